Background: an optimization exercise with open tools, aiming at small area, a short achievable clock period and few clock cycles per item. Do not read the settings as production practice.
Only simulation tests tie the RTL to the original design; equivalence was not proved.
The runs stand in the order in which they began. Some may have run side by side, so a run need not build on the results above it, and the first need not be the original design.
The series may have gaps, and a smaller design here may also do less where the tests do not look.

==> flow/design.v <==
module crc_helper (
    input  wire        clk,
    input  wire        rst,
    input  wire        start,
    output wire        start_ready,
    input  wire [7:0]  fn,
    input  wire [13:0] len,
    input  wire [63:0] poly,
    input  wire [63:0] init,
    input  wire [63:0] xorout,
    input  wire [31:0] cfg,
    input  wire [15:0] oldw,
    input  wire [15:0] neww,
    input  wire        in_valid,
    output wire        in_ready,
    input  wire [63:0] in_data,
    output reg         done,
    output reg  [7:0]  status,
    output reg  [63:0] result
);
    localparam [7:0] FN_CRC32    = 8'h01;
    localparam [7:0] FN_CRC32C   = 8'h02;
    localparam [7:0] FN_CRC8     = 8'h03;
    localparam [7:0] FN_CRC16    = 8'h04;
    localparam [7:0] FN_CRC32K   = 8'h05;
    localparam [7:0] FN_CRC64    = 8'h06;
    localparam [7:0] FN_CRCPROG  = 8'h07;
    localparam [7:0] FN_CSUM     = 8'h10;
    localparam [7:0] FN_CSUMUPD  = 8'h11;
    localparam [7:0] ST_OK          = 8'h00;
    localparam [7:0] ST_BAD_OPERAND = 8'h04;
    localparam [13:0] MAX_LEN = 14'd9216;
    localparam [1:0] S_IDLE = 2'd0;
    localparam [1:0] S_RUN  = 2'd1;
    localparam [1:0] S_FIN  = 2'd2;
    reg [1:0] state;
    assign start_ready = (state == S_IDLE);
    assign in_ready    = (state == S_RUN);
    reg        d_crc;       
    reg        d_csum;      
    reg        d_upd;       
    reg [6:0]  d_width;
    reg [63:0] d_poly;
    reg [63:0] d_init;
    reg [63:0] d_xor;
    reg        d_refin;
    reg        d_refout;
    reg        d_bad;
    always @* begin
        d_crc    = 1'b0;
        d_csum   = 1'b0;
        d_upd    = 1'b0;
        d_width  = 7'd32;
        d_poly   = 64'd0;
        d_init   = 64'd0;
        d_xor    = 64'd0;
        d_refin  = 1'b0;
        d_refout = 1'b0;
        d_bad    = 1'b0;
        case (fn)
            FN_CRC32: begin
                d_crc = 1'b1; d_width = 7'd32; d_poly = 64'h04C11DB7;
                d_init = 64'hFFFFFFFF; d_xor = 64'hFFFFFFFF;
                d_refin = 1'b1; d_refout = 1'b1;
            end
            FN_CRC32C: begin
                d_crc = 1'b1; d_width = 7'd32; d_poly = 64'h1EDC6F41;
                d_init = 64'hFFFFFFFF; d_xor = 64'hFFFFFFFF;
                d_refin = 1'b1; d_refout = 1'b1;
            end
            FN_CRC8: begin
                d_crc = 1'b1; d_width = 7'd8; d_poly = 64'h1D;
                d_init = 64'hFF; d_xor = 64'hFF;
            end
            FN_CRC16: begin
                d_crc = 1'b1; d_width = 7'd16; d_poly = 64'h1021;
                d_init = 64'hFFFF; d_xor = 64'h0;
            end
            FN_CRC32K: begin
                d_crc = 1'b1; d_width = 7'd32; d_poly = 64'hF4ACFB13;
                d_init = 64'hFFFFFFFF; d_xor = 64'hFFFFFFFF;
                d_refin = 1'b1; d_refout = 1'b1;
            end
            FN_CRC64: begin
                d_crc = 1'b1; d_width = 7'd64; d_poly = 64'h42F0E1EBA9EA3693;
            end
            FN_CRCPROG: begin
                d_crc = 1'b1; d_width = cfg[6:0]; d_poly = poly;
                d_init = init; d_xor = xorout;
                d_refin = cfg[12]; d_refout = cfg[13];
                if (cfg[6:0] < 7'd8 || cfg[6:0] > 7'd64 || (cfg & ~32'h0000_307F) != 32'd0)
                    d_bad = 1'b1;
            end
            FN_CSUM:    d_csum = 1'b1;
            FN_CSUMUPD: d_upd  = 1'b1;
            default:    d_bad  = 1'b1;
        endcase
        if ((d_crc || d_csum) && len > MAX_LEN)
            d_bad = 1'b1;
    end
    reg [63:0] d_mask;
    always @* begin
        if (d_width >= 7'd64)
            d_mask = {64{1'b1}};
        else
            d_mask = ({{63{1'b0}}, 1'b1} << d_width) - 64'd1;
    end
    reg [17:0] upd_sum;
    reg [16:0] upd_f1;
    reg [15:0] upd_f2;
    always @* begin
        upd_sum = {2'b00, ~init[15:0]} + {2'b00, ~oldw} + {2'b00, neww};
        upd_f1  = {1'b0, upd_sum[15:0]} + {15'd0, upd_sum[17:16]};
        upd_f2  = upd_f1[15:0] + {15'd0, upd_f1[16]};
    end
    reg        op_csum;
    reg [6:0]  op_width;
    reg [63:0] op_poly;      
    reg [63:0] op_xor;       
    reg        op_refin;
    reg        op_refout;
    reg [10:0] beats_left;
    reg [3:0]  last_bytes;   
    reg [63:0] crc;          
    reg [31:0] acc;          
    reg [7:0]  byte_en;
    reg [63:0] crc_next;
    reg [31:0] acc_next;
    reg [7:0]  b;
    reg        fb;
    integer    i, j;
    always @* begin
        for (i = 0; i < 8; i = i + 1)
            byte_en[i] = (beats_left != 11'd1) || (i < last_bytes);
        crc_next = crc;
        for (i = 0; i < 8; i = i + 1) begin
            b = in_data[8*i +: 8];
            if (op_refin)
                for (j = 0; j < 8; j = j + 1)
                    b[j] = in_data[8*i + 7 - j];
            if (byte_en[i]) begin
                for (j = 7; j >= 0; j = j - 1) begin
                    fb = crc_next[63] ^ b[j];
                    crc_next = {crc_next[62:0], 1'b0} ^ (fb ? op_poly : 64'd0);
                end
            end
        end
        acc_next = acc;
        for (i = 0; i < 4; i = i + 1)
            acc_next = acc_next
                     + {16'd0, (byte_en[2*i]   ? in_data[16*i +: 8]     : 8'd0),
                               (byte_en[2*i+1] ? in_data[16*i + 8 +: 8] : 8'd0)};
    end
    reg [63:0] crc_out;
    reg [63:0] crc_rev;
    reg [16:0] csum_f1;
    reg [15:0] csum_f2;
    always @* begin
        crc_out = crc >> (7'd64 - op_width);
        for (i = 0; i < 64; i = i + 1)
            crc_rev[i] = crc[63 - i];
        if (op_refout)
            crc_out = crc_rev;
        crc_out = crc_out ^ op_xor;
        csum_f1 = {1'b0, acc[15:0]} + {1'b0, acc[31:16]};
        csum_f2 = csum_f1[15:0] + {15'd0, csum_f1[16]};
    end
    always @(posedge clk) begin
        if (rst) begin
            state  <= S_IDLE;
            done   <= 1'b0;
            status <= ST_OK;
            result <= 64'd0;
        end else begin
            done <= 1'b0;
            case (state)
                S_IDLE: begin
                    if (start) begin
                        op_csum    <= d_csum;
                        op_width   <= d_width;
                        op_poly    <= d_poly << (7'd64 - d_width);
                        op_xor     <= d_xor & d_mask;
                        op_refin   <= d_refin;
                        op_refout  <= d_refout;
                        beats_left <= len[13:3] + {10'd0, (len[2:0] != 3'd0)};
                        last_bytes <= (len[2:0] == 3'd0) ? 4'd8 : {1'b0, len[2:0]};
                        crc        <= d_init << (7'd64 - d_width);
                        acc        <= {16'd0, init[15:0]};
                        if (d_bad) begin
                            done   <= 1'b1;
                            status <= ST_BAD_OPERAND;
                            result <= 64'd0;
                        end else if (d_upd) begin
                            done   <= 1'b1;
                            status <= ST_OK;
                            result <= {48'd0, ~upd_f2};
                        end else if (len == 14'd0) begin
                            state  <= S_FIN;
                        end else begin
                            state  <= S_RUN;
                        end
                    end
                end
                S_RUN: begin
                    if (in_valid) begin
                        crc        <= crc_next;
                        acc        <= acc_next;
                        beats_left <= beats_left - 11'd1;
                        if (beats_left == 11'd1)
                            state <= S_FIN;
                    end
                end
                S_FIN: begin
                    done   <= 1'b1;
                    status <= ST_OK;
                    result <= op_csum ? {48'd0, csum_f2} : crc_out;
                    state  <= S_IDLE;
                end
                default: state <= S_IDLE;
            endcase
        end
    end
endmodule
==> flow/run.sh <==
#!/bin/bash
# synth_recipe.tcl (not shown) runs the flow's synth.tcl, then flattens the netlist and writes it again
# the make line also repeats each setting of config.mk as NAME=value (left out here)
make -C /OpenROAD-flow-scripts/flow DESIGN_CONFIG=/design/flow/config.mk WORK_HOME=/design/flow/orfs CLKGATE_MAP_FILE= SYNTH_SCRIPT=/design/flow/synth_recipe.tcl finish
==> flow/config.mk <==
export PLATFORM = sky130hd
export DESIGN_NAME = crc_helper
export DESIGN_NICKNAME = crc_helper
export VERILOG_FILES = /design/flow/design.v
export SDC_FILE = /design/flow/constraint.sdc
export NUM_CORES = 4
export LEC_CHECK = 0
export CAP_MARGIN = 20
export CORE_MARGIN = 2
export CORE_UTILIZATION = 30
export SETUP_SLACK_MARGIN = 1.5
export SLEW_MARGIN = 20
==> flow/constraint.sdc <==
create_clock -name core_clock -period 40.0 [get_ports {clk}]
set_input_delay 8.0000 -clock core_clock [delete_from_list [all_inputs] [get_ports {clk}]]
set_output_delay 8.0000 -clock core_clock [all_outputs]
set_load 0.01 [all_outputs]
==> insert_results.sql, run 1 <==
INSERT INTO impl_metrics (metric_group, metric, value, unit) VALUES
('outcome', 'run_status', 'timing/DRC/antenna clean', ''),
('sta', 'report.final.hold_viol_count', '0', ''),
('sta', 'max_slew.worst_pin.slew', '1.29', 'ns'),
('route', 'wirelength', '481', 'mm'),
('route', 'viasPerCell', '5.51', ''),
('sta', 'skew', '0.0475', 'ns'),
('cells_and_area', 'layout.nets', '15000', ''),
('grt', 'grt_max_degree', '89', ''),
('floorplan', 'pin_count', '421', ''),
('route', 'vias', '104000', ''),
('critical_path', 'critPathArrivalTime', '37.50', 'ns'),
('placement', 'gp_congestion', '1.06', ''),
('floorplan', 'die_width', '582', 'um'),
('floorplan', 'design.core.area', '333000', 'um2'),
('floorplan', 'placementRows', '212', ''),
('sta', 'clock_period_minus_worst_slack', '37.19', 'ns'),
('grt', 'grt_pass1_vias', '94200', ''),
('logic_synthesis', 'ys_types', '138', ''),
('cells_and_area', 'multi_input_area', '87100', 'um2'),
('critical_path', 'start_kind', 'primary input', ''),
('route', 'drt_iter0_drc', '14400', ''),
('sta', 'finalSetupViolCount', '0', ''),
('grt', 'number_of_antenna_violations_at_the_first_check_in_global_routing', '26', ''),
('route', 'dr_wl_cell', '25.4', 'um'),
('cells_and_area', 'seqCellArea', '8840', 'um2'),
('clock_tree', 'cts_max_level', '2', ''),
('logic_synthesis', 'syn_area', '100000', 'um2'),
('sta', 'slew_viol_final', '0', ''),
('clock_tree', 'clock_tree_from_tritoncts', 'done', ''),
('route', 'detail_route.drc_violations', '0', ''),
('critical_path', 'worst_setup_path_end_kind', 'register', ''),
('placement', 'numPortBuffers', '413', ''),
('grt', 'aggregate_global_routing_overflow', '0', ''),
('clock_tree', 'clkLatencyLatePin', '0.64', 'ns'),
('cells_and_area', 'finalCoreUtilization', '0.332', ''),
('critical_path', 'critPathRequiredTime', '40.31', 'ns'),
('placement', 'dpl_worst_slack', '-0.103', 'ns'),
('clock_tree', 'hold_buffers', '0', ''),
('logic_synthesis', 'synth.yosys.seq_area_share', '0.0881', ''),
('grt', 'global_route.usage.total', '0.268', ''),
('floorplan', 'initial_utilization', '0.301', ''),
('clock_tree', 'clockBufferDepth', '3', ''),
('clock_tree', 'cts.root.buffer_cell', 'clkbuf_16', ''),
('sta', 'max_clock_freq', '0.0269', 'GHz'),
('logic_synthesis', 'synth_top_flop_cell', 'edfxtp_1', ''),
('floorplan', 'die_area', '339000', 'um2'),
('cells_and_area', 'layout.cells.most_common', 'nand2_1', ''),
('route', 'antenna_left', '0', ''),
('min_path', 'hold_path.class', 'register to register', ''),
('clock_tree', 'clock-sinks', '317', ''),
('cells_and_area', 'mostFrequentLayoutCells', '3,826 x nand2_1, 3,537 x xnor2_1, 1,376 x nor2_1', ''),
('floorplan', 'die_h', '582', 'um'),
('sta', 'fin_crit_sh', '0.930', ''),
('critical_path', 'timing.critical_path.fanout_max', '43', ''),
('sta', 'hold_ws', '0.491', 'ns'),
('sta', 'relSlewSlack', '0.128', ''),
('critical_path', 'category_of_the_most_critical_setup_path', 'primary input to register', ''),
('clock_tree', 'cts_inserted_buffers', '36', ''),
('sta', 'final_critical_path_setup_slack', '2.81', 'ns'),
('clock_tree', 'clock_pin_slew_on_the_worst_setup_and_hold_paths', '0.07', 'ns'),
('sta', 'grt_setup_unrepaired', 'no', ''),
('logic_synthesis', 'yosys_warnings', '1', ''),
('grt', 'grt_first_pass_wirelength', '688', 'mm'),
('critical_path', 'slowest_stage', 'nor3_2', ''),
('cells_and_area', 'layout.cells.non_filler', '19000', ''),
('cells_and_area', 'synthToLayoutAreaGrowth', '10.1', '%'),
('logic_synthesis', 'postSynthAreaPerCell', '6.68', 'um2'),
('critical_path', 'worst_path_largest_cell_delay', '0.63', 'ns'),
('route', 'detailedRoute.firstPassIterationCount', '12', ''),
('logic_synthesis', 'yosys_register_bits', '317', ''),
('cells_and_area', 'num-fill-cells', '35800', ''),
('run', 'timing.max_cap.violations', '0', ''),
('logic_synthesis', 'async_reset_ff_frac', '0', ''),
('placement', 'placedCellCount', '18900', ''),
('placement', 'post-dp-hpwl', '360', 'mm'),
('cells_and_area', 'drive_gt1_frac', '0.0612', ''),
('logic_synthesis', 'netlist_instances', '15000', ''),
('logic_synthesis', 'number_of_synthesized_flops_with_an_enable_pin', '249', '');
-- what timing repair did --
item / in CTS / in global routing
resized for setup: 14 / 89
setup endpoints to repair: 64 / 64
setup buffers: 5 / 22
gates cloned: 0 / 2
pin swaps: 2 / 16
-- state kept, by name, indices dropped and copies added, names as in the netlist --
signal / count
crc: 64
op_poly: 64
op_xor: 64
result: 64
acc: 32
beats_left: 11
op_width: 7
last_bytes: 4
state: 2
done: 1
op_csum: 1
op_refin: 1
op_refout: 1
status: 1
-- cell families (layout without fill, tap and decap cells) --
family,after synthesis,after routing,synth area share
mux,495,495,0.0573
simple gates,6154,6155,0.250
flops,317,317,0.0881
other cells,1,17,0.0000374
buf+inv,1502,1042,0.0576
fa+ha+maj,138,138,0.0221
xor+xnor,4087,4087,0.374
compound gates,2326,2327,0.151
-- worst max-delay path: cells and delay by family --
kind	cells	cell delay, ns
mux	5	1.21
buf+inv	9	2.10
xor+xnor	23	7.08
simple gates	21	6.62
compound gates	42	12.28
-- metrics by stage --
step / TNS [ns] / area, um2
3_3_place_gp: 0 / 108000
2_1_floorplan: 0 / 100000
3_5_place_dp: -2.33 / 108000
4_1_cts: 0 / 110000
5_1_grt: 0 / 110000
6_report: 0 / 111000
-- area by class of cell --
cell class | count | area share
Tap cell | 4387 | 0.0497
Timing Repair Buffer | 804 | 0.0651
Antenna cell | 10 | 0.000226
Sequential cell | 317 | 0.0800
Clock buffer | 42 | 0.00836
Multi-Input combinational cell | 13200 | 0.788
Clock inverter | 23 | 0.00296
Inverter | 173 | 0.00592
-- per-layer routing --
metal	share of wire	wire, um	vias up	track usage
met5	0.00018	85	-	0
met4	0.051	24500	12	0.115
met3	0.10	50100	972	0.0522
met2	0.43	208000	5913	0.410
met1	0.41	198000	49300	0.366
li1	-	-	48300	-
-- final timing paths --
kind / start / end / slack (ns) / cells after the start
max: in_data[6] / crc[36] / 2.81 / 100
min reg2reg: result[1] / result[1] / 0.49 / 2
max reg2reg: op_poly[63] / crc[36] / 8.87 / 99
min: result[1] / result[1] / 0.49 / 2
-- cells in the mapped netlist (63+ instances only) --
cell	count	share of area
nand2_1	3843	0.14
xnor2_1	3578	0.31
nor2_1	1390	0.052
clkbuf_1	891	0.033
a21oi_1	778	0.039
o21ai_0	491	0.024
buf_1	381	0.014
xor2_1	372	0.032
mux2i_1	371	0.037
nand3_1	285	0.014
edfxtp_1	249	0.075
nor3_1	139	0.0069
inv_1	136	0.0051
a22oi_1	118	0.0088
o211ai_1	111	0.0083
xnor3_1	105	0.024
a211oi_1	98	0.0073
and2_1	97	0.0060
and3_1	94	0.0059
ha_1	72	0.0090
dfxtp_1	68	0.014
fa_1	66	0.013
mux2_2	63	0.0071
Testbench counts, summed over its fixed seeds: cycles 32,081, bytes 249,318.
Power of run 1 is left out: the tool's default activity adds up to more than one toggle a clock period on the data nets, which glitch-free logic cannot reach.
==> run 2, diff against run 1 <==
==> flow/design.v (replaced) <==
module crc_helper (
    input  wire        clk,
    input  wire        rst,
    input  wire        start,
    output wire        start_ready,
    input  wire [7:0]  fn,
    input  wire [13:0] len,
    input  wire [63:0] poly,
    input  wire [63:0] init,
    input  wire [63:0] xorout,
    input  wire [31:0] cfg,
    input  wire [15:0] oldw,
    input  wire [15:0] neww,
    input  wire        in_valid,
    output wire        in_ready,
    input  wire [63:0] in_data,
    output reg         done,
    output wire [7:0]  status,
    output reg  [63:0] result
);
    localparam [2:0] S_IDLE = 3'd0;
    localparam [2:0] S_DEC  = 3'd1;
    localparam [2:0] S_ALN  = 3'd2;
    localparam [2:0] S_RUN  = 3'd3;
    localparam [2:0] S_OUT  = 3'd4;
    localparam [2:0] S_FIN  = 3'd5;
    reg  [2:0]  st;
    reg         sr;           
    reg         ir;           
    reg         bad_r;        
    reg  [7:0]  fnr;
    reg  [6:0]  wr;
    reg         rin_r, rout_r, rsv_r;
    reg  [13:0] rem;          
    reg  [63:0] dreg;         
    reg  [3:0]  dbytes;       
    reg  [5:0]  cnt;          
    reg  [63:0] crc;          
    reg  [63:0] p;            
    assign start_ready = sr;
    assign in_ready    = ir;
    assign status      = {5'd0, bad_r, 2'd0};
    wire f32   = (fnr == 8'h01);
    wire f32c  = (fnr == 8'h02);
    wire f8    = (fnr == 8'h03);
    wire f16   = (fnr == 8'h04);
    wire f32k  = (fnr == 8'h05);
    wire f64   = (fnr == 8'h06);
    wire fprog = (fnr == 8'h07);
    wire fcsum = (fnr == 8'h10);
    wire fupd  = (fnr == 8'h11);
    wire fcrc  = f32 | f32c | f8 | f16 | f32k | f64 | fprog;
    wire fsum  = fcsum | fupd;
    wire refin  = fprog ? rin_r  : (f32 | f32c | f32k);
    wire refout = fprog ? rout_r : (f32 | f32c | f32k);
    wire bad = ~(fcrc | fsum)
             | ((fcrc | fcsum) & (rem > 14'd9216))
             | (fprog & ((wr < 7'd8) | (wr > 7'd64) | rsv_r));
    reg [63:0] cinit, cpoly;
    always @* begin
        cinit = 64'd0; cpoly = 64'd0;
        if (f32)  begin cinit = 64'hFFFFFFFF_00000000; cpoly = 64'h04C11DB7_00000000; end
        if (f32c) begin cinit = 64'hFFFFFFFF_00000000; cpoly = 64'h1EDC6F41_00000000; end
        if (f8)   begin cinit = 64'hFF000000_00000000; cpoly = 64'h1D000000_00000000; end
        if (f16)  begin cinit = 64'hFFFF0000_00000000; cpoly = 64'h10210000_00000000; end
        if (f32k) begin cinit = 64'hFFFFFFFF_00000000; cpoly = 64'hF4ACFB13_00000000; end
        if (f64)  begin cinit = 64'd0;                 cpoly = 64'h42F0E1EB_A9EA3693; end
    end
    function [7:0] rev8(input [7:0] x);
        integer k;
        for (k = 0; k < 8; k = k + 1) rev8[k] = x[7 - k];
    endfunction
    function [63:0] gbyte(input [63:0] r, input [7:0] b, input [63:0] pp);
        integer k;
        reg fb;
        begin
            for (k = 7; k >= 0; k = k - 1) begin
                fb = r[63] ^ b[k];
                r = {r[62:0], 1'b0} ^ (fb ? pp : 64'd0);
            end
            gbyte = r;
        end
    endfunction
    function [31:0] f32beat(input [31:0] r, input [63:0] d, input [31:0] pp);
        integer k;
        reg fb;
        begin
            for (k = 0; k < 64; k = k + 1) begin
                fb = r[31] ^ d[k];
                r = {r[30:0], 1'b0} ^ (fb ? pp : 32'd0);
            end
            f32beat = r;
        end
    endfunction
    wire [7:0]  gb0 = refin ? rev8(dreg[7:0])  : dreg[7:0];
    wire [7:0]  gb1 = refin ? rev8(dreg[15:8]) : dreg[15:8];
    wire [63:0] g1  = gbyte(crc, gb0, p);
    wire [63:0] g2  = gbyte(g1,  gb1, p);
    wire [63:0] gout = (dbytes == 4'd1) ? g1 : g2;
    wire [31:0] e32  = f32beat(crc[63:32], dreg, 32'h04C11DB7);
    wire [31:0] e32c = f32beat(crc[63:32], dreg, 32'h1EDC6F41);
    reg  [28:0] acc_n;
    reg  [7:0]  bm;
    integer i;
    always @* begin
        for (i = 0; i < 8; i = i + 1) bm[i] = (i < dbytes);
        acc_n = crc[28:0];
        for (i = 0; i < 4; i = i + 1)
            acc_n = acc_n + {13'd0, (bm[2*i]   ? dreg[16*i +: 8]     : 8'd0),
                                    (bm[2*i+1] ? dreg[16*i + 8 +: 8] : 8'd0)};
    end
    reg [63:0] rv, wmask, crc_res;
    reg [16:0] cs1;
    reg [15:0] cs2;
    always @* begin
        for (i = 0; i < 64; i = i + 1) rv[i] = crc[63 - i];
        for (i = 0; i < 64; i = i + 1) wmask[i] = (i < wr);
        crc_res = refout ? rv : crc;
        if (fprog) crc_res = crc_res ^ (result & wmask);
        else if (f32 | f32c | f32k) crc_res = crc_res ^ 64'hFFFFFFFF;
        else if (f8) crc_res = crc_res ^ 64'hFF;
        cs1 = {1'b0, crc[15:0]} + {4'd0, crc[28:16]};
        cs2 = cs1[15:0] + {15'd0, cs1[16]};
    end
    wire cap   = in_valid & ir;
    wire full  = (dbytes == 4'd8);
    wire ded   = (f32 | f32c) & full;
    wire one   = ded | fsum;                       
    wire run   = (st == S_RUN) & (dbytes != 4'd0);
    wire cons  = run & (one | (dbytes <= 4'd2));   
    wire [3:0] db_left = cons ? 4'd0 : (run ? dbytes - 4'd2 : dbytes);
    wire [13:0] rem_cap = (rem > 14'd8) ? rem - 14'd8 : 14'd0;
    wire [3:0]  nb_cap  = (rem >= 14'd8) ? 4'd8 : {1'b0, rem[2:0]};
    wire [13:0] rem_n   = cap ? rem_cap : rem;
    wire [3:0]  db_n    = cap ? nb_cap : db_left;
    wire [5:0]  rot_w   = fprog ? wr[5:0] : (f8 ? 6'd8 : (f16 ? 6'd16 : 6'd0));
    wire        need_out = fcrc & ~refout & (rot_w != 6'd0);
    wire        ir_run = (rem_n != 14'd0) &
                         ((db_n <= 4'd2) | ((db_n == 4'd8) & (f32 | f32c | fsum)));
    always @(posedge clk) begin
        if (rst) begin
            st     <= S_IDLE;
            sr     <= 1'b1;
            ir     <= 1'b0;
            done   <= 1'b0;
            bad_r  <= 1'b0;
            dbytes <= 4'd0;
        end else begin
            done <= 1'b0;
            if (sr)
                dreg <= {16'd0, neww[7:0], neww[15:8], ~oldw[7:0], ~oldw[15:8],
                         ~init[7:0], ~init[15:8]};
            else if (ir)
                dreg <= in_data;
            else if (run)
                dreg <= {16'd0, dreg[63:16]};
            dbytes <= db_n;
            rem    <= rem_n;
            ir     <= 1'b0;
            case (st)
                S_IDLE: begin
                    if (start) begin
                        st    <= S_DEC;
                        sr    <= 1'b0;
                        ir    <= (fn != 8'h11);    
                        fnr   <= fn;
                        wr    <= cfg[6:0];
                        rin_r <= cfg[12];
                        rout_r <= cfg[13];
                        rsv_r <= |(cfg & ~32'h0000_307F);
                        rem   <= len;
                        crc   <= init;
                        p     <= poly;
                        result <= xorout;
                        dbytes <= 4'd0;
                    end
                end
                S_DEC: begin
                    cnt <= 6'd0 - {wr[5:0]};    
                    if (bad) begin
                        result <= 64'd0;
                        bad_r  <= 1'b1;
                        done   <= 1'b1;
                        st     <= S_IDLE;
                        sr     <= 1'b1;
                        rem    <= 14'd0;
                    end else if (fupd) begin
                        crc    <= 64'd0;
                        rem    <= 14'd0;
                        dbytes <= 4'd8;
                        st     <= S_RUN;
                    end else begin
                        if (fcsum) crc <= {48'd0, crc[15:0]};
                        else if (!fprog) begin
                            crc <= cinit;
                            p   <= cpoly;
                        end
                        if (fprog & (wr != 7'd64)) begin
                            st <= S_ALN;
                            ir <= (rem_n != 14'd0) & (db_n == 4'd0);
                        end else begin
                            st <= S_RUN;
                            ir <= ir_run;
                        end
                    end
                end
                S_ALN: begin
                    if (cnt >= 6'd8) begin
                        crc <= {crc[55:0], 8'd0};
                        p   <= {p[55:0], 8'd0};
                        cnt <= cnt - 6'd8;
                    end else begin
                        crc <= {crc[62:0], 1'b0};
                        p   <= {p[62:0], 1'b0};
                        cnt <= cnt - 6'd1;
                    end
                    if (cnt == 6'd1 || cnt == 6'd8) st <= S_RUN;
                    ir <= (cnt == 6'd1 || cnt == 6'd8) ? ir_run : ((rem_n != 14'd0) & (db_n == 4'd0));
                end
                S_RUN: begin
                    if (run) begin
                        if (fsum)      crc[28:0]  <= acc_n;
                        else if (ded)  crc[63:32] <= f32 ? e32 : e32c;
                        else           crc        <= gout;
                    end
                    cnt <= rot_w;
                    ir <= ir_run;
                    if (rem_n == 14'd0 && db_n == 4'd0)
                        st <= need_out ? S_OUT : S_FIN;
                end
                S_OUT: begin
                    if (cnt >= 6'd8) begin
                        crc <= {crc[55:0], crc[63:56]};
                        cnt <= cnt - 6'd8;
                    end else begin
                        crc <= {crc[62:0], crc[63]};
                        cnt <= cnt - 6'd1;
                    end
                    if (cnt == 6'd1 || cnt == 6'd8) st <= S_FIN;
                end
                S_FIN: begin
                    done   <= 1'b1;
                    bad_r  <= 1'b0;
                    result <= fupd  ? {48'd0, ~cs2} :
                              fcsum ? {48'd0, cs2}  : crc_res;
                    st     <= S_IDLE;
                    sr     <= 1'b1;
                end
                default: begin
                    st <= S_IDLE;
                    sr <= 1'b1;
                end
            endcase
        end
    end
endmodule
==> insert_results.sql, run 2 <==
INSERT INTO impl_metrics (metric_group, metric, value, unit) VALUES
('logic_synthesis', 'synth-adder-area-share', '0.0298', ''),
('logic_synthesis', 'synth_top_area_frac', '0.293', ''),
('sta', 'report.final.hold_viol_count', '0', ''),
('cells_and_area', 'mostFrequentLayoutCells', '1,730 x xnor2_1, 1,326 x nand2_1, 413 x clkdlybuf4s50_1', ''),
('floorplan', 'initial_utilization', '0.302', ''),
('placement', 'numPortBuffers', '413', ''),
('logic_synthesis', 'number_of_synthesized_flops_with_an_enable_pin', '294', ''),
('critical_path', 'worst_path_largest_cell_delay', '1.00', 'ns'),
('critical_path', 'critPathArrivalTime', '13.83', 'ns'),
('grt', 'global_route.usage.total', '0.275', ''),
('route', 'detail_route.drc_violations', '0', ''),
('logic_synthesis', 'yosys.area_share.simple', '0.153', ''),
('grt', 'groute.layer.met2.usage', '0.429', ''),
('clock_tree', 'clockBufferDepth', '3', ''),
('clock_tree', 'clkLatencyLatePin', '0.66', 'ns'),
('critical_path', 'critPathRequiredTime', '40.39', 'ns'),
('grt', 'aggregate_global_routing_overflow', '0', ''),
('sta', 'slew_viol_final', '0', ''),
('critical_path', 'critPathMostFrequentCell', 'xnor2_1', ''),
('route', 'drt_iter0_drc', '6872', ''),
('grt', 'most_crowded_layer_after_global_routing', 'met2', ''),
('logic_synthesis', 'synth_xor_xnor_area_share', '0.440', ''),
('clock_tree', 'clock-sinks', '305', ''),
('floorplan', 'placementRows', '152', ''),
('placement', 'post-dp-hpwl', '187', 'mm'),
('logic_synthesis', 'post-synth-top-count-cell', 'xnor2_1', ''),
('clock_tree', 'number_of_setup_buffers_added_after_cts', '0', ''),
('cells_and_area', 'synthToLayoutAreaGrowth', '15.5', '%'),
('floorplan', 'die_h', '420', 'um'),
('cells_and_area', 'layout.cells.most_common', 'xnor2_1', ''),
('logic_synthesis', 'yosys_warnings', '1', ''),
('logic_synthesis', 'ys_types', '85', ''),
('sta', 'hold_ws', '0.585', 'ns'),
('critical_path', 'path_delay_family', 'compound AO/OA/AOI/OAI gates', ''),
('logic_synthesis', 'synth.yosys.seq_area_share', '0.174', ''),
('critical_path', 'category_of_the_most_critical_setup_path', 'register to register', ''),
('sta', 'max_clock_freq', '0.0744', 'GHz'),
('sta', 'clock_period_minus_worst_slack', '13.44', 'ns'),
('logic_synthesis', 'async_reset_ff_frac', '0', ''),
('logic_synthesis', 'yosys_register_bits', '305', ''),
('logic_synthesis', 'main_combinational_cell_family_by_area_after_synthesis', 'XOR/XNOR gates', ''),
('sta', 'finalSetupViolCount', '0', ''),
('logic_synthesis', 'synth_commonest_cells', '1,736 x xnor2_1, 1,329 x nand2_1, 379 x clkbuf_1', ''),
('floorplan', 'die_width', '420', 'um'),
('logic_synthesis', 'netlist_instances', '6366', ''),
('grt', 'grt_pass1_vias', '46400', ''),
('sta', 'fin_tns_setup', '0', 'ns'),
('logic_synthesis', 'synth_top_flop_cell', 'edfxtp_1', ''),
('critical_path', 'slowest_stage', 'clkinv_1', ''),
('logic_synthesis', 'muxShareOfSynthArea', '0.0283', ''),
('grt', 'globalRouteMet1Util', '0.333', ''),
('floorplan', 'die_area', '176000', 'um2'),
('clock_tree', 'clock_pin_slew_on_the_worst_setup_and_hold_paths', '0.06', 'ns'),
('clock_tree', 'cts.root.buffer_cell', 'clkbuf_16', ''),
('logic_synthesis', 'syn_area', '51900', 'um2'),
('grt', 'grt_first_pass_wirelength', '351', 'mm'),
('floorplan', 'design.core.area', '172000', 'um2'),
('route', 'dr_wl_cell', '28.3', 'um'),
('cells_and_area', 'layout.nets', '6942', ''),
('cells_and_area', 'drive_gt1_frac', '0.0571', ''),
('critical_path', 'worst_setup_path_end_kind', 'register', ''),
('clock_tree', 'post_cts_resized', '0', ''),
('clock_tree', 'clock_tree_from_tritoncts', 'done', ''),
('route', 'vias', '48900', ''),
('logic_synthesis', 'postSynthAreaPerCell', '8.16', 'um2'),
('clock_tree', 'cts_max_level', '2', ''),
('logic_synthesis', 'biggest_area_contributors_in_the_synthesized_netlist', 'xnor2_1 29%, edfxtp_1 17%, nand2_1 9.6%, xor2_1 5.7%, xnor3_1 5.1%', ''),
('grt', 'number_of_antenna_violations_at_the_first_check_in_global_routing', '22', ''),
('floorplan', 'pin_count', '421', ''),
('placement', 'gp_congestion', '1.06', ''),
('outcome', 'run_status', 'timing/DRC/antenna clean', ''),
('grt', 'met3_usage', '0.0586', ''),
('route', 'antenna_left', '0', ''),
('clock_tree', 'cts_inserted_buffers', '42', ''),
('sta', 'skew', '0.0320', 'ns'),
('min_path', 'hold_path.class', 'register to register', ''),
('route', 'wirelength', '251', 'mm'),
('critical_path', 'start_kind', 'register', ''),
('sta', 'max_slew.worst_pin.slew', '1.27', 'ns'),
('sta', 'fin_crit_sh', '0.336', ''),
('grt', 'grt_max_degree', '85', ''),
('sta', 'relSlewSlack', '0.149', ''),
('route', 'detailedRoute.firstPassIterationCount', '6', ''),
('clock_tree', 'hold_buffers', '0', ''),
('critical_path', 'timing.critical_path.fanout_max', '46', ''),
('route', 'viasPerCell', '5.52', ''),
('critical_path', 'worst-path-buf-inv', '4', ''),
('placement', 'dpl-instance-area', '58500', 'um2'),
('cells_and_area', 'design_area', '60000', 'um2'),
('run', 'timing.max_cap.violations', '0', ''),
('logic_synthesis', 'synth-compound-area-share', '0.133', ''),
('sta', 'grt_setup_unrepaired', 'no', ''),
('logic_synthesis', 'post-synth-top-area-cell', 'xnor2_1', '');
==> run 2: per-stage QoR <==
stage	util	setup WS, ns	cells
5_1_grt	0.349	25.83	8851
3_5_place_dp	0.341	27.80	8763
4_1_cts	0.349	27.70	8840
6_report	0.349	26.56	8856
3_3_place_gp	0.341	28.04	8762
2_1_floorplan	-	26.31	6372
==> run 2: final cells by class <==
class | instances | area (um2)
Timing Repair Buffer | 586 | 5450
Multi-Input combinational cell | 5512 | 40900
Clock inverter | 20 | 220
Inverter | 54 | 203
Tap cell | 2310 | 2890
Fill cell | 17700 | 112000
Clock buffer | 57 | 1180
Sequential cell | 305 | 9060
Antenna cell | 12 | 30.0
==> run 2: per-layer routing <==
layer,share of wire,wire [um]
met1,0.37,92600
met2,0.44,111000
met3,0.099,24800
met4,0.087,21900
met5,0.00036,90
==> run 2: kinds of logic (layout without fill, tap and decap cells) <==
family | count (synthesis) | after routing
compound gates | 1076 | 1076
xor+xnor | 2291 | 2291
fa+ha+maj | 95 | 95
buf+inv | 555 | 717
flops | 305 | 305
mux | 146 | 146
other cells | 1 | 19
simple gates | 1897 | 1897
==> run 2: worst paths after layout <==
path | from | to | slack, ns | cells past startpoint
max | fnr[0] | crc[59] | 26.56 | 32
min | bad_r | bad_r | 0.59 | 2
max reg2reg | fnr[0] | crc[59] | 26.56 | 32
min reg2reg | bad_r | bad_r | 0.59 | 2
==> run 2: tightest hold or removal path, delay by kind of cell (launching register included) <==
family         cells  cell delay [ns]
AO/OA/AOI/OAI      2             0.19
flip-flops         1             0.35
Testbench counts for the RTL of run 2, summed over its fixed seeds: cycles 57,079, bytes 249,318.
Power of run 2 is left out for the same reason.
==> run 3, diff against run 2 <==
==> flow/design.v (replaced) <==
module crc_helper (
    input  wire        clk,
    input  wire        rst,
    input  wire        start,
    output wire        start_ready,
    input  wire [7:0]  fn,
    input  wire [13:0] len,
    input  wire [63:0] poly,
    input  wire [63:0] init,
    input  wire [63:0] xorout,
    input  wire [31:0] cfg,
    input  wire [15:0] oldw,
    input  wire [15:0] neww,
    input  wire        in_valid,
    output wire        in_ready,
    input  wire [63:0] in_data,
    output reg         done,
    output wire [7:0]  status,
    output reg  [63:0] result
);
    reg         s_idle, s_dec, s_aln, s_run, s_out, s_fin;
    reg         ir;           
    reg         bad_r;        
    reg  [7:0]  fnr;
    reg  [6:0]  wr;
    reg         rin_r, rout_r, rsv_r;
    reg  [13:0] rem;          
    reg  [63:0] dreg;         
    reg  [3:0]  dbytes;       
    reg  [5:0]  cnt;          
    reg  [63:0] crc;          
    reg  [63:0] p;            
    reg         refin, kded, k32, k8, ksum;
    assign start_ready = s_idle;
    assign in_ready    = ir;
    assign status      = {5'd0, bad_r, 2'd0};
    wire f32   = (fnr == 8'h01);
    wire f32c  = (fnr == 8'h02);
    wire f8    = (fnr == 8'h03);
    wire f16   = (fnr == 8'h04);
    wire f32k  = (fnr == 8'h05);
    wire f64   = (fnr == 8'h06);
    wire fprog = (fnr == 8'h07);
    wire fcsum = (fnr == 8'h10);
    wire fupd  = (fnr == 8'h11);
    wire fcrc  = f32 | f32c | f8 | f16 | f32k | f64 | fprog;
    wire fsum  = fcsum | fupd;
    wire fded  = f32 | f32c | f8;
    wire refout = fprog ? rout_r : (f32 | f32c | f32k);
    wire bad = ~(fcrc | fsum)
             | ((fcrc | fcsum) & (rem > 14'd9216))
             | (fprog & ((wr < 7'd8) | (wr > 7'd64) | rsv_r));
    reg [63:0] cinit, cpoly;
    always @* begin
        cinit = 64'd0; cpoly = 64'd0;
        if (f32)  begin cinit = 64'hFFFFFFFF_00000000; cpoly = 64'h04C11DB7_00000000; end
        if (f32c) begin cinit = 64'hFFFFFFFF_00000000; cpoly = 64'h1EDC6F41_00000000; end
        if (f8)   begin cinit = 64'hFF000000_00000000; cpoly = 64'h1D000000_00000000; end
        if (f16)  begin cinit = 64'hFFFF0000_00000000; cpoly = 64'h10210000_00000000; end
        if (f32k) begin cinit = 64'hFFFFFFFF_00000000; cpoly = 64'hF4ACFB13_00000000; end
        if (f64)  begin cinit = 64'd0;                 cpoly = 64'h42F0E1EB_A9EA3693; end
    end
    function [7:0] rev8(input [7:0] x);
        integer k;
        for (k = 0; k < 8; k = k + 1) rev8[k] = x[7 - k];
    endfunction
    function [63:0] gbyte(input [63:0] r, input [7:0] b, input [63:0] pp);
        integer k;
        reg fb;
        begin
            for (k = 7; k >= 0; k = k - 1) begin
                fb = r[63] ^ b[k];
                r = {r[62:0], 1'b0} ^ (fb ? pp : 64'd0);
            end
            gbyte = r;
        end
    endfunction
    function [31:0] m32beat;
        input [31:0] r;
        input [63:0] d;
        begin
            m32beat[0] = ^(r & 32'hb4e5b025) ^ ^(d & 64'h826880efa40da72d);
            m32beat[1] = ^(r & 32'hdd2ed06e) ^ ^(d & 64'hc35cc098760b74bb);
            m32beat[2] = ^(r & 32'h0eb810f9) ^ ^(d & 64'he3c6e0a39f081d70);
            m32beat[3] = ^(r & 32'h1d7021f3) ^ ^(d & 64'h71e37051cf840eb8);
            m32beat[4] = ^(r & 32'h8e05f3c2) ^ ^(d & 64'hba9938c743cfa071);
            m32beat[5] = ^(r & 32'ha8ee57a0) ^ ^(d & 64'hdf241c8c05ea7715);
            m32beat[6] = ^(r & 32'h51dcaf40) ^ ^(d & 64'h6f920e4602f53b8a);
            m32beat[7] = ^(r & 32'h175ceea5) ^ ^(d & 64'hb5a187cca5773ae8);
            m32beat[8] = ^(r & 32'h9a5c6d6f) ^ ^(d & 64'hd8b84309f6b63a59);
            m32beat[9] = ^(r & 32'h34b8dadf) ^ ^(d & 64'h6c5c2184fb5b1d2c);
            m32beat[10] = ^(r & 32'hdd94059b) ^ ^(d & 64'hb446902dd9a029bb);
            m32beat[11] = ^(r & 32'h0fcdbb12) ^ ^(d & 64'hd84bc8f948ddb3f0);
            m32beat[12] = ^(r & 32'hab7ec600) ^ ^(d & 64'hee4d649300637ed5);
            m32beat[13] = ^(r & 32'h56fd8c01) ^ ^(d & 64'h7726b2498031bf6a);
            m32beat[14] = ^(r & 32'hadfb1803) ^ ^(d & 64'h3b935924c018dfb5);
            m32beat[15] = ^(r & 32'h5bf63006) ^ ^(d & 64'h1dc9ac92600c6fda);
            m32beat[16] = ^(r & 32'h0309d029) ^ ^(d & 64'h8c8c56a6940b90c0);
            m32beat[17] = ^(r & 32'h0613a052) ^ ^(d & 64'h46462b534a05c860);
            m32beat[18] = ^(r & 32'h0c2740a5) ^ ^(d & 64'h232315a9a502e430);
            m32beat[19] = ^(r & 32'h184e814b) ^ ^(d & 64'h11918ad4d2817218);
            m32beat[20] = ^(r & 32'h309d0296) ^ ^(d & 64'h08c8c56a6940b90c);
            m32beat[21] = ^(r & 32'h613a052c) ^ ^(d & 64'h046462b534a05c86);
            m32beat[22] = ^(r & 32'h7691ba7c) ^ ^(d & 64'h805ab1b53e5d896e);
            m32beat[23] = ^(r & 32'h59c6c4dc) ^ ^(d & 64'hc245d8353b23639a);
            m32beat[24] = ^(r & 32'hb38d89b9) ^ ^(d & 64'h6122ec1a9d91b1cd);
            m32beat[25] = ^(r & 32'h671b1372) ^ ^(d & 64'h3091760d4ec8d8e6);
            m32beat[26] = ^(r & 32'h7ad396c0) ^ ^(d & 64'h9a203be90369cb5e);
            m32beat[27] = ^(r & 32'hf5a72d81) ^ ^(d & 64'h4d101df481b4e5af);
            m32beat[28] = ^(r & 32'heb4e5b02) ^ ^(d & 64'h26880efa40da72d7);
            m32beat[29] = ^(r & 32'hd69cb604) ^ ^(d & 64'h1344077d206d396b);
            m32beat[30] = ^(r & 32'had396c09) ^ ^(d & 64'h09a203be90369cb5);
            m32beat[31] = ^(r & 32'h5a72d812) ^ ^(d & 64'h04d101df481b4e5a);
        end
    endfunction
    function [31:0] m32cbeat;
        input [31:0] r;
        input [63:0] d;
        begin
            m32cbeat[0] = ^(r & 32'h4869ec38) ^ ^(d & 64'h8fc8e57b1c379612);
            m32cbeat[1] = ^(r & 32'h90d3d871) ^ ^(d & 64'h47e472bd8e1bcb09);
            m32cbeat[2] = ^(r & 32'h21a7b0e3) ^ ^(d & 64'h23f2395ec70de584);
            m32cbeat[3] = ^(r & 32'h434f61c6) ^ ^(d & 64'h11f91caf6386f2c2);
            m32cbeat[4] = ^(r & 32'h869ec38d) ^ ^(d & 64'h08fc8e57b1c37961);
            m32cbeat[5] = ^(r & 32'h0d3d871b) ^ ^(d & 64'h047e472bd8e1bcb0);
            m32cbeat[6] = ^(r & 32'h5212e20f) ^ ^(d & 64'h8df7c6eef047484a);
            m32cbeat[7] = ^(r & 32'ha425c41e) ^ ^(d & 64'h46fbe3777823a425);
            m32cbeat[8] = ^(r & 32'h00226405) ^ ^(d & 64'hacb514c0a0264400);
            m32cbeat[9] = ^(r & 32'h482d2432) ^ ^(d & 64'hd9926f1b4c24b412);
            m32cbeat[10] = ^(r & 32'hd833a45d) ^ ^(d & 64'he301d2f6ba25cc1b);
            m32cbeat[11] = ^(r & 32'hf80ea482) ^ ^(d & 64'hfe480c004125701f);
            m32cbeat[12] = ^(r & 32'hf01d4904) ^ ^(d & 64'h7f2406002092b80f);
            m32cbeat[13] = ^(r & 32'ha8537e30) ^ ^(d & 64'hb05ae67b0c7eca15);
            m32cbeat[14] = ^(r & 32'h18cf1059) ^ ^(d & 64'hd7e596469a08f318);
            m32cbeat[15] = ^(r & 32'h319e20b2) ^ ^(d & 64'h6bf2cb234d04798c);
            m32cbeat[16] = ^(r & 32'h633c4165) ^ ^(d & 64'h35f96591a6823cc6);
            m32cbeat[17] = ^(r & 32'hc67882cb) ^ ^(d & 64'h1afcb2c8d3411e63);
            m32cbeat[18] = ^(r & 32'hc498e9ae) ^ ^(d & 64'h82b6bc1f75971923);
            m32cbeat[19] = ^(r & 32'hc1583f65) ^ ^(d & 64'hce93bb74a6fc1a83);
            m32cbeat[20] = ^(r & 32'hcad992f2) ^ ^(d & 64'he88138c14f499b53);
            m32cbeat[21] = ^(r & 32'h95b325e5) ^ ^(d & 64'h74409c60a7a4cda9);
            m32cbeat[22] = ^(r & 32'h630fa7f2) ^ ^(d & 64'hb5e8ab4b4fe5f0c6);
            m32cbeat[23] = ^(r & 32'h8e76a3dd) ^ ^(d & 64'hd53cb0debbc56e71);
            m32cbeat[24] = ^(r & 32'h1ced47ba) ^ ^(d & 64'h6a9e586f5de2b738);
            m32cbeat[25] = ^(r & 32'h71b3634d) ^ ^(d & 64'hba87c94cb2c6cd8e);
            m32cbeat[26] = ^(r & 32'hab0f2aa2) ^ ^(d & 64'hd28b01dd4554f0d5);
            m32cbeat[27] = ^(r & 32'h1e77b97d) ^ ^(d & 64'he68d6595be9dee78);
            m32cbeat[28] = ^(r & 32'h74869ec3) ^ ^(d & 64'hfc8e57b1c379612e);
            m32cbeat[29] = ^(r & 32'he90d3d87) ^ ^(d & 64'h7e472bd8e1bcb097);
            m32cbeat[30] = ^(r & 32'hd21a7b0e) ^ ^(d & 64'h3f2395ec70de584b);
            m32cbeat[31] = ^(r & 32'ha434f61c) ^ ^(d & 64'h1f91caf6386f2c25);
        end
    endfunction
    function [7:0] m8beat;
        input [7:0] r;
        input [63:0] d;
        begin
            m8beat[0] = ^(r & 8'h35) ^ ^(d & 64'h71a40393ec04b535);
            m8beat[1] = ^(r & 8'h6b) ^ ^(d & 64'he2480726d9096a6b);
            m8beat[2] = ^(r & 8'he3) ^ ^(d & 64'hb5350ddf5e1761e3);
            m8beat[3] = ^(r & 8'hf3) ^ ^(d & 64'h1bcf192d512a77f3);
            m8beat[4] = ^(r & 8'hd3) ^ ^(d & 64'h473a30c94e505bd3);
            m8beat[5] = ^(r & 8'ha6) ^ ^(d & 64'h8e7460929da0b6a6);
            m8beat[6] = ^(r & 8'h4d) ^ ^(d & 64'h1ce9c0243b416d4d);
            m8beat[7] = ^(r & 8'h9a) ^ ^(d & 64'h38d281497682da9a);
        end
    endfunction
    wire [7:0]  gb0 = refin ? rev8(dreg[7:0])  : dreg[7:0];
    wire [7:0]  gb1 = refin ? rev8(dreg[15:8]) : dreg[15:8];
    wire [63:0] g1  = gbyte(crc, gb0, p);
    wire [63:0] g2  = gbyte(g1,  gb1, p);
    wire [63:0] gout = (dbytes == 4'd1) ? g1 : g2;
    wire [31:0] e32  = m32beat(crc[63:32], dreg);
    wire [31:0] e32c = m32cbeat(crc[63:32], dreg);
    wire [7:0]  e8   = m8beat(crc[63:56], dreg);
    reg  [28:0] acc_n;
    reg  [7:0]  bm;
    integer i;
    always @* begin
        for (i = 0; i < 8; i = i + 1) bm[i] = (i < dbytes);
        acc_n = crc[28:0];
        for (i = 0; i < 4; i = i + 1)
            acc_n = acc_n + {13'd0, (bm[2*i]   ? dreg[16*i +: 8]     : 8'd0),
                                    (bm[2*i+1] ? dreg[16*i + 8 +: 8] : 8'd0)};
    end
    reg [63:0] rv, wmask, crc_res;
    reg [16:0] cs1;
    reg [15:0] cs2;
    always @* begin
        for (i = 0; i < 64; i = i + 1) rv[i] = crc[63 - i];
        for (i = 0; i < 64; i = i + 1) wmask[i] = (i < wr);
        crc_res = refout ? rv : crc;
        if (fprog) crc_res = crc_res ^ (result & wmask);
        else if (f32 | f32c | f32k) crc_res = crc_res ^ 64'hFFFFFFFF;
        else if (f8) crc_res = crc_res ^ 64'hFF;
        cs1 = {1'b0, crc[15:0]} + {4'd0, crc[28:16]};
        cs2 = cs1[15:0] + {15'd0, cs1[16]};
    end
    wire cap   = in_valid & ir;
    wire run   = s_run & (dbytes != 4'd0);
    wire one   = ksum | (kded & (dbytes == 4'd8));    
    wire use_gen = run & ~one;
    wire [3:0]  db_after = run ? ((one | (dbytes <= 4'd2)) ? 4'd0 : dbytes - 4'd2) : dbytes;
    wire [13:0] rem_cap = (rem > 14'd8) ? rem - 14'd8 : 14'd0;
    wire [3:0]  nb_cap  = (rem >= 14'd8) ? 4'd8 : {1'b0, rem[2:0]};
    wire em_cap   = s_dec ? ((nb_cap <= 4'd2) | fsum | (fded & (nb_cap == 4'd8)))
                          : ((nb_cap <= 4'd2) | ksum | (kded & (nb_cap == 4'd8)));
    wire em_nocap = s_dec ? ((db_after <= 4'd2) | fsum | (fded & (db_after == 4'd8)))
                          : ((db_after <= 4'd2) | ksum | (kded & (db_after == 4'd8)));
    wire ir_run_cap   = (rem_cap != 14'd0) & em_cap;
    wire ir_run_nocap = (rem != 14'd0) & em_nocap;
    wire ir_hold_cap   = 1'b0;
    wire ir_hold_nocap = (rem != 14'd0) & (db_after == 4'd0);
    wire [5:0]  rot_w    = fprog ? wr[5:0] : (f8 ? 6'd8 : (f16 ? 6'd16 : 6'd0));
    wire        need_out = fcrc & ~refout & (rot_w != 6'd0);
    wire        aln_last = (cnt == 6'd1) | (cnt == 6'd8);
    wire        go_aln   = fprog & (wr != 7'd64);
    wire        run_end  = (rem == 14'd0) & (db_after == 4'd0);
    reg ir_nc, ir_c;
    always @* begin
        ir_nc = 1'b0; ir_c = 1'b0;
        if (s_dec) begin
            if (go_aln) begin ir_nc = ir_hold_nocap; ir_c = ir_hold_cap; end
            else if (!bad & !fupd) begin ir_nc = ir_run_nocap; ir_c = ir_run_cap; end
        end
        if (s_aln) begin
            if (aln_last) begin ir_nc = ir_run_nocap; ir_c = ir_run_cap; end
            else          begin ir_nc = ir_hold_nocap; ir_c = ir_hold_cap; end
        end
        if (s_run) begin ir_nc = ir_run_nocap; ir_c = ir_run_cap; end
    end
    always @(posedge clk) begin
        if (s_dec) begin
            refin <= fprog ? rin_r : (f32 | f32c | f32k);
            kded  <= fded;
            k32   <= f32;
            k8    <= f8;
            ksum  <= fsum;
        end
    end
    always @(posedge clk) begin
        if (rst) begin
            s_idle <= 1'b1;
            s_dec  <= 1'b0;
            s_aln  <= 1'b0;
            s_run  <= 1'b0;
            s_out  <= 1'b0;
            s_fin  <= 1'b0;
            ir     <= 1'b0;
            done   <= 1'b0;
        end else begin
            ir     <= s_idle ? (start & (fn != 8'h11)) : (cap ? ir_c : ir_nc);
            done   <= (s_dec & bad) | s_fin;
            s_idle <= s_idle ? ~start : ((s_dec & bad) | s_fin);
            s_dec  <= s_idle & start;
            s_aln  <= s_dec ? (~bad & ~fupd & go_aln) : (s_aln & ~aln_last);
            s_run  <= (s_dec & ~bad & (fupd | ~go_aln)) | (s_aln & aln_last) | (s_run & ~run_end);
            s_out  <= (s_run & run_end & need_out) | (s_out & ~aln_last);
            s_fin  <= (s_run & run_end & ~need_out) | (s_out & aln_last);
        end
    end
    always @(posedge clk) begin
        if (s_idle)
            dreg <= {16'd0, neww[7:0], neww[15:8], ~oldw[7:0], ~oldw[15:8],
                     ~init[7:0], ~init[15:8]};
        else if (ir)
            dreg <= in_data;
        else if (use_gen)
            dreg <= {16'd0, dreg[63:16]};
        if (s_idle)     dbytes <= 4'd0;
        else if (s_dec & fupd) dbytes <= 4'd8;
        else            dbytes <= cap ? nb_cap : db_after;
        if (s_idle)     rem <= len;
        else if (s_dec & (bad | fupd)) rem <= 14'd0;
        else if (cap)   rem <= rem_cap;
        if (s_idle) begin
            fnr    <= fn;
            wr     <= cfg[6:0];
            rin_r  <= cfg[12];
            rout_r <= cfg[13];
            rsv_r  <= |(cfg & ~32'h0000_307F);
            crc    <= init;
            p      <= poly;
            result <= xorout;
        end
        if (s_dec) begin
            cnt   <= 6'd0 - {wr[5:0]};    
            bad_r <= bad;
            if (bad)
                result <= 64'd0;
            else if (fupd)
                crc <= 64'd0;
            else if (fcsum)
                crc <= {48'd0, crc[15:0]};
            else if (!fprog) begin
                crc <= cinit;
                p   <= cpoly;
            end
        end
        if (s_aln) begin
            if (cnt >= 6'd8) begin
                crc <= {crc[55:0], 8'd0};
                p   <= {p[55:0], 8'd0};
                cnt <= cnt - 6'd8;
            end else begin
                crc <= {crc[62:0], 1'b0};
                p   <= {p[62:0], 1'b0};
                cnt <= cnt - 6'd1;
            end
        end
        if (s_run) begin
            if (run) begin
                if (ksum)              crc[28:0]  <= acc_n;
                else if (one & k8)     crc[63:56] <= e8;
                else if (one)          crc[63:32] <= k32 ? e32 : e32c;
                else                   crc        <= gout;
            end
            cnt <= rot_w;
        end
        if (s_out) begin
            if (cnt >= 6'd8) begin
                crc <= {crc[55:0], crc[63:56]};
                cnt <= cnt - 6'd8;
            end else begin
                crc <= {crc[62:0], crc[63]};
                cnt <= cnt - 6'd1;
            end
        end
        if (s_fin)
            result <= fupd  ? {48'd0, ~cs2} :
                      fcsum ? {48'd0, cs2}  : crc_res;
    end
endmodule
==> insert_results.sql, run 3 <==
INSERT INTO impl_metrics (metric_group, metric, value, unit) VALUES
('cells_and_area', 'design_area', '59700', 'um2'),
('route', 'detailedRoute.firstPassIterationCount', '6', ''),
('clock_tree', 'clock_tree_from_tritoncts', 'done', ''),
('logic_synthesis', 'post-synth-top-area-cell', 'xnor2_1', ''),
('clock_tree', 'cts.root.buffer_cell', 'clkbuf_16', ''),
('cells_and_area', 'synthToLayoutAreaGrowth', '16.9', '%'),
('logic_synthesis', 'synth.yosys.seq_area_share', '0.140', ''),
('critical_path', 'category_of_the_most_critical_setup_path', 'register to register', ''),
('grt', 'global_route.usage.total', '0.317', ''),
('route', 'vias', '53200', ''),
('route', 'dr_wl_cell', '31.3', 'um'),
('logic_synthesis', 'syn_area', '51100', 'um2'),
('sta', 'grt_setup_unrepaired', 'no', ''),
('floorplan', 'design.core.area', '169000', 'um2'),
('placement', 'dpl-instance-area', '58200', 'um2'),
('sta', 'finalSetupViolCount', '0', ''),
('floorplan', 'initial_utilization', '0.302', ''),
('sta', 'skew', '0.0743', 'ns'),
('logic_synthesis', 'netlist_instances', '6728', ''),
('route', 'detail_route.drc_violations', '0', ''),
('min_path', 'hold_path.class', 'register to register', ''),
('clock_tree', 'cts_max_level', '2', ''),
('sta', 'fin_crit_sh', '0.264', ''),
('clock_tree', 'cts_inserted_buffers', '42', ''),
('clock_tree', 'clockBufferDepth', '3', ''),
('clock_tree', 'clkLatencyLatePin', '0.68', 'ns'),
('critical_path', 'timing.critical_path.fanout_max', '49', ''),
('sta', 'fin_tns_setup', '0', 'ns'),
('logic_synthesis', 'yosys_warnings', '1', ''),
('route', 'drt_iter0_drc', '7982', ''),
('grt', 'grt_first_pass_wirelength', '394', 'mm'),
('cells_and_area', 'layout.cells.most_common', 'xnor2_1', ''),
('clock_tree', 'clock_pin_slew_on_the_worst_setup_and_hold_paths', '0.07', 'ns'),
('grt', 'aggregate_global_routing_overflow', '0', ''),
('outcome', 'run_status', 'timing/DRC/antenna clean', ''),
('sta', 'max_slew.worst_pin.slew', '1.31', 'ns'),
('clock_tree', 'post_cts_resized', '0', ''),
('floorplan', 'die_area', '173000', 'um2'),
('logic_synthesis', 'synth_commonest_cells', '1,790 x xnor2_1, 1,143 x nand2_1, 454 x clkbuf_1', ''),
('placement', 'gp_congestion', '1.08', ''),
('floorplan', 'pin_count', '421', ''),
('placement', 'numPortBuffers', '413', ''),
('sta', 'relSlewSlack', '0.121', ''),
('logic_synthesis', 'ys_types', '107', ''),
('logic_synthesis', 'async_reset_ff_frac', '0', ''),
('critical_path', 'critPathArrivalTime', '11.09', 'ns'),
('logic_synthesis', 'postSynthAreaPerCell', '7.59', 'um2'),
('logic_synthesis', 'synth_top_flop_cell', 'dfxtp_1', ''),
('grt', 'grt_pass1_vias', '49600', ''),
('floorplan', 'placementRows', '151', ''),
('floorplan', 'die_width', '417', 'um'),
('floorplan', 'die_h', '417', 'um'),
('cells_and_area', 'layout.nets', '7326', ''),
('logic_synthesis', 'synth_top_area_frac', '0.307', ''),
('clock_tree', 'hold_buffers', '0', ''),
('critical_path', 'critPathRequiredTime', '40.54', 'ns'),
('critical_path', 'start_kind', 'register', ''),
('sta', 'clock_period_minus_worst_slack', '10.55', 'ns'),
('logic_synthesis', 'number_of_synthesized_flops_with_an_enable_pin', '92', ''),
('cells_and_area', 'drive_gt1_frac', '0.0740', ''),
('sta', 'max_clock_freq', '0.0948', 'GHz'),
('logic_synthesis', 'post-synth-top-count-cell', 'xnor2_1', ''),
('grt', 'grt_max_degree', '121', ''),
('logic_synthesis', 'biggest_area_contributors_in_the_synthesized_netlist', 'xnor2_1 31%, dfxtp_1 8.6%, nand2_1 8.4%, mux2i_1 6.0%, xor2_1 5.4%', ''),
('cells_and_area', 'mostFrequentLayoutCells', '1,771 x xnor2_1, 1,140 x nand2_1, 413 x clkdlybuf4s50_1', ''),
('route', 'antenna_left', '0', ''),
('critical_path', 'r2r_setup_slack', '29.45', 'ns'),
('sta', 'report.final.hold_viol_count', '0', ''),
('grt', 'number_of_antenna_violations_at_the_first_check_in_global_routing', '13', ''),
('critical_path', 'worst_setup_path_end_kind', 'register', ''),
('run', 'timing.max_cap.violations', '0', ''),
('sta', 'slew_viol_final', '0', ''),
('placement', 'post-dp-hpwl', '214', 'mm'),
('route', 'viasPerCell', '5.82', ''),
('cells_and_area', 'num-fill-cells', '17800', ''),
('logic_synthesis', 'yosys_register_bits', '312', ''),
('route', 'wirelength', '287', 'mm'),
('clock_tree', 'clock-sinks', '312', ''),
('clock_tree', 'number_of_setup_buffers_added_after_cts', '0', '');
run 3: changes by cell type after synthesis, sizes merged, moves of 39 or more:
cell | before | now
a22o | 67 | 25
a31oi | 20 | 81
clkbuf | 380 | 454
dfxtp | 11 | 220
edfxtp | 294 | 92
mux2i | 141 | 307
nand2 | 1329 | 1146
nand3 | 65 | 110
nor2 | 201 | 244
o21ai | 249 | 339
o22ai | 23 | 127
xnor3 | 125 | 62
xor2 | 358 | 319
run 3: per-layer routing:
metal  wire length [um]  track usage
met4              23800        0.221
met2             118000        0.464
met3              31900       0.0694
met5                 28            0
met1             113000        0.411
run 3: critical path, cell delays in order (launching register included):
cell and delay [ns]:
edfxtp_1 0.94, mux2i_4 0.45, mux2i_1 0.92, a211oi_1 0.21, a311oi_2 0.34, xnor3_1 0.52
xor2_2 0.53, a21oi_1 0.22, a311o_1 0.41, and4bb_2 0.27, o21ai_1 0.32, nand2_2 0.44
buf_4 0.44, nor3_1 0.18, a2111oi_0 0.09, buf_4 0.22, or4_1 0.54, and3_1 0.22
xor2_1 0.18, a31oi_1 0.43, and3_1 0.22, buf_4 0.46, o21a_1 0.26, xor3_2 0.51
buf_4 0.48, nand2_1 0.12, xor2_1 0.16, a211oi_1 0.25
run 3: cell families after synthesis:
logic type,after synthesis,share of synthesized area
AO/OA/AOI/OAI,1243,0.154
XOR/XNOR,2184,0.395
adder cells (fa/ha/maj),96,0.0306
buffers and inverters,685,0.0528
flip-flops,312,0.140
multiplexers,344,0.0688
other,1,0.0000735
AND/OR/NAND/NOR,1863,0.158
run 3: final cells by class:
| type | count | area, um2 | share of cell area |
|---|---|---|---|
| multi-input cells | 5737 | 41600 | 0.697 |
| repair buffers | 707 | 6350 | 0.107 |
| well taps | 2218 | 2780 | 0.0465 |
| flip-flops and latches | 312 | 7180 | 0.120 |
| clock buffers | 53 | 1130 | 0.0190 |
| clock inverters | 25 | 267 | 0.00447 |
| diodes | 12 | 30.0 | 0.000503 |
| inverters | 84 | 318 | 0.00533 |
run 3: through the flow:
stage / hold WS, ns / setup WS [ns] / instances / util
6_report: 0.539 / 29.45 / 9148 / 0.352
3_3_place_gp: 0.510 / 29.69 / 9054 / 0.343
2_1_floorplan: 0.492 / 30.82 / 6734 / -
5_1_grt: 0.556 / 28.88 / 9137 / 0.352
4_1_cts: 0.536 / 29.45 / 9133 / 0.352
3_5_place_dp: 0.525 / 29.52 / 9055 / 0.344
run 3: final timing paths:
check / start / depth (start not counted) / to
max reg2reg: refin / 27 / crc[2]
max: refin / 27 / crc[2]
min: p[15] / 2 / p[23]
min reg2reg: p[15] / 2 / p[23]
Testbench counts for the RTL of run 3, summed over its fixed seeds: cycles 51,748, bytes 249,318.
Power of run 3 is left out for the same reason.
==> run 4, diff against run 3 <==
--- a/flow/design.v
+++ b/flow/design.v
@@ -30,7 +30,10 @@
     reg  [5:0]  cnt;          
     reg  [63:0] crc;          
     reg  [63:0] p;            
-    reg         refin, kded, k32, k8, ksum;
+    reg         refin, kded, ksum;
+    reg         k_crc32;
+    reg         k_crc32c;
+    reg         k_crc8;
     assign start_ready = s_idle;
     assign in_ready    = ir;
     assign status      = {5'd0, bad_r, 2'd0};
@@ -47,6 +50,7 @@
     wire fsum  = fcsum | fupd;
     wire fded  = f32 | f32c | f8;
     wire refout = fprog ? rout_r : (f32 | f32c | f32k);
+    wire refin_d = fprog ? rin_r : (f32 | f32c | f32k);
     wire bad = ~(fcrc | fsum)
              | ((fcrc | fcsum) & (rem > 14'd9216))
              | (fprog & ((wr < 7'd8) | (wr > 7'd64) | rsv_r));
@@ -75,104 +79,102 @@
             gbyte = r;
         end
     endfunction
-    function [31:0] m32beat;
+    function [31:0] m_crc32;
         input [31:0] r;
         input [63:0] d;
         begin
-            m32beat[0] = ^(r & 32'hb4e5b025) ^ ^(d & 64'h826880efa40da72d);
-            m32beat[1] = ^(r & 32'hdd2ed06e) ^ ^(d & 64'hc35cc098760b74bb);
-            m32beat[2] = ^(r & 32'h0eb810f9) ^ ^(d & 64'he3c6e0a39f081d70);
-            m32beat[3] = ^(r & 32'h1d7021f3) ^ ^(d & 64'h71e37051cf840eb8);
-            m32beat[4] = ^(r & 32'h8e05f3c2) ^ ^(d & 64'hba9938c743cfa071);
-            m32beat[5] = ^(r & 32'ha8ee57a0) ^ ^(d & 64'hdf241c8c05ea7715);
-            m32beat[6] = ^(r & 32'h51dcaf40) ^ ^(d & 64'h6f920e4602f53b8a);
-            m32beat[7] = ^(r & 32'h175ceea5) ^ ^(d & 64'hb5a187cca5773ae8);
-            m32beat[8] = ^(r & 32'h9a5c6d6f) ^ ^(d & 64'hd8b84309f6b63a59);
-            m32beat[9] = ^(r & 32'h34b8dadf) ^ ^(d & 64'h6c5c2184fb5b1d2c);
-            m32beat[10] = ^(r & 32'hdd94059b) ^ ^(d & 64'hb446902dd9a029bb);
-            m32beat[11] = ^(r & 32'h0fcdbb12) ^ ^(d & 64'hd84bc8f948ddb3f0);
-            m32beat[12] = ^(r & 32'hab7ec600) ^ ^(d & 64'hee4d649300637ed5);
-            m32beat[13] = ^(r & 32'h56fd8c01) ^ ^(d & 64'h7726b2498031bf6a);
-            m32beat[14] = ^(r & 32'hadfb1803) ^ ^(d & 64'h3b935924c018dfb5);
-            m32beat[15] = ^(r & 32'h5bf63006) ^ ^(d & 64'h1dc9ac92600c6fda);
-            m32beat[16] = ^(r & 32'h0309d029) ^ ^(d & 64'h8c8c56a6940b90c0);
-            m32beat[17] = ^(r & 32'h0613a052) ^ ^(d & 64'h46462b534a05c860);
-            m32beat[18] = ^(r & 32'h0c2740a5) ^ ^(d & 64'h232315a9a502e430);
-            m32beat[19] = ^(r & 32'h184e814b) ^ ^(d & 64'h11918ad4d2817218);
-            m32beat[20] = ^(r & 32'h309d0296) ^ ^(d & 64'h08c8c56a6940b90c);
-            m32beat[21] = ^(r & 32'h613a052c) ^ ^(d & 64'h046462b534a05c86);
-            m32beat[22] = ^(r & 32'h7691ba7c) ^ ^(d & 64'h805ab1b53e5d896e);
-            m32beat[23] = ^(r & 32'h59c6c4dc) ^ ^(d & 64'hc245d8353b23639a);
-            m32beat[24] = ^(r & 32'hb38d89b9) ^ ^(d & 64'h6122ec1a9d91b1cd);
-            m32beat[25] = ^(r & 32'h671b1372) ^ ^(d & 64'h3091760d4ec8d8e6);
-            m32beat[26] = ^(r & 32'h7ad396c0) ^ ^(d & 64'h9a203be90369cb5e);
-            m32beat[27] = ^(r & 32'hf5a72d81) ^ ^(d & 64'h4d101df481b4e5af);
-            m32beat[28] = ^(r & 32'heb4e5b02) ^ ^(d & 64'h26880efa40da72d7);
-            m32beat[29] = ^(r & 32'hd69cb604) ^ ^(d & 64'h1344077d206d396b);
-            m32beat[30] = ^(r & 32'had396c09) ^ ^(d & 64'h09a203be90369cb5);
-            m32beat[31] = ^(r & 32'h5a72d812) ^ ^(d & 64'h04d101df481b4e5a);
+            m_crc32[0] = ^(r & 32'hb4e5b025) ^ ^(d & 64'h411601f725b0e5b4);
+            m_crc32[1] = ^(r & 32'hdd2ed06e) ^ ^(d & 64'hc33a03196ed02edd);
+            m_crc32[2] = ^(r & 32'h0eb810f9) ^ ^(d & 64'hc76307c5f910b80e);
+            m_crc32[3] = ^(r & 32'h1d7021f3) ^ ^(d & 64'h8ec70e8af321701d);
+            m_crc32[4] = ^(r & 32'h8e05f3c2) ^ ^(d & 64'h5d991ce3c2f3058e);
+            m_crc32[5] = ^(r & 32'ha8ee57a0) ^ ^(d & 64'hfb243831a057eea8);
+            m_crc32[6] = ^(r & 32'h51dcaf40) ^ ^(d & 64'hf649706240afdc51);
+            m_crc32[7] = ^(r & 32'h175ceea5) ^ ^(d & 64'had85e133a5ee5c17);
+            m_crc32[8] = ^(r & 32'h9a5c6d6f) ^ ^(d & 64'h1b1dc2906f6d5c9a);
+            m_crc32[9] = ^(r & 32'h34b8dadf) ^ ^(d & 64'h363a8421dfdab834);
+            m_crc32[10] = ^(r & 32'hdd94059b) ^ ^(d & 64'h2d6209b49b0594dd);
+            m_crc32[11] = ^(r & 32'h0fcdbb12) ^ ^(d & 64'h1bd2139f12bbcd0f);
+            m_crc32[12] = ^(r & 32'hab7ec600) ^ ^(d & 64'h77b226c900c67eab);
+            m_crc32[13] = ^(r & 32'h56fd8c01) ^ ^(d & 64'hee644d92018cfd56);
+            m_crc32[14] = ^(r & 32'hadfb1803) ^ ^(d & 64'hdcc99a240318fbad);
+            m_crc32[15] = ^(r & 32'h5bf63006) ^ ^(d & 64'hb89335490630f65b);
+            m_crc32[16] = ^(r & 32'h0309d029) ^ ^(d & 64'h31316a6529d00903);
+            m_crc32[17] = ^(r & 32'h0613a052) ^ ^(d & 64'h6262d4ca52a01306);
+            m_crc32[18] = ^(r & 32'h0c2740a5) ^ ^(d & 64'hc4c4a895a540270c);
+            m_crc32[19] = ^(r & 32'h184e814b) ^ ^(d & 64'h8889512b4b814e18);
+            m_crc32[20] = ^(r & 32'h309d0296) ^ ^(d & 64'h1013a35696029d30);
+            m_crc32[21] = ^(r & 32'h613a052c) ^ ^(d & 64'h202646ad2c053a61);
+            m_crc32[22] = ^(r & 32'h7691ba7c) ^ ^(d & 64'h015a8dad7cba9176);
+            m_crc32[23] = ^(r & 32'h59c6c4dc) ^ ^(d & 64'h43a21bacdcc4c659);
+            m_crc32[24] = ^(r & 32'hb38d89b9) ^ ^(d & 64'h86443758b9898db3);
+            m_crc32[25] = ^(r & 32'h671b1372) ^ ^(d & 64'h0c896eb072131b67);
+            m_crc32[26] = ^(r & 32'h7ad396c0) ^ ^(d & 64'h5904dc97c096d37a);
+            m_crc32[27] = ^(r & 32'hf5a72d81) ^ ^(d & 64'hb208b82f812da7f5);
+            m_crc32[28] = ^(r & 32'heb4e5b02) ^ ^(d & 64'h6411705f025b4eeb);
+            m_crc32[29] = ^(r & 32'hd69cb604) ^ ^(d & 64'hc822e0be04b69cd6);
+            m_crc32[30] = ^(r & 32'had396c09) ^ ^(d & 64'h9045c07d096c39ad);
+            m_crc32[31] = ^(r & 32'h5a72d812) ^ ^(d & 64'h208b80fb12d8725a);
         end
     endfunction
-    function [31:0] m32cbeat;
+    function [31:0] m_crc32c;
         input [31:0] r;
         input [63:0] d;
         begin
-            m32cbeat[0] = ^(r & 32'h4869ec38) ^ ^(d & 64'h8fc8e57b1c379612);
-            m32cbeat[1] = ^(r & 32'h90d3d871) ^ ^(d & 64'h47e472bd8e1bcb09);
-            m32cbeat[2] = ^(r & 32'h21a7b0e3) ^ ^(d & 64'h23f2395ec70de584);
-            m32cbeat[3] = ^(r & 32'h434f61c6) ^ ^(d & 64'h11f91caf6386f2c2);
-            m32cbeat[4] = ^(r & 32'h869ec38d) ^ ^(d & 64'h08fc8e57b1c37961);
-            m32cbeat[5] = ^(r & 32'h0d3d871b) ^ ^(d & 64'h047e472bd8e1bcb0);
-            m32cbeat[6] = ^(r & 32'h5212e20f) ^ ^(d & 64'h8df7c6eef047484a);
-            m32cbeat[7] = ^(r & 32'ha425c41e) ^ ^(d & 64'h46fbe3777823a425);
-            m32cbeat[8] = ^(r & 32'h00226405) ^ ^(d & 64'hacb514c0a0264400);
-            m32cbeat[9] = ^(r & 32'h482d2432) ^ ^(d & 64'hd9926f1b4c24b412);
-            m32cbeat[10] = ^(r & 32'hd833a45d) ^ ^(d & 64'he301d2f6ba25cc1b);
-            m32cbeat[11] = ^(r & 32'hf80ea482) ^ ^(d & 64'hfe480c004125701f);
-            m32cbeat[12] = ^(r & 32'hf01d4904) ^ ^(d & 64'h7f2406002092b80f);
-            m32cbeat[13] = ^(r & 32'ha8537e30) ^ ^(d & 64'hb05ae67b0c7eca15);
-            m32cbeat[14] = ^(r & 32'h18cf1059) ^ ^(d & 64'hd7e596469a08f318);
-            m32cbeat[15] = ^(r & 32'h319e20b2) ^ ^(d & 64'h6bf2cb234d04798c);
-            m32cbeat[16] = ^(r & 32'h633c4165) ^ ^(d & 64'h35f96591a6823cc6);
-            m32cbeat[17] = ^(r & 32'hc67882cb) ^ ^(d & 64'h1afcb2c8d3411e63);
-            m32cbeat[18] = ^(r & 32'hc498e9ae) ^ ^(d & 64'h82b6bc1f75971923);
-            m32cbeat[19] = ^(r & 32'hc1583f65) ^ ^(d & 64'hce93bb74a6fc1a83);
-            m32cbeat[20] = ^(r & 32'hcad992f2) ^ ^(d & 64'he88138c14f499b53);
-            m32cbeat[21] = ^(r & 32'h95b325e5) ^ ^(d & 64'h74409c60a7a4cda9);
-            m32cbeat[22] = ^(r & 32'h630fa7f2) ^ ^(d & 64'hb5e8ab4b4fe5f0c6);
-            m32cbeat[23] = ^(r & 32'h8e76a3dd) ^ ^(d & 64'hd53cb0debbc56e71);
-            m32cbeat[24] = ^(r & 32'h1ced47ba) ^ ^(d & 64'h6a9e586f5de2b738);
-            m32cbeat[25] = ^(r & 32'h71b3634d) ^ ^(d & 64'hba87c94cb2c6cd8e);
-            m32cbeat[26] = ^(r & 32'hab0f2aa2) ^ ^(d & 64'hd28b01dd4554f0d5);
-            m32cbeat[27] = ^(r & 32'h1e77b97d) ^ ^(d & 64'he68d6595be9dee78);
-            m32cbeat[28] = ^(r & 32'h74869ec3) ^ ^(d & 64'hfc8e57b1c379612e);
-            m32cbeat[29] = ^(r & 32'he90d3d87) ^ ^(d & 64'h7e472bd8e1bcb097);
-            m32cbeat[30] = ^(r & 32'hd21a7b0e) ^ ^(d & 64'h3f2395ec70de584b);
-            m32cbeat[31] = ^(r & 32'ha434f61c) ^ ^(d & 64'h1f91caf6386f2c25);
+            m_crc32c[0] = ^(r & 32'h4869ec38) ^ ^(d & 64'hf113a7de38ec6948);
+            m_crc32c[1] = ^(r & 32'h90d3d871) ^ ^(d & 64'he2274ebd71d8d390);
+            m_crc32c[2] = ^(r & 32'h21a7b0e3) ^ ^(d & 64'hc44f9c7ae3b0a721);
+            m_crc32c[3] = ^(r & 32'h434f61c6) ^ ^(d & 64'h889f38f5c6614f43);
+            m_crc32c[4] = ^(r & 32'h869ec38d) ^ ^(d & 64'h103f71ea8dc39e86);
+            m_crc32c[5] = ^(r & 32'h0d3d871b) ^ ^(d & 64'h207ee2d41b873d0d);
+            m_crc32c[6] = ^(r & 32'h5212e20f) ^ ^(d & 64'hb1ef63770fe21252);
+            m_crc32c[7] = ^(r & 32'ha425c41e) ^ ^(d & 64'h62dfc7ee1ec425a4);
+            m_crc32c[8] = ^(r & 32'h00226405) ^ ^(d & 64'h35ad280305642200);
+            m_crc32c[9] = ^(r & 32'h482d2432) ^ ^(d & 64'h9b49f6d832242d48);
+            m_crc32c[10] = ^(r & 32'hd833a45d) ^ ^(d & 64'hc7804b6f5da433d8);
+            m_crc32c[11] = ^(r & 32'hf80ea482) ^ ^(d & 64'h7f12300082a40ef8);
+            m_crc32c[12] = ^(r & 32'hf01d4904) ^ ^(d & 64'hfe24600004491df0);
+            m_crc32c[13] = ^(r & 32'ha8537e30) ^ ^(d & 64'h0d5a67de307e53a8);
+            m_crc32c[14] = ^(r & 32'h18cf1059) ^ ^(d & 64'heba769625910cf18);
+            m_crc32c[15] = ^(r & 32'h319e20b2) ^ ^(d & 64'hd64fd3c4b2209e31);
+            m_crc32c[16] = ^(r & 32'h633c4165) ^ ^(d & 64'hac9fa68965413c63);
+            m_crc32c[17] = ^(r & 32'hc67882cb) ^ ^(d & 64'h583f4d13cb8278c6);
+            m_crc32c[18] = ^(r & 32'hc498e9ae) ^ ^(d & 64'h416d3df8aee998c4);
+            m_crc32c[19] = ^(r & 32'hc1583f65) ^ ^(d & 64'h73c9dd2e653f58c1);
+            m_crc32c[20] = ^(r & 32'hcad992f2) ^ ^(d & 64'h17811c83f292d9ca);
+            m_crc32c[21] = ^(r & 32'h95b325e5) ^ ^(d & 64'h2e023906e525b395);
+            m_crc32c[22] = ^(r & 32'h630fa7f2) ^ ^(d & 64'had17d5d2f2a70f63);
+            m_crc32c[23] = ^(r & 32'h8e76a3dd) ^ ^(d & 64'hab3c0d7bdda3768e);
+            m_crc32c[24] = ^(r & 32'h1ced47ba) ^ ^(d & 64'h56791af6ba47ed1c);
+            m_crc32c[25] = ^(r & 32'h71b3634d) ^ ^(d & 64'h5de193324d63b371);
+            m_crc32c[26] = ^(r & 32'hab0f2aa2) ^ ^(d & 64'h4bd180bba22a0fab);
+            m_crc32c[27] = ^(r & 32'h1e77b97d) ^ ^(d & 64'h67b1a6a97db9771e);
+            m_crc32c[28] = ^(r & 32'h74869ec3) ^ ^(d & 64'h3f71ea8dc39e8674);
+            m_crc32c[29] = ^(r & 32'he90d3d87) ^ ^(d & 64'h7ee2d41b873d0de9);
+            m_crc32c[30] = ^(r & 32'hd21a7b0e) ^ ^(d & 64'hfcc4a9370e7b1ad2);
+            m_crc32c[31] = ^(r & 32'ha434f61c) ^ ^(d & 64'hf889536f1cf634a4);
         end
     endfunction
-    function [7:0] m8beat;
+    function [7:0] m_crc8;
         input [7:0] r;
         input [63:0] d;
         begin
-            m8beat[0] = ^(r & 8'h35) ^ ^(d & 64'h71a40393ec04b535);
-            m8beat[1] = ^(r & 8'h6b) ^ ^(d & 64'he2480726d9096a6b);
-            m8beat[2] = ^(r & 8'he3) ^ ^(d & 64'hb5350ddf5e1761e3);
-            m8beat[3] = ^(r & 8'hf3) ^ ^(d & 64'h1bcf192d512a77f3);
-            m8beat[4] = ^(r & 8'hd3) ^ ^(d & 64'h473a30c94e505bd3);
-            m8beat[5] = ^(r & 8'ha6) ^ ^(d & 64'h8e7460929da0b6a6);
-            m8beat[6] = ^(r & 8'h4d) ^ ^(d & 64'h1ce9c0243b416d4d);
-            m8beat[7] = ^(r & 8'h9a) ^ ^(d & 64'h38d281497682da9a);
+            m_crc8[0] = ^(r & 8'h35) ^ ^(d & 64'h71a40393ec04b535);
+            m_crc8[1] = ^(r & 8'h6b) ^ ^(d & 64'he2480726d9096a6b);
+            m_crc8[2] = ^(r & 8'he3) ^ ^(d & 64'hb5350ddf5e1761e3);
+            m_crc8[3] = ^(r & 8'hf3) ^ ^(d & 64'h1bcf192d512a77f3);
+            m_crc8[4] = ^(r & 8'hd3) ^ ^(d & 64'h473a30c94e505bd3);
+            m_crc8[5] = ^(r & 8'ha6) ^ ^(d & 64'h8e7460929da0b6a6);
+            m_crc8[6] = ^(r & 8'h4d) ^ ^(d & 64'h1ce9c0243b416d4d);
+            m_crc8[7] = ^(r & 8'h9a) ^ ^(d & 64'h38d281497682da9a);
         end
     endfunction
-    wire [7:0]  gb0 = refin ? rev8(dreg[7:0])  : dreg[7:0];
-    wire [7:0]  gb1 = refin ? rev8(dreg[15:8]) : dreg[15:8];
-    wire [63:0] g1  = gbyte(crc, gb0, p);
-    wire [63:0] g2  = gbyte(g1,  gb1, p);
+    wire [63:0] g1  = gbyte(crc, dreg[7:0],  p);
+    wire [63:0] g2  = gbyte(g1,  dreg[15:8], p);
     wire [63:0] gout = (dbytes == 4'd1) ? g1 : g2;
-    wire [31:0] e32  = m32beat(crc[63:32], dreg);
-    wire [31:0] e32c = m32cbeat(crc[63:32], dreg);
-    wire [7:0]  e8   = m8beat(crc[63:56], dreg);
+    wire [31:0] e_crc32 = m_crc32(crc[63:32], dreg);
+    wire [31:0] e_crc32c = m_crc32c(crc[63:32], dreg);
+    wire [7:0] e_crc8 = m_crc8(crc[63:56], dreg);
     reg  [28:0] acc_n;
     reg  [7:0]  bm;
     integer i;
@@ -197,6 +199,9 @@
         cs2 = cs1[15:0] + {15'd0, cs1[16]};
     end
     wire cap   = in_valid & ir;
+    wire rsel  = s_dec ? refin_d : refin;
+    reg [63:0] din_rev;
+    always @* for (i = 0; i < 64; i = i + 1) din_rev[i] = in_data[(i & ~7) + 7 - (i & 7)];
     wire run   = s_run & (dbytes != 4'd0);
     wire one   = ksum | (kded & (dbytes == 4'd8));    
     wire use_gen = run & ~one;
@@ -231,10 +236,11 @@
     end
     always @(posedge clk) begin
         if (s_dec) begin
-            refin <= fprog ? rin_r : (f32 | f32c | f32k);
+            refin <= refin_d;
             kded  <= fded;
-            k32   <= f32;
-            k8    <= f8;
+            k_crc32 <= f32;
+            k_crc32c <= f32c;
+            k_crc8 <= f8;
             ksum  <= fsum;
         end
     end
@@ -264,7 +270,7 @@
             dreg <= {16'd0, neww[7:0], neww[15:8], ~oldw[7:0], ~oldw[15:8],
                      ~init[7:0], ~init[15:8]};
         else if (ir)
-            dreg <= in_data;
+            dreg <= rsel ? din_rev : in_data;
         else if (use_gen)
             dreg <= {16'd0, dreg[63:16]};
         if (s_idle)     dbytes <= 4'd0;
@@ -311,8 +317,9 @@
         if (s_run) begin
             if (run) begin
                 if (ksum)              crc[28:0]  <= acc_n;
-                else if (one & k8)     crc[63:56] <= e8;
-                else if (one)          crc[63:32] <= k32 ? e32 : e32c;
+                else if (one & k_crc32) crc[63:32] <= e_crc32;
+                else if (one & k_crc32c) crc[63:32] <= e_crc32c;
+                else if (one) crc[63:56] <= e_crc8;
                 else                   crc        <= gout;
             end
             cnt <= rot_w;
==> insert_results.sql, run 4 <==
INSERT INTO impl_metrics (metric_group, metric, value, unit) VALUES
('outcome', 'run_status', 'timing/DRC/antenna clean', ''),
('floorplan', 'design.core.area', '167000', 'um2'),
('min_path', 'hold_path.class', 'register to register', ''),
('clock_tree', 'clkLatencyLatePin', '0.71', 'ns'),
('floorplan', 'die_h', '415', 'um'),
('route', 'viasPerCell', '5.76', ''),
('route', 'antenna_left', '0', ''),
('critical_path', 'start_kind', 'register', ''),
('logic_synthesis', 'async_reset_ff_frac', '0', ''),
('sta', 'report.final.hold_viol_count', '0', ''),
('floorplan', 'die_width', '415', 'um'),
('clock_tree', 'number_of_setup_buffers_added_after_cts', '0', ''),
('sta', 'fin_tns_setup', '0', 'ns'),
('floorplan', 'pin_count', '421', ''),
('placement', 'gp_congestion', '1.06', ''),
('logic_synthesis', 'yosys_register_bits', '312', ''),
('grt', 'grt_pass1_vias', '49600', ''),
('clock_tree', 'clock_pin_slew_on_the_worst_setup_and_hold_paths', '0.06', 'ns'),
('placement', 'dpl_worst_slack', '29.47', 'ns'),
('sta', 'finalSetupViolCount', '0', ''),
('logic_synthesis', 'synth_top_flop_cell', 'dfxtp_1', ''),
('critical_path', 'timing.critical_path.fanout_max', '39', ''),
('clock_tree', 'post_cts_resized', '0', ''),
('clock_tree', 'cts_inserted_buffers', '47', ''),
('min_path', 'holdPathStages', '2', ''),
('logic_synthesis', 'yosys_warnings', '1', ''),
('floorplan', 'placementRows', '150', ''),
('critical_path', 'slowest_stage', 'dfxtp_1', ''),
('critical_path', 'worst_path_largest_cell_delay', '0.95', 'ns'),
('sta', 'grt_setup_unrepaired', 'no', ''),
('cells_and_area', 'drive_gt1_frac', '0.0806', ''),
('cells_and_area', 'layout.cells.most_common', 'xnor2_1', ''),
('grt', 'grt_max_degree', '79', ''),
('logic_synthesis', 'synth_commonest_cells', '1,862 x xnor2_1, 1,395 x nand2_1, 438 x clkbuf_1', ''),
('sta', 'max_clock_freq', '0.0922', 'GHz'),
('critical_path', 'worst-path-buf-inv', '7', ''),
('cells_and_area', 'layout.nets', '7435', ''),
('cells_and_area', 'mostFrequentLayoutCells', '1,829 x xnor2_1, 1,393 x nand2_1, 413 x clkdlybuf4s50_1', ''),
('critical_path', 'crit_path_end', 'crc[9]', ''),
('grt', 'number_of_antenna_violations_at_the_first_check_in_global_routing', '33', ''),
('critical_path', 'r2r_setup_slack', '29.15', 'ns'),
('clock_tree', 'clock-sinks', '312', ''),
('logic_synthesis', 'post-synth-top-area-cell', 'xnor2_1', ''),
('sta', 'slew_viol_final', '0', ''),
('floorplan', 'die_area', '172000', 'um2'),
('critical_path', 'number_of_cell_instances_on_the_worst_register_to_register_path', '31', ''),
('placement', 'post-dp-hpwl', '230', 'mm'),
('critical_path', 'critPathArrivalTime', '11.41', 'ns'),
('grt', 'aggregate_global_routing_overflow', '0', ''),
('critical_path', 'critPathRequiredTime', '40.56', 'ns'),
('run', 'timing.max_cap.violations', '0', ''),
('sta', 'hold_ws', '0.511', 'ns'),
('cells_and_area', 'synthToLayoutAreaGrowth', '18.2', '%'),
('sta', 'fin_crit_sh', '0.271', ''),
('critical_path', 'rr_startpoint', 'crc[63]', ''),
('logic_synthesis', 'post-synth-top-count-cell', 'xnor2_1', ''),
('route', 'detailedRoute.firstPassIterationCount', '7', ''),
('grt', 'global_route.usage.total', '0.339', ''),
('sta', 'clock_period_minus_worst_slack', '10.85', 'ns'),
('cells_and_area', 'layout.cells.non_filler', '9264', ''),
('sta', 'relSlewSlack', '0.166', ''),
('route', 'detail_route.drc_violations', '0', ''),
('route', 'dr_wl_cell', '33.0', 'um'),
('clock_tree', 'clock_tree_from_tritoncts', 'done', ''),
('logic_synthesis', 'synth.yosys.seq_area_share', '0.141', ''),
('critical_path', 'category_of_the_most_critical_setup_path', 'register to register', ''),
('logic_synthesis', 'synth_top_area_frac', '0.322', ''),
('critical_path', 'worstReg2RegEnd', 'crc[9]', ''),
('logic_synthesis', 'postSynthAreaPerCell', '7.44', 'um2'),
('placement', 'numPortBuffers', '413', ''),
('sta', 'max_slew.worst_pin.slew', '1.25', 'ns'),
('critical_path', 'path_delay_family', 'buffers and inverters', ''),
('sta', 'final_critical_path_setup_slack', '29.15', 'ns'),
('clock_tree', 'clockBufferDepth', '3', ''),
('critical_path', 'critPathMostFrequentCell', 'buf_4', ''),
('logic_synthesis', 'syn_area', '50700', 'um2'),
('logic_synthesis', 'number_of_synthesized_flops_with_an_enable_pin', '91', ''),
('logic_synthesis', 'netlist_instances', '6810', ''),
('logic_synthesis', 'biggest_area_contributors_in_the_synthesized_netlist', 'xnor2_1 32%, nand2_1 10%, dfxtp_1 8.7%, mux2i_1 6.3%, xor2_1 5.9%', ''),
('placement', 'placedCellCount', '9148', ''),
('sta', 'skew', '0.0569', 'ns'),
('critical_path', 'worst_setup_path_end_kind', 'register', ''),
('logic_synthesis', 'ys_types', '111', ''),
('route', 'vias', '53300', ''),
('route', 'drt_iter0_drc', '8061', ''),
('critical_path', 'setup.worst_path.start', 'crc[63]', ''),
('critical_path', 'crit_cells', '31', ''),
('floorplan', 'initial_utilization', '0.303', ''),
('route', 'wirelength', '305', 'mm'),
('clock_tree', 'cts.root.buffer_cell', 'clkbuf_16', ''),
('grt', 'grt_first_pass_wirelength', '415', 'mm'),
('clock_tree', 'cts_max_level', '2', ''),
('clock_tree', 'hold_buffers', '0', '');
run 4: per-stage QoR:
step           area (um2)   util
2_1_floorplan       50700      -
3_3_place_gp        58100  0.347
3_5_place_dp        58100  0.347
4_1_cts             59800  0.357
5_1_grt             59800  0.357
6_report            59900  0.358
run 4: per-layer routing:
layer,GRT usage,wire length (um)
met1,0.425,117000
met2,0.517,130000
met3,0.0845,33500
met4,0.219,24900
met5,0,46
run 4: cells by family after synthesis:
logic type / after synthesis / synth area share
AND/OR/NAND/NOR: 1976 / 0.162
buffers and inverters: 668 / 0.0514
multiplexers: 370 / 0.0743
XOR/XNOR: 2235 / 0.395
other: 1 / 0.0000740
flip-flops: 312 / 0.141
AO/OA/AOI/OAI: 1152 / 0.145
adder cells (fa/ha/maj): 96 / 0.0308
run 4: worst min path at each step:
stage	startpoint	end	slack [ns]
global placement	p[58]	p[59]	0.49
detailed placement	p[58]	p[59]	0.51
global route	p[11]	p[12]	0.53
floorplan	rem[2]	dbytes[2]	0.51
finish	p[11]	p[12]	0.51
CTS	p[11]	p[12]	0.52
run 4: layout make-up:
cell class | instances | area, um2
Multi-Input combinational cell | 5836 | 41400
Timing Repair Buffer | 725 | 6480
Inverter | 71 | 267
Clock inverter | 29 | 378
Clock buffer | 59 | 1310
Tap cell | 2204 | 2760
Sequential cell | 312 | 7170
Antenna cell | 28 | 70.1
Fill cell | 17500 | 108000
run 4: worst register-to-register path: cells and delay by family, from the launching register on:
family                    cells  cell delay (ns)
buffers and inverters         7             3.19
AOI/OAI and AO/OA            11             2.71
xor gates and xnor gates      7             1.98
and+or+nand+nor               5             1.49
DFF                           1             0.95
muxes                         1             0.41
Testbench counts for the RTL of run 4, summed over its fixed seeds: cycles 51,748, bytes 249,318.
Power of run 4 is left out for the same reason.
==> run 5, diff against run 4 <==
==> flow/flow/run.sh (new file) <==
#!/bin/bash
# The standard layout, with repair_timing asked for more setup slack than
# the standard margin so that it sizes the paths that set the achieved period.
# The clock period and the constraints are the design's, unchanged.
set -euo pipefail
bash standard.sh SETUP_SLACK_MARGIN=31 finish > standard_make.log 2>&1
==> flow/standard.sh (new file) <==
#!/bin/bash
# synth_recipe.tcl (not shown) runs the flow's synth.tcl, then flattens the netlist and writes it again
# the make line also repeats each setting of config.mk as NAME=value (left out here)
make -C /OpenROAD-flow-scripts/flow DESIGN_CONFIG=/design/flow/config.mk WORK_HOME=/design/flow/orfs CLKGATE_MAP_FILE= SYNTH_SCRIPT=/design/flow/synth_recipe.tcl "${@:-finish}"
--- a/flow/config.mk
+++ b/flow/config.mk
@@ -8,5 +8,4 @@
 export CAP_MARGIN = 20
 export CORE_MARGIN = 2
 export CORE_UTILIZATION = 30
-export SETUP_SLACK_MARGIN = 1.5
 export SLEW_MARGIN = 20
removed: flow/run.sh
==> insert_results.sql, run 5 <==
INSERT INTO impl_metrics (metric_group, metric, value, unit) VALUES
('min_path', 'hold_path.class', 'register to register', ''),
('sta', 'fin_crit_sh', '0.230', ''),
('clock_tree', 'clockBufferDepth', '3', ''),
('critical_path', 'worst_path_largest_cell_delay', '0.38', 'ns'),
('placement', 'numPortBuffers', '413', ''),
('sta', 'finalSetupViolCount', '0', ''),
('floorplan', 'placementRows', '150', ''),
('sta', 'report.final.hold_viol_count', '0', ''),
('sta', 'slew_viol_final', '0', ''),
('route', 'wirelength', '312', 'mm'),
('logic_synthesis', 'syn_area', '50700', 'um2'),
('min_path', 'worst_hold_path.endpoint', 'p[59]', ''),
('route', 'antenna_left', '0', ''),
('critical_path', 'worstReg2RegEnd', 'crc[36]', ''),
('sta', 'grt_setup_unrepaired', 'yes', ''),
('route', 'viasPerCell', '5.79', ''),
('min_path', 'holdPathStages', '2', ''),
('critical_path', 'number_of_cell_instances_on_the_worst_register_to_register_path', '29', ''),
('floorplan', 'initial_utilization', '0.303', ''),
('grt', 'number_of_antenna_violations_at_the_first_check_in_global_routing', '38', ''),
('critical_path', 'setup.worst_path.start', 'bad_r', ''),
('logic_synthesis', 'netlist_instances', '6810', ''),
('grt', 'grt_pass1_vias', '50400', ''),
('sta', 'skew', '0.0388', 'ns'),
('logic_synthesis', 'yosys_register_bits', '312', ''),
('critical_path', 'timing.critical_path.fanout_max', '1', ''),
('critical_path', 'worst-path-buf-inv', '1', ''),
('grt', 'aggregate_global_routing_overflow', '0', ''),
('logic_synthesis', 'postSynthAreaPerCell', '7.44', 'um2'),
('route', 'detail_route.drc_violations', '0', ''),
('clock_tree', 'clock_pin_slew_on_the_worst_setup_and_hold_paths', '0.06', 'ns'),
('placement', 'dpl-instance-area', '58100', 'um2'),
('cells_and_area', 'drive_gt1_frac', '0.128', ''),
('cells_and_area', 'layout.cells.most_common', 'xnor2_1', ''),
('clock_tree', 'hold_buffers', '0', ''),
('critical_path', 'r2r_setup_slack', '31.18', 'ns'),
('route', 'drt_iter0_drc', '8031', ''),
('critical_path', 'timing.critical_path.cells', 'buf_6', ''),
('clock_tree', 'cts_max_level', '2', ''),
('clock_tree', 'clkLatencyLatePin', '0.68', 'ns'),
('clock_tree', 'clock-sinks', '312', ''),
('outcome', 'run_status', 'timing/DRC/antenna clean', ''),
('cells_and_area', 'mostFrequentLayoutCells', '1,825 x xnor2_1, 1,391 x nand2_1, 400 x buf_4', ''),
('logic_synthesis', 'synth_top_flop_cell', 'dfxtp_1', ''),
('cells_and_area', 'design_area', '61600', 'um2'),
('clock_tree', 'cts.root.buffer_cell', 'clkbuf_16', ''),
('floorplan', 'die_width', '415', 'um'),
('run', 'timing.max_cap.violations', '0', ''),
('min_path', 'timing.hold.worst.start', 'p[58]', ''),
('critical_path', 'critPathRequiredTime', '32.00', 'ns'),
('logic_synthesis', 'yosys_warnings', '1', ''),
('critical_path', 'critPathArrivalTime', '1.19', 'ns'),
('placement', 'gp_congestion', '1.06', ''),
('critical_path', 'worst_setup_path_end_kind', 'output pin', ''),
('clock_tree', 'clock_tree_from_tritoncts', 'done', ''),
('cells_and_area', 'layout.nets', '7541', ''),
('cells_and_area', 'synthToLayoutAreaGrowth', '21.5', '%'),
('logic_synthesis', 'number_of_synthesized_flops_with_an_enable_pin', '91', ''),
('critical_path', 'rr_startpoint', 'dreg[6]', ''),
('floorplan', 'die_h', '415', 'um'),
('cells_and_area', 'finalCoreUtilization', '0.368', ''),
('sta', 'max_clock_freq', '0.109', 'GHz'),
('placement', 'post-dp-hpwl', '233', 'mm'),
('floorplan', 'design.core.area', '167000', 'um2'),
('logic_synthesis', 'biggest_area_contributors_in_the_synthesized_netlist', 'xnor2_1 32%, nand2_1 10%, dfxtp_1 8.7%, mux2i_1 6.3%, xor2_1 5.9%', ''),
('critical_path', 'start_kind', 'register', ''),
('grt', 'global_route.usage.total', '0.347', ''),
('route', 'dr_wl_cell', '33.3', 'um'),
('clock_tree', 'cts_inserted_buffers', '46', ''),
('logic_synthesis', 'async_reset_ff_frac', '0', ''),
('route', 'vias', '54300', ''),
('logic_synthesis', 'post-synth-top-count-cell', 'xnor2_1', ''),
('sta', 'relSlewSlack', '0.0728', ''),
('sta', 'max_slew.worst_pin.slew', '1.38', 'ns'),
('grt', 'grt_first_pass_wirelength', '423', 'mm'),
('critical_path', 'category_of_the_most_critical_setup_path', 'register to output pin', ''),
('floorplan', 'die_area', '172000', 'um2'),
('logic_synthesis', 'synth_commonest_cells', '1,862 x xnor2_1, 1,395 x nand2_1, 438 x clkbuf_1', ''),
('critical_path', 'slowest_stage', 'edfxtp_1', ''),
('sta', 'clock_period_minus_worst_slack', '9.19', 'ns'),
('logic_synthesis', 'synth_top_area_frac', '0.322', ''),
('logic_synthesis', 'post-synth-top-area-cell', 'xnor2_1', ''),
('logic_synthesis', 'synth.yosys.seq_area_share', '0.141', ''),
('route', 'detailedRoute.firstPassIterationCount', '7', ''),
('grt', 'grt_max_degree', '79', ''),
('cells_and_area', 'num-fill-cells', '17500', ''),
('logic_synthesis', 'ys_types', '111', ''),
('critical_path', 'path_delay_family', 'flip-flops', ''),
('sta', 'fin_tns_setup', '0', 'ns'),
('floorplan', 'pin_count', '421', '');
==> run 5: cell families (layout without fill, tap and decap cells) <==
family          after synthesis  count (layout)  synth area share
compound gates             1152            1152             0.145
buf+inv                     668             987            0.0514
other cells                   1              33         0.0000740
xor+xnor                   2235            2235             0.395
flops                       312             312             0.141
simple gates               1976            1978             0.162
mux                         370             370            0.0743
fa+ha+maj                    96              96            0.0308
==> run 5: metal layers <==
metal / wire, um / global-route usage / vias up
met5: 70 / 0 / -
met4: 24800 / 0.219 / 12
met3: 34000 / 0.0884 / 993
met2: 133000 / 0.530 / 3747
met1: 120000 / 0.433 / 26400
li1: - / - / 23200
==> run 5: final cells by class <==
class | count | area (um2) | area share
Multi-Input combinational cell | 5838 | 42100 | 0.684
Timing Repair Buffer | 830 | 7490 | 0.122
Antenna cell | 26 | 65.1 | 0.00106
Clock inverter | 24 | 360 | 0.00585
Tap cell | 2204 | 2760 | 0.0448
Clock buffer | 62 | 1260 | 0.0205
Sequential cell | 312 | 7280 | 0.118
Inverter | 71 | 267 | 0.00433
==> run 5: through the flow <==
step           worst slack, ns  hold WS (ns)  instances
3_3_place_gp             29.60         0.476       9145
2_1_floorplan            30.84         0.508       6816
3_5_place_dp             29.51         0.476       9145
6_report                 30.81         0.502       9367
5_1_grt                  30.77         0.496       9357
4_1_cts                  30.78         0.485       9305
==> run 5: worst max path at each step <==
stage	to	slack (ns)	depth (start not counted)
global placement	crc[7]	29.60	30
floorplan	crc[37]	30.84	11
detailed placement	crc[7]	29.51	30
finish	status[2]	30.81	1
global route	status[2]	30.77	1
CTS	status[2]	30.78	1
==> run 5: what timing repair did <==
item | 4_1_cts | 5_1_grt
gates cloned | 2 | 0
endpoints found under the setup margin | 134 | 139
gates resized for setup | 539 | 118
pin swaps | 37 | 57
setup buffers | 72 | 35
Power of run 5 is left out for the same reason.
==> run 6, diff against run 5 <==
--- a/flow/design.v
+++ b/flow/design.v
@@ -64,10 +64,6 @@
         if (f32k) begin cinit = 64'hFFFFFFFF_00000000; cpoly = 64'hF4ACFB13_00000000; end
         if (f64)  begin cinit = 64'd0;                 cpoly = 64'h42F0E1EB_A9EA3693; end
     end
-    function [7:0] rev8(input [7:0] x);
-        integer k;
-        for (k = 0; k < 8; k = k + 1) rev8[k] = x[7 - k];
-    endfunction
     function [63:0] gbyte(input [63:0] r, input [7:0] b, input [63:0] pp);
         integer k;
         reg fb;
@@ -303,17 +299,19 @@
                 p   <= cpoly;
             end
         end
-        if (s_aln) begin
+        if (s_aln | s_out) begin
             if (cnt >= 6'd8) begin
-                crc <= {crc[55:0], 8'd0};
-                p   <= {p[55:0], 8'd0};
+                crc <= {crc[55:0], s_out ? crc[63:56] : 8'd0};
                 cnt <= cnt - 6'd8;
             end else begin
-                crc <= {crc[62:0], 1'b0};
-                p   <= {p[62:0], 1'b0};
+                crc <= {crc[62:0], s_out & crc[63]};
                 cnt <= cnt - 6'd1;
             end
         end
+        if (s_aln) begin
+            if (cnt >= 6'd8) p <= {p[55:0], 8'd0};
+            else             p <= {p[62:0], 1'b0};
+        end
         if (s_run) begin
             if (run) begin
                 if (ksum)              crc[28:0]  <= acc_n;
@@ -324,15 +322,6 @@
             end
             cnt <= rot_w;
         end
-        if (s_out) begin
-            if (cnt >= 6'd8) begin
-                crc <= {crc[55:0], crc[63:56]};
-                cnt <= cnt - 6'd8;
-            end else begin
-                crc <= {crc[62:0], crc[63]};
-                cnt <= cnt - 6'd1;
-            end
-        end
         if (s_fin)
             result <= fupd  ? {48'd0, ~cs2} :
                       fcsum ? {48'd0, cs2}  : crc_res;
==> insert_results.sql, run 6 <==
INSERT INTO impl_metrics (metric_group, metric, value, unit) VALUES
('sta', 'report.final.hold_viol_count', '0', ''),
('clock_tree', 'clockBufferDepth', '3', ''),
('grt', 'aggregate_global_routing_overflow', '0', ''),
('placement', 'dpl_worst_slack', '29.51', 'ns'),
('floorplan', 'design.core.area', '163000', 'um2'),
('logic_synthesis', 'biggest_area_contributors_in_the_synthesized_netlist', 'xnor2_1 34%, nand2_1 11%, dfxtp_1 9.0%, mux2i_1 6.8%, xor2_1 5.7%', ''),
('critical_path', 'worst-path-buf-inv', '1', ''),
('route', 'detail_route.drc_violations', '0', ''),
('route', 'antenna_left', '0', ''),
('grt', 'groute.layer.met2.usage', '0.485', ''),
('floorplan', 'die_h', '410', 'um'),
('sta', 'fin_tns_setup', '0', 'ns'),
('floorplan', 'pin_count', '421', ''),
('critical_path', 'number_of_cell_instances_on_the_worst_register_to_register_path', '30', ''),
('logic_synthesis', 'number_of_synthesized_flops_with_an_enable_pin', '91', ''),
('placement', 'gp_congestion', '1.05', ''),
('logic_synthesis', 'postSynthAreaPerCell', '7.57', 'um2'),
('grt', 'most_crowded_layer_after_global_routing', 'met2', ''),
('route', 'drt_iter0_drc', '6808', ''),
('route', 'detailedRoute.firstPassIterationCount', '8', ''),
('sta', 'max_clock_freq', '0.109', 'GHz'),
('sta', 'finalSetupViolCount', '0', ''),
('critical_path', 'category_of_the_most_critical_setup_path', 'register to output pin', ''),
('grt', 'met3_usage', '0.0858', ''),
('cells_and_area', 'finalCoreUtilization', '0.363', ''),
('grt', 'grt_first_pass_wirelength', '385', 'mm'),
('critical_path', 'critPathRequiredTime', '32.00', 'ns'),
('cells_and_area', 'layout.cells.most_common', 'xnor2_1', ''),
('critical_path', 'path_delay_family', 'flip-flops', ''),
('grt', 'global_route.usage.total', '0.322', ''),
('critical_path', 'timing.critical_path.fanout_max', '3', ''),
('cells_and_area', 'mostFrequentLayoutCells', '1,861 x xnor2_1, 1,386 x nand2_1, 335 x mux2i_1', ''),
('clock_tree', 'cts_max_level', '2', ''),
('critical_path', 'crit_cells', '1', ''),
('critical_path', 'timing.critical_path.cells', 'buf_6', ''),
('logic_synthesis', 'synth_top_area_frac', '0.335', ''),
('grt', 'number_of_antenna_violations_at_the_first_check_in_global_routing', '9', ''),
('placement', 'post-dp-hpwl', '212', 'mm'),
('clock_tree', 'cts_inserted_buffers', '47', ''),
('outcome', 'run_status', 'timing/DRC/antenna clean', ''),
('floorplan', 'die_area', '168000', 'um2'),
('cells_and_area', 'drive_gt1_frac', '0.109', ''),
('route', 'vias', '49800', ''),
('grt', 'grt_pass1_vias', '47100', ''),
('grt', 'globalRouteMet1Util', '0.417', ''),
('clock_tree', 'clkLatencyLatePin', '0.71', 'ns'),
('logic_synthesis', 'yosys_register_bits', '312', ''),
('logic_synthesis', 'synth.yosys.seq_area_share', '0.145', ''),
('floorplan', 'die_width', '410', 'um'),
('min_path', 'hold_path.class', 'register to register', ''),
('floorplan', 'placementRows', '148', ''),
('logic_synthesis', 'netlist_instances', '6526', ''),
('logic_synthesis', 'yosys_warnings', '1', ''),
('clock_tree', 'clock_tree_from_tritoncts', 'done', ''),
('sta', 'fin_crit_sh', '0.229', ''),
('cells_and_area', 'layout.nets', '7205', ''),
('sta', 'clock_period_minus_worst_slack', '9.17', 'ns'),
('min_path', 'holdPathStages', '2', ''),
('logic_synthesis', 'post-synth-top-area-cell', 'xnor2_1', ''),
('critical_path', 'worst_path_largest_cell_delay', '0.37', 'ns'),
('sta', 'grt_setup_unrepaired', 'yes', ''),
('sta', 'max_slew.worst_pin.slew', '1.35', 'ns'),
('grt', 'grt_max_degree', '124', ''),
('critical_path', 'slowest_stage', 'dfxtp_4', ''),
('critical_path', 'worst_setup_path_end_kind', 'output pin', ''),
('critical_path', 'start_kind', 'register', ''),
('logic_synthesis', 'async_reset_ff_frac', '0', ''),
('cells_and_area', 'synthToLayoutAreaGrowth', '19.8', '%'),
('clock_tree', 'clock-sinks', '312', ''),
('sta', 'slew_viol_final', '0', ''),
('clock_tree', 'clock_pin_slew_on_the_worst_setup_and_hold_paths', '0.06', 'ns'),
('floorplan', 'initial_utilization', '0.303', ''),
('clock_tree', 'cts.root.buffer_cell', 'clkbuf_16', ''),
('route', 'wirelength', '281', 'mm'),
('placement', 'numPortBuffers', '413', ''),
('logic_synthesis', 'ys_types', '104', ''),
('route', 'viasPerCell', '5.55', ''),
('sta', 'skew', '0.0847', 'ns'),
('sta', 'final_critical_path_setup_slack', '30.83', 'ns'),
('logic_synthesis', 'post-synth-top-count-cell', 'xnor2_1', ''),
('clock_tree', 'hold_buffers', '0', ''),
('route', 'dr_wl_cell', '31.3', 'um'),
('sta', 'relSlewSlack', '0.0994', ''),
('critical_path', 'critPathArrivalTime', '1.17', 'ns'),
('logic_synthesis', 'synth_top_flop_cell', 'dfxtp_1', ''),
('logic_synthesis', 'syn_area', '49400', 'um2'),
('logic_synthesis', 'synth_commonest_cells', '1,890 x xnor2_1, 1,389 x nand2_1, 415 x clkbuf_1', ''),
('run', 'timing.max_cap.violations', '0', '');
[run 6: cells by family (layout without fill, tap and decap cells)]
kind of cell,after synthesis,after routing,share of synthesized area
xor gates and xnor gates,2253,2254,0.409
other,1,13,0.0000759
buffers and inverters,632,900,0.0508
muxes,366,366,0.0751
adders and majority gates,96,96,0.0316
AOI/OAI and AO/OA,936,936,0.125
DFF,312,312,0.145
and+or+nand+nor,1930,1930,0.163
[run 6: repair_timing]
action	CTS	global route
setup buffers	55	10
endpoints found under the setup margin	133	148
pin swaps	8	23
resized for setup	453	53
gates cloned	1	1
[run 6: path summary, 6_finish.rpt]
kind	startpoint	end	slack, ns
setup / recovery	result[11]	result[11]	30.83
hold / removal	p[4]	p[5]	0.50
setup reg to reg	crc[63]	crc[58]	31.36
hold reg to reg	p[4]	p[5]	0.50
[run 6: per-layer routing]
| metal | part of all wire | vias up |
|---|---|---|
| li1 | - | 21900 |
| met5 | 0.000068 | - |
| met3 | 0.11 | 674 |
| met2 | 0.42 | 2903 |
| met1 | 0.40 | 24300 |
| met4 | 0.066 | 4 |
[run 6: per-stage QoR]
step	area [um2]	std cells	hold slack (ns)
floorplan	49400	6532	0.511
finish	59200	8982	0.499
global route	59200	8977	0.533
global placement	56500	8819	0.494
detailed placement	56600	8821	0.499
CTS	58900	8964	0.505
[run 6: layout make-up]
cell class                 count  area [um2]
antenna                        6        15.0
clock buffer                  60        1310
clock inverter                27         265
fill                       16900      104000
inverter                      57         214
multi-input combinational   5589       40400
sequential                   312        7290
tap                         2175        2720
timing repair buffer         756        6940
Testbench counts for the RTL of run 6, summed over its fixed seeds: cycles 51,748, bytes 249,318.
Power of run 6 is left out for the same reason.
==> run 7, diff against run 6 <==
==> flow/flow/run.sh (replaced) <==
#!/bin/bash
# The standard layout, with repair_timing asked for more setup slack than
# the standard margin so that it sizes the paths that set the achieved period,
# ports buffered with buf_2 cells, and larger clock sink clusters (a shallower
# clock tree). The clock period and the constraints are the design's.
set -euo pipefail
bash standard.sh SETUP_SLACK_MARGIN=31 \
    'BUFFER_PORTS_ARGS=-buffer_cell sky130_fd_sc_hd__buf_2' \
    finish > standard_make.log 2>&1
--- a/flow/config.mk
+++ b/flow/config.mk
@@ -7,5 +7,5 @@
 export LEC_CHECK = 0
 export CAP_MARGIN = 20
 export CORE_MARGIN = 2
-export CORE_UTILIZATION = 30
+export CORE_UTILIZATION = 50
 export SLEW_MARGIN = 20
==> insert_results.sql, run 7 <==
INSERT INTO impl_metrics (metric_group, metric, value, unit) VALUES
('sta', 'max_clock_freq', '0.109', 'GHz'),
('critical_path', 'worst_path_largest_cell_delay', '0.39', 'ns'),
('critical_path', 'number_of_cell_instances_on_the_worst_register_to_register_path', '31', ''),
('clock_tree', 'clock_tree_from_tritoncts', 'done', ''),
('sta', 'finalSetupViolCount', '0', ''),
('logic_synthesis', 'synth_top_area_frac', '0.335', ''),
('min_path', 'holdPathStages', '2', ''),
('clock_tree', 'cts_max_level', '2', ''),
('critical_path', 'worst-path-buf-inv', '1', ''),
('floorplan', 'die_h', '318', 'um'),
('run', 'timing.max_cap.violations', '0', ''),
('sta', 'clock_period_minus_worst_slack', '9.19', 'ns'),
('critical_path', 'setup.worst_path.start', 'bad_r', ''),
('floorplan', 'die_width', '318', 'um'),
('logic_synthesis', 'synth.yosys.seq_area_share', '0.145', ''),
('cells_and_area', 'layout.cells.most_common', 'xnor2_1', ''),
('route', 'drt_iter0_drc', '7510', ''),
('outcome', 'run_status', 'timing/DRC/antenna clean', ''),
('grt', 'grt_pass1_vias', '47400', ''),
('critical_path', 'slowest_stage', 'edfxtp_1', ''),
('critical_path', 'critPathRequiredTime', '32.00', 'ns'),
('grt', 'global_route.usage.total', '0.487', ''),
('logic_synthesis', 'postSynthAreaPerCell', '7.57', 'um2'),
('critical_path', 'category_of_the_most_critical_setup_path', 'register to output pin', ''),
('route', 'viasPerCell', '6.26', ''),
('cells_and_area', 'drive_gt1_frac', '0.153', ''),
('route', 'antenna_left', '0', ''),
('placement', 'dpl-instance-area', '53100', 'um2'),
('sta', 'grt_setup_unrepaired', 'yes', ''),
('clock_tree', 'cts.root.buffer_cell', 'clkbuf_16', ''),
('logic_synthesis', 'yosys_register_bits', '312', ''),
('sta', 'fin_tns_setup', '0', 'ns'),
('grt', 'grt_max_degree', '113', ''),
('route', 'detail_route.drc_violations', '0', ''),
('cells_and_area', 'layout.nets', '7192', ''),
('floorplan', 'design.core.area', '98100', 'um2'),
('route', 'wirelength', '257', 'mm'),
('critical_path', 'timing.critical_path.cells', 'buf_2', ''),
('clock_tree', 'clkLatencyLatePin', '0.65', 'ns'),
('cells_and_area', 'synthToLayoutAreaGrowth', '13.1', '%'),
('sta', 'max_slew.worst_pin.slew', '1.33', 'ns'),
('logic_synthesis', 'synth_top_flop_cell', 'dfxtp_1', ''),
('placement', 'post-dp-hpwl', '194', 'mm'),
('clock_tree', 'clockBufferDepth', '3', ''),
('grt', 'number_of_antenna_violations_at_the_first_check_in_global_routing', '12', ''),
('route', 'detailedRoute.firstPassIterationCount', '6', ''),
('critical_path', 'timing.critical_path.fanout_max', '1', ''),
('logic_synthesis', 'async_reset_ff_frac', '0', ''),
('sta', 'hold_ws', '0.501', 'ns'),
('critical_path', 'r2r_setup_slack', '31.38', 'ns'),
('cells_and_area', 'mostFrequentLayoutCells', '1,865 x xnor2_1, 1,389 x nand2_1, 346 x buf_2', ''),
('logic_synthesis', 'yosys_warnings', '1', ''),
('floorplan', 'initial_utilization', '0.503', ''),
('min_path', 'hold_path.class', 'register to register', ''),
('logic_synthesis', 'number_of_synthesized_flops_with_an_enable_pin', '91', ''),
('clock_tree', 'clock_pin_slew_on_the_worst_setup_and_hold_paths', '0.06', 'ns'),
('floorplan', 'pin_count', '421', ''),
('critical_path', 'worstReg2RegEnd', 'crc[52]', ''),
('sta', 'relSlewSlack', '0.110', ''),
('logic_synthesis', 'netlist_instances', '6526', ''),
('critical_path', 'path_delay_family', 'flip-flops', ''),
('floorplan', 'placementRows', '115', ''),
('logic_synthesis', 'ys_types', '104', ''),
('grt', 'aggregate_global_routing_overflow', '0', ''),
('sta', 'fin_crit_sh', '0.230', ''),
('placement', 'numPortBuffers', '413', ''),
('logic_synthesis', 'synth_commonest_cells', '1,890 x xnor2_1, 1,389 x nand2_1, 415 x clkbuf_1', ''),
('route', 'dr_wl_cell', '31.8', 'um'),
('critical_path', 'start_kind', 'register', ''),
('sta', 'slew_viol_final', '0', ''),
('logic_synthesis', 'syn_area', '49400', 'um2'),
('logic_synthesis', 'post-synth-top-area-cell', 'xnor2_1', ''),
('clock_tree', 'cts_inserted_buffers', '44', ''),
('floorplan', 'die_area', '101000', 'um2'),
('sta', 'report.final.hold_viol_count', '0', ''),
('logic_synthesis', 'post-synth-top-count-cell', 'xnor2_1', ''),
('critical_path', 'crit_path_end', 'status[2]', ''),
('placement', 'gp_congestion', '1.13', ''),
('route', 'vias', '50600', ''),
('sta', 'skew', '0.0434', 'ns'),
('logic_synthesis', 'biggest_area_contributors_in_the_synthesized_netlist', 'xnor2_1 34%, nand2_1 11%, dfxtp_1 9.0%, mux2i_1 6.8%, xor2_1 5.7%', ''),
('critical_path', 'worst_setup_path_end_kind', 'output pin', ''),
('clock_tree', 'hold_buffers', '0', ''),
('cells_and_area', 'design_area', '55900', 'um2'),
('grt', 'grt_first_pass_wirelength', '357', 'mm'),
('critical_path', 'critPathArrivalTime', '1.19', 'ns'),
('critical_path', 'crit_cells', '1', ''),
('clock_tree', 'clock-sinks', '312', ''),
('critical_path', 'rr_startpoint', 'dreg[7]', '');
==> run 7: routing by layer <==
layer / global-route usage / wire [um] / vias up
li1: - / - / 21900
met1: 0.620 / 97600 / 24100
met2: 0.717 / 105000 / 3714
met3: 0.146 / 33500 / 913
met4: 0.307 / 20900 / 14
met5: 0 / 100 / -
==> run 7: cells by family (layout without fill, tap and decap cells) <==
kind of cell | count (synthesis) | in the layout | share of synthesized area
buffers and inverters | 632 | 881 | 0.0508
AND/OR/NAND/NOR | 1930 | 1933 | 0.163
XOR/XNOR | 2253 | 2253 | 0.409
AO/OA/AOI/OAI | 936 | 936 | 0.125
other | 1 | 12 | 0.0000759
flip-flops | 312 | 312 | 0.145
adder cells (fa/ha/maj) | 96 | 96 | 0.0316
multiplexers | 366 | 366 | 0.0751
==> run 7: how the worst min path moves through the flow <==
stage / from / end / slack [ns]
floorplan: s_fin / result[14] / 0.51
global route: p[28] / p[29] / 0.52
global placement: p[28] / p[29] / 0.48
CTS: p[28] / p[29] / 0.50
detailed placement: p[28] / p[29] / 0.50
finish: p[28] / p[29] / 0.50
==> run 7: final cells by class <==
class                   instances  area, um2
diodes                          5       12.5
clock buffers                  61       1230
clock inverters                19        241
fillers                      9091      42300
inverters                      57        218
multi-input cells            5591      40200
flip-flops and latches        312       7260
well taps                    1287       1610
repair buffers                744       5090
==> run 7: timing repair <==
action / in CTS / in global routing
cloned: 1 / 2
pin swaps: 1 / 2
setup buffers: 61 / 16
setup endpoints to repair: 132 / 132
gates resized for setup: 147 / 27
==> run 7: stage by stage <==
step / worst slack [ns] / std cells / utilization
2_1_floorplan: 30.96 / 6532 / -
3_5_place_dp: 29.59 / 7911 / 0.541
5_1_grt: 30.80 / 8073 / 0.569
6_report: 30.81 / 8076 / 0.569
4_1_cts: 30.78 / 8053 / 0.567
3_3_place_gp: 29.81 / 7911 / 0.541
Power of run 7 is left out for the same reason.
==> run 8, diff against run 7 <==
--- a/flow/design.v
+++ b/flow/design.v
@@ -262,6 +262,7 @@
         end
     end
     always @(posedge clk) begin
+        bad_r <= s_dec & bad;
         if (s_idle)
             dreg <= {16'd0, neww[7:0], neww[15:8], ~oldw[7:0], ~oldw[15:8],
                      ~init[7:0], ~init[15:8]};
@@ -287,7 +288,6 @@
         end
         if (s_dec) begin
             cnt   <= 6'd0 - {wr[5:0]};    
-            bad_r <= bad;
             if (bad)
                 result <= 64'd0;
             else if (fupd)
--- a/flow/config.mk
+++ b/flow/config.mk
@@ -7,5 +7,5 @@
 export LEC_CHECK = 0
 export CAP_MARGIN = 20
 export CORE_MARGIN = 2
-export CORE_UTILIZATION = 50
+export CORE_UTILIZATION = 30
 export SLEW_MARGIN = 20
==> insert_results.sql, run 8 <==
INSERT INTO impl_metrics (metric_group, metric, value, unit) VALUES
('logic_synthesis', 'synth.yosys.seq_area_share', '0.144', ''),
('min_path', 'timing.hold.worst.start', 'dreg[59]', ''),
('floorplan', 'pin_count', '421', ''),
('route', 'dr_wl_cell', '29.8', 'um'),
('logic_synthesis', 'yosys_register_bits', '312', ''),
('route', 'wirelength', '272', 'mm'),
('critical_path', 'category_of_the_most_critical_setup_path', 'register to output pin', ''),
('clock_tree', 'cts_inserted_buffers', '42', ''),
('grt', 'globalRouteMet1Util', '0.416', ''),
('route', 'viasPerCell', '5.69', ''),
('sta', 'clock_period_minus_worst_slack', '9.11', 'ns'),
('critical_path', 'timing.critical_path.fanout_max', '3', ''),
('cells_and_area', 'drive_gt1_frac', '0.155', ''),
('critical_path', 'timing.critical_path.cells', 'buf_6', ''),
('clock_tree', 'clock_pin_slew_on_the_worst_setup_and_hold_paths', '0.07', 'ns'),
('route', 'antenna_left', '0', ''),
('clock_tree', 'clockBufferDepth', '3', ''),
('grt', 'aggregate_global_routing_overflow', '0', ''),
('sta', 'finalSetupViolCount', '0', ''),
('sta', 'fin_crit_sh', '0.228', ''),
('logic_synthesis', 'number_of_synthesized_flops_with_an_enable_pin', '90', ''),
('sta', 'skew', '0.0351', 'ns'),
('sta', 'max_slew.worst_pin.slew', '1.35', 'ns'),
('grt', 'grt_max_degree', '107', ''),
('placement', 'numPortBuffers', '413', ''),
('outcome', 'run_status', 'timing/DRC/antenna clean', ''),
('route', 'detailedRoute.firstPassIterationCount', '7', ''),
('placement', 'post-dp-hpwl', '204', 'mm'),
('logic_synthesis', 'post-synth-top-area-cell', 'xnor2_1', ''),
('cells_and_area', 'layout.cells.most_common', 'xnor2_1', ''),
('placement', 'gp_congestion', '1.02', ''),
('grt', 'grt_first_pass_wirelength', '375', 'mm'),
('critical_path', 'rr_startpoint', 'dreg[5]', ''),
('clock_tree', 'cts_max_level', '2', ''),
('logic_synthesis', 'netlist_instances', '6644', ''),
('critical_path', 'start_kind', 'register', ''),
('sta', 'slew_viol_final', '0', ''),
('critical_path', 'critPathRequiredTime', '32.00', 'ns'),
('cells_and_area', 'num-fill-cells', '17400', ''),
('clock_tree', 'cts.root.buffer_cell', 'clkbuf_16', ''),
('critical_path', 'critPathArrivalTime', '1.11', 'ns'),
('clock_tree', 'clock_tree_from_tritoncts', 'done', ''),
('critical_path', 'slowest_stage', 'dfxtp_4', ''),
('grt', 'met3_usage', '0.0894', ''),
('min_path', 'hold_path.class', 'register to register', ''),
('logic_synthesis', 'synth_top_area_frac', '0.312', ''),
('critical_path', 'setup.worst_path.start', 'result[22]', ''),
('critical_path', 'worst_path_largest_cell_delay', '0.36', 'ns'),
('logic_synthesis', 'syn_area', '49800', 'um2'),
('sta', 'fin_tns_setup', '0', 'ns'),
('sta', 'relSlewSlack', '0.0907', ''),
('cells_and_area', 'synthToLayoutAreaGrowth', '15.3', '%'),
('grt', 'grt_pass1_vias', '47700', ''),
('route', 'drt_iter0_drc', '8302', ''),
('floorplan', 'placementRows', '149', ''),
('logic_synthesis', 'synth_commonest_cells', '1,771 x xnor2_1, 1,402 x nand2_1, 415 x clkbuf_1', ''),
('logic_synthesis', 'postSynthAreaPerCell', '7.49', 'um2'),
('route', 'vias', '51900', ''),
('critical_path', 'worst-path-buf-inv', '1', ''),
('floorplan', 'die_h', '411', 'um'),
('route', 'detail_route.drc_violations', '0', ''),
('sta', 'max_clock_freq', '0.110', 'GHz'),
('logic_synthesis', 'ys_types', '107', ''),
('cells_and_area', 'seqCellArea', '7260', 'um2'),
('floorplan', 'die_area', '169000', 'um2'),
('critical_path', 'worst_setup_path_end_kind', 'output pin', ''),
('logic_synthesis', 'yosys_warnings', '1', ''),
('cells_and_area', 'layout.nets', '7326', ''),
('logic_synthesis', 'synth_top_flop_cell', 'dfxtp_1', ''),
('grt', 'number_of_antenna_violations_at_the_first_check_in_global_routing', '34', ''),
('critical_path', 'path_delay_family', 'flip-flops', ''),
('clock_tree', 'clock-sinks', '312', ''),
('floorplan', 'die_width', '411', 'um'),
('sta', 'report.final.hold_viol_count', '0', ''),
('floorplan', 'design.core.area', '165000', 'um2'),
('logic_synthesis', 'async_reset_ff_frac', '0', ''),
('logic_synthesis', 'biggest_area_contributors_in_the_synthesized_netlist', 'xnor2_1 31%, nand2_1 11%, dfxtp_1 8.9%, mux2i_1 6.4%, xor2_1 5.8%', ''),
('sta', 'grt_setup_unrepaired', 'yes', ''),
('grt', 'most_crowded_layer_after_global_routing', 'met2', ''),
('grt', 'groute.layer.met2.usage', '0.444', ''),
('floorplan', 'initial_utilization', '0.302', ''),
('clock_tree', 'clkLatencyLatePin', '0.63', 'ns'),
('cells_and_area', 'mostFrequentLayoutCells', '1,750 x xnor2_1, 1,399 x nand2_1, 355 x buf_4', ''),
('cells_and_area', 'multi_input_area', '40400', 'um2'),
('logic_synthesis', 'post-synth-top-count-cell', 'xnor2_1', ''),
('clock_tree', 'hold_buffers', '0', ''),
('grt', 'global_route.usage.total', '0.307', ''),
('run', 'timing.max_cap.violations', '0', '');
[run 8: worst paths after layout]
kind / endpoint / slack (ns) / cells past startpoint
hold / removal: dreg[59] / 0.51 / 2
hold reg to reg: dreg[59] / 0.51 / 2
setup reg to reg: crc[40] / 31.11 / 27
setup / recovery: result[22] / 30.89 / 1
[run 8: area by class of cell]
class | instances | share of cell area
antenna | 17 | 0.000741
clock buffer | 50 | 0.0197
clock inverter | 28 | 0.00447
inverter | 72 | 0.00478
multi-input combinational | 5676 | 0.704
sequential | 312 | 0.126
tap | 2189 | 0.0477
timing repair buffer | 779 | 0.0924
timing repair inverter | 1 | 0.0000872
[run 8: per-stage QoR]
step	cell area [um2]	hold WS, ns	util	setup slack (ns)	cells
2_1_floorplan	49800	0.492	-	31.01	6650
3_3_place_gp	54600	0.477	0.332	30.07	8945
3_5_place_dp	54700	0.489	0.332	29.92	8946
4_1_cts	57100	0.506	0.346	30.87	9085
5_1_grt	57400	0.564	0.348	30.87	9118
6_report	57400	0.509	0.348	30.89	9124
[run 8: routing by layer]
layer,vias up,share of wire
li1,22400,-
met1,24900,0.40
met2,3862,0.41
met3,695,0.14
met4,26,0.058
met5,-,0.00088
[run 8: cells by family (layout without fill, tap and decap cells)]
family	after synthesis	in the layout	synth area share
xor+xnor	2151	2151	0.392
other cells	1	24	0.0000754
fa+ha+maj	96	96	0.0314
mux	347	347	0.0707
simple gates	2064	2065	0.178
buf+inv	663	930	0.0534
flops	312	312	0.144
compound gates	1010	1010	0.131
[run 8: repair_timing]
item	CTS	global route
pin swaps	2	3
endpoints found under the setup margin	132	131
gates resized for setup	146	28
gates cloned	1	1
endpoints found under the hold margin	0	0
setup buffers	60	21
Testbench counts for the RTL of run 8, summed over its fixed seeds: cycles 51,748, bytes 249,318.
Power of run 8 is left out for the same reason.
==> run 9, diff against run 8 <==
==> flow/flow/run.sh (replaced) <==
#!/bin/bash
# The standard layout, with repair_timing asked for more setup slack than the
# standard margin so that it sizes the paths that set the achieved period, and
# the ports buffered with buf_2 cells. The clock period and the constraints are
# the design's, unchanged.
set -euo pipefail
bash standard.sh SETUP_SLACK_MARGIN=31 \
    'BUFFER_PORTS_ARGS=-buffer_cell sky130_fd_sc_hd__buf_2' \
    finish > standard_make.log 2>&1
--- a/flow/config.mk
+++ b/flow/config.mk
@@ -7,5 +7,5 @@
 export LEC_CHECK = 0
 export CAP_MARGIN = 20
 export CORE_MARGIN = 2
-export CORE_UTILIZATION = 30
+export CORE_UTILIZATION = 50
 export SLEW_MARGIN = 20
==> insert_results.sql, run 9 <==
INSERT INTO impl_metrics (metric_group, metric, value, unit) VALUES
('cells_and_area', 'layout.nets', '7294', ''),
('sta', 'relSlewSlack', '0.153', ''),
('clock_tree', 'clock_tree_from_tritoncts', 'done', ''),
('logic_synthesis', 'number_of_synthesized_flops_with_an_enable_pin', '90', ''),
('logic_synthesis', 'ys_types', '107', ''),
('route', 'antenna_left', '0', ''),
('cells_and_area', 'drive_gt1_frac', '0.152', ''),
('sta', 'max_slew.worst_pin.slew', '1.26', 'ns'),
('sta', 'finalSetupViolCount', '0', ''),
('logic_synthesis', 'synth.yosys.seq_area_share', '0.144', ''),
('clock_tree', 'cts.root.buffer_cell', 'clkbuf_16', ''),
('clock_tree', 'clock_pin_slew_on_the_worst_setup_and_hold_paths', '0.07', 'ns'),
('placement', 'numPortBuffers', '413', ''),
('route', 'viasPerCell', '6.38', ''),
('run', 'timing.max_cap.violations', '0', ''),
('route', 'detailedRoute.firstPassIterationCount', '9', ''),
('critical_path', 'critPathArrivalTime', '1.13', 'ns'),
('critical_path', 'category_of_the_most_critical_setup_path', 'register to output pin', ''),
('critical_path', 'timing.critical_path.fanout_max', '3', ''),
('critical_path', 'start_kind', 'register', ''),
('grt', 'grt_max_degree', '85', ''),
('floorplan', 'initial_utilization', '0.505', ''),
('critical_path', 'r2r_setup_slack', '31.21', 'ns'),
('clock_tree', 'clkLatencyLatePin', '0.62', 'ns'),
('placement', 'post-dp-hpwl', '194', 'mm'),
('sta', 'clock_period_minus_worst_slack', '9.13', 'ns'),
('route', 'vias', '52300', ''),
('grt', 'global_route.usage.total', '0.493', ''),
('floorplan', 'pin_count', '421', ''),
('route', 'wirelength', '261', 'mm'),
('sta', 'slew_viol_final', '0', ''),
('critical_path', 'critPathRequiredTime', '32.00', 'ns'),
('logic_synthesis', 'postSynthAreaPerCell', '7.49', 'um2'),
('critical_path', 'path_delay_family', 'flip-flops', ''),
('cells_and_area', 'num-fill-cells', '9437', ''),
('route', 'dr_wl_cell', '31.9', 'um'),
('grt', 'grt_first_pass_wirelength', '363', 'mm'),
('sta', 'grt_setup_unrepaired', 'yes', ''),
('logic_synthesis', 'netlist_instances', '6644', ''),
('logic_synthesis', 'synth_top_flop_cell', 'dfxtp_1', ''),
('floorplan', 'design.core.area', '98600', 'um2'),
('logic_synthesis', 'post-synth-top-count-cell', 'xnor2_1', ''),
('logic_synthesis', 'synth_commonest_cells', '1,771 x xnor2_1, 1,402 x nand2_1, 415 x clkbuf_1', ''),
('critical_path', 'timing.critical_path.cells', 'buf_6', ''),
('critical_path', 'worst_setup_path_end_kind', 'output pin', ''),
('critical_path', 'worst-path-buf-inv', '1', ''),
('logic_synthesis', 'biggest_area_contributors_in_the_synthesized_netlist', 'xnor2_1 31%, nand2_1 11%, dfxtp_1 8.9%, mux2i_1 6.4%, xor2_1 5.8%', ''),
('logic_synthesis', 'async_reset_ff_frac', '0', ''),
('sta', 'fin_tns_setup', '0', 'ns'),
('cells_and_area', 'synthToLayoutAreaGrowth', '12.9', '%'),
('clock_tree', 'cts_max_level', '2', ''),
('floorplan', 'die_width', '319', 'um'),
('logic_synthesis', 'post-synth-top-area-cell', 'xnor2_1', ''),
('logic_synthesis', 'synth_top_area_frac', '0.312', ''),
('grt', 'aggregate_global_routing_overflow', '0', ''),
('min_path', 'hold_path.class', 'register to register', ''),
('critical_path', 'worst_path_largest_cell_delay', '0.39', 'ns'),
('cells_and_area', 'layout.cells.most_common', 'xnor2_1', ''),
('placement', 'gp_congestion', '1.06', ''),
('floorplan', 'die_area', '102000', 'um2'),
('cells_and_area', 'multi_input_area', '40400', 'um2'),
('clock_tree', 'clockBufferDepth', '3', ''),
('cells_and_area', 'seqCellArea', '7250', 'um2'),
('logic_synthesis', 'syn_area', '49800', 'um2'),
('floorplan', 'die_h', '319', 'um'),
('floorplan', 'placementRows', '115', ''),
('sta', 'report.final.hold_viol_count', '0', ''),
('clock_tree', 'cts_inserted_buffers', '41', ''),
('logic_synthesis', 'yosys_register_bits', '312', ''),
('sta', 'fin_crit_sh', '0.228', ''),
('clock_tree', 'hold_buffers', '0', ''),
('critical_path', 'slowest_stage', 'dfxtp_4', ''),
('outcome', 'run_status', 'timing/DRC/antenna clean', ''),
('grt', 'number_of_antenna_violations_at_the_first_check_in_global_routing', '35', ''),
('sta', 'max_clock_freq', '0.110', 'GHz'),
('logic_synthesis', 'yosys_warnings', '1', ''),
('route', 'drt_iter0_drc', '8732', ''),
('grt', 'grt_pass1_vias', '47400', ''),
('route', 'detail_route.drc_violations', '0', ''),
('sta', 'skew', '0.0379', 'ns'),
('cells_and_area', 'mostFrequentLayoutCells', '1,751 x xnor2_1, 1,399 x nand2_1, 346 x buf_2', ''),
('clock_tree', 'clock-sinks', '312', '');
run 9: cell counts after synthesis:
Identical to the previous run, type by type.
run 9: kinds of logic after synthesis:
| family | synth area share |
|---|---|
| mux | 0.0707 |
| compound gates | 0.131 |
| other cells | 0.0000754 |
| flops | 0.144 |
| xor+xnor | 0.392 |
| simple gates | 0.178 |
| fa+ha+maj | 0.0314 |
| buf+inv | 0.0534 |
run 9: final timing paths:
path | start | end | cells after the start
hold / removal | p[55] | p[56] | 2
hold reg to reg | p[55] | p[56] | 2
setup / recovery | result[21] | result[21] | 1
setup reg to reg | dreg[5] | crc[60] | 25
run 9: timing repair:
action	in CTS	in global routing
resized for setup	153	25
endpoints found under the setup margin	132	112
setup buffers	62	13
cloned	2	1
pin swaps	4	2
run 9: area by class of cell:
class,instances,share of cell area
Multi-Input combinational cell,5677,0.720
Sequential cell,312,0.129
Timing Repair Buffer,747,0.0905
Tap cell,1287,0.0287
Clock buffer,53,0.0205
Clock inverter,21,0.00503
Inverter,72,0.00488
Antenna cell,24,0.00107
Timing Repair inverter,1,0.0000891
run 9: stage by stage:
step           utilization  std cells  setup slack, ns  hold WS [ns]  instance area, um2
6_report             0.570       8194            30.87         0.475               56200
5_1_grt              0.570       8184            30.88         0.514               56100
4_1_cts              0.567       8156            30.88         0.471               55900
3_5_place_dp         0.541       8018            29.98         0.466               53300
3_3_place_gp         0.541       8018            30.09         0.460               53300
2_1_floorplan            -       6650            31.01         0.492               49800
run 9: routing by layer:
metal / GRT usage / up-vias / routed length, um
li1: - / 22400 / -
met1: 0.649 / 24700 / 98200
met2: 0.695 / 4330 / 104000
met3: 0.157 / 882 / 39100
met4: 0.305 / 22 / 20500
met5: 0 / - / 138
Power of run 9 is left out for the same reason.
==> run 10, diff against run 9 <==
--- a/flow/flow/run.sh
+++ b/flow/flow/run.sh
@@ -4,6 +4,6 @@
 # the ports buffered with buf_2 cells. The clock period and the constraints are
 # the design's, unchanged.
 set -euo pipefail
-bash standard.sh SETUP_SLACK_MARGIN=31 \
+bash standard.sh SETUP_SLACK_MARGIN=30.8 \
     'BUFFER_PORTS_ARGS=-buffer_cell sky130_fd_sc_hd__buf_2' \
     finish > standard_make.log 2>&1
==> insert_results.sql, run 10 <==
INSERT INTO impl_metrics (metric_group, metric, value, unit) VALUES
('route', 'antenna_left', '0', ''),
('clock_tree', 'clock_pin_slew_on_the_worst_setup_and_hold_paths', '0.06', 'ns'),
('cells_and_area', 'layout.cells.most_common', 'xnor2_1', ''),
('critical_path', 'critPathRequiredTime', '32.00', 'ns'),
('logic_synthesis', 'biggest_area_contributors_in_the_synthesized_netlist', 'xnor2_1 31%, nand2_1 11%, dfxtp_1 8.9%, mux2i_1 6.4%, xor2_1 5.8%', ''),
('sta', 'fin_tns_setup', '0', 'ns'),
('placement', 'gp_congestion', '1.07', ''),
('grt', 'grt_pass1_vias', '47700', ''),
('clock_tree', 'cts.root.buffer_cell', 'clkbuf_16', ''),
('cells_and_area', 'layout.nets', '7230', ''),
('logic_synthesis', 'yosys_warnings', '1', ''),
('min_path', 'timing.hold.worst.start', 'p[34]', ''),
('run', 'timing.max_cap.violations', '0', ''),
('critical_path', 'worst-path-buf-inv', '1', ''),
('sta', 'max_slew.worst_pin.slew', '1.22', 'ns'),
('clock_tree', 'hold_buffers', '0', ''),
('grt', 'grt_first_pass_wirelength', '363', 'mm'),
('clock_tree', 'clock_tree_from_tritoncts', 'done', ''),
('clock_tree', 'cts_max_level', '2', ''),
('sta', 'grt_setup_unrepaired', 'yes', ''),
('cells_and_area', 'drive_gt1_frac', '0.134', ''),
('clock_tree', 'clock-sinks', '312', ''),
('route', 'drt_iter0_drc', '8892', ''),
('grt', 'global_route.usage.total', '0.494', ''),
('grt', 'number_of_antenna_violations_at_the_first_check_in_global_routing', '36', ''),
('logic_synthesis', 'ys_types', '107', ''),
('critical_path', 'slowest_stage', 'dfxtp_1', ''),
('floorplan', 'initial_utilization', '0.505', ''),
('route', 'vias', '52000', ''),
('critical_path', 'critPathArrivalTime', '1.18', 'ns'),
('critical_path', 'category_of_the_most_critical_setup_path', 'register to output pin', ''),
('sta', 'max_clock_freq', '0.109', 'GHz'),
('sta', 'report.final.hold_viol_count', '0', ''),
('clock_tree', 'clkLatencyLatePin', '0.61', 'ns'),
('floorplan', 'placementRows', '115', ''),
('logic_synthesis', 'post-synth-top-count-cell', 'xnor2_1', ''),
('clock_tree', 'clockBufferDepth', '3', ''),
('route', 'wirelength', '262', 'mm'),
('floorplan', 'die_width', '319', 'um'),
('sta', 'clock_period_minus_worst_slack', '9.18', 'ns'),
('logic_synthesis', 'syn_area', '49800', 'um2'),
('logic_synthesis', 'postSynthAreaPerCell', '7.49', 'um2'),
('placement', 'post-dp-hpwl', '195', 'mm'),
('sta', 'finalSetupViolCount', '0', ''),
('sta', 'slew_viol_final', '0', ''),
('grt', 'aggregate_global_routing_overflow', '0', ''),
('logic_synthesis', 'async_reset_ff_frac', '0', ''),
('floorplan', 'die_area', '102000', 'um2'),
('critical_path', 'timing.critical_path.fanout_max', '3', ''),
('critical_path', 'worst_path_largest_cell_delay', '0.41', 'ns'),
('floorplan', 'pin_count', '421', ''),
('logic_synthesis', 'synth_commonest_cells', '1,771 x xnor2_1, 1,402 x nand2_1, 415 x clkbuf_1', ''),
('logic_synthesis', 'synth_top_area_frac', '0.312', ''),
('logic_synthesis', 'number_of_synthesized_flops_with_an_enable_pin', '90', ''),
('route', 'detailedRoute.firstPassIterationCount', '9', ''),
('min_path', 'hold_path.class', 'register to register', ''),
('sta', 'relSlewSlack', '0.182', ''),
('floorplan', 'die_h', '319', 'um'),
('grt', 'grt_max_degree', '116', ''),
('critical_path', 'timing.critical_path.cells', 'buf_2', ''),
('cells_and_area', 'synthToLayoutAreaGrowth', '10.7', '%'),
('outcome', 'run_status', 'timing/DRC/antenna clean', ''),
('critical_path', 'path_delay_family', 'flip-flops', ''),
('sta', 'fin_crit_sh', '0.230', ''),
('logic_synthesis', 'netlist_instances', '6644', ''),
('route', 'detail_route.drc_violations', '0', ''),
('floorplan', 'design.core.area', '98600', 'um2'),
('critical_path', 'setup.worst_path.start', 'result[22]', ''),
('logic_synthesis', 'yosys_register_bits', '312', ''),
('placement', 'numPortBuffers', '413', ''),
('logic_synthesis', 'synth.yosys.seq_area_share', '0.144', ''),
('route', 'dr_wl_cell', '32.2', 'um'),
('critical_path', 'rr_startpoint', 'crc[63]', ''),
('critical_path', 'worst_setup_path_end_kind', 'output pin', ''),
('logic_synthesis', 'synth_top_flop_cell', 'dfxtp_1', ''),
('route', 'viasPerCell', '6.41', ''),
('critical_path', 'start_kind', 'register', ''),
('cells_and_area', 'mostFrequentLayoutCells', '1,748 x xnor2_1, 1,398 x nand2_1, 413 x buf_2', ''),
('logic_synthesis', 'post-synth-top-area-cell', 'xnor2_1', ''),
('sta', 'skew', '0.0387', 'ns'),
('clock_tree', 'cts_inserted_buffers', '41', '');
-- run 10: cell counts after synthesis --
No cell type changed its count.
-- run 10: final timing paths --
path | endpoint | slack [ns] | cells after the start
max | result[22] | 30.82 | 1
min | p[42] | 0.52 | 2
max reg2reg | crc[22] | 31.07 | 27
min reg2reg | p[42] | 0.52 | 2
-- run 10: cells by family (layout without fill, tap and decap cells) --
| family | count (synthesis) | in the layout | synth area share |
|---|---|---|---|
| adder cells (fa/ha/maj) | 96 | 96 | 0.0314 |
| XOR/XNOR | 2151 | 2151 | 0.392 |
| AND/OR/NAND/NOR | 2064 | 2065 | 0.178 |
| multiplexers | 347 | 347 | 0.0707 |
| buffers and inverters | 663 | 831 | 0.0534 |
| flip-flops | 312 | 312 | 0.144 |
| AO/OA/AOI/OAI | 1010 | 1010 | 0.131 |
| other | 1 | 26 | 0.0000754 |
-- run 10: final cells by class --
class	count	area, um2
diodes	19	47.5
clock buffers	49	1100
clock inverters	25	272
fillers	9506	43500
inverters	72	270
multi-input cells	5676	40400
flip-flops and latches	312	7160
well taps	1287	1610
repair buffers	685	4220
-- run 10: metal layers --
metal	global-route usage	up-vias	part of all wire
met5	0	-	0.00042
met4	0.313	18	0.081
met3	0.154	991	0.15
met2	0.696	4284	0.39
met1	0.649	24500	0.38
li1	-	22200	-
-- run 10: what timing repair did --
item,CTS,global route
gates resized for setup,17,23
cloned,1,0
setup endpoints to repair,66,58
setup buffers,9,1
pin swaps,3,3
-- run 10: through the flow --
step	std cells	area [um2]	worst slack, ns	utilization	hold WS [ns]
floorplan	6650	49800	30.87	-	0.492
global placement	8020	53300	29.39	0.541	0.499
detailed placement	8021	53400	29.29	0.541	0.503
CTS	8105	54900	30.63	0.557	0.512
global route	8119	55100	30.77	0.559	0.527
finish	8125	55100	30.82	0.559	0.518
Power of run 10 is left out for the same reason.
==> run 11, diff against run 10 <==
--- a/flow/flow/run.sh
+++ b/flow/flow/run.sh
@@ -4,6 +4,6 @@
 # the ports buffered with buf_2 cells. The clock period and the constraints are
 # the design's, unchanged.
 set -euo pipefail
-bash standard.sh SETUP_SLACK_MARGIN=30.8 \
+bash standard.sh SETUP_SLACK_MARGIN=30.6 \
     'BUFFER_PORTS_ARGS=-buffer_cell sky130_fd_sc_hd__buf_2' \
     finish > standard_make.log 2>&1
==> insert_results.sql, run 11 <==
INSERT INTO impl_metrics (metric_group, metric, value, unit) VALUES
('sta', 'max_clock_freq', '0.108', 'GHz'),
('logic_synthesis', 'synth_top_area_frac', '0.312', ''),
('route', 'detail_route.drc_violations', '0', ''),
('critical_path', 'rr_startpoint', 'crc[63]', ''),
('sta', 'relSlewSlack', '0.163', ''),
('grt', 'grt_max_degree', '116', ''),
('cells_and_area', 'layout.nets', '7229', ''),
('logic_synthesis', 'yosys_register_bits', '312', ''),
('logic_synthesis', 'yosys_warnings', '1', ''),
('sta', 'finalSetupViolCount', '0', ''),
('floorplan', 'initial_utilization', '0.505', ''),
('logic_synthesis', 'netlist_instances', '6644', ''),
('placement', 'gp_congestion', '1.07', ''),
('clock_tree', 'cts_max_level', '2', ''),
('route', 'antenna_left', '0', ''),
('grt', 'number_of_antenna_violations_at_the_first_check_in_global_routing', '38', ''),
('sta', 'final_critical_path_setup_slack', '30.74', 'ns'),
('logic_synthesis', 'post-synth-top-count-cell', 'xnor2_1', ''),
('placement', 'numPortBuffers', '413', ''),
('cells_and_area', 'layout.cells.most_common', 'xnor2_1', ''),
('critical_path', 'number_of_cell_instances_on_the_worst_register_to_register_path', '27', ''),
('cells_and_area', 'drive_gt1_frac', '0.133', ''),
('critical_path', 'worst_setup_path_end_kind', 'register', ''),
('route', 'wirelength', '262', 'mm'),
('route', 'vias', '52100', ''),
('grt', 'aggregate_global_routing_overflow', '0', ''),
('critical_path', 'worstReg2RegEnd', 'crc[22]', ''),
('critical_path', 'category_of_the_most_critical_setup_path', 'primary input to register', ''),
('floorplan', 'placementRows', '115', ''),
('logic_synthesis', 'postSynthAreaPerCell', '7.49', 'um2'),
('outcome', 'run_status', 'timing/DRC/antenna clean', ''),
('placement', 'dpl_worst_slack', '29.29', 'ns'),
('grt', 'global_route.usage.total', '0.494', ''),
('logic_synthesis', 'synth_commonest_cells', '1,771 x xnor2_1, 1,402 x nand2_1, 415 x clkbuf_1', ''),
('clock_tree', 'clock_tree_from_tritoncts', 'done', ''),
('sta', 'grt_setup_unrepaired', 'no', ''),
('floorplan', 'die_h', '319', 'um'),
('route', 'dr_wl_cell', '32.2', 'um'),
('critical_path', 'setup.worst_path.start', 'init[40]', ''),
('sta', 'clock_period_minus_worst_slack', '9.26', 'ns'),
('floorplan', 'pin_count', '421', ''),
('sta', 'fin_crit_sh', '0.231', ''),
('logic_synthesis', 'synth.yosys.seq_area_share', '0.144', ''),
('clock_tree', 'clkLatencyLatePin', '0.61', 'ns'),
('grt', 'grt_first_pass_wirelength', '363', 'mm'),
('clock_tree', 'cts_inserted_buffers', '41', ''),
('cells_and_area', 'mostFrequentLayoutCells', '1,748 x xnor2_1, 1,398 x nand2_1, 413 x buf_2', ''),
('clock_tree', 'hold_buffers', '0', ''),
('run', 'timing.max_cap.violations', '0', ''),
('cells_and_area', 'synthToLayoutAreaGrowth', '10.7', '%'),
('critical_path', 'crit_path_end', 'crc[40]', ''),
('placement', 'dpl-instance-area', '53400', 'um2'),
('min_path', 'hold_path.class', 'register to register', ''),
('sta', 'max_slew.worst_pin.slew', '1.25', 'ns'),
('clock_tree', 'clock-sinks', '312', ''),
('clock_tree', 'clock_pin_slew_on_the_worst_setup_and_hold_paths', '0.06', 'ns'),
('critical_path', 'timing.critical_path.fanout_max', '2', ''),
('critical_path', 'critPathRequiredTime', '40.45', 'ns'),
('floorplan', 'die_area', '102000', 'um2'),
('sta', 'fin_tns_setup', '0', 'ns'),
('route', 'viasPerCell', '6.41', ''),
('floorplan', 'die_width', '319', 'um'),
('clock_tree', 'clockBufferDepth', '3', ''),
('critical_path', 'critPathArrivalTime', '9.71', 'ns'),
('logic_synthesis', 'syn_area', '49800', 'um2'),
('critical_path', 'start_kind', 'primary input', ''),
('clock_tree', 'cts.root.buffer_cell', 'clkbuf_16', ''),
('logic_synthesis', 'post-synth-top-area-cell', 'xnor2_1', ''),
('logic_synthesis', 'ys_types', '107', ''),
('logic_synthesis', 'biggest_area_contributors_in_the_synthesized_netlist', 'xnor2_1 31%, nand2_1 11%, dfxtp_1 8.9%, mux2i_1 6.4%, xor2_1 5.8%', ''),
('sta', 'slew_viol_final', '0', ''),
('route', 'drt_iter0_drc', '8851', ''),
('cells_and_area', 'design_area', '55100', 'um2'),
('logic_synthesis', 'synth_top_flop_cell', 'dfxtp_1', ''),
('grt', 'grt_pass1_vias', '47700', ''),
('sta', 'report.final.hold_viol_count', '0', ''),
('route', 'detailedRoute.firstPassIterationCount', '8', ''),
('logic_synthesis', 'number_of_synthesized_flops_with_an_enable_pin', '90', ''),
('floorplan', 'design.core.area', '98600', 'um2'),
('logic_synthesis', 'async_reset_ff_frac', '0', ''),
('placement', 'post-dp-hpwl', '195', 'mm'),
('critical_path', 'r2r_setup_slack', '30.91', 'ns'),
('sta', 'skew', '0.0370', 'ns');
run 11: cell counts after synthesis:
Identical to the previous run, type by type.
run 11: metal layers:
layer / routed length (um) / track usage
met5: 108 / 0
met4: 21000 / 0.316
met1: 99500 / 0.644
met3: 37800 / 0.160
met2: 104000 / 0.695
run 11: worst min path at each step:
stage / from / to / slack [ns] / depth (start not counted)
after floorplan: s_fin / result[2] / 0.49 / 1
after global placement: p[34] / p[42] / 0.50 / 2
after detailed placement: p[34] / p[42] / 0.50 / 2
after CTS: p[34] / p[42] / 0.51 / 2
after global routing: p[34] / p[42] / 0.53 / 2
final: p[34] / p[42] / 0.52 / 2
run 11: kinds of logic (layout without fill, tap and decap cells):
group | Yosys count | count (layout) | synth area share
flops | 312 | 312 | 0.144
mux | 347 | 347 | 0.0707
fa+ha+maj | 96 | 96 | 0.0314
compound gates | 1010 | 1010 | 0.131
simple gates | 2064 | 2065 | 0.178
xor+xnor | 2151 | 2151 | 0.392
buf+inv | 663 | 830 | 0.0534
other cells | 1 | 32 | 0.0000754
run 11: final cells by class:
cell class,instances,area (um2)
multi-input combinational,5676,40400
sequential,312,7160
fill,9506,43500
timing repair buffer,684,4200
inverter,72,270
clock inverter,25,272
clock buffer,49,1100
antenna,25,62.6
tap,1287,1610
run 11: stage by stage:
step                hold slack [ns]   util  instances
global placement              0.499  0.541       8020
CTS                           0.512  0.557       8104
floorplan                     0.492      -       6650
detailed placement            0.503  0.541       8021
global route                  0.527  0.559       8119
finish                        0.520  0.559       8130
run 11: what timing repair did:
item                       4_1_cts  5_1_grt
pin swaps                        3        1
gates resized for setup         14       17
setup buffers                    8        1
setup endpoints to repair       65       50
cloned                           1        0
run 11: worst max-delay path: stages:
cell and delay (ns):
buf_2 0.10, mux2i_1 0.56, a21oi_1 0.18, nor2_1 0.32
o221ai_1 0.17, a211oi_1 0.29, a221oi_1 0.09
Power of run 11 is left out for the same reason.

static timing again, ports no longer ideal:
Ports are ideal in the flow. The routed layouts listed here were re-timed in OpenROAD. Step 1: set_driving_cell puts a clkbuf_16 on clk and a buf_2 on each other input, an assumption about the parent block. Step 2 moves the port delays by t, midway between the first and last clock arrival at a register: inputs arrive t later, outputs are due t later. That takes back most of the time a late clock gives input paths. Slacks: ideal ports / drivers / drivers and shift; pairs: ideal ports / drivers.
run	t (ns)	slack for setup (ns)	worst register clock-pin slew, ns	worst slew at a driven data input, ns	pins driven straight from the clock port
run 1	0.689	2.809 / 2.861 / 2.173	0.09 / 0.09	0.19	1
run 2	0.728	26.560 / 26.560 / 26.560	0.07 / 0.07	0.15	1
run 3	0.716	29.448 / 29.448 / 29.448	0.07 / 0.07	0.14	1
run 4	0.766	29.153 / 29.153 / 29.153	0.08 / 0.08	0.19	1
run 5	0.751	30.805 / 30.716 / 30.201	0.07 / 0.07	0.21	1
run 6	0.754	30.831 / 30.742 / 30.247	0.08 / 0.08	0.18	1
run 7	0.710	30.805 / 30.725 / 30.454	0.06 / 0.06	0.07	1
run 8	0.701	30.894 / 30.805 / 30.355	0.07 / 0.07	0.24	1
run 9	0.685	30.874 / 30.793 / 30.416	0.08 / 0.08	0.16	1
run 10	0.672	30.818 / 30.742 / 30.277	0.08 / 0.08	0.18	1
run 11	0.673	30.743 / 30.731 / 30.106	0.08 / 0.08	0.18	1
After both steps setup and hold are still met in every run listed. For run 11, which loses most, drivers alone change the setup slack by -0.012 ns; drivers and shift together by -0.637 ns.
